What follows belongs to an exercise in optimizing a design on an open flow for small area and a short achievable clock period; a production flow would make more cautious choices. At most, simulation tests tie the RTL to the original design; equivalence was not proved. Order is by start time. A run may have started before the one above it ended, and the first run may already hold edits. Some runs may be left out. An edit can pass the tests and still lose a function that they never use. No functional check of the RTL was part of runs 2 to 5. Power figures rest on the tool's default switching activity, not on a simulated workload.

$ cat design/flow/run.sh
#!/bin/bash
# synth_recipe.tcl (not shown) runs the flow's synth.tcl, then flattens the netlist and writes it again
# the make line also repeats each setting of config.mk as NAME=value (left out here)
make -C /OpenROAD-flow-scripts/flow DESIGN_CONFIG=/design/flow/config.mk WORK_HOME=/design/flow/orfs CLKGATE_MAP_FILE= SYNTH_SCRIPT=/design/flow/synth_recipe.tcl finish
$ cat design/flow/design.v
module bcdec (
    input  wire         clk,
    input  wire         rst,
    input  wire         in_valid,
    input  wire [511:0] data,
    input  wire [63:0]  bpar,
    input  wire [63:0]  cpar,
    output reg          out_valid,
    output reg  [511:0] dout,
    output reg  [1:0]   kind,
    output reg  [2:0]   loc_word,
    output reg  [2:0]   loc_byte,
    output reg  [2:0]   loc_bit
);
    wire [63:0] bf, cm;
    genvar gi;
    generate
        for (gi = 0; gi < 64; gi = gi + 1) begin : g_par
            assign bf[gi] = ^{data[8*gi +: 8], bpar[gi]};
            assign cm[gi] = ^{data[gi], data[64+gi], data[128+gi], data[192+gi],
                              data[256+gi], data[320+gi], data[384+gi], data[448+gi],
                              cpar[gi]};
        end
    endgenerate
    function [1:0] am64(input [63:0] x);
        reg [63:0] a, m;
        integer s, i;
        begin
            a = x;
            m = 64'd0;
            for (s = 32; s >= 1; s = s / 2)
                for (i = 0; i < s; i = i + 1) begin
                    m[i] = m[2*i] | m[2*i+1] | (a[2*i] & a[2*i+1]);
                    a[i] = a[2*i] | a[2*i+1];
                end
            am64 = {m[0], a[0]};
        end
    endfunction
    wire [1:0] amb = am64(bf);
    wire [1:0] amc = am64(cm);
    wire ab = amb[0], mb = amb[1];
    wire ac = amc[0], mc = amc[1];
    wire        g = ~(mb | mc);
    wire [63:0] cmg = cm & {64{g}};
    wire [511:0] flip;
    generate
        for (gi = 0; gi < 512; gi = gi + 1) begin : g_flip
            assign flip[gi] = bf[8*(gi/64) + (gi%64)/8] & cmg[gi%64];
        end
    endgenerate
    reg [7:0] lane_b, lane_c, word_b;
    reg [2:0] ib, ic;
    integer i;
    always @* begin
        lane_b = 8'd0; lane_c = 8'd0; word_b = 8'd0; ib = 3'd0; ic = 3'd0;
        for (i = 0; i < 64; i = i + 1) begin
            lane_b[i%8] = lane_b[i%8] | bf[i];
            word_b[i/8] = word_b[i/8] | bf[i];
            lane_c[i/8] = lane_c[i/8] | cm[i];
            ic = ic | ({3{cm[i]}} & i[2:0]);
        end
        for (i = 0; i < 8; i = i + 1)
            ib = ib | ({3{lane_b[i]}} & i[2:0]);
    end
    reg [2:0] iw;
    always @* begin
        iw = 3'd0;
        for (i = 0; i < 8; i = i + 1)
            iw = iw | ({3{word_b[i]}} & i[2:0]);
    end
    wire match = |(lane_b & lane_c);
    wire sb    = ab & ~mb;
    wire clean = ~ab & ~ac;
    wire k1    = sb & ac & ~mc & match;
    wire k2    = sb & ~ac;
    always @(posedge clk) begin
        if (rst)
            out_valid <= 1'b0;
        else
            out_valid <= in_valid;
        dout     <= data ^ flip;
        kind     <= {~clean & ~k1, ~clean & ~k2};
        loc_word <= (k1 | k2) ? iw : 3'd0;
        loc_byte <= (k1 | k2) ? ib : 3'd0;
        loc_bit  <= k1 ? ic : 3'd0;
    end
endmodule
$ cat design/flow/config.mk
export PLATFORM = sky130hd
export DESIGN_NAME = bcdec
export DESIGN_NICKNAME = bcdec
export VERILOG_FILES = /design/flow/design.v
export SDC_FILE = /design/flow/constraint.sdc
export NUM_CORES = 4
export LEC_CHECK = 0
export CAP_MARGIN = 20
export CORE_AREA = 5 5 425 425
export DIE_AREA = 0 0 430 430
export SLEW_MARGIN = 20
$ cat design/flow/constraint.sdc
create_clock -name core_clock -period 12.0 [get_ports {clk}]
set_input_delay 2.4000 -clock core_clock [delete_from_list [all_inputs] [get_ports {clk}]]
set_output_delay 2.4000 -clock core_clock [all_outputs]
set_load 0.01 [all_outputs]
==> results by group, run 1 <==
Run status
  • Status: timing/DRC/antenna clean

Setup path
  • Worst path cell trace: clkdlybuf4s50_1 -> xor2_1 -> xnor3_1 -> xnor2_2 -> or2_2 -> maj3_1 -> or4_1 -> nor4_2 -> nand2_4 -> buf_12 -> buf_4 -> nor4_1 -> xor2_1
  • Crit path from: data[214]
  • WP buf/inv: 3
  • Setup crit end kind: flop
  • Crit path launch type: input pin
  • Stages on the worst setup path: 13
  • Crit path DAT: 9200 ps
  • Most frequent CP cell: xor2_1
  • Req. time, crit path: 12540 ps
  • Critical Path Slowest Stage Cell: clkdlybuf4s50_1
  • Worst path max stage delay: 700 ps
  • End point of the critical path: dout[276]
  • Crit Path Max Fanout: 157
  • Cell family with most CP delay: simple AND/OR/NAND/NOR gates
  • Setup CP Type: in -> reg

Finish
  • Fill count: 18500
  • Non-filler cells, final: 6953
  • Layout cell share with drive strength beyond 1: 0.0829
  • Final nets: 5184
  • P&R area growth vs syn: 52.9%

Route
  • DR vias/cell: 4.54
  • Via count: 31600
  • Antenna-violating nets left: 0
  • TritonRoute pass-1 iters: 5
  • Residual DRC: 0
  • WL per Instance: 30.7 um
  • Routed Wire Length: 213 mm
  • Starting DRT DRC Count: 2889

Floorplan
  • Die height: 430 um
  • Ports: 1167
  • Floorplan die width: 430 um
  • Initial core utilization: 0.189
  • Row cnt: 154
  • CORE AREA: 0.176 mm2
  • Die ar.: 0.185 mm2

Flow run
  • Max Cap Violations: 0

STA
  • Final count of pins violating max slew: 0
  • Slew margin rel.: 0.274
  • Final Setup Violations: 0
  • RSZ-0062 raised after global routing: no
  • Final Hold Fails: 0
  • Final period util: 0.722
  • Clock period minus final worst setup slack: 8660 ps
  • Setup TNS: 0 ps
  • Measured slew at the worst slew-check pin: 1090 ps
  • Fmax: 0.115 GHz
  • Worst Slack Setup Final: 3340 ps

Synth
  • Yosys warns: 1
  • Synth Cell Area: 0.0331 mm2
  • Post-synth EDFFs: 0
  • Synth Instances: 3436
  • Syn Area/Cell: 9.65 um2
  • Cell variety after synth: 63
  • Sequential fraction of the synthesis area: 0.316
  • Synth Flop Type: dfxtp_1
  • Seq cells post-synth: 524
  • Syn_nets: 4079
  • Async SR Flop Fraction: 0

Power and ir drop
  • Switching part of the total: 0.419
  • Internal: 4.63 mW
  • Sequential power share: 0.234
  • Maximum vdd drop: 0.112 mV
  • Leakage power: 19.4 nW
  • Combinational share of power: 0.472
  • Clock power share: 0.294
  • Pwr dens: 157 mW/mm2
  • Net Sw Power: 3.34 mW

Global route
  • Pin count of the biggest net entering global routing: 158
  • Total grt overflow: 0
  • GRT Util Overall: 0.219
  • Vias in the first global route: 31800
  • First-pass GRT wire length: 281 mm
  • Antenna violations before repair: 24

Placement
  • Placer congestion estimate: 1.01
  • Setup WS pre-CTS: 2930 ps
  • Inst Count DP: 6804
  • Placed wire-length estimate: 176 mm
  • PortBufs: 1166

CTS
  • Clock-pin slew on the worst setup and hold paths: 60 ps
  • H-tree Lvls: 3
  • Root buffer cell: clkbuf_16
  • Clock Tree Buf Depth: 3
  • Setup Buffers After CTS: 0
  • CTS Hold Bufs: 0
  • CTS tree: done
  • Clk sinks: 524
  • Post_cts resized: 0
  • CTS buffer count: 75

Hold path
  • Hold/Removal Path Class: in -> reg
-- layout by cell type, fill, tap and decap left out, drive strengths merged, types with 5 or more instances in the layout --
| cell type | n |
|---|---|
| mux2 | 64 |
| inv | 11 |
| xor2 | 571 |
| o31ai | 5 |
| or4 | 25 |
| o22ai | 18 |
| nand3 | 9 |
| nor3 | 15 |
| clkinv | 11 |
| clkdlybuf4s50 | 1166 |
| clkinvlp | 8 |
| dfxtp | 524 |
| a22o | 5 |
| diode | 15 |
| o21ai | 16 |
| a221oi | 5 |
| buf | 123 |
| xnor3 | 67 |
| or2 | 5 |
| nand4 | 11 |
| nand2 | 469 |
| xnor2 | 709 |
| a22oi | 15 |
| nor4 | 501 |
| bufinv | 5 |
| clkbuf | 106 |
| nor2 | 18 |
| xor3 | 64 |
-- flip-flops by register name, indices dropped and copies added, names as in the netlist --
register,count
out_valid,1
loc_word,3
loc_bit,3
kind,2
loc_byte,3
dout,512
-- metrics by stage --
stage | util | hold WS, ps | total power, mW | instance area (um2)
3_3_place_gp | 0.273 | 2940 | 5.66 | 48000
2_1_floorplan | - | 2470 | 3.68 | 33100
3_5_place_dp | 0.274 | 2940 | 5.69 | 48100
6_report | 0.288 | 2250 | 7.98 | 50700
5_1_grt | 0.288 | 2200 | 8.32 | 50700
4_1_cts | 0.288 | 2170 | 8.09 | 50600
-- worst min-delay path by stage --
stage	depth (start not counted)	start	slack, ps	end
finish	2	rst	2250	out_valid
global route	2	rst	2200	out_valid
CTS	2	rst	2170	out_valid
detailed placement	2	rst	2940	out_valid
global placement	2	rst	2940	out_valid
floorplan	1	rst	2470	out_valid
-- routing by layer --
layer	track usage	vias up	wire length, um
li1	-	14000	-
met2	0.370	1634	103000
met4	0.0874	0	9550
met3	0.0533	389	16200
met5	0	-	0
met1	0.266	15600	85000
-- logic make-up after synthesis --
kind of cell	share of synthesized area
AOI/OAI and AO/OA	0.0199
xor gates and xnor gates	0.430
adders and majority gates	0.000906
buffers and inverters	0.0321
DFF	0.316
muxes	0.0297
and+or+nand+nor	0.171
-- power by group through the flow --
stage | Sequential (mW) | Combinational, mW | Clock [mW]
after floorplan | 1.94 | 1.74 | 0
after global placement | 1.90 | 3.76 | 0
after detailed placement | 1.90 | 3.79 | 0
after CTS | 1.87 | 3.80 | 2.42
after global routing | 1.87 | 3.96 | 2.48
final | 1.87 | 3.76 | 2.35
-- Yosys cell counts, drive strengths merged, types with 7 or more instances --
library cell | instances | area share
inv | 7 | 0.00079
xnor3 | 67 | 0.046
o22ai | 18 | 0.0034
buf | 48 | 0.0072
nor4 | 501 | 0.099
xor2 | 571 | 0.15
clkbuf | 213 | 0.024
or4 | 25 | 0.0060
nand4 | 11 | 0.0021
nand3 | 9 | 0.0015
o21ai | 16 | 0.0024
mux2 | 64 | 0.029
dfxtp | 524 | 0.32
xnor2 | 709 | 0.19
nor3 | 15 | 0.0023
xor3 | 64 | 0.046
nand2 | 469 | 0.053
nor2 | 18 | 0.0020
a22oi | 15 | 0.0034
-- layout make-up --
class	count	area (um2)	area share
Multi-Input combinational cell	2644	22000	0.435
Timing Repair Buffer	1289	12600	0.249
Sequential cell	524	10500	0.207
Tap cell	2340	2930	0.0578
Clock buffer	106	2190	0.0432
Clock inverter	28	334	0.00659
Antenna cell	15	37.5	0.000741
Inverter	7	26.3	0.000518
==> run 2: changes to the inputs <==
==> design/flow/design.v (replaced) <==
module bcdec (
    input  wire         clk,
    input  wire         rst,
    input  wire         in_valid,
    input  wire [511:0] data,
    input  wire [63:0]  bpar,
    input  wire [63:0]  cpar,
    output reg          out_valid,
    output reg  [511:0] dout,
    output reg  [1:0]   kind,
    output reg  [2:0]   loc_word,
    output reg  [2:0]   loc_byte,
    output reg  [2:0]   loc_bit
);
    wire [63:0] bf, cm;
    genvar gi;
    generate
        for (gi = 0; gi < 64; gi = gi + 1) begin : g_par
            bcdec_par9 u_bf (.x({bpar[gi], data[8*gi +: 8]}), .y(bf[gi]));
            bcdec_par9 u_cm (.x({cpar[gi], data[448+gi], data[384+gi], data[320+gi],
                                 data[256+gi], data[192+gi], data[128+gi], data[64+gi],
                                 data[gi]}), .y(cm[gi]));
        end
    endgenerate
    wire [63:0]  cmg;
    wire [1:0]   k;
    wire [2:0]   lw, lb, lj;
    bcdec_judge u_judge (.bf(bf), .cm(cm), .cmg(cmg), .kind(k),
                         .loc_word(lw), .loc_byte(lb), .loc_bit(lj));
    wire [511:0] fixed;
    generate
        for (gi = 0; gi < 512; gi = gi + 1) begin : g_fix
            bcdec_fix u_fix (.d(data[gi]), .a(bf[8*(gi/64) + (gi%64)/8]),
                             .b(cmg[gi%64]), .y(fixed[gi]));
        end
    endgenerate
    always @(posedge clk) begin
        if (rst)
            out_valid <= 1'b0;
        else
            out_valid <= in_valid;
        dout     <= fixed;
        kind     <= k;
        loc_word <= lw;
        loc_byte <= lb;
        loc_bit  <= lj;
    end
endmodule
module bcdec_xor2 (input wire a, input wire b, output wire y);
    assign y = a ^ b;
endmodule
module bcdec_par9 (input wire [8:0] x, output wire y);
    wire [3:0] l1;
    wire [1:0] l2;
    wire       l3;
    bcdec_xor2 u0 (.a(x[0]), .b(x[1]), .y(l1[0]));
    bcdec_xor2 u1 (.a(x[2]), .b(x[3]), .y(l1[1]));
    bcdec_xor2 u2 (.a(x[4]), .b(x[5]), .y(l1[2]));
    bcdec_xor2 u3 (.a(x[6]), .b(x[7]), .y(l1[3]));
    bcdec_xor2 u4 (.a(l1[0]), .b(l1[1]), .y(l2[0]));
    bcdec_xor2 u5 (.a(l1[2]), .b(l1[3]), .y(l2[1]));
    bcdec_xor2 u6 (.a(l2[0]), .b(x[8]), .y(l3));
    bcdec_xor2 u7 (.a(l3), .b(l2[1]), .y(y));
endmodule
module bcdec_fix (input wire d, input wire a, input wire b, output wire y);
    assign y = d ^ (a & b);
endmodule
module bcdec_judge (
    input  wire [63:0] bf,
    input  wire [63:0] cm,
    output wire [63:0] cmg,
    output wire [1:0]  kind,
    output wire [2:0]  loc_word,
    output wire [2:0]  loc_byte,
    output wire [2:0]  loc_bit
);
    function [1:0] am64(input [63:0] x);
        reg [63:0] a, m;
        integer s, i;
        begin
            a = x;
            m = 64'd0;
            for (s = 32; s >= 1; s = s / 2)
                for (i = 0; i < s; i = i + 1) begin
                    m[i] = m[2*i] | m[2*i+1] | (a[2*i] & a[2*i+1]);
                    a[i] = a[2*i] | a[2*i+1];
                end
            am64 = {m[0], a[0]};
        end
    endfunction
    wire [1:0] amb = am64(bf);
    wire [1:0] amc = am64(cm);
    wire ab = amb[0], mb = amb[1];
    wire ac = amc[0], mc = amc[1];
    wire g = ~(mb | mc);
    assign cmg = cm & {64{g}};
    reg [7:0] lane_b, lane_c, word_b;
    reg [2:0] ib, ic, iw;
    integer i;
    always @* begin
        lane_b = 8'd0; lane_c = 8'd0; word_b = 8'd0; ib = 3'd0; ic = 3'd0; iw = 3'd0;
        for (i = 0; i < 64; i = i + 1) begin
            lane_b[i%8] = lane_b[i%8] | bf[i];
            word_b[i/8] = word_b[i/8] | bf[i];
            lane_c[i/8] = lane_c[i/8] | cm[i];
            ic = ic | ({3{cm[i]}} & i[2:0]);
        end
        for (i = 0; i < 8; i = i + 1) begin
            ib = ib | ({3{lane_b[i]}} & i[2:0]);
            iw = iw | ({3{word_b[i]}} & i[2:0]);
        end
    end
    wire match = |(lane_b & lane_c);
    wire sb    = ab & ~mb;
    wire clean = ~ab & ~ac;
    wire k1    = sb & ac & ~mc & match;
    wire k2    = sb & ~ac;
    assign kind     = {~clean & ~k1, ~clean & ~k2};
    assign loc_word = (k1 | k2) ? iw : 3'd0;
    assign loc_byte = (k1 | k2) ? ib : 3'd0;
    assign loc_bit  = k1 ? ic : 3'd0;
endmodule
==> design/flow/flow/run.sh (new file) <==
#!/bin/bash
# The standard layout, with small buffers on the ports in place of the
# default delay-cell buffers.
set -euo pipefail
export BUFFER_PORTS_ARGS="-buffer_cell sky130_fd_sc_hd__buf_2"
bash standard.sh > standard_make.log 2>&1
==> design/flow/standard.sh (new file) <==
#!/bin/bash
# synth_recipe.tcl (not shown) runs the flow's synth.tcl, then flattens the netlist and writes it again
# the make line also repeats each setting of config.mk as NAME=value (left out here)
make -C /OpenROAD-flow-scripts/flow DESIGN_CONFIG=/design/flow/config.mk WORK_HOME=/design/flow/orfs CLKGATE_MAP_FILE= SYNTH_SCRIPT=/design/flow/synth_recipe.tcl "${@:-finish}"
--- a/design/flow/config.mk
+++ b/design/flow/config.mk
@@ -6,6 +6,8 @@
 export NUM_CORES = 4
 export LEC_CHECK = 0
 export CAP_MARGIN = 20
-export CORE_AREA = 5 5 425 425
-export DIE_AREA = 0 0 430 430
+export CORE_AREA = 5 5 275 275
+export DIE_AREA = 0 0 280 280
 export SLEW_MARGIN = 20
+export SYNTH_HIERARCHICAL = 1
+export SYNTH_MINIMUM_KEEP_SIZE = 0
removed: design/flow/run.sh
==> run 2 against run 1 <==
The flow now stops in I/O pin placement (3_2_place_iop). Synthesized cell count is 15% lower. Synthesized area is 16% lower.
==> results by group, run 2 <==
Run status
  • Status: stopped before the end
  • Stage reached: I/O pin placement (3_2_place_iop)
  • Run Error: [ERROR PPL-0024] Number of IO pins (1167) exceeds maximum number of available positions (1010). Increase the die perimeter from 1120.00um to 1587.12um.

Synth
  • Xor/xnor share of the synthesized area: 0.481 (+0.0514)
  • Sequential fraction of the synthesis area: 0.375 (+0.0587)
  • Largest family of logic cells by synthesized area: XOR/XNOR gates
  • Synth cell count leaders: 1024 x xor2_1, 544 x nand2_1, 524 x dfxtp_1
  • Adder-cell share of the synthesized area: 0.000358 (-0.000548)
  • Yosys top cell by area: dfxtp_1
  • Cell variety after synth: 33 (-48%)
  • Synth Flop Type: dfxtp_1
  • Post-synth EDFFs: 0 (unchanged)
  • Async SR Flop Fraction: 0 (unchanged)
  • Seq cells post-synth: 524 (unchanged)
  • Yosys warns: 8 (+7)
  • Syn_nets: 3547 (-13%)
  • Mux contribution to synthesized area: 0 (-0.0297)
  • Most common cell in the netlist: xor2_1
  • Compound-Gate Fraction of Synth Area: 0.0251 (+0.00517)
  • Simple-Gate Fraction of Synth Area: 0.115 (-0.0561)
  • Synth Cell Area: 0.0280 mm2 (-16%)
  • Syn Area/Cell: 9.63 um2 (-0.19%)
  • Synth Instances: 2904 (-15%)
  • Top cells by area, synth: dfxtp_1 38%, xor2_1 32%, xnor2_1 16%
  • Area share of the largest cell type after synthesis: 0.375 (+0.0587)

Floorplan
  • Initial core utilization: 0.385 (+0.197)
  • Die height: 280 um (-35%)
  • Row cnt: 99 (-36%)
  • Floorplan die width: 280 um (-35%)
## run 2: cell count changes after synthesis, moves of 11 or more
cell | previous run | this run
xor2_1 | 571 | 1024
nor4_1 | 489 | 64
clkbuf_1 | 213 | 0
xnor2_1 | 709 | 512
nand2_1 | 469 | 544
xnor3_1 | 67 | 0
and2_1 | 0 | 66
xor3_1 | 62 | 0
mux2_4 | 60 | 0
buf_2 | 38 | 0
or4_1 | 22 | 4
nand4_1 | 11 | 24
o22ai_1 | 18 | 29
## run 2: cell families after synthesis
logic type	after synthesis
XOR/XNOR	1536
AND/OR/NAND/NOR	738
flip-flops	524
AO/OA/AOI/OAI	95
buffers and inverters	10
adder cells (fa/ha/maj)	1
## run 2: Yosys stat by module, one instance, submodules excluded, a selection
module       cells  flops+latches  times used  cell area [um2]
bcdec_judge    331              0           1             2080
bcdec_fix        2              0         512             12.5
bcdec_xor2       1              0        1024             8.76
bcdec          525            524           1            10500
==> run 3: changes to the inputs <==
==> design/flow/flow/run.sh (replaced) <==
#!/bin/bash
# The standard layout, with small buffers on the ports in place of the
# default delay-cell buffers, and pins allowed on every routing track so that
# a smaller die holds all 1167 ports.
set -euo pipefail
export BUFFER_PORTS_ARGS="-buffer_cell sky130_fd_sc_hd__buf_2"
export PLACE_PINS_ARGS="-min_distance 1 -min_distance_in_tracks"
bash standard.sh > standard_make.log 2>&1
--- a/design/flow/config.mk
+++ b/design/flow/config.mk
@@ -6,8 +6,8 @@
 export NUM_CORES = 4
 export LEC_CHECK = 0
 export CAP_MARGIN = 20
-export CORE_AREA = 5 5 275 275
-export DIE_AREA = 0 0 280 280
+export CORE_AREA = 5 5 295 295
+export DIE_AREA = 0 0 300 300
 export SLEW_MARGIN = 20
 export SYNTH_HIERARCHICAL = 1
 export SYNTH_MINIMUM_KEEP_SIZE = 0
==> run 3 against run 2 <==
The run now finishes clean. Synthesized cell count did not move. Synthesized area stayed put.
==> results by group, run 3 <==
CTS
  • Clock-pin slew on the worst setup and hold paths: 60 ps
  • CTS buffer count: 61
  • Root buffer cell: clkbuf_16
  • CTS Hold Bufs: 0
  • Clk sinks: 524
  • CTS tree: done
  • Post_cts resized: 0
  • Setup Buffers After CTS: 0
  • Clock Tree Buf Depth: 3
  • H-tree Lvls: 2

Floorplan
  • Die ar.: 0.0900 mm2
  • CORE AREA: 0.0836 mm2
  • Row cnt: 106 (+7.1%)
  • Die height: 300 um (+7.1%)
  • Initial core utilization: 0.335 (-0.0506)
  • Floorplan die width: 300 um (+7.1%)
  • Ports: 1167

Power and ir drop
  • Pwr dens: 158 mW/mm2
  • Leakage power: 16.9 nW
  • Maximum vdd drop: 0.101 mV

STA
  • RSZ-0062 raised after global routing: no
  • Hold WS: 1960 ps
  • Clock period minus final worst setup slack: 6880 ps
  • Worst Slack Setup Final: 5120 ps
  • Final Setup Violations: 0
  • Final count of pins violating max slew: 0
  • Slew margin rel.: 0.251
  • Final Hold Fails: 0
  • Final period util: 0.573
  • Setup TNS: 0 ps
  • Measured slew at the worst slew-check pin: 1120 ps
  • Fmax: 0.145 GHz

Finish
  • Core Util, Final: 0.455
  • Non-filler cells, final: 5431
  • Register with the most flip-flops: dout
  • Fill count: 8290
  • Layout cell share with drive strength beyond 1: 0.320
  • Most frequent cells in the layout: 1166 x buf_2, 1020 x xor2_1, 544 x nand2_1
  • P&R area growth vs syn: 36.1%
  • Most common cell after layout, fill and taps aside: buf_2
  • Final nets: 4873
  • Max reg flops: 512

Placement
  • PortBufs: 1166
  • Placer congestion estimate: 1.02
  • Placed wire-length estimate: 115 mm
  • Inst Count DP: 5247
  • Setup WS pre-CTS: 4600 ps

Synth
  • Post-synth EDFFs: 0 (unchanged)
  • Cell variety after synth: 33 (unchanged)
  • Synth cell count leaders: 1024 x xor2_1, 544 x nand2_1, 524 x dfxtp_1
  • Async SR Flop Fraction: 0 (unchanged)
  • Synth Flop Type: dfxtp_1
  • Sequential fraction of the synthesis area: 0.375 (unchanged)
  • Yosys top cell by area: dfxtp_1
  • Yosys warns: 8 (unchanged)
  • Syn Area/Cell: 9.63 um2 (unchanged)
  • Synth Cell Area: 0.0280 mm2 (unchanged)
  • Top cells by area, synth: dfxtp_1 38%, xor2_1 32%, xnor2_1 16%
  • Area share of the largest cell type after synthesis: 0.375 (unchanged)
  • Syn_nets: 3547 (unchanged)
  • Seq cells post-synth: 524 (unchanged)
  • Synth Instances: 2904 (unchanged)
  • Most common cell in the netlist: xor2_1

Setup path
  • Critical Path Slowest Stage Cell: and4_4
  • Crit path launch type: input pin
  • Worst path max stage delay: 850 ps
  • Most frequent CP cell: xor2_1
  • Cell family with most CP delay: simple AND/OR/NAND/NOR gates
  • WP buf/inv: 2
  • Setup CP Type: in -> reg
  • Worst path cell trace: buf_2 -> xor2_1 -> xor2_1 -> xor2_1 -> xor2_1 -> buf_4 -> nor4_1 -> o21ai_0 -> nor4_1 -> o211ai_1 -> nor4_1 -> and4_4 -> and2_1 -> nand2_1 -> xnor2_1
  • Req. time, crit path: 12550 ps
  • Setup crit end kind: flop
  • Crit Path Max Fanout: 64
  • Crit path DAT: 7430 ps

Route
  • Routed Wire Length: 136 mm
  • WL per Instance: 25.0 um
  • Antenna-violating nets left: 0
  • Residual DRC: 0
  • Via count: 25900
  • DR vias/cell: 4.77
  • Starting DRT DRC Count: 1885
  • TritonRoute pass-1 iters: 5

Hold path
  • Hold depth: 2
  • Hold/Removal Path Class: in -> reg
  • Min-Delay Startpoint: rst
  • WHS Endpoint: out_valid

Global route
  • First-pass GRT wire length: 188 mm
  • Vias in the first global route: 26200
  • Pin count of the biggest net entering global routing: 65
  • Total grt overflow: 0
  • GRT Util Overall: 0.284
  • Antenna violations before repair: 100

Run status
  • Status: timing/DRC/antenna clean

Flow run
  • Max Cap Violations: 0
run 3: cell type report:
cell class                 instances  area, um2  area share
clock buffer                      88       1740      0.0457
antenna                           76        190     0.00500
tap                             1080       1350      0.0355
sequential                       524      10500       0.276
inverter                           3       11.3    0.000296
multi-input combinational       2370      17400       0.458
timing repair buffer            1270       6620       0.174
clock inverter                    20        241     0.00635
run 3: per-stage QoR:
stage                     instance area (um2)  power (mW)
after global routing                    38000        6.25
after CTS                               37900        6.03
after floorplan                         28000        2.91
after detailed placement                35900        4.15
after global placement                  35900        4.15
final                                   38100        6.01
run 3: modules after synthesis (local to each module, per instance), excerpt:
module / copies in the design / cells / flops+latches / cell area, um2
bcdec: 1 / 525 / 524 / 10500
bcdec_judge: 1 / 331 / 0 / 2080
bcdec_fix: 512 / 2 / 0 / 12.5
bcdec_xor2: 1024 / 1 / 0 / 8.76
run 3: cells by family after synthesis:
family          after synthesis  synth area share
compound gates               95            0.0251
xor+xnor                   1536             0.481
fa+ha+maj                     1          0.000358
buf+inv                      10           0.00322
flops                       524             0.375
simple gates                738             0.115
run 3: worst max-delay path by stage:
stage	slack, ps	cells after the start	from	end
floorplan	6530	15	data[236]	dout[395]
global placement	4560	15	data[16]	dout[7]
detailed placement	4600	15	data[16]	dout[164]
CTS	5280	15	data[16]	dout[305]
global route	4840	15	data[19]	dout[112]
finish	5120	15	data[16]	dout[305]
run 3: power breakdown:
group	switching (mW)	internal (mW)	total (mW)
clock network	0.783	1.09	1.87
registers	0.0300	1.83	1.86
logic	1.52	0.749	2.27
run 3: layer usage:
metal | share of wire | vias up | GRT usage
met5 | 0.0028 | - | 0
met4 | 0.059 | 60 | 0.144
met3 | 0.12 | 391 | 0.124
met2 | 0.43 | 1602 | 0.440
met1 | 0.39 | 11900 | 0.336
li1 | - | 12000 | -
==> run 4: changes to the inputs <==
--- a/design/flow/design.v
+++ b/design/flow/design.v
@@ -6,7 +6,7 @@
     input  wire [63:0]  bpar,
     input  wire [63:0]  cpar,
     output reg          out_valid,
-    output reg  [511:0] dout,
+    output wire [511:0] dout,
     output reg  [1:0]   kind,
     output reg  [2:0]   loc_word,
     output reg  [2:0]   loc_byte,
@@ -22,29 +22,32 @@
                                  data[gi]}), .y(cm[gi]));
         end
     endgenerate
-    wire [63:0]  cmg;
+    wire [63:0]  bfg, cmg;
     wire [1:0]   k;
     wire [2:0]   lw, lb, lj;
-    bcdec_judge u_judge (.bf(bf), .cm(cm), .cmg(cmg), .kind(k),
+    bcdec_judge u_judge (.bf(bf), .cm(cm), .bfg(bfg), .cmg(cmg), .kind(k),
                          .loc_word(lw), .loc_byte(lb), .loc_bit(lj));
-    wire [511:0] fixed;
-    generate
-        for (gi = 0; gi < 512; gi = gi + 1) begin : g_fix
-            bcdec_fix u_fix (.d(data[gi]), .a(bf[8*(gi/64) + (gi%64)/8]),
-                             .b(cmg[gi%64]), .y(fixed[gi]));
-        end
-    endgenerate
+    reg [511:0] data_q;
+    reg [63:0]  bfg_q, cmg_q;
     always @(posedge clk) begin
         if (rst)
             out_valid <= 1'b0;
         else
             out_valid <= in_valid;
-        dout     <= fixed;
+        data_q   <= data;
+        bfg_q    <= bfg;
+        cmg_q    <= cmg;
         kind     <= k;
         loc_word <= lw;
         loc_byte <= lb;
         loc_bit  <= lj;
     end
+    generate
+        for (gi = 0; gi < 512; gi = gi + 1) begin : g_fix
+            bcdec_fix u_fix (.d(data_q[gi]), .a(bfg_q[8*(gi/64) + (gi%64)/8]),
+                             .b(cmg_q[gi%64]), .y(dout[gi]));
+        end
+    endgenerate
 endmodule
 module bcdec_xor2 (input wire a, input wire b, output wire y);
     assign y = a ^ b;
@@ -68,6 +71,7 @@
 module bcdec_judge (
     input  wire [63:0] bf,
     input  wire [63:0] cm,
+    output wire [63:0] bfg,
     output wire [63:0] cmg,
     output wire [1:0]  kind,
     output wire [2:0]  loc_word,
@@ -92,8 +96,8 @@
     wire [1:0] amc = am64(cm);
     wire ab = amb[0], mb = amb[1];
     wire ac = amc[0], mc = amc[1];
-    wire g = ~(mb | mc);
-    assign cmg = cm & {64{g}};
+    assign bfg = bf & {64{~mb}};
+    assign cmg = cm & {64{~mc}};
     reg [7:0] lane_b, lane_c, word_b;
     reg [2:0] ib, ic, iw;
     integer i;
==> design/flow/flow/run.sh (replaced) <==
#!/bin/bash
# The standard layout, with small buffers on the ports in place of the
# default delay-cell buffers, and pins allowed on every routing track so that
# a smaller die holds all 1167 ports. Timing repair aims well past the
# clock period so that the layout reaches its fastest period.
set -euo pipefail
export BUFFER_PORTS_ARGS="-buffer_cell sky130_fd_sc_hd__buf_2"
export PLACE_PINS_ARGS="-min_distance 1 -min_distance_in_tracks"
export SETUP_SLACK_MARGIN=8
bash standard.sh > standard_make.log 2>&1
==> run 4 against run 3 <==
Critical endpoint is now kind[1]. Via count up 5.4%. Synthesized area is 11% higher. Synthesized cell count rose by 6.5%. Worst hold slack lost 65 ps.
==> results by group, run 4 <==
Synth
  • Sequential fraction of the synthesis area: 0.422 (+0.0471)
  • Syn_nets: 3737 (+5.4%)
  • Most common cell in the netlist: xor2_1
  • Seq cells post-synth: 652 (+24%)
  • Top cells by area, synth: dfxtp_1 42%, xor2_1 29%, xnor2_1 15%
  • Synth Flop Type: dfxtp_1
  • Syn Area/Cell: 9.99 um2 (+3.8%)
  • Synth cell count leaders: 1024 x xor2_1, 652 x dfxtp_1, 536 x nand2_1
  • Area share of the largest cell type after synthesis: 0.422 (+0.0471)
  • Xor/xnor share of the synthesized area: 0.435 (-0.0457)
  • Cell variety after synth: 37 (+12%)
  • Synth Cell Area: 0.0309 mm2 (+11%)
  • Adder-cell share of the synthesized area: 0.000324 (-0.0000342)
  • Yosys top cell by area: dfxtp_1
  • Yosys warns: 8 (unchanged)
  • Largest family of logic cells by synthesized area: XOR/XNOR gates
  • Simple-Gate Fraction of Synth Area: 0.117 (+0.00157)
  • Post-synth EDFFs: 0 (unchanged)
  • Compound-Gate Fraction of Synth Area: 0.0232 (-0.00191)
  • Mux contribution to synthesized area: 0 (unchanged)
  • Async SR Flop Fraction: 0 (unchanged)
  • Synth Instances: 3094 (+6.5%)

Global route
  • Grt met1 use: 0.354 (+0.0178)
  • First-pass GRT wire length: 197 mm (+4.8%)
  • Total grt overflow: 0 (unchanged)
  • GRT Util Overall: 0.298 (+0.0141)
  • Met2 usage: 0.462 (+0.0211)
  • Vias in the first global route: 28000 (+6.8%)
  • Routing usage on met3: 0.120 (-0.00375)
  • Pin count of the biggest net entering global routing: 13 (-80%)
  • GRT busiest layer: met2
  • Antenna violations before repair: 103 (+3.0%)

STA
  • Final Hold Fails: 0 (unchanged)
  • Final count of pins violating max slew: 0 (unchanged)
  • Final period util: 0.418 (-0.155)
  • Clock period minus final worst setup slack: 5020 ps (-1860 ps)
  • RSZ-0062 raised after global routing: yes
  • Final Setup Violations: 0 (unchanged)
  • Slew margin rel.: 0.476 (+0.225)
  • Setup TNS: 0 ps (unchanged)
  • Fmax: 0.199 GHz (+37%)
  • Measured slew at the worst slew-check pin: 784 ps (-337 ps)

Setup path
  • Crit Path Max Fanout: 5 (-92%)
  • Most frequent CP cell: xor2_1
  • Cell family with most CP delay: simple AND/OR/NAND/NOR gates
  • Req. time, crit path: 12500 ps (-50 ps)
  • Worst path max stage delay: 440 ps (-410 ps)
  • WP buf/inv: 2 (unchanged)
  • Setup crit end kind: flop
  • Worst path cell trace: buf_2 -> xor2_1 -> xor2_1 -> xor2_1 -> xor2_2 -> a222oi_1 -> o2111ai_1 -> nor4_1 -> nand4_1 -> buf_6 -> nor3_4 -> nand4_1 -> and2_1
  • Critical Path Slowest Stage Cell: a222oi_1
  • Setup CP Type: in -> reg
  • Crit path launch type: input pin
  • Crit path DAT: 5520 ps (-1910 ps)

Route
  • DR vias/cell: 4.80 (+0.52%)
  • Residual DRC: 0 (unchanged)
  • Antenna-violating nets left: 0 (unchanged)
  • TritonRoute pass-1 iters: 5 (unchanged)
  • Starting DRT DRC Count: 1688 (-10%)
  • Via count: 27300 (+5.4%)
  • Routed Wire Length: 143 mm (+5.2%)
  • WL per Instance: 25.1 um (+0.25%)

Finish
  • Multi-input gate area: 0.0201 mm2 (+15%)
  • Most frequent cells in the layout: 1105 x buf_2, 864 x xor2_1, 533 x nand2_1
  • Register with the most flip-flops: data_q
  • Final nets: 5122 (+5.1%)
  • Register area: 0.0133 mm2 (+27%)
  • Fill count: 7677 (-7.4%)
  • Final instance area: 0.0451 mm2 (+19%)
  • Most common cell after layout, fill and taps aside: buf_2
  • Layout cell share with drive strength beyond 1: 0.401 (+0.0811)
  • Max reg flops: 512 (unchanged)
  • Top flop regs: data_q x512, bfg_q x64, cmg_q x64
  • P&R area growth vs syn: 46.0%

Power and ir drop
  • Leakage power: 19.3 nW (+15%)
  • Pwr dens: 153 mW/mm2 (-3.1%)
  • Maximum vdd drop: 0.102 mV (+0.14%)

Floorplan
  • Floorplan die width: 300 um (unchanged)
  • CORE AREA: 0.0836 mm2 (unchanged)
  • Initial core utilization: 0.370 (+0.0353)
  • Die ar.: 0.0900 mm2 (unchanged)
  • Row cnt: 106 (unchanged)
  • Ports: 1167 (unchanged)
  • Die height: 300 um (unchanged)

Placement
  • PortBufs: 1166 (unchanged)
  • Area after DPL: 0.0385 mm2 (+7.3%)
  • Placed wire-length estimate: 114 mm (-0.50%)
  • Placer congestion estimate: 0.966 (-5.7%)

Hold path
  • Min-Delay Startpoint: data[361]
  • WHS Endpoint: data_q[361]
  • Hold/Removal Path Class: in -> reg
  • Hold depth: 1 (-1)

CTS
  • Clk sinks: 652 (+24%)
  • CTS buffer count: 77 (+26%)
  • Clock-pin slew on the worst setup and hold paths: 60 ps (about the same)
  • H-tree Lvls: 3 (+1)
  • CTS tree: done
  • Root buffer cell: clkbuf_16
  • CTS Hold Bufs: 0 (unchanged)
  • Clock Tree Buf Depth: 3 (unchanged)

Run status
  • Status: timing/DRC/antenna clean

Flow run
  • Max Cap Violations: 0 (unchanged)
run 4: cell types whose count changed in the layout (fill, tap and decap cells not counted), moves of 31 or more:
cell and change:
buf_4 +31, buf_6 +50, xor2_2 +131, xor2_1 -156, nor4_1 -33, buf_2 -61
dfxtp_4 +51, and2_1 +43, dfxtp_2 +77, nor4_4 +31
run 4: how the worst max path moves through the flow:
stage               startpoint           to  slack (ps)  cells past startpoint
CTS                  data[450]      kind[1]        7140                     14
detailed placement   data[121]  loc_word[2]        5290                     13
global route         data[131]      kind[1]        6860                     14
global placement     data[475]      kind[0]        5290                     12
finish                data[48]      kind[1]        6980                     13
floorplan            data[363]      kind[1]        7090                     11
run 4: area by class of cell:
| type | instances | area share |
|---|---|---|
| diodes | 89 | 0.00493 |
| flip-flops and latches | 652 | 0.296 |
| clock inverters | 22 | 0.00610 |
| clock buffers | 106 | 0.0489 |
| well taps | 1080 | 0.0299 |
| multi-input cells | 2431 | 0.445 |
| repair buffers | 1317 | 0.170 |
run 4: cell families after synthesis:
| logic type | after synthesis |
|---|---|
| AO/OA/AOI/OAI | 99 |
| XOR/XNOR | 1537 |
| adder cells (fa/ha/maj) | 1 |
| buffers and inverters | 14 |
| flip-flops | 652 |
| AND/OR/NAND/NOR | 791 |
run 4: timing repair:
action / CTS / global route
cloned: 11 / 2
pin swaps: 127 / 96
endpoints found under the hold margin: 0 / 0
gates resized for setup: 431 / 189
endpoints found under the setup margin: 626 / 250
setup buffers: 72 / 22
run 4: power breakdown:
group	leakage (nW)	internal [mW]	switching [mW]
Combinational	12.6	0.833	1.45
Sequential	5.53	2.25	0.0394
Clock	1.23	1.39	0.950
run 4: through the flow:
step | hold WS (ps) | total power [mW] | util | setup WS (ps) | instances
final | 1900 | 6.90 | 0.540 | 6980 | 5697
after detailed placement | 2550 | 4.18 | 0.461 | 5290 | 5373
after global placement | 2550 | 4.18 | 0.461 | 5290 | 5373
after CTS | 1850 | 6.83 | 0.524 | 7140 | 5584
after floorplan | 2430 | 3.25 | - | 7090 | 3094
after global routing | 1870 | 7.15 | 0.539 | 6860 | 5666
run 4: routing by layer:
layer | vias to the layer above | part of all wire
met5 | - | 0.0023
met4 | 48 | 0.065
met1 | 12800 | 0.39
li1 | 12500 | -
met2 | 1522 | 0.43
met3 | 448 | 0.11
run 4: modules after synthesis (local to each module, per instance), excerpt:
module / flip-flops and latches / area, um2 / cells inside
bcdec_judge: 0 / 2470 / 393
bcdec_fix: 0 / 12.5 / 2
bcdec: 652 / 13100 / 653
bcdec_xor2: 0 / 8.76 / 1
==> run 5: changes to the inputs <==
==> design/flow/design.v (replaced) <==
module bcdec (
    input  wire         clk,
    input  wire         rst,
    input  wire         in_valid,
    input  wire [511:0] data,
    input  wire [63:0]  bpar,
    input  wire [63:0]  cpar,
    output reg          out_valid,
    output wire [511:0] dout,
    output wire [1:0]   kind,
    output wire [2:0]   loc_word,
    output wire [2:0]   loc_byte,
    output wire [2:0]   loc_bit
);
    wire [63:0] bf, cm;
    genvar gi;
    generate
        for (gi = 0; gi < 64; gi = gi + 1) begin : g_par
            bcdec_par9 u_bf (.x({bpar[gi], data[8*gi +: 8]}), .y(bf[gi]));
            bcdec_par9 u_cm (.x({cpar[gi], data[448+gi], data[384+gi], data[320+gi],
                                 data[256+gi], data[192+gi], data[128+gi], data[64+gi],
                                 data[gi]}), .y(cm[gi]));
        end
    endgenerate
    wire       ab, mb, ac, mc, match, one;
    wire [2:0] iw, ib, ic;
    bcdec_facts u_facts (.bf(bf), .cm(cm), .ab(ab), .mb(mb), .ac(ac), .mc(mc),
                         .match(match), .one(one), .iw(iw), .ib(ib), .ic(ic));
    reg [511:0] data_q;
    reg [63:0]  bf_q, cm_q;
    reg         ab_q, mb_q, ac_q, mc_q, match_q, one_q;
    reg [2:0]   iw_q, ib_q, ic_q;
    always @(posedge clk) begin
        if (rst)
            out_valid <= 1'b0;
        else
            out_valid <= in_valid;
        data_q  <= data;
        bf_q    <= bf;
        cm_q    <= cm;
        ab_q    <= ab;
        mb_q    <= mb;
        ac_q    <= ac;
        mc_q    <= mc;
        match_q <= match;
        one_q   <= one;
        iw_q    <= iw;
        ib_q    <= ib;
        ic_q    <= ic;
    end
    wire [63:0] cmg;
    bcdec_gate64 u_gate (.x(cm_q), .en(one_q), .y(cmg));
    generate
        for (gi = 0; gi < 512; gi = gi + 1) begin : g_fix
            bcdec_fix u_fix (.d(data_q[gi]), .a(bf_q[8*(gi/64) + (gi%64)/8]),
                             .b(cmg[gi%64]), .y(dout[gi]));
        end
    endgenerate
    bcdec_judge u_judge (.ab(ab_q), .mb(mb_q), .ac(ac_q), .mc(mc_q), .match(match_q),
                         .iw(iw_q), .ib(ib_q), .ic(ic_q), .kind(kind),
                         .loc_word(loc_word), .loc_byte(loc_byte), .loc_bit(loc_bit));
endmodule
module bcdec_xor2 (input wire a, input wire b, output wire y);
    assign y = a ^ b;
endmodule
module bcdec_par9 (input wire [8:0] x, output wire y);
    wire [3:0] l1;
    wire [1:0] l2;
    wire       l3;
    bcdec_xor2 u0 (.a(x[0]), .b(x[1]), .y(l1[0]));
    bcdec_xor2 u1 (.a(x[2]), .b(x[3]), .y(l1[1]));
    bcdec_xor2 u2 (.a(x[4]), .b(x[5]), .y(l1[2]));
    bcdec_xor2 u3 (.a(x[6]), .b(x[7]), .y(l1[3]));
    bcdec_xor2 u4 (.a(l1[0]), .b(l1[1]), .y(l2[0]));
    bcdec_xor2 u5 (.a(l1[2]), .b(l1[3]), .y(l2[1]));
    bcdec_xor2 u6 (.a(l2[0]), .b(x[8]), .y(l3));
    bcdec_xor2 u7 (.a(l3), .b(l2[1]), .y(y));
endmodule
module bcdec_fix (input wire d, input wire a, input wire b, output wire y);
    assign y = d ^ (a & b);
endmodule
module bcdec_gate64 (input wire [63:0] x, input wire en, output wire [63:0] y);
    assign y = x & {64{en}};
endmodule
module bcdec_facts (
    input  wire [63:0] bf,
    input  wire [63:0] cm,
    output wire        ab,
    output wire        mb,
    output wire        ac,
    output wire        mc,
    output wire        match,
    output wire        one,
    output wire [2:0]  iw,
    output wire [2:0]  ib,
    output wire [2:0]  ic
);
    function [1:0] am64(input [63:0] x);
        reg [63:0] a, m;
        integer s, i;
        begin
            a = x;
            m = 64'd0;
            for (s = 32; s >= 1; s = s / 2)
                for (i = 0; i < s; i = i + 1) begin
                    m[i] = m[2*i] | m[2*i+1] | (a[2*i] & a[2*i+1]);
                    a[i] = a[2*i] | a[2*i+1];
                end
            am64 = {m[0], a[0]};
        end
    endfunction
    wire [1:0] amb = am64(bf);
    wire [1:0] amc = am64(cm);
    assign ab = amb[0];
    assign mb = amb[1];
    assign ac = amc[0];
    assign mc = amc[1];
    assign one = ~(mb | mc);
    reg [7:0] lane_b, lane_c, word_b;
    reg [2:0] rb, rc, rw;
    integer i;
    always @* begin
        lane_b = 8'd0; lane_c = 8'd0; word_b = 8'd0; rb = 3'd0; rc = 3'd0; rw = 3'd0;
        for (i = 0; i < 64; i = i + 1) begin
            lane_b[i%8] = lane_b[i%8] | bf[i];
            word_b[i/8] = word_b[i/8] | bf[i];
            lane_c[i/8] = lane_c[i/8] | cm[i];
            rc = rc | ({3{cm[i]}} & i[2:0]);
        end
        for (i = 0; i < 8; i = i + 1) begin
            rb = rb | ({3{lane_b[i]}} & i[2:0]);
            rw = rw | ({3{word_b[i]}} & i[2:0]);
        end
    end
    assign match = |(lane_b & lane_c);
    assign iw = rw;
    assign ib = rb;
    assign ic = rc;
endmodule
module bcdec_judge (
    input  wire       ab,
    input  wire       mb,
    input  wire       ac,
    input  wire       mc,
    input  wire       match,
    input  wire [2:0] iw,
    input  wire [2:0] ib,
    input  wire [2:0] ic,
    output wire [1:0] kind,
    output wire [2:0] loc_word,
    output wire [2:0] loc_byte,
    output wire [2:0] loc_bit
);
    wire sb    = ab & ~mb;
    wire clean = ~ab & ~ac;
    wire k1    = sb & ac & ~mc & match;
    wire k2    = sb & ~ac;
    assign kind     = {~clean & ~k1, ~clean & ~k2};
    assign loc_word = (k1 | k2) ? iw : 3'd0;
    assign loc_byte = (k1 | k2) ? ib : 3'd0;
    assign loc_bit  = k1 ? ic : 3'd0;
endmodule
==> design/flow/flow/run.sh (replaced) <==
#!/bin/bash
# The standard layout, with small buffers on the ports in place of the
# default delay-cell buffers. Timing repair aims well past the clock period so
# that the layout reaches its fastest period.
set -euo pipefail
export BUFFER_PORTS_ARGS="-buffer_cell sky130_fd_sc_hd__buf_2"
export SETUP_SLACK_MARGIN=8
bash standard.sh > standard_make.log 2>&1
==> design/flow/config.mk (replaced) <==
export PLATFORM = sky130hd
export DESIGN_NAME = bcdec
export DESIGN_NICKNAME = bcdec
export VERILOG_FILES = /design/flow/design.v
export SDC_FILE = /design/flow/constraint.sdc
export NUM_CORES = 4
export LEC_CHECK = 0
export ABC_CLOCK_PERIOD_IN_PS = 2000
export CAP_MARGIN = 20
export CORE_AREA = 5 5 395 395
export DIE_AREA = 0 0 400 400
export SLEW_MARGIN = 20
export SYNTH_HIERARCHICAL = 1
export SYNTH_MINIMUM_KEEP_SIZE = 0
==> run 5 against run 4 <==
Still clean on timing, DRC and antenna. Wire length increased by 33%. Count of clock-buffer cells in the layout increased by 8. Final area increased by 25%. First-iteration DRC count increased by 14%. Die area increased by 78%. Worst hold slack got worse by 57 ps. Fmax increased by 4.9%. Utilization decreased by 17 points. Setup slack improved by 230 ps. Critical endpoint is now one_q. Highest routed layer unchanged.
==> results by group, run 5 <==
Placement
  • Inst Count DP: 6292 (+17%)
  • Placed wire-length estimate: 153 mm (+34%)
  • PortBufs: 1166 (unchanged)
  • Placer congestion estimate: 0.938 (-2.9%)

STA
  • Setup TNS: 0 ps (unchanged)
  • Fmax: 0.209 GHz (+4.9%)
  • RSZ-0062 raised after global routing: yes
  • Final Setup Violations: 0 (unchanged)
  • Final period util: 0.399 (-0.0194)
  • Clock period minus final worst setup slack: 4790 ps (-233 ps)
  • Slew margin rel.: 0.316 (-0.160)
  • Final Hold Fails: 0 (unchanged)
  • Final count of pins violating max slew: 0 (unchanged)
  • Measured slew at the worst slew-check pin: 1020 ps (+238 ps)

Finish
  • Non-filler cells, final: 6693 (+17%)
  • Layout cell share with drive strength beyond 1: 0.607 (+0.206)
  • Most frequent cells in the layout: 933 x buf_2, 860 x xor2_1, 621 x dfxtp_1
  • Most common cell after layout, fill and taps aside: buf_2
  • Final nets: 5221 (+1.9%)
  • P&R area growth vs syn: 83.0%
  • Core Util, Final: 0.372 (-0.169)
  • Top flop regs: data_q x512, bf_q x64, cm_q x64
  • Max reg flops: 512 (unchanged)
  • Register with the most flip-flops: data_q

Setup path
  • End point of the critical path: one_q
  • Critical Path Slowest Stage Cell: or4_4
  • Setup crit end kind: flop
  • Worst path max stage delay: 550 ps (+110 ps)
  • Worst path cell trace: buf_2 -> xor2_1 -> xor2_1 -> xor2_2 -> xor2_4 -> a22o_1 -> a221oi_2 -> nand4_1 -> or4_4 -> or3_4 -> and4b_1
  • Crit path launch type: input pin
  • Cell family with most CP delay: simple AND/OR/NAND/NOR gates
  • Setup CP Type: in -> reg
  • Crit path DAT: 5400 ps (-120 ps)
  • Req. time, crit path: 12610 ps (+110 ps)
  • Crit path from: data[206]
  • WP buf/inv: 1 (-1)
  • Crit Path Max Fanout: 5 (unchanged)
  • Stages on the worst setup path: 11 (-2)
  • Most frequent CP cell: xor2_1

Route
  • Starting DRT DRC Count: 1924 (+14%)
  • Antenna-violating nets left: 0 (unchanged)
  • WL per Instance: 28.3 um (+13%)
  • Routed Wire Length: 190 mm (+33%)
  • Residual DRC: 0 (unchanged)
  • TritonRoute pass-1 iters: 5 (unchanged)
  • Via count: 28200 (+3.1%)
  • DR vias/cell: 4.21 (-12%)

Synth
  • Synth Cell Area: 0.0308 mm2 (-0.44%)
  • Sequential fraction of the synthesis area: 0.427 (+0.00447)
  • Syn Area/Cell: 10.1 um2 (+1.4%)
  • Syn_nets: 3681 (-1.5%)
  • Most common cell in the netlist: xor2_1
  • Yosys top cell by area: dfxtp_1
  • Async SR Flop Fraction: 0 (unchanged)
  • Synth Instances: 3038 (-1.8%)
  • Yosys warns: 8 (unchanged)
  • Top cells by area, synth: dfxtp_1 43%, xor2_1 29%, xnor2_1 15%
  • Area share of the largest cell type after synthesis: 0.427 (+0.00447)
  • Seq cells post-synth: 656 (+0.61%)
  • Post-synth EDFFs: 0 (unchanged)
  • Synth Flop Type: dfxtp_1
  • Cell variety after synth: 48 (+30%)
  • Synth cell count leaders: 1024 x xor2_1, 656 x dfxtp_1, 541 x nand2_1

Power and ir drop
  • Leakage power: 26.9 nW (+39%)
  • Pwr dens: 152 mW/mm2 (-0.92%)
  • Maximum vdd drop: 0.112 mV (+10%)

Run status
  • Status: timing/DRC/antenna clean

CTS
  • Root buffer cell: clkbuf_16
  • CTS Hold Bufs: 0 (unchanged)
  • CTS tree: done
  • H-tree Lvls: 3 (unchanged)
  • Clock-pin slew on the worst setup and hold paths: 60 ps (about the same)
  • CTS buffer count: 80 (+3.9%)
  • Clock Tree Buf Depth: 3 (unchanged)
  • Clk sinks: 656 (+0.61%)

Floorplan
  • Row cnt: 143 (+35%)
  • Die ar.: 0.160 mm2 (+78%)
  • Die height: 400 um (+33%)
  • Ports: 1167 (unchanged)
  • CORE AREA: 0.152 mm2 (+81%)
  • Initial core utilization: 0.203 (-0.167)
  • Floorplan die width: 400 um (+33%)

Flow run
  • Max Cap Violations: 0 (unchanged)

Global route
  • Total grt overflow: 0 (unchanged)
  • Vias in the first global route: 28700 (+2.5%)
  • Pin count of the biggest net entering global routing: 14 (+1)
  • Antenna violations before repair: 47 (-54%)
  • First-pass GRT wire length: 242 mm (+23%)
  • GRT Util Overall: 0.221 (-0.0773)

Hold path
  • Hold/Removal Path Class: in -> reg
==> run 5: cell types whose count changed in the layout (fill, tap and decap cells not counted), moves of 107 or more <==
cell,previous run,this run
buf_6,50,242
xnor2_1,508,110
nand2_4,0,357
xnor2_2,5,314
and2_1,109,2
nand2_1,533,66
buf_2,1105,933
==> run 5: worst min path at each step <==
stage               startpoint     endpoint  slack, ps  depth (start not counted)
finish                data[63]   data_q[63]       1840                          1
global route         data[127]  data_q[127]       1780                          1
detailed placement    data[17]   data_q[17]       2550                          1
floorplan              data[0]    data_q[0]       2430                          0
global placement     data[405]  data_q[405]       2550                          1
CTS                  data[194]  data_q[194]       1760                          1
==> run 5: metrics by stage <==
stage | total power [mW] | worst slack (ps) | instance area [um2] | hold WS (ps)
after detailed placement | 5.10 | 6290 | 39700 | 2550
after global placement | 5.09 | 6210 | 39700 | 2550
after global routing | 8.86 | 7150 | 56300 | 1780
final | 8.54 | 7210 | 56300 | 1840
after CTS | 8.26 | 7310 | 50800 | 1760
after floorplan | 3.64 | 7080 | 30800 | 2430
==> run 5: repair_timing <==
action / in CTS / in global routing
pin swaps: 463 / 575
endpoints found under the setup margin: 536 / 532
gates resized for setup: 1370 / 835
setup buffers: 135 / 93
gates cloned: 5 / 0
==> run 5: modules after synthesis, one instance, submodules excluded, a selection <==
module | times used | cells inside | flip-flops and latches
bcdec | 1 | 657 | 656
bcdec_facts | 1 | 238 | 0
bcdec_gate64 | 1 | 70 | 0
bcdec_judge | 1 | 25 | 0
bcdec_fix | 512 | 2 | 0
bcdec_xor2 | 1024 | 1 | 0
==> run 5: kinds of logic after synthesis <==
group                      synth area share
AOI/OAI and AO/OA                    0.0227
xor gates and xnor gates              0.437
adders and majority gates          0.000976
buffers and inverters               0.00293
DFF                                   0.427
and+or+nand+nor                       0.109
==> run 5: layer usage <==
| layer | routed length [um] | global-route usage | up-vias | share of wire |
|---|---|---|---|---|
| met5 | 156 | 0 | - | 0.00082 |
| met4 | 7270 | 0.0742 | 24 | 0.038 |
| met3 | 14600 | 0.0586 | 310 | 0.077 |
| met2 | 95700 | 0.388 | 1255 | 0.50 |
| met1 | 71900 | 0.262 | 14000 | 0.38 |
| li1 | - | - | 12600 | - |
==> run 5: power breakdown <==
part           switching [mW]  internal, mW
combinational            1.67         0.939
clock                    1.08          1.56
sequential              0.801          2.49
==> run 5: area by class of cell <==
cell class                 instances  area (um2)
sequential                       656       13200
tap                             2030        2540
inverter                          10        37.5
antenna                           23        57.6
timing repair buffer            1465       10500
clock inverter                    30         458
fill                           14700       95200
multi-input combinational       2365       27200
clock buffer                     114        2400
==> run 6: changes to the inputs <==
--- a/design/flow/design.v
+++ b/design/flow/design.v
@@ -22,13 +22,22 @@
                                  data[gi]}), .y(cm[gi]));
         end
     endgenerate
-    wire       ab, mb, ac, mc, match, one;
+    wire ab, mb, ac, mc;
+    bcdec_am64 u_amb (.x(bf), .a(ab), .m(mb));
+    bcdec_am64 u_amc (.x(cm), .a(ac), .m(mc));
+    wire [7:0] one;
+    generate
+        for (gi = 0; gi < 8; gi = gi + 1) begin : g_one
+            bcdec_nor2 u_one (.a(mb), .b(mc), .y(one[gi]));
+        end
+    endgenerate
+    wire       match;
     wire [2:0] iw, ib, ic;
-    bcdec_facts u_facts (.bf(bf), .cm(cm), .ab(ab), .mb(mb), .ac(ac), .mc(mc),
-                         .match(match), .one(one), .iw(iw), .ib(ib), .ic(ic));
+    bcdec_where u_where (.bf(bf), .cm(cm), .match(match), .iw(iw), .ib(ib), .ic(ic));
     reg [511:0] data_q;
     reg [63:0]  bf_q, cm_q;
-    reg         ab_q, mb_q, ac_q, mc_q, match_q, one_q;
+    reg         ab_q, mb_q, ac_q, mc_q, match_q;
+    reg [7:0]   one_q;
     reg [2:0]   iw_q, ib_q, ic_q;
     always @(posedge clk) begin
         if (rst)
@@ -49,7 +58,11 @@
         ic_q    <= ic;
     end
     wire [63:0] cmg;
-    bcdec_gate64 u_gate (.x(cm_q), .en(one_q), .y(cmg));
+    generate
+        for (gi = 0; gi < 64; gi = gi + 1) begin : g_cmg
+            bcdec_and2 u_cmg (.a(cm_q[gi]), .b(one_q[gi/8]), .y(cmg[gi]));
+        end
+    endgenerate
     generate
         for (gi = 0; gi < 512; gi = gi + 1) begin : g_fix
             bcdec_fix u_fix (.d(data_q[gi]), .a(bf_q[8*(gi/64) + (gi%64)/8]),
@@ -79,43 +92,67 @@
 module bcdec_fix (input wire d, input wire a, input wire b, output wire y);
     assign y = d ^ (a & b);
 endmodule
-module bcdec_gate64 (input wire [63:0] x, input wire en, output wire [63:0] y);
-    assign y = x & {64{en}};
+module bcdec_and2 (input wire a, input wire b, output wire y);
+    assign y = a & b;
 endmodule
-module bcdec_facts (
+module bcdec_nor2 (input wire a, input wire b, output wire y);
+    assign y = ~(a | b);
+endmodule
+module bcdec_nand2 (input wire a, input wire b, output wire y);
+    assign y = ~(a & b);
+endmodule
+module bcdec_a211oi (input wire a0, input wire a1, input wire b0, input wire b1,
+                     output wire y);
+    assign y = ~((a0 & a1) | b0 | b1);
+endmodule
+module bcdec_o211ai (input wire a0, input wire a1, input wire b0, input wire b1,
+                     output wire y);
+    assign y = ~((a0 | a1) & b0 & b1);
+endmodule
+module bcdec_am64 (input wire [63:0] x, output wire a, output wire m);
+    wire [31:0] n1, f1;
+    wire [15:0] a2, m2;
+    wire [7:0]  n3, f3;
+    wire [3:0]  a4, m4;
+    wire [1:0]  n5, f5;
+    genvar i;
+    generate
+        for (i = 0; i < 32; i = i + 1) begin : g_l1
+            bcdec_nor2  u_n (.a(x[2*i]), .b(x[2*i+1]), .y(n1[i]));
+            bcdec_nand2 u_f (.a(x[2*i]), .b(x[2*i+1]), .y(f1[i]));
+        end
+        for (i = 0; i < 16; i = i + 1) begin : g_l2
+            bcdec_nand2  u_a (.a(n1[2*i]), .b(n1[2*i+1]), .y(a2[i]));
+            bcdec_o211ai u_m (.a0(n1[2*i]), .a1(n1[2*i+1]), .b0(f1[2*i]), .b1(f1[2*i+1]),
+                              .y(m2[i]));
+        end
+        for (i = 0; i < 8; i = i + 1) begin : g_l3
+            bcdec_nor2   u_n (.a(a2[2*i]), .b(a2[2*i+1]), .y(n3[i]));
+            bcdec_a211oi u_f (.a0(a2[2*i]), .a1(a2[2*i+1]), .b0(m2[2*i]), .b1(m2[2*i+1]),
+                              .y(f3[i]));
+        end
+        for (i = 0; i < 4; i = i + 1) begin : g_l4
+            bcdec_nand2  u_a (.a(n3[2*i]), .b(n3[2*i+1]), .y(a4[i]));
+            bcdec_o211ai u_m (.a0(n3[2*i]), .a1(n3[2*i+1]), .b0(f3[2*i]), .b1(f3[2*i+1]),
+                              .y(m4[i]));
+        end
+        for (i = 0; i < 2; i = i + 1) begin : g_l5
+            bcdec_nor2   u_n (.a(a4[2*i]), .b(a4[2*i+1]), .y(n5[i]));
+            bcdec_a211oi u_f (.a0(a4[2*i]), .a1(a4[2*i+1]), .b0(m4[2*i]), .b1(m4[2*i+1]),
+                              .y(f5[i]));
+        end
+    endgenerate
+    bcdec_nand2  u_a (.a(n5[0]), .b(n5[1]), .y(a));
+    bcdec_o211ai u_m (.a0(n5[0]), .a1(n5[1]), .b0(f5[0]), .b1(f5[1]), .y(m));
+endmodule
+module bcdec_where (
     input  wire [63:0] bf,
     input  wire [63:0] cm,
-    output wire        ab,
-    output wire        mb,
-    output wire        ac,
-    output wire        mc,
     output wire        match,
-    output wire        one,
     output wire [2:0]  iw,
     output wire [2:0]  ib,
     output wire [2:0]  ic
 );
-    function [1:0] am64(input [63:0] x);
-        reg [63:0] a, m;
-        integer s, i;
-        begin
-            a = x;
-            m = 64'd0;
-            for (s = 32; s >= 1; s = s / 2)
-                for (i = 0; i < s; i = i + 1) begin
-                    m[i] = m[2*i] | m[2*i+1] | (a[2*i] & a[2*i+1]);
-                    a[i] = a[2*i] | a[2*i+1];
-                end
-            am64 = {m[0], a[0]};
-        end
-    endfunction
-    wire [1:0] amb = am64(bf);
-    wire [1:0] amc = am64(cm);
-    assign ab = amb[0];
-    assign mb = amb[1];
-    assign ac = amc[0];
-    assign mc = amc[1];
-    assign one = ~(mb | mc);
     reg [7:0] lane_b, lane_c, word_b;
     reg [2:0] rb, rc, rw;
     integer i;
==> design/flow/flow/run.sh (replaced) <==
#!/bin/bash
# The standard layout, with the smallest buffers on the ports in place of
# the default delay-cell buffers. Timing repair aims past the clock period so
# that the layout reaches a shorter period.
set -euo pipefail
export BUFFER_PORTS_ARGS="-buffer_cell sky130_fd_sc_hd__buf_1"
export SETUP_SLACK_MARGIN=7.6
bash standard.sh > standard_make.log 2>&1
--- a/design/flow/config.mk
+++ b/design/flow/config.mk
@@ -5,7 +5,6 @@
 export SDC_FILE = /design/flow/constraint.sdc
 export NUM_CORES = 4
 export LEC_CHECK = 0
-export ABC_CLOCK_PERIOD_IN_PS = 2000
 export CAP_MARGIN = 20
 export CORE_AREA = 5 5 395 395
 export DIE_AREA = 0 0 400 400
==> run 6 against run 5 <==
Final area fell by 18%. Synthesized cell count rose by 4.3%. Largest power group unchanged. Wire length fell by 5.2%. Setup slack improved by 330 ps. Flip-flop and latch count rose by 7. Via count fell by 3.4%. Critical path type unchanged. Count of clock-buffer cells in the layout fell by 10. Critical path depth rose by 2. Power fell by 7.9%.
==> results by group, run 6 <==
Synth
  • Top cells by area, synth: dfxtp_1 42%, xor2_1 29%, xnor2_1 14%
  • Synth Cell Area: 0.0314 mm2 (+2.1%)
  • Post-synth EDFFs: 0 (unchanged)
  • Synth Flop Type: dfxtp_1
  • Synth cell count leaders: 1024 x xor2_1, 663 x dfxtp_1, 640 x nand2_1
  • Sequential fraction of the synthesis area: 0.423 (-0.00414)
  • Area share of the largest cell type after synthesis: 0.423 (-0.00414)
  • Seq cells post-synth: 663 (+1.1%)
  • Syn Area/Cell: 9.91 um2 (-2.1%)
  • Yosys warns: 8 (unchanged)
  • Syn_nets: 3811 (+3.5%)
  • Cell variety after synth: 26 (-46%)
  • Yosys top cell by area: dfxtp_1
  • Async SR Flop Fraction: 0 (unchanged)
  • Synth Instances: 3168 (+4.3%)
  • Most common cell in the netlist: xor2_1

Route
  • Antenna-violating nets left: 0 (unchanged)
  • Via count: 27200 (-3.4%)
  • Routed Wire Length: 180 mm (-5.2%)
  • TritonRoute pass-1 iters: 5 (unchanged)
  • WL per Instance: 27.2 um (-4.1%)
  • Starting DRT DRC Count: 1992 (+3.5%)
  • Residual DRC: 0 (unchanged)
  • DR vias/cell: 4.11 (-2.3%)

CTS
  • CTS Hold Bufs: 0 (unchanged)
  • Clock-pin slew on the worst setup and hold paths: 60 ps (about the same)
  • H-tree Lvls: 3 (unchanged)
  • Clock Tree Buf Depth: 3 (unchanged)
  • CTS tree: done
  • Clk sinks: 663 (+1.1%)
  • Root buffer cell: clkbuf_16
  • CTS buffer count: 83 (+3.8%)

Power and ir drop
  • Maximum vdd drop: 0.106 mV (-5.2%)
  • Clock power share: 0.329 (+0.020)
  • Pwr dens: 170 mW/mm2 (+12%)
  • Net Sw Power: 3.13 mW (-12%)
  • Combinational share of power: 0.293 (-0.012)
  • Leakage power: 18.0 nW (-33%)
  • Sequential power share: 0.378 (-0.008)
  • Internal: 4.74 mW (-5.1%)
  • Switching part of the total: 0.398 (-0.0175)

Placement
  • Placed wire-length estimate: 153 mm (+0.11%)
  • Area after DPL: 0.0386 mm2 (-2.8%)
  • Inst Count DP: 6399 (+1.7%)
  • PortBufs: 1166 (unchanged)
  • Placer congestion estimate: 1.04 (+11%)

Hold path
  • Min-Delay Startpoint: data[181]
  • Hold/Removal Path Class: in -> reg

Floorplan
  • Ports: 1167 (unchanged)
  • Row cnt: 143 (unchanged)
  • Initial core utilization: 0.207 (+0.00418)
  • CORE AREA: 0.152 mm2 (unchanged)
  • Die ar.: 0.160 mm2 (unchanged)
  • Die height: 400 um (unchanged)
  • Floorplan die width: 400 um (unchanged)

Global route
  • Routing usage on met3: 0.0478 (-0.0108)
  • Vias in the first global route: 27700 (-3.4%)
  • GRT Util Overall: 0.212 (-0.00906)
  • Antenna violations before repair: 43 (-8.5%)
  • Grt met1 use: 0.261 (-0.000721)
  • Met2 usage: 0.364 (-0.0233)
  • GRT busiest layer: met2
  • First-pass GRT wire length: 232 mm (-4.1%)
  • Total grt overflow: 0 (unchanged)
  • Pin count of the biggest net entering global routing: 14 (unchanged)

STA
  • Clock period minus final worst setup slack: 4460 ps (-333 ps)
  • Setup TNS: 0 ps (unchanged)
  • Final count of pins violating max slew: 0 (unchanged)
  • Slew margin rel.: 0.382 (+0.0653)
  • RSZ-0062 raised after global routing: yes
  • Fmax: 0.224 GHz (+7.5%)
  • Hold WS: 1870 ps (+33.3 ps)
  • Measured slew at the worst slew-check pin: 919 ps (-103 ps)
  • Final period util: 0.371 (-0.0277)
  • Final Hold Fails: 0 (unchanged)
  • Final Setup Violations: 0 (unchanged)

Setup path
  • Crit path from: data[64]
  • Req. time, crit path: 12610 ps (about the same)
  • Crit Path Max Fanout: 5 (unchanged)
  • Crit path DAT: 5070 ps (-330 ps)
  • Setup CP Type: in -> reg
  • Crit path launch type: input pin
  • Setup crit end kind: flop

Finish
  • Max reg flops: 512 (unchanged)
  • Most frequent cells in the layout: 847 x xor2_1, 832 x buf_1, 630 x dfxtp_1
  • P&R area growth vs syn: 47.2%
  • Layout cell share with drive strength beyond 1: 0.255 (-0.352)
  • Multi-input gate area: 0.0217 mm2 (-20%)
  • Final instance area: 0.0462 mm2 (-18%)
  • Register with the most flip-flops: data_q
  • Final nets: 5146 (-1.4%)
  • Fill count: 16100 (+9.4%)
  • Register area: 0.0133 mm2 (+1.2%)
  • Most common cell after layout, fill and taps aside: xor2_1
  • Top flop regs: data_q x512, bf_q x64, cm_q x64
  • Non-filler cells, final: 6617 (-1.1%)

Flow run
  • Max Cap Violations: 0 (unchanged)

Run status
  • Status: timing/DRC/antenna clean
==> run 6: cells by family after synthesis <==
| kind of cell | count (synthesis) | share of synthesized area |
|---|---|---|
| AO/OA/AOI/OAI | 75 | 0.0288 |
| XOR/XNOR | 1536 | 0.428 |
| buffers and inverters | 11 | 0.00179 |
| flip-flops | 663 | 0.423 |
| AND/OR/NAND/NOR | 883 | 0.118 |
==> run 6: repair_timing <==
| item | CTS | global route |
|---|---|---|
| setup buffers | 35 | 12 |
| endpoints found under the hold margin | 0 | 0 |
| pin swaps | 77 | 176 |
| endpoints found under the setup margin | 535 | 164 |
| resized for setup | 614 | 501 |
| gates cloned | 0 | 2 |
==> run 6: routing by layer <==
| layer | share of wire | vias up |
|---|---|---|
| met3 | 0.081 | 243 |
| met4 | 0.033 | 14 |
| met1 | 0.39 | 13300 |
| li1 | - | 12400 |
| met5 | 0.00052 | - |
| met2 | 0.49 | 1237 |
==> run 6: final cells by class <==
| type | count | area share |
|---|---|---|
| multi-input cells | 2496 | 0.469 |
| flip-flops and latches | 663 | 0.288 |
| repair buffers | 1250 | 0.126 |
| well taps | 2030 | 0.0549 |
| clock buffers | 104 | 0.0499 |
| clock inverters | 46 | 0.0102 |
| diodes | 19 | 0.00103 |
| inverters | 9 | 0.000731 |
==> run 6: path summary, 6_finish.rpt <==
kind                     endpoint  slack [ps]  cells after the start
worst max-delay path     one_q[2]        7540                     13
worst min-delay path  data_q[181]        1870                      1
==> run 6: critical path: stages <==
cell and delay, ps:
buf_1 190, xor2_1 280, xor2_2 290, xor2_2 270
xor2_4 190, nor2_1 220, nand2_1 130, a211oi_2 280
o211ai_2 140, a211oi_2 230, buf_4 170, o211ai_2 150
nor2_1 130
==> run 6: power by group through the flow <==
stage                     Sequential [mW]  Combinational [mW]  Clock, mW
after floorplan                      2.75               0.998          0
after global placement               2.96                2.05          0
after detailed placement             2.97                2.05          0
after CTS                            2.96                2.14       2.66
after global routing                 3.01                2.45       2.74
final                                2.97                2.30       2.59
==> run 6: stage by stage <==
| step | total power, mW | util | setup slack [ps] |
|---|---|---|---|
| 2_1_floorplan | 3.75 | - | 7780 |
| 3_3_place_gp | 5.01 | 0.255 | 6170 |
| 3_5_place_dp | 5.02 | 0.255 | 6200 |
| 4_1_cts | 7.76 | 0.288 | 7510 |
| 5_1_grt | 8.20 | 0.305 | 7530 |
| 6_report | 7.86 | 0.305 | 7540 |
==> run 6: modules after synthesis (local to each module, per instance), excerpt <==
module | cells | flip-flops and latches | copies in the design
bcdec_o211ai | 1 | 0 | 42
bcdec_nor2 | 1 | 0 | 92
bcdec_fix | 2 | 0 | 512
bcdec_judge | 25 | 0 | 1
bcdec_xor2 | 1 | 0 | 1024
bcdec_nand2 | 1 | 0 | 106
bcdec_a211oi | 1 | 0 | 20
bcdec_where | 107 | 0 | 1
bcdec | 664 | 663 | 1
bcdec_and2 | 1 | 0 | 64
==> run 7: changes to the inputs <==
==> design/flow/flow/run.sh (replaced) <==
#!/bin/bash
# The standard layout, with the smallest buffers on the ports in place of
# the default delay-cell buffers.
set -euo pipefail
export BUFFER_PORTS_ARGS="-buffer_cell sky130_fd_sc_hd__buf_1"
bash standard.sh > standard_make.log 2>&1
==> run 7 against run 6 <==
Synthesized cell count unchanged. Utilization down 3.2 points. Largest cell class unchanged. Combinational power down 12%. Largest power group unchanged. Still clean.
==> results by group, run 7 <==
Finish
  • Fill count: 16500 (+2.6%)
  • Most frequent cells in the layout: 1166 x buf_1, 1021 x xor2_1, 663 x dfxtp_1
  • Non-filler cells, final: 6566 (-0.77%)
  • Register with the most flip-flops: data_q
  • P&R area growth vs syn: 31.9%
  • Top flop regs: data_q x512, bf_q x64, cm_q x64
  • Final nets: 5097 (-0.95%)
  • Layout cell share with drive strength beyond 1: 0.0584 (-0.196)
  • Max reg flops: 512 (unchanged)
  • Most common cell after layout, fill and taps aside: buf_1

Synth
  • Synth Instances: 3168 (unchanged)
  • Synth Flop Type: dfxtp_1
  • Synth Cell Area: 0.0314 mm2 (unchanged)
  • Area share of the largest cell type after synthesis: 0.423 (unchanged)
  • Syn_nets: 3811 (unchanged)
  • Seq cells post-synth: 663 (unchanged)
  • Top cells by area, synth: dfxtp_1 42%, xor2_1 29%, xnor2_1 14%
  • Post-synth EDFFs: 0 (unchanged)
  • Cell variety after synth: 26 (unchanged)
  • Synth cell count leaders: 1024 x xor2_1, 663 x dfxtp_1, 640 x nand2_1
  • Async SR Flop Fraction: 0 (unchanged)
  • Yosys top cell by area: dfxtp_1
  • Most common cell in the netlist: xor2_1
  • Syn Area/Cell: 9.91 um2 (unchanged)
  • Sequential fraction of the synthesis area: 0.423 (unchanged)
  • Yosys warns: 8 (unchanged)

Floorplan
  • Initial core utilization: 0.207 (unchanged)
  • Die ar.: 0.160 mm2 (unchanged)
  • Row cnt: 143 (unchanged)
  • Die height: 400 um (unchanged)
  • Floorplan die width: 400 um (unchanged)
  • CORE AREA: 0.152 mm2 (unchanged)
  • Ports: 1167 (unchanged)

Global route
  • Pin count of the biggest net entering global routing: 14 (unchanged)
  • First-pass GRT wire length: 231 mm (-0.66%)
  • Vias in the first global route: 27400 (-1.2%)
  • Antenna violations before repair: 47 (+9.3%)
  • GRT Util Overall: 0.211 (-0.00119)
  • Total grt overflow: 0 (unchanged)

CTS
  • Clock-pin slew on the worst setup and hold paths: 60 ps (about the same)
  • H-tree Lvls: 3 (unchanged)
  • Clk sinks: 663 (unchanged)
  • CTS tree: done
  • CTS buffer count: 83 (unchanged)
  • Clock Tree Buf Depth: 3 (unchanged)
  • Setup Buffers After CTS: 0 (-100%)
  • Post_cts resized: 0 (-100%)
  • CTS Hold Bufs: 0 (unchanged)
  • Root buffer cell: clkbuf_16

Placement
  • Placer congestion estimate: 1.04 (unchanged)
  • Inst Count DP: 6399 (unchanged)
  • PortBufs: 1166 (unchanged)
  • Placed wire-length estimate: 153 mm (unchanged)

Setup path
  • Setup crit end kind: primary output
  • Crit path launch type: flop
  • Setup CP Type: reg -> out
  • Critical Path Slowest Stage Cell: dfxtp_1
  • Crit Path Max Fanout: 8 (+3)
  • Worst path max stage delay: 640 ps (+350 ps)
  • Crit path DAT: 2730 ps (-2340 ps)
  • Req. time, crit path: 9600 ps (-3010 ps)
  • Worst path cell trace: and2_1 -> nand2_1 -> xnor2_1 -> buf_1

STA
  • Final Setup Violations: 0 (unchanged)
  • Slew margin rel.: 0.184 (-0.198)
  • Clock period minus final worst setup slack: 5130 ps (+676 ps)
  • Final period util: 0.428 (+0.0563)
  • RSZ-0062 raised after global routing: no
  • Final count of pins violating max slew: 0 (unchanged)
  • Setup TNS: 0 ps (unchanged)
  • Final Hold Fails: 0 (unchanged)
  • Fmax: 0.195 GHz (-13%)
  • Measured slew at the worst slew-check pin: 1220 ps (+301 ps)

Flow run
  • Max Cap Violations: 0 (unchanged)

Route
  • Residual DRC: 0 (unchanged)
  • Starting DRT DRC Count: 2016 (+1.2%)
  • Antenna-violating nets left: 0 (unchanged)
  • DR vias/cell: 4.11 (about the same)
  • WL per Instance: 27.1 um (-0.40%)
  • Routed Wire Length: 178 mm (-1.2%)
  • Via count: 27000 (-0.81%)
  • TritonRoute pass-1 iters: 6 (+1)

Power and ir drop
  • Leakage power: 15.2 nW (-15%)
  • Maximum vdd drop: 0.108 mV (+2.2%)
  • Pwr dens: 182 mW/mm2 (+6.8%)

Run status
  • Status: timing/DRC/antenna clean

Hold path
  • Hold/Removal Path Class: in -> reg
## run 7: cell types whose count changed in the layout (fill, tap and decap cells not counted), sizes merged
cell,change
buf,+73
diode,-2
o211ai,-2
clkbuf,-120
## run 7: where the power goes
| part | switching, mW | internal (mW) | total, mW |
|---|---|---|---|
| combinational | 1.44 | 0.584 | 2.02 |
| clock | 1.11 | 1.48 | 2.59 |
| sequential | 0.411 | 2.50 | 2.92 |
## run 7: final timing paths
| path | from | to | slack (ps) | depth (start not counted) |
|---|---|---|---|---|
| max | one_q[3] | dout[478] | 6870 | 4 |
| min | data[142] | data_q[142] | 1880 | 1 |
## run 7: area by class of cell
cell class | instances | area, um2 | area share
multi-input cells | 2494 | 18100 | 0.437
flip-flops and latches | 663 | 13300 | 0.320
repair buffers | 1203 | 4650 | 0.112
well taps | 2030 | 2540 | 0.0613
clock buffers | 104 | 2310 | 0.0556
clock inverters | 46 | 470 | 0.0114
diodes | 17 | 42.5 | 0.00103
inverters | 9 | 33.8 | 0.000815
## run 7: critical path, delay by kind of cell, from the launching register on
family | cells | cell delay (ps)
flops | 1 | 640
xor+xnor | 1 | 280
buf+inv | 1 | 420
simple gates | 2 | 690
## run 7: per-layer routing
metal | track usage | wire, um
met5 | 0 | 87
met4 | 0.0741 | 5900
met3 | 0.0464 | 13800
met2 | 0.361 | 86200
met1 | 0.261 | 71600
## run 7: per-module statistics from Yosys (local to each module, per instance), a selection
module	flops+latches	times used
bcdec	663	1
bcdec_a211oi	0	20
bcdec_and2	0	64
bcdec_fix	0	512
bcdec_judge	0	1
bcdec_nand2	0	106
bcdec_nor2	0	92
bcdec_o211ai	0	42
bcdec_where	0	1
bcdec_xor2	0	1024
## run 7: cell families (layout without fill, tap and decap cells)
family	after synthesis	after routing	synth area share
other	0	17	0
and+or+nand+nor	883	883	0.118
AOI/OAI and AO/OA	75	75	0.0288
buffers and inverters	11	1362	0.00179
xor gates and xnor gates	1536	1536	0.428
DFF	663	663	0.423
## run 7: metrics by stage
step,total power [mW],area (um2),hold WS (ps),setup WS (ps),util
floorplan,3.75,31400,2430,7780,-
finish,7.53,41400,1880,6870,0.273
global route,7.85,41400,1830,6600,0.273
CTS,7.65,41400,1800,6640,0.273
detailed placement,5.02,38600,2580,6200,0.255
global placement,5.01,38600,2580,6170,0.255
==> run 8: changes to the inputs <==
--- a/design/flow/config.mk
+++ b/design/flow/config.mk
@@ -6,8 +6,10 @@
 export NUM_CORES = 4
 export LEC_CHECK = 0
 export CAP_MARGIN = 20
-export CORE_AREA = 5 5 395 395
-export DIE_AREA = 0 0 400 400
+export CORE_AREA = 5 5 635 155
+export CTS_BUF_LIST = sky130_fd_sc_hd__clkbuf_8
+export CTS_CLUSTER_SIZE = 24
+export DIE_AREA = 0 0 640 160
 export SLEW_MARGIN = 20
 export SYNTH_HIERARCHICAL = 1
 export SYNTH_MINIMUM_KEEP_SIZE = 0
==> run 8 against run 7 <==
Combinational power is 3% lower. Fmax decreased by 1.4%. Synthesized area did not move. Highest routed layer is now met4. Sequential share of layout area up 1.7 points. Largest power group unchanged. Die area fell by 36%. Final area is 5.0% lower. Global-route usage increased by 8.8 points. Synthesized cell count did not move. Clock power fell by about 30%. Flip-flop and latch count stayed put. Final cell count decreased by 12%.
==> results by group, run 8 <==
Run status
  • Status: timing/DRC/antenna clean

Synth
  • Yosys top cell by area: dfxtp_1
  • Yosys warns: 8 (unchanged)
  • Synth Cell Area: 0.0314 mm2 (unchanged)
  • Sequential fraction of the synthesis area: 0.423 (unchanged)
  • Most common cell in the netlist: xor2_1
  • Synth Flop Type: dfxtp_1
  • Synth Instances: 3168 (unchanged)
  • Async SR Flop Fraction: 0 (unchanged)
  • Syn_nets: 3811 (unchanged)
  • Syn Area/Cell: 9.91 um2 (unchanged)
  • Cell variety after synth: 26 (unchanged)
  • Post-synth EDFFs: 0 (unchanged)
  • Seq cells post-synth: 663 (unchanged)
  • Synth cell count leaders: 1024 x xor2_1, 663 x dfxtp_1, 640 x nand2_1
  • Top cells by area, synth: dfxtp_1 42%, xor2_1 29%, xnor2_1 14%
  • Area share of the largest cell type after synthesis: 0.423 (unchanged)

Placement
  • Placed wire-length estimate: 139 mm (-9.5%)
  • PortBufs: 1166 (unchanged)
  • Placer congestion estimate: 1.08 (+3.7%)
  • Area after DPL: 0.0376 mm2 (-2.7%)

Finish
  • Top flop regs: data_q x512, bf_q x64, cm_q x64
  • Layout cell share with drive strength beyond 1: 0.0529 (-0.00549)
  • Multi-input gate area: 0.0181 mm2 (-0.15%)
  • Final instance area: 0.0394 mm2 (-5.0%)
  • Fill count: 9421 (-43%)
  • Final nets: 5093 (-0.078%)
  • Most common cell after layout, fill and taps aside: buf_1
  • Register with the most flip-flops: data_q
  • Most frequent cells in the layout: 1166 x buf_1, 1024 x xor2_1, 663 x dfxtp_1
  • Core Util, Final: 0.426 (+0.152)
  • Max reg flops: 512 (unchanged)
  • P&R area growth vs syn: 25.4%
  • Register area: 0.0133 mm2 (unchanged)

STA
  • Final Hold Fails: 0 (unchanged)
  • Hold WS: 1850 ps (-30.9 ps)
  • Setup TNS: 0 ps (unchanged)
  • Final count of pins violating max slew: 0 (unchanged)
  • Fmax: 0.192 GHz (-1.4%)
  • Slew margin rel.: 0.131 (-0.0531)
  • Clock period minus final worst setup slack: 5210 ps (+75.1 ps)
  • Measured slew at the worst slew-check pin: 1300 ps (+79.3 ps)
  • RSZ-0062 raised after global routing: no
  • Final Setup Violations: 0 (unchanged)
  • Final period util: 0.434 (+0.00626)

Flow run
  • Max Cap Violations: 0 (unchanged)

CTS
  • Clock-pin slew on the worst setup and hold paths: 90 ps (+30 ps)
  • Post_cts resized: 0 (unchanged)
  • CTS tree: done
  • Root buffer cell: clkbuf_8
  • CTS Hold Bufs: 0 (unchanged)
  • Clk sinks: 663 (unchanged)
  • CTS buffer count: 87 (+4.8%)
  • Setup Buffers After CTS: 0 (unchanged)
  • H-tree Lvls: 3 (unchanged)
  • Clock Tree Buf Depth: 3 (unchanged)

Setup path
  • Req. time, crit path: 9600 ps (about the same)
  • Crit path launch type: flop
  • Crit Path Max Fanout: 8 (unchanged)
  • Setup CP Type: reg -> out
  • Setup crit end kind: primary output
  • Crit path from: one_q[3]
  • End point of the critical path: dout[94]
  • Crit path DAT: 2810 ps (+80 ps)

Floorplan
  • Initial core utilization: 0.340 (+0.132)
  • Ports: 1167 (unchanged)
  • Row cnt: 54 (-62%)
  • CORE AREA: 0.0925 mm2 (-39%)
  • Floorplan die width: 640 um (+60%)
  • Die height: 160 um (-60%)
  • Die ar.: 0.102 mm2 (-36%)

Power and ir drop
  • Power Total: 6.63 mW (-12%)
  • Pwr dens: 168 mW/mm2 (-7.3%)
  • Leakage power: 14.9 nW (-2.6%)
  • Maximum vdd drop: 0.0763 mV (-30%)

Global route
  • Antenna violations before repair: 21 (-55%)
  • Total grt overflow: 0 (unchanged)
  • Pin count of the biggest net entering global routing: 12 (-2)
  • Vias in the first global route: 26300 (-3.9%)
  • GRT Util Overall: 0.299 (+0.0881)
  • First-pass GRT wire length: 214 mm (-7.1%)

Hold path
  • Hold/Removal Path Class: in -> reg

Route
  • Starting DRT DRC Count: 2824 (+40%)
  • DR vias/cell: 4.71 (+14%)
  • Routed Wire Length: 161 mm (-9.4%)
  • WL per Instance: 27.8 um (+2.8%)
  • TritonRoute pass-1 iters: 7 (+1)
  • Residual DRC: 0 (unchanged)
  • Via count: 27300 (+0.93%)
  • Antenna-violating nets left: 0 (unchanged)
[run 8: cell types whose count changed in the layout (fill, tap and decap cells not counted), sizes merged]
cell      delta
bufinv       -4
clkinv      -23
clkinvlp     +1
inv         +19
diode        -2
buf          -8
clkbuf      +11
[run 8: cell families (layout without fill, tap and decap cells)]
kind of cell,after synthesis,in the layout,share of synthesized area
DFF,663,663,0.423
xor gates and xnor gates,1536,1536,0.428
and+or+nand+nor,883,883,0.118
other,0,15,0
buffers and inverters,11,1358,0.00179
AOI/OAI and AO/OA,75,75,0.0288
[run 8: worst min-delay path by stage]
stage                    from          end  slack [ps]  cells after the start
finish               data[14]   data_q[14]        1850                      1
floorplan             data[0]    data_q[0]        2430                      0
detailed placement  data[112]  data_q[112]        2580                      1
global placement    data[102]  data_q[102]        2580                      1
CTS                   data[0]    data_q[0]        1790                      1
global route        data[358]  data_q[358]        1810                      1
[run 8: metrics by stage]
step | setup WS, ps | instances
CTS | 6880 | 5775
detailed placement | 6470 | 5621
floorplan | 7780 | 3168
global placement | 6530 | 5621
global route | 6800 | 5787
finish | 6790 | 5790
[run 8: layout make-up]
type	instances	share of cell area
repair buffers	1195	0.117
well taps	1260	0.0400
clock buffers	115	0.0402
diodes	15	0.000953
clock inverters	39	0.00502
multi-input cells	2494	0.459
inverters	9	0.000858
flip-flops and latches	663	0.337
[run 8: where the power goes]
group	internal, mW	switching, mW
registers	2.50	0.364
clock network	0.878	0.934
logic	0.570	1.38
[run 8: per-module statistics from Yosys, one instance, submodules excluded, excerpt]
| module | flops+latches | cells |
|---|---|---|
| bcdec_and2 | 0 | 1 |
| bcdec | 663 | 664 |
| bcdec_judge | 0 | 25 |
| bcdec_where | 0 | 107 |
| bcdec_a211oi | 0 | 1 |
| bcdec_nand2 | 0 | 1 |
| bcdec_fix | 0 | 2 |
| bcdec_o211ai | 0 | 1 |
| bcdec_xor2 | 0 | 1 |
| bcdec_nor2 | 0 | 1 |
[run 8: worst max-delay path: stages, from the launching register on]
cell     delay, ps
dfxtp_1        730
and2_1         530
nand2_1        150
xnor2_1        430
buf_1          220
[run 8: routing by layer]
| metal | GRT usage | wire length [um] |
|---|---|---|
| met1 | 0.414 | 70700 |
| met4 | 0.0630 | 2930 |
| met5 | 0 | 0 |
| met3 | 0.0857 | 15400 |
| met2 | 0.461 | 71900 |
==> run 9: changes to the inputs <==
==> design/flow/flow/run.sh (replaced) <==
#!/bin/bash
# The standard layout, with the smallest buffers on the ports in place of
# the default delay-cell buffers. Timing repair aims past the clock period so
# that the layout reaches a shorter period.
set -euo pipefail
export BUFFER_PORTS_ARGS="-buffer_cell sky130_fd_sc_hd__buf_1"
export SETUP_SLACK_MARGIN=7.2
bash standard.sh > standard_make.log 2>&1
==> run 9 against run 8 <==
Highest routed layer is now met5. Power grew 0.16%. Setup slack improved by 390 ps. Worst hold slack gained 1.7 ps. Critical path depth increased by 5. Critical endpoint is now match_q.
==> results by group, run 9 <==
Route
  • Top sig layer: met5
  • Residual DRC: 0 (unchanged)
  • DR vias/cell: 4.72 (+0.18%)
  • DR WL met3: 14.6 mm (-4.9%)
  • Metal2 WL: 72.2 mm (+0.35%)
  • Starting DRT DRC Count: 2954 (+4.6%)
  • Routed Wire Length: 161 mm (about the same)
  • TritonRoute pass-1 iters: 7 (unchanged)
  • WL met1: 71.5 mm (+1.0%)
  • Via count: 27300 (+0.16%)
  • Antenna-violating nets left: 0 (unchanged)
  • WL per Instance: 27.8 um (about the same)

CTS
  • Clock-pin slew on the worst setup and hold paths: 80 ps (about the same)
  • Root buffer cell: clkbuf_8
  • CTS tree: done
  • CTS Hold Bufs: 0 (unchanged)
  • CTS buffer count: 87 (unchanged)
  • H-tree Lvls: 3 (unchanged)
  • Clock Tree Buf Depth: 3 (unchanged)
  • Clk sinks: 663 (unchanged)

Synth
  • Area share of the largest cell type after synthesis: 0.423 (unchanged)
  • Synth Flop Type: dfxtp_1
  • Post-synth EDFFs: 0 (unchanged)
  • Seq cells post-synth: 663 (unchanged)
  • Most common cell in the netlist: xor2_1
  • Syn Area/Cell: 9.91 um2 (unchanged)
  • Sequential fraction of the synthesis area: 0.423 (unchanged)
  • Syn_nets: 3811 (unchanged)
  • Synth Cell Area: 0.0314 mm2 (unchanged)
  • Cell variety after synth: 26 (unchanged)
  • Async SR Flop Fraction: 0 (unchanged)
  • Synth cell count leaders: 1024 x xor2_1, 663 x dfxtp_1, 640 x nand2_1
  • Yosys top cell by area: dfxtp_1
  • Top cells by area, synth: dfxtp_1 42%, xor2_1 29%, xnor2_1 14%
  • Synth Instances: 3168 (unchanged)
  • Yosys warns: 8 (unchanged)

Global route
  • Antenna violations before repair: 24 (+14%)
  • GRT Util Overall: 0.299 (about the same)
  • Total grt overflow: 0 (unchanged)
  • First-pass GRT wire length: 215 mm (about the same)
  • Pin count of the biggest net entering global routing: 12 (unchanged)
  • Vias in the first global route: 26300 (+0.095%)

Setup path
  • Setup crit end kind: flop
  • Req. time, crit path: 12560 ps (+2960 ps)
  • Setup CP Type: in -> reg
  • Crit path DAT: 5370 ps (+2560 ps)
  • Crit Path Max Fanout: 5 (-3)
  • Crit path launch type: input pin

STA
  • Measured slew at the worst slew-check pin: 1180 ps (-118 ps)
  • Final Setup Violations: 0 (unchanged)
  • Final count of pins violating max slew: 0 (unchanged)
  • Fmax: 0.208 GHz (+8.1%)
  • Worst Slack Setup Final: 7180 ps (+391 ps)
  • Final period util: 0.401 (-0.0326)
  • Final Hold Fails: 0 (unchanged)
  • Clock period minus final worst setup slack: 4820 ps (-391 ps)
  • Setup TNS: 0 ps (unchanged)
  • Slew margin rel.: 0.210 (+0.0788)
  • RSZ-0062 raised after global routing: yes

Finish
  • Max reg flops: 512 (unchanged)
  • P&R area growth vs syn: 26.2%
  • Top flop regs: data_q x512, bf_q x64, cm_q x64
  • Final nets: 5093 (unchanged)
  • Layout cell share with drive strength beyond 1: 0.0815 (+0.0286)
  • Most frequent cells in the layout: 1111 x buf_1, 1021 x xor2_1, 659 x dfxtp_1
  • Most common cell after layout, fill and taps aside: buf_1
  • Register with the most flip-flops: data_q

Power and ir drop
  • Leakage power: 15.1 nW (+1.8%)
  • Maximum vdd drop: 0.0759 mV (-0.45%)
  • Pwr dens: 168 mW/mm2 (-0.45%)

Placement
  • PortBufs: 1166 (unchanged)
  • Placer congestion estimate: 1.08 (unchanged)
  • Placed wire-length estimate: 139 mm (unchanged)
  • Setup WS pre-CTS: 6470 ps (unchanged)

Floorplan
  • Row cnt: 54 (unchanged)
  • Die ar.: 0.102 mm2 (unchanged)
  • Die height: 160 um (unchanged)
  • Initial core utilization: 0.340 (unchanged)
  • CORE AREA: 0.0925 mm2 (unchanged)
  • Floorplan die width: 640 um (unchanged)
  • Ports: 1167 (unchanged)

Run status
  • Status: timing/DRC/antenna clean

Flow run
  • Max Cap Violations: 0 (unchanged)

Hold path
  • Hold/Removal Path Class: in -> reg
[run 9: cell counts after synthesis]
Identical to the previous run, type by type.
[run 9: per-layer routing]
layer,up-vias,GRT usage
met2,1114,0.462
met3,170,0.0835
met5,-,0
met1,13500,0.416
met4,2,0.0616
li1,12500,-
[run 9: layout make-up]
class                   instances  area [um2]
repair buffers               1195        4660
multi-input cells            2494       18300
flip-flops and latches        663       13300
fillers                      9416       52900
inverters                       9        33.8
clock buffers                 115        1580
clock inverters                39         198
diodes                         14        35.0
well taps                    1260        1580
[run 9: cell families after synthesis]
logic type	count (synthesis)	synth area share
buf+inv	11	0.00179
simple gates	883	0.118
compound gates	75	0.0288
flops	663	0.423
xor+xnor	1536	0.428
[run 9: timing repair]
action / 4_1_cts / 5_1_grt
setup buffers: 0 / 0
cloned: 0 / 0
gates resized for setup: 87 / 44
endpoints found under the setup margin: 217 / 68
[run 9: per-stage QoR]
step	area, um2	instances	hold slack, ps	utilization	total power, mW
after global routing	39600	5787	1810	0.428	6.86
after floorplan	31400	3168	2430	-	3.75
final	39600	5789	1850	0.428	6.64
after global placement	37600	5621	2580	0.406	4.77
after detailed placement	37600	5621	2580	0.406	4.77
after CTS	39500	5775	1790	0.427	6.56
[run 9: final timing paths]
kind	slack (ps)	from	end	depth (start not counted)
worst min-delay path	1850	data[14]	data_q[14]	1
worst max-delay path	7180	data[94]	match_q	9
[run 9: report_power, final]
| group | switching [mW] | internal, mW | leakage, nW | total, mW |
|---|---|---|---|---|
| registers | 0.366 | 2.50 | 5.59 | 2.87 |
| logic | 1.39 | 0.575 | 8.51 | 1.96 |
| clock network | 0.935 | 0.878 | 1.01 | 1.81 |
[run 9: Yosys stat by module (local to each module, per instance), a selection]
module        cell area, um2  flip-flops and latches  copies in the design  cells inside
bcdec_fix               12.5                       0                   512             2
bcdec_where              626                       0                     1           107
bcdec                  13300                     663                     1           664
bcdec_nand2             3.75                       0                   106             1
bcdec_and2              6.26                       0                    64             1
bcdec_a211oi            12.5                       0                    20             1
bcdec_xor2              8.76                       0                  1024             1
bcdec_o211ai            12.5                       0                    42             1
bcdec_judge              201                       0                     1            25
bcdec_nor2              3.75                       0                    92             1
[run 9: worst max-delay path: stages]
cell and delay, ps:
buf_1 250, xor2_1 200, xor2_1 190, xor2_1 340, xor2_2 330, nor4_2 850
nand2_1 140, a22oi_1 520, nand4_1 150
==> run 10: changes to the inputs <==
--- a/design/flow/flow/run.sh
+++ b/design/flow/flow/run.sh
@@ -4,5 +4,5 @@
 # that the layout reaches a shorter period.
 set -euo pipefail
 export BUFFER_PORTS_ARGS="-buffer_cell sky130_fd_sc_hd__buf_1"
-export SETUP_SLACK_MARGIN=7.2
+export SETUP_SLACK_MARGIN=8.1
 bash standard.sh > standard_make.log 2>&1
==> run 10 against run 9 <==
Wire length rose by 9.6%. Final area rose by 38%. Combinational power rose by 45%. Highest routed layer unchanged. Largest cell class unchanged. Critical endpoint is now dout[246]. Worst hold slack got worse by 95 ps. Clock power rose by 6%. Die area did not move. Synthesized cell count did not move.
==> results by group, run 10 <==
Synth
  • Synth Flop Type: dfxtp_1
  • Most common cell in the netlist: xor2_1
  • Area share of the largest cell type after synthesis: 0.423 (unchanged)
  • Async SR Flop Fraction: 0 (unchanged)
  • Yosys warns: 8 (unchanged)
  • Seq cells post-synth: 663 (unchanged)
  • Cell variety after synth: 26 (unchanged)
  • Post-synth EDFFs: 0 (unchanged)
  • Syn Area/Cell: 9.91 um2 (unchanged)
  • Yosys top cell by area: dfxtp_1
  • Synth cell count leaders: 1024 x xor2_1, 663 x dfxtp_1, 640 x nand2_1
  • Syn_nets: 3811 (unchanged)
  • Synth Instances: 3168 (unchanged)
  • Sequential fraction of the synthesis area: 0.423 (unchanged)
  • Synth Cell Area: 0.0314 mm2 (unchanged)
  • Top cells by area, synth: dfxtp_1 42%, xor2_1 29%, xnor2_1 14%

Setup path
  • Cell family with most CP delay: flip-flops
  • Crit path DAT: 2080 ps (-3290 ps)
  • Worst path cell trace: and2_4 -> buf_6 -> nand2_2 -> xnor2_1 -> buf_2
  • Worst path max stage delay: 430 ps (-420 ps)
  • Req. time, crit path: 9600 ps (-2960 ps)
  • Crit path launch type: flop
  • Crit Path Max Fanout: 8 (+3)
  • Setup crit end kind: primary output
  • Critical Path Slowest Stage Cell: dfxtp_4
  • WP buf/inv: 2 (+1)
  • Setup CP Type: reg -> out

Power and ir drop
  • Leakage power: 25.5 nW (+69%)
  • Pwr dens: 146 mW/mm2 (-13%)
  • Maximum vdd drop: 0.0963 mV (+27%)

STA
  • Measured slew at the worst slew-check pin: 692 ps (-490 ps)
  • Setup TNS: 0 ps (unchanged)
  • Final count of pins violating max slew: 0 (unchanged)
  • Final Setup Violations: 0 (unchanged)
  • Clock period minus final worst setup slack: 4480 ps (-334 ps)
  • RSZ-0062 raised after global routing: yes
  • Final period util: 0.373 (-0.0278)
  • Slew margin rel.: 0.537 (+0.328)
  • Fmax: 0.223 GHz (+7.4%)
  • Final Hold Fails: 0 (unchanged)

Placement
  • Placed wire-length estimate: 137 mm (-0.85%)
  • PortBufs: 1166 (unchanged)
  • Area after DPL: 0.0376 mm2 (about the same)
  • Placer congestion estimate: 1.08 (about the same)

Route
  • Starting DRT DRC Count: 3118 (+5.6%)
  • WL per Instance: 28.9 um (+4.0%)
  • Routed Wire Length: 177 mm (+9.6%)
  • DR vias/cell: 4.89 (+3.8%)
  • Via count: 29800 (+9.3%)
  • TritonRoute pass-1 iters: 7 (unchanged)
  • Residual DRC: 0 (unchanged)
  • Antenna-violating nets left: 0 (unchanged)

CTS
  • CTS tree: done
  • Clk sinks: 663 (unchanged)
  • Clock Tree Buf Depth: 3 (unchanged)
  • CTS buffer count: 88 (+1.1%)
  • H-tree Lvls: 3 (unchanged)
  • Root buffer cell: clkbuf_8
  • Clock-pin slew on the worst setup and hold paths: 90 ps (about the same)

Global route
  • Total grt overflow: 0 (unchanged)
  • First-pass GRT wire length: 223 mm (+3.7%)
  • Pin count of the biggest net entering global routing: 12 (unchanged)
  • GRT Util Overall: 0.311 (+0.0119)
  • Vias in the first global route: 28000 (+6.3%)
  • Antenna violations before repair: 33 (+38%)

Floorplan
  • Floorplan die width: 640 um (unchanged)
  • Die height: 160 um (unchanged)
  • Die ar.: 0.102 mm2 (unchanged)
  • CORE AREA: 0.0925 mm2 (unchanged)
  • Ports: 1167 (unchanged)
  • Initial core utilization: 0.340 (unchanged)
  • Row cnt: 54 (unchanged)

Finish
  • Top flop regs: data_q x512, bf_q x64, cm_q x64
  • Register with the most flip-flops: data_q
  • Fill count: 7102 (-25%)
  • Final nets: 5385 (+5.7%)
  • Layout cell share with drive strength beyond 1: 0.565 (+0.483)
  • Multi-input gate area: 0.0278 mm2 (+52%)
  • Most common cell after layout, fill and taps aside: xor2_1
  • Max reg flops: 512 (unchanged)
  • Final instance area: 0.0549 mm2 (+38%)
  • Most frequent cells in the layout: 767 x xor2_1, 593 x dfxtp_1, 388 x buf_2
  • P&R area growth vs syn: 74.7%
  • Register area: 0.0134 mm2 (+0.90%)

Flow run
  • Max Cap Violations: 0 (unchanged)

Run status
  • Status: timing/DRC/antenna clean

Hold path
  • Hold/Removal Path Class: in -> reg
==> run 10: cell counts after synthesis <==
Identical to the previous run, type by type.
==> run 10: repair_timing <==
item | 4_1_cts | 5_1_grt
resized for setup | 2043 | 1323
setup buffers | 104 | 185
pin swaps | 478 | 791
hold buffers | 0 | 0
gates cloned | 3 | 0
endpoints found under the setup margin | 543 | 544
==> run 10: cells by family (layout without fill, tap and decap cells) <==
family | Yosys count | in the layout | synth area share
flip-flops | 663 | 663 | 0.423
XOR/XNOR | 1536 | 1536 | 0.428
buffers and inverters | 11 | 1651 | 0.00179
other | 0 | 28 | 0
AND/OR/NAND/NOR | 883 | 884 | 0.118
AO/OA/AOI/OAI | 75 | 77 | 0.0288
==> run 10: cell type report <==
class                           count  area share
Sequential cell                   663       0.244
Multi-Input combinational cell   2497       0.507
Tap cell                         1260      0.0287
Inverter                            9    0.000616
Clock inverter                     44     0.00497
Antenna cell                       28     0.00128
Clock buffer                      115      0.0288
Timing Repair Buffer             1483       0.184
==> run 10: path summary, 6_finish.rpt <==
path / start / cells after the start / slack [ps] / to
max: one_q[6] / 5 / 7520 / dout[246]
min: data[298] / 1 / 1760 / data_q[298]
==> run 10: power by group <==
group | internal [mW] | switching, mW
clock | 0.926 | 0.982
combinational | 1.09 | 1.76
sequential | 2.52 | 0.717
==> run 10: metal layers <==
metal | vias to the layer above | track usage | part of all wire
li1 | 12900 | - | -
met5 | - | 0.00137 | 0.0026
met3 | 350 | 0.126 | 0.11
met1 | 15100 | 0.402 | 0.39
met2 | 1539 | 0.477 | 0.45
met4 | 10 | 0.0894 | 0.035
==> run 10: stage by stage <==
step                      hold slack, ps  cells  power (mW)  setup slack, ps  utilization
after floorplan                     2430   3168        3.75             7790            -
after global placement              2580   5618        4.71             5860        0.406
after detailed placement            2580   5620        4.73             6490        0.406
after CTS                           1730   5886        7.16             7590        0.508
after global routing                1730   6095        8.20             7500        0.593
final                               1760   6099        8.00             7520        0.593
==> run 10: Yosys stat by module, one instance, submodules excluded, a selection <==
module        cell area (um2)  flip-flops and latches
bcdec                   13300                     663
bcdec_o211ai             12.5                       0
bcdec_xor2               8.76                       0
bcdec_nor2               3.75                       0
bcdec_a211oi             12.5                       0
bcdec_judge               201                       0
bcdec_and2               6.26                       0
bcdec_fix                12.5                       0
bcdec_nand2              3.75                       0
bcdec_where               626                       0
==> run 11: changes to the inputs <==
--- a/design/flow/flow/run.sh
+++ b/design/flow/flow/run.sh
@@ -4,5 +4,5 @@
 # that the layout reaches a shorter period.
 set -euo pipefail
 export BUFFER_PORTS_ARGS="-buffer_cell sky130_fd_sc_hd__buf_1"
-export SETUP_SLACK_MARGIN=8.1
+export SETUP_SLACK_MARGIN=7.8
 bash standard.sh > standard_make.log 2>&1
==> run 11 against run 10 <==
Setup slack gained 42 ps. Clock power is essentially flat. Power shrank 2.6%. Die area is the same. Non-clock buffer count shrank 78. Worst hold slack gained 31 ps. Final cell count shrank 1.1%.
==> results by group, run 11 <==
Run status
  • Status: timing/DRC/antenna clean

STA
  • Clock period minus final worst setup slack: 4440 ps (-42.2 ps)
  • Slew margin rel.: 0.300 (-0.237)
  • Setup TNS: 0 ps (unchanged)
  • Final count of pins violating max slew: 0 (unchanged)
  • Final period util: 0.370 (-0.00351)
  • Hold WS: 1790 ps (+31.2 ps)
  • RSZ-0062 raised after global routing: yes
  • Worst Slack Setup Final: 7560 ps (+42.2 ps)
  • Measured slew at the worst slew-check pin: 1040 ps (+349 ps)
  • Final Setup Violations: 0 (unchanged)
  • Final Hold Fails: 0 (unchanged)
  • Fmax: 0.225 GHz (+0.95%)

Floorplan
  • Die height: 160 um (unchanged)
  • Die ar.: 0.102 mm2 (unchanged)
  • Floorplan die width: 640 um (unchanged)
  • Initial core utilization: 0.340 (unchanged)
  • Row cnt: 54 (unchanged)
  • Ports: 1167 (unchanged)
  • CORE AREA: 0.0925 mm2 (unchanged)

Synth
  • Synth Instances: 3168 (unchanged)
  • Yosys warns: 8 (unchanged)
  • Area share of the largest cell type after synthesis: 0.423 (unchanged)
  • Most common cell in the netlist: xor2_1
  • Synth cell count leaders: 1024 x xor2_1, 663 x dfxtp_1, 640 x nand2_1
  • Syn_nets: 3811 (unchanged)
  • Yosys top cell by area: dfxtp_1
  • Synth Flop Type: dfxtp_1
  • Syn Area/Cell: 9.91 um2 (unchanged)
  • Async SR Flop Fraction: 0 (unchanged)
  • Seq cells post-synth: 663 (unchanged)
  • Top cells by area, synth: dfxtp_1 42%, xor2_1 29%, xnor2_1 14%
  • Cell variety after synth: 26 (unchanged)
  • Synth Cell Area: 0.0314 mm2 (unchanged)
  • Post-synth EDFFs: 0 (unchanged)
  • Sequential fraction of the synthesis area: 0.423 (unchanged)

Power and ir drop
  • Pwr dens: 147 mW/mm2 (+0.63%)
  • Power Total: 7.79 mW (-2.6%)
  • Maximum vdd drop: 0.0748 mV (-22%)
  • Leakage power: 24.5 nW (-3.8%)

Setup path
  • Crit path DAT: 2040 ps (-40 ps)
  • Critical Path Slowest Stage Cell: dfxtp_4
  • Setup crit end kind: primary output
  • Worst path cell trace: and2_4 -> buf_6 -> nand2_4 -> xnor2_2 -> buf_2
  • Req. time, crit path: 9600 ps (about the same)
  • Worst path max stage delay: 460 ps (+30 ps)
  • Crit Path Max Fanout: 8 (unchanged)
  • Setup CP Type: reg -> out
  • Crit path launch type: flop

Hold path
  • WHS Endpoint: data_q[181]
  • Hold depth: 1 (unchanged)
  • Min-Delay Startpoint: data[181]
  • Hold/Removal Path Class: in -> reg

CTS
  • CTS buffer count: 89 (+1.1%)
  • Clock Tree Buf Depth: 3 (unchanged)
  • H-tree Lvls: 3 (unchanged)
  • Clock-pin slew on the worst setup and hold paths: 70 ps (-20 ps)
  • Clk sinks: 663 (unchanged)
  • CTS tree: done
  • Root buffer cell: clkbuf_8

Route
  • Starting DRT DRC Count: 3178 (+1.9%)
  • TritonRoute pass-1 iters: 8 (+1)
  • WL per Instance: 28.6 um (-1.3%)
  • Residual DRC: 0 (unchanged)
  • Via count: 29500 (-1.2%)
  • Routed Wire Length: 172 mm (-2.4%)
  • Antenna-violating nets left: 0 (unchanged)
  • DR vias/cell: 4.89 (-0.10%)

Placement
  • Placed wire-length estimate: 136 mm (-1.2%)
  • Inst Count DP: 5616 (-0.071%)
  • Area after DPL: 0.0376 mm2 (about the same)
  • Placer congestion estimate: 1.06 (-1.4%)
  • Setup WS pre-CTS: 6240 ps (-259 ps)
  • PortBufs: 1166 (unchanged)

Finish
  • Layout cell share with drive strength beyond 1: 0.542 (-0.0226)
  • Most frequent cells in the layout: 772 x xor2_1, 591 x dfxtp_1, 380 x buf_1
  • Most common cell after layout, fill and taps aside: xor2_1
  • Final instance area: 0.0531 mm2 (-3.3%)
  • P&R area growth vs syn: 69.0%
  • Final nets: 5308 (-1.4%)
  • Register with the most flip-flops: data_q
  • Top flop regs: data_q x512, bf_q x64, cm_q x64
  • Non-filler cells, final: 6032 (-1.1%)
  • Core Util, Final: 0.574 (-0.0193)
  • Max reg flops: 512 (unchanged)

Global route
  • GRT Util Overall: 0.304 (-0.00710)
  • First-pass GRT wire length: 219 mm (-1.7%)
  • Vias in the first global route: 27900 (-0.47%)
  • Antenna violations before repair: 29 (-12%)
  • Total grt overflow: 0 (unchanged)
  • Pin count of the biggest net entering global routing: 12 (unchanged)

Flow run
  • Max Cap Violations: 0 (unchanged)
run 11: routing by layer:
layer | share of wire | up-vias | GRT usage
met5 | 0.00055 | - | 0
met2 | 0.45 | 1471 | 0.460
met3 | 0.097 | 353 | 0.0834
met4 | 0.039 | 2 | 0.106
li1 | - | 12800 | -
met1 | 0.41 | 14900 | 0.415
run 11: per-module statistics from Yosys, one instance, submodules excluded, excerpt:
module / copies in the design / cells
bcdec_and2: 64 / 1
bcdec_a211oi: 20 / 1
bcdec_nand2: 106 / 1
bcdec_judge: 1 / 25
bcdec_xor2: 1024 / 1
bcdec_where: 1 / 107
bcdec_fix: 512 / 2
bcdec_nor2: 92 / 1
bcdec_o211ai: 42 / 1
run 11: worst max path at each step:
stage | from | endpoint | slack [ps] | depth (start not counted)
floorplan | data[222] | one_q[0] | 7790 | 11
global placement | data[233] | one_q[7] | 6200 | 12
detailed placement | data[105] | one_q[2] | 6240 | 12
CTS | one_q[3] | dout[223] | 7590 | 5
global route | one_q[3] | dout[156] | 7530 | 5
finish | one_q[3] | dout[159] | 7560 | 5
run 11: repair_timing:
action / in CTS / in global routing
setup buffers: 65 / 150
hold buffers: 0 / 0
gates resized for setup: 1667 / 1477
setup endpoints to repair: 538 / 535
pin swaps: 301 / 797
hold endpoints to repair: 0 / 0
gates cloned: 2 / 1
run 11: kinds of logic after synthesis:
kind of cell / after synthesis / synth area share
xor+xnor: 1536 / 0.428
simple gates: 883 / 0.118
flops: 663 / 0.423
compound gates: 75 / 0.0288
buf+inv: 11 / 0.00179
run 11: worst max-delay path, delay by kind of cell (launching register included):
kind	cells	cell delay (ps)
flops	1	460
simple gates	2	340
buf+inv	2	320
xor+xnor	1	180
run 11: power by group:
group / total (mW) / leakage [nW] / internal [mW] / switching [mW]
logic: 2.63 / 17.8 / 0.977 / 1.65
registers: 3.22 / 5.59 / 2.52 / 0.699
clock network: 1.93 / 1.10 / 0.946 / 0.988
run 11: final cells by class:
type / count / area (um2)
timing repair buffer: 1405 / 8990
clock buffer: 121 / 1670
fill: 7477 / 39400
clock inverter: 45 / 250
tap: 1260 / 1580
antenna: 32 / 80.1
inverter: 9 / 33.8
sequential: 663 / 13400
multi-input combinational: 2497 / 27100
==> run 12: changes to the inputs <==
--- a/design/flow/flow/run.sh
+++ b/design/flow/flow/run.sh
@@ -4,5 +4,5 @@
 # that the layout reaches a shorter period.
 set -euo pipefail
 export BUFFER_PORTS_ARGS="-buffer_cell sky130_fd_sc_hd__buf_1"
-export SETUP_SLACK_MARGIN=7.8
+export SETUP_SLACK_MARGIN=7.5
 bash standard.sh > standard_make.log 2>&1
==> run 12 against run 11 <==
Combinational power decreased by 24%. Largest cell class unchanged. Sequential power shrank 11%. Via count fell by 7.5%. Critical path type is now in -> reg. Global-route usage is 0.43 points lower. Largest power group unchanged. Utilization shrank 14 points. Synthesized area unchanged. Still clean on timing, DRC and antenna.
==> results by group, run 12 <==
Power and ir drop
  • Pwr dens: 166 mW/mm2 (+13%)
  • Maximum vdd drop: 0.0740 mV (-1.2%)
  • Leakage power: 15.6 nW (-36%)
  • Power Total: 6.70 mW (-14%)

Synth
  • Cell variety after synth: 26 (unchanged)
  • Simple-Gate Fraction of Synth Area: 0.118 (unchanged)
  • Seq cells post-synth: 663 (unchanged)
  • Post-synth EDFFs: 0 (unchanged)
  • Async SR Flop Fraction: 0 (unchanged)
  • Largest family of logic cells by synthesized area: XOR/XNOR gates
  • Mux contribution to synthesized area: 0 (unchanged)
  • Synth Flop Type: dfxtp_1
  • Xor/xnor share of the synthesized area: 0.428 (unchanged)
  • Syn Area/Cell: 9.91 um2 (unchanged)
  • Synth Instances: 3168 (unchanged)
  • Compound-Gate Fraction of Synth Area: 0.0288 (unchanged)
  • Yosys warns: 8 (unchanged)
  • Synth cell count leaders: 1024 x xor2_1, 663 x dfxtp_1, 640 x nand2_1
  • Yosys top cell by area: dfxtp_1
  • Top cells by area, synth: dfxtp_1 42%, xor2_1 29%, xnor2_1 14%
  • Most common cell in the netlist: xor2_1
  • Area share of the largest cell type after synthesis: 0.423 (unchanged)
  • Sequential fraction of the synthesis area: 0.423 (unchanged)
  • Synth Cell Area: 0.0314 mm2 (unchanged)
  • Adder-cell share of the synthesized area: 0 (unchanged)
  • Syn_nets: 3811 (unchanged)

Floorplan
  • Ports: 1167 (unchanged)
  • Die ar.: 0.102 mm2 (unchanged)
  • CORE AREA: 0.0925 mm2 (unchanged)
  • Initial core utilization: 0.340 (unchanged)
  • Floorplan die width: 640 um (unchanged)
  • Die height: 160 um (unchanged)
  • Row cnt: 54 (unchanged)

CTS
  • Clock Tree Buf Depth: 3 (unchanged)
  • Root buffer cell: clkbuf_8
  • Clk sinks: 663 (unchanged)
  • H-tree Lvls: 3 (unchanged)
  • CTS tree: done
  • CTS buffer count: 87 (-2.2%)
  • Clock-pin slew on the worst setup and hold paths: 100 ps (+30 ps)
  • CTS Hold Bufs: 0 (unchanged)

Finish
  • Core Util, Final: 0.437 (-0.137)
  • Non-filler cells, final: 5794 (-3.9%)
  • Layout cell share with drive strength beyond 1: 0.118 (-0.424)
  • Top flop regs: data_q x512, bf_q x64, cm_q x64
  • Max reg flops: 512 (unchanged)
  • Register with the most flip-flops: data_q
  • Final instance area: 0.0404 mm2 (-24%)
  • Most frequent cells in the layout: 1019 x buf_1, 986 x xor2_1, 652 x dfxtp_1
  • P&R area growth vs syn: 28.6%
  • Most common cell after layout, fill and taps aside: buf_1
  • Final nets: 5097 (-4.0%)

STA
  • Slew margin rel.: 0.367 (+0.0668)
  • RSZ-0062 raised after global routing: yes
  • Clock period minus final worst setup slack: 4540 ps (+100 ps)
  • Worst Slack Setup Final: 7460 ps (-100 ps)
  • Final Hold Fails: 0 (unchanged)
  • Hold WS: 1840 ps (+50.6 ps)
  • Measured slew at the worst slew-check pin: 942 ps (-99.4 ps)
  • Final period util: 0.378 (+0.00835)
  • Final Setup Violations: 0 (unchanged)
  • Final count of pins violating max slew: 0 (unchanged)
  • Setup TNS: 0 ps (unchanged)
  • Fmax: 0.220 GHz (-2.2%)

Hold path
  • Hold/Removal Path Class: in -> reg
  • Hold depth: 1 (unchanged)

Setup path
  • Req. time, crit path: 12600 ps (+3000 ps)
  • Setup CP Type: in -> reg
  • Worst path cell trace: buf_1 -> xor2_1 -> xor2_1 -> xor2_1 -> xor2_1 -> nor2_1 -> nand2_1 -> nor2_1 -> nand2_1 -> nor2_1 -> o211ai_4 -> nor2_1
  • Crit path launch type: input pin
  • Crit Path Max Fanout: 9 (+1)
  • Stages on the worst setup path: 12 (+7)
  • Cell family with most CP delay: XOR/XNOR gates
  • WP buf/inv: 1 (-1)
  • End point of the critical path: one_q[4]
  • Worst path max stage delay: 560 ps (+100 ps)
  • Setup crit end kind: flop
  • Crit path from: data[218]
  • Crit path DAT: 5140 ps (+3100 ps)
  • Critical Path Slowest Stage Cell: xor2_1

Route
  • Via count: 27300 (-7.5%)
  • Antenna-violating nets left: 0 (unchanged)
  • DR vias/cell: 4.71 (-3.7%)
  • TritonRoute pass-1 iters: 6 (-2)
  • WL per Instance: 27.9 um (-2.4%)
  • Starting DRT DRC Count: 2983 (-6.1%)
  • Routed Wire Length: 162 mm (-6.2%)
  • Residual DRC: 0 (unchanged)

Flow run
  • Max Cap Violations: 0 (unchanged)

Placement
  • Inst Count DP: 5621 (+0.089%)
  • Area after DPL: 0.0376 mm2 (about the same)
  • Setup WS pre-CTS: 6470 ps (+238 ps)
  • Placed wire-length estimate: 139 mm (+2.1%)
  • PortBufs: 1166 (unchanged)
  • Placer congestion estimate: 1.08 (+1.4%)

Global route
  • Total grt overflow: 0 (unchanged)
  • Antenna violations before repair: 21 (-28%)
  • GRT Util Overall: 0.300 (-0.00428)
  • Vias in the first global route: 26400 (-5.3%)
  • Pin count of the biggest net entering global routing: 12 (unchanged)
  • First-pass GRT wire length: 215 mm (-1.7%)

Run status
  • Status: timing/DRC/antenna clean
## run 12: power breakdown
part	switching [mW]	internal (mW)
Sequential	0.374	2.50
Combinational	1.41	0.600
Clock	0.941	0.878
Total	2.72	3.98
## run 12: per-module statistics from Yosys, one instance, submodules excluded, excerpt
module / area (um2) / flip-flops and latches
bcdec_nor2: 3.75 / 0
bcdec_and2: 6.26 / 0
bcdec_nand2: 3.75 / 0
bcdec_o211ai: 12.5 / 0
bcdec_fix: 12.5 / 0
bcdec_a211oi: 12.5 / 0
bcdec: 13300 / 663
bcdec_where: 626 / 0
bcdec_xor2: 8.76 / 0
bcdec_judge: 201 / 0
## run 12: how the worst min path moves through the flow
stage	to	slack, ps	start
after floorplan	data_q[0]	2430	data[0]
after global placement	data_q[102]	2580	data[102]
after detailed placement	data_q[112]	2580	data[112]
after CTS	data_q[0]	1790	data[0]
after global routing	data_q[358]	1810	data[358]
final	data_q[334]	1840	data[334]
## run 12: kinds of logic after synthesis
group | after synthesis
xor+xnor | 1536
buf+inv | 11
flops | 663
compound gates | 75
simple gates | 883
## run 12: layer usage
| layer | share of wire | global-route usage | vias up |
|---|---|---|---|
| met2 | 0.45 | 0.463 | 1120 |
| met1 | 0.44 | 0.416 | 13500 |
| li1 | - | - | 12400 |
| met4 | 0.020 | 0.0629 | 0 |
| met5 | 0 | 0 | - |
| met3 | 0.091 | 0.0842 | 187 |
## run 12: layout make-up
type                       count  area (um2)
timing repair buffer        1199        4850
multi-input combinational   2494       18800
clock buffer                 115        1580
fill                        9323       52100
antenna                       15        37.5
tap                         1260        1580
sequential                   663       13300
clock inverter                39         198
inverter                       9        33.8
## run 12: repair_timing
item                                    CTS  global route
setup buffers                             0             4
endpoints found under the setup margin  535           111
pin swaps                                 2            13
gates resized for setup                 266           111
==> run 13: changes to the inputs <==
--- a/design/flow/design.v
+++ b/design/flow/design.v
@@ -22,9 +22,12 @@
                                  data[gi]}), .y(cm[gi]));
         end
     endgenerate
-    wire ab, mb, ac, mc;
-    bcdec_am64 u_amb (.x(bf), .a(ab), .m(mb));
-    bcdec_am64 u_amc (.x(cm), .a(ac), .m(mc));
+    wire        ab, mb, ac, mc;
+    wire [31:0] n1b, n1c;
+    wire [15:0] a2b, a2c;
+    wire [7:0]  n3b, n3c;
+    bcdec_am64 u_amb (.x(bf), .a(ab), .m(mb), .n1(n1b), .a2(a2b), .n3(n3b));
+    bcdec_am64 u_amc (.x(cm), .a(ac), .m(mc), .n1(n1c), .a2(a2c), .n3(n3c));
     wire [7:0] one;
     generate
         for (gi = 0; gi < 8; gi = gi + 1) begin : g_one
@@ -33,7 +36,8 @@
     endgenerate
     wire       match;
     wire [2:0] iw, ib, ic;
-    bcdec_where u_where (.bf(bf), .cm(cm), .match(match), .iw(iw), .ib(ib), .ic(ic));
+    bcdec_where u_where (.bf(bf), .cm(cm), .n1b(n1b), .n1c(n1c), .a2b(a2b), .a2c(a2c),
+                         .n3b(n3b), .n3c(n3c), .match(match), .iw(iw), .ib(ib), .ic(ic));
     reg [511:0] data_q;
     reg [63:0]  bf_q, cm_q;
     reg         ab_q, mb_q, ac_q, mc_q, match_q;
@@ -109,10 +113,17 @@
                      output wire y);
     assign y = ~((a0 | a1) & b0 & b1);
 endmodule
-module bcdec_am64 (input wire [63:0] x, output wire a, output wire m);
-    wire [31:0] n1, f1;
-    wire [15:0] a2, m2;
-    wire [7:0]  n3, f3;
+module bcdec_am64 (
+    input  wire [63:0] x,
+    output wire        a,
+    output wire        m,
+    output wire [31:0] n1,    
+    output wire [15:0] a2,    
+    output wire [7:0]  n3     
+);
+    wire [31:0] f1;
+    wire [15:0] m2;
+    wire [7:0]  f3;
     wire [3:0]  a4, m4;
     wire [1:0]  n5, f5;
     genvar i;
@@ -148,31 +159,41 @@
 module bcdec_where (
     input  wire [63:0] bf,
     input  wire [63:0] cm,
+    input  wire [31:0] n1b,
+    input  wire [31:0] n1c,
+    input  wire [15:0] a2b,
+    input  wire [15:0] a2c,
+    input  wire [7:0]  n3b,
+    input  wire [7:0]  n3c,
     output wire        match,
     output wire [2:0]  iw,
     output wire [2:0]  ib,
     output wire [2:0]  ic
 );
-    reg [7:0] lane_b, lane_c, word_b;
-    reg [2:0] rb, rc, rw;
+    reg [31:0] ob, oc;
+    reg [15:0] pb, pc;
+    reg [7:0]  qb, qc;
     integer i;
     always @* begin
-        lane_b = 8'd0; lane_c = 8'd0; word_b = 8'd0; rb = 3'd0; rc = 3'd0; rw = 3'd0;
-        for (i = 0; i < 64; i = i + 1) begin
-            lane_b[i%8] = lane_b[i%8] | bf[i];
-            word_b[i/8] = word_b[i/8] | bf[i];
-            lane_c[i/8] = lane_c[i/8] | cm[i];
-            rc = rc | ({3{cm[i]}} & i[2:0]);
+        for (i = 0; i < 32; i = i + 1) begin
+            ob[i] = bf[2*i+1];
+            oc[i] = cm[2*i+1];
+        end
+        for (i = 0; i < 16; i = i + 1) begin
+            pb[i] = n1b[2*i+1];
+            pc[i] = n1c[2*i+1];
         end
         for (i = 0; i < 8; i = i + 1) begin
-            rb = rb | ({3{lane_b[i]}} & i[2:0]);
-            rw = rw | ({3{word_b[i]}} & i[2:0]);
+            qb[i] = a2b[2*i+1];
+            qc[i] = a2c[2*i+1];
         end
     end
-    assign match = |(lane_b & lane_c);
-    assign iw = rw;
-    assign ib = rb;
-    assign ic = rc;
+    assign ib = {|qb, ~&pb, |ob};
+    assign ic = {|qc, ~&pc, |oc};
+    wire [2:0] lc;
+    assign iw = {~&n3b[7:4], ~&{n3b[7:6], n3b[3:2]}, ~&{n3b[7], n3b[5], n3b[3], n3b[1]}};
+    assign lc = {~&n3c[7:4], ~&{n3c[7:6], n3c[3:2]}, ~&{n3c[7], n3c[5], n3c[3], n3c[1]}};
+    assign match = (ib == lc);
 endmodule
 module bcdec_judge (
     input  wire       ab,
--- a/design/flow/config.mk
+++ b/design/flow/config.mk
@@ -7,7 +7,7 @@
 export LEC_CHECK = 0
 export CAP_MARGIN = 20
 export CORE_AREA = 5 5 635 155
-export CTS_BUF_LIST = sky130_fd_sc_hd__clkbuf_8
+export CTS_BUF_LIST = sky130_fd_sc_hd__clkbuf_4
 export CTS_CLUSTER_SIZE = 24
 export DIE_AREA = 0 0 640 160
 export SLEW_MARGIN = 20
==> run 13 against run 12 <==
Still clean on timing, DRC and antenna. Final area is 17% higher. Global-route usage is 1.6 points lower. Combinational power fell by 9%. Die area unchanged. Flip-flop and latch count did not move. Count of clock-buffer cells in the layout up 93. Synthesized cell count is 1.8% lower. Fmax decreased by 1.4%. Critical path depth stayed put. First-iteration DRC count down 11%. Utilization increased by 7.4 points. Sequential share of layout area shrank 4.6 points. Critical path type unchanged. Largest cell class unchanged. Highest routed layer is now met5.
==> results by group, run 13 <==
Power and ir drop
  • Combinational share of power: 0.264 (-0.036)
  • Internal: 4.01 mW (+0.84%)
  • Maximum vdd drop: 0.0876 mV (+18%)
  • Pwr dens: 146 mW/mm2 (-12%)
  • Leakage power: 21.9 nW (+40%)
  • Sequential power share: 0.464 (+0.035)
  • Switching part of the total: 0.420 (+0.0132)
  • Net Sw Power: 2.90 mW (+6.5%)
  • Clock power share: 0.271 (about the same)

Placement
  • Inst Count DP: 5544 (-1.4%)
  • Placed wire-length estimate: 127 mm (-8.5%)
  • PortBufs: 1166 (unchanged)
  • Area after DPL: 0.0371 mm2 (-1.2%)
  • Placer congestion estimate: 0.990 (-8.0%)

STA
  • Final count of pins violating max slew: 0 (unchanged)
  • Measured slew at the worst slew-check pin: 1050 ps (+107 ps)
  • Slew margin rel.: 0.298 (-0.0687)
  • Setup TNS: 0 ps (unchanged)
  • RSZ-0062 raised after global routing: yes
  • Final Hold Fails: 0 (unchanged)
  • Final Setup Violations: 0 (unchanged)
  • Final period util: 0.384 (+0.00527)
  • Clock period minus final worst setup slack: 4600 ps (+63.2 ps)
  • Fmax: 0.217 GHz (-1.4%)

Synth
  • Syn Area/Cell: 10.0 um2 (+0.88%)
  • Yosys warns: 8 (unchanged)
  • Yosys top cell by area: dfxtp_1
  • Syn_nets: 3753 (-1.5%)
  • Most common cell in the netlist: xor2_1
  • Synth cell count leaders: 1026 x xor2_1, 663 x dfxtp_1, 621 x nand2_1
  • Synth Instances: 3110 (-1.8%)
  • Seq cells post-synth: 663 (unchanged)
  • Synth Cell Area: 0.0311 mm2 (-0.97%)
  • Synth Flop Type: dfxtp_1
  • Async SR Flop Fraction: 0 (unchanged)
  • Area share of the largest cell type after synthesis: 0.427 (+0.00413)
  • Cell variety after synth: 27 (+3.8%)
  • Top cells by area, synth: dfxtp_1 43%, xor2_1 29%, xnor2_1 14%
  • Post-synth EDFFs: 0 (unchanged)
  • Sequential fraction of the synthesis area: 0.427 (+0.00413)

Route
  • Routed Wire Length: 156 mm (-3.4%)
  • Starting DRT DRC Count: 2644 (-11%)
  • Residual DRC: 0 (unchanged)
  • Metal2 WL: 74.7 mm (+3.3%)
  • DR vias/cell: 4.72 (+0.37%)
  • Top sig layer: met5
  • DR WL met3: 10.5 mm (-29%)
  • WL met1: 66.4 mm (-7.0%)
  • Antenna-violating nets left: 0 (unchanged)
  • WL per Instance: 26.5 um (-5.0%)
  • TritonRoute pass-1 iters: 5 (-1)
  • Via count: 27800 (+2.0%)

Floorplan
  • Die ar.: 0.102 mm2 (unchanged)
  • Row cnt: 54 (unchanged)
  • Floorplan die width: 640 um (unchanged)
  • Initial core utilization: 0.336 (-0.00329)
  • Ports: 1167 (unchanged)
  • CORE AREA: 0.0925 mm2 (unchanged)
  • Die height: 160 um (unchanged)

Finish
  • P&R area growth vs syn: 51.8%
  • Top flop regs: data_q x512, bf_q x64, cm_q x64
  • Final nets: 5145 (+0.94%)
  • Max reg flops: 512 (unchanged)
  • Most common cell after layout, fill and taps aside: xor2_1
  • Non-filler cells, final: 5888 (+1.6%)
  • Register with the most flip-flops: data_q
  • Final instance area: 0.0472 mm2 (+17%)
  • Most frequent cells in the layout: 1014 x xor2_1, 645 x buf_1, 593 x dfxtp_1
  • Fill count: 8308 (-11%)
  • Layout cell share with drive strength beyond 1: 0.399 (+0.281)

Global route
  • Antenna violations before repair: 26 (+24%)
  • Vias in the first global route: 27500 (+4.0%)
  • GRT Util Overall: 0.284 (-0.0159)
  • Pin count of the biggest net entering global routing: 17 (+5)
  • Total grt overflow: 0 (unchanged)
  • First-pass GRT wire length: 206 mm (-4.0%)

CTS
  • Clk sinks: 663 (unchanged)
  • CTS buffer count: 146 (+68%)
  • Clock Tree Buf Depth: 3 (unchanged)
  • Root buffer cell: clkbuf_4
  • H-tree Lvls: 4 (+1)
  • Clock-pin slew on the worst setup and hold paths: 80 ps (-20 ps)
  • CTS tree: done

Hold path
  • Hold/Removal Path Class: in -> reg

Flow run
  • Max Cap Violations: 0 (unchanged)

Setup path
  • Setup crit end kind: flop
  • Crit Path Max Fanout: 9 (unchanged)
  • Setup CP Type: in -> reg
  • Crit path launch type: input pin
  • Req. time, crit path: 12790 ps (+190 ps)
  • Crit path DAT: 5390 ps (+250 ps)

Run status
  • Status: timing/DRC/antenna clean
-- run 13: cell types whose count changed after synthesis, sizes merged --
| cell | previous run | this run |
|---|---|---|
| nor2 | 95 | 92 |
| a22oi | 4 | 0 |
| nor4b | 0 | 1 |
| and4 | 0 | 2 |
| nor4 | 62 | 20 |
| nand2 | 640 | 621 |
| xor2 | 1024 | 1026 |
| nand4 | 8 | 16 |
| nand3 | 0 | 1 |
| or2 | 3 | 1 |
| or3 | 2 | 0 |
-- run 13: layout make-up --
type	instances	area (um2)	area share
multi-input cells	2437	23600	0.499
inverters	9	33.8	0.000715
clock buffers	208	1560	0.0331
repair buffers	1245	6760	0.143
diodes	19	47.5	0.00101
flip-flops and latches	663	13400	0.284
well taps	1260	1580	0.0334
clock inverters	47	290	0.00615
-- run 13: repair_timing --
item	CTS	global route
hold buffers	0	0
pin swaps	216	388
endpoints found under the setup margin	534	515
gates resized for setup	1331	835
gates cloned	0	1
setup buffers	12	56
-- run 13: final timing paths --
path / from / end / slack [ps] / cells past startpoint
worst max-delay path: data[203] / one_q[3] / 7400 / 12
worst min-delay path: data[180] / data_q[180] / 1600 / 1
-- run 13: routing by layer --
metal  GRT usage  up-vias
li1            -    12600
met1       0.383    13800
met2       0.468     1137
met3      0.0494      265
met4      0.0784        4
met5           0        -
-- run 13: per-stage QoR --
stage	setup WS (ps)	hold WS, ps	power (mW)	util
CTS	7400	1490	6.63	0.464
detailed placement	5550	2580	4.58	0.401
floorplan	7630	2430	3.67	-
global route	7320	1520	7.20	0.510
finish	7400	1600	6.91	0.511
global placement	5500	2580	4.57	0.401
-- run 13: worst max-delay path: stages --
cell and delay [ps]:
buf_1 200, xor2_1 250, xor2_1 260, xor2_1 220, xor2_1 840, nor2_1 200
nand2_1 180, nor2_1 110, nand2_1 100, nor2_1 70, o211ai_2 440, nor2_1 100
-- run 13: power by group through the flow --
stage,Clock [mW],Sequential [mW],Combinational [mW]
CTS,1.90,3.01,1.73
global route,2.03,3.25,1.91
global placement,0,2.92,1.64
floorplan,0,2.75,0.926
detailed placement,0,2.93,1.65
finish,1.88,3.21,1.83
-- run 13: logic make-up (layout without fill, tap and decap cells) --
group                     after synthesis  in the layout  share of synthesized area
other                                   0             19                          0
buffers and inverters                  11           1509                    0.00181
xor gates and xnor gates             1538           1538                      0.433
AOI/OAI and AO/OA                      71             71                     0.0281
and+or+nand+nor                       827            828                      0.110
DFF                                   663            663                      0.427
-- run 13: Yosys stat by module (local to each module, per instance), excerpt --
| module | times used | cell area, um2 |
|---|---|---|
| bcdec_a211oi | 20 | 12.5 |
| bcdec_nand2 | 106 | 3.75 |
| bcdec_nor2 | 92 | 3.75 |
| bcdec_xor2 | 1024 | 8.76 |
| bcdec_where | 1 | 322 |
| bcdec_o211ai | 42 | 12.5 |
| bcdec | 1 | 13300 |
| bcdec_and2 | 64 | 6.26 |
| bcdec_judge | 1 | 201 |
| bcdec_fix | 512 | 12.5 |
==> run 14: changes to the inputs <==
==> design/flow/config.mk (replaced) <==
export PLATFORM = sky130hd
export DESIGN_NAME = bcdec
export DESIGN_NICKNAME = bcdec
export VERILOG_FILES = /design/flow/design.v
export SDC_FILE = /design/flow/constraint.sdc
export NUM_CORES = 4
export LEC_CHECK = 0
export CAP_MARGIN = 20
export CORE_AREA = 5 5 695 105
export CTS_BUF_LIST = sky130_fd_sc_hd__clkbuf_8
export CTS_CLUSTER_SIZE = 24
export DIE_AREA = 0 0 700 110
export SLEW_MARGIN = 20
export SYNTH_HIERARCHICAL = 1
export SYNTH_MINIMUM_KEEP_SIZE = 0
==> run 14 against run 13 <==
Worst hold slack gained 240 ps. Sequential share of layout area grew 4.7 points. Non-clock buffer count shrank 33. Count of clock-buffer cells in the layout shrank 118. Power shrank 4.4%. Sequential power shrank about 10%. Still clean on timing, DRC and antenna. Die area shrank 25%. Global-route usage grew 3.0 points. Via count shrank 6.9%.
==> results by group, run 14 <==
CTS
  • Clock-pin slew on the worst setup and hold paths: 90 ps (about the same)
  • H-tree Lvls: 3 (-1)
  • CTS tree: done
  • Clock Tree Buf Depth: 3 (unchanged)
  • Root buffer cell: clkbuf_8
  • Clk sinks: 663 (unchanged)
  • CTS buffer count: 75 (-49%)
  • CTS Hold Bufs: 0 (unchanged)

Power and ir drop
  • Leakage power: 15.4 nW (-30%)
  • Pwr dens: 164 mW/mm2 (+12%)
  • Maximum vdd drop: 0.0859 mV (-2.0%)
  • Power Total: 6.61 mW (-4.4%)

Finish
  • Final nets: 5041 (-2.0%)
  • Multi-input gate area: 0.0193 mm2 (-18%)
  • Register area: 0.0133 mm2 (-0.73%)
  • Fill count: 6192 (-25%)
  • Most frequent cells in the layout: 1089 x buf_1, 934 x xor2_1, 655 x dfxtp_1
  • P&R area growth vs syn: 29.2%
  • Register with the most flip-flops: data_q
  • Max reg flops: 512 (unchanged)
  • Layout cell share with drive strength beyond 1: 0.125 (-0.274)
  • Top flop regs: data_q x512, bf_q x64, cm_q x64
  • Most common cell after layout, fill and taps aside: buf_1

STA
  • Fmax: 0.196 GHz (-9.6%)
  • Measured slew at the worst slew-check pin: 1180 ps (+129 ps)
  • RSZ-0062 raised after global routing: yes
  • Final count of pins violating max slew: 0 (unchanged)
  • Final Setup Violations: 0 (unchanged)
  • Final Hold Fails: 0 (unchanged)
  • Slew margin rel.: 0.214 (-0.0847)
  • Clock period minus final worst setup slack: 5090 ps (+487 ps)
  • Setup TNS: 0 ps (unchanged)
  • Hold WS: 1840 ps (+240 ps)
  • Final period util: 0.424 (+0.0406)

Hold path
  • Hold depth: 1 (unchanged)
  • Min-Delay Startpoint: data[221]
  • Hold/Removal Path Class: in -> reg
  • WHS Endpoint: data_q[221]

Global route
  • First-pass GRT wire length: 173 mm (-16%)
  • Antenna violations before repair: 8 (-69%)
  • Pin count of the biggest net entering global routing: 14 (-3)
  • Total grt overflow: 0 (unchanged)
  • Vias in the first global route: 24800 (-9.7%)
  • GRT Util Overall: 0.314 (+0.0303)

Floorplan
  • Row cnt: 36 (-33%)
  • CORE AREA: 0.0675 mm2 (-27%)
  • Die height: 110 um (-31%)
  • Initial core utilization: 0.461 (+0.124)
  • Die ar.: 0.0770 mm2 (-25%)
  • Ports: 1167 (unchanged)
  • Floorplan die width: 700 um (+9.4%)

Synth
  • Area share of the largest cell type after synthesis: 0.427 (unchanged)
  • Most common cell in the netlist: xor2_1
  • Synth Cell Area: 0.0311 mm2 (unchanged)
  • Synth cell count leaders: 1026 x xor2_1, 663 x dfxtp_1, 621 x nand2_1
  • Top cells by area, synth: dfxtp_1 43%, xor2_1 29%, xnor2_1 14%
  • Cell variety after synth: 27 (unchanged)
  • Post-synth EDFFs: 0 (unchanged)
  • Synth Instances: 3110 (unchanged)
  • Synth Flop Type: dfxtp_1
  • Yosys top cell by area: dfxtp_1
  • Yosys warns: 8 (unchanged)
  • Seq cells post-synth: 663 (unchanged)
  • Async SR Flop Fraction: 0 (unchanged)
  • Syn_nets: 3753 (unchanged)
  • Syn Area/Cell: 10.0 um2 (unchanged)
  • Sequential fraction of the synthesis area: 0.427 (unchanged)

Setup path
  • Setup crit end kind: flop
  • Setup CP Type: in -> reg
  • Crit Path Max Fanout: 9 (unchanged)
  • Req. time, crit path: 12640 ps (-150 ps)
  • Crit path DAT: 5730 ps (+340 ps)
  • Crit path launch type: input pin

Flow run
  • Max Cap Violations: 0 (unchanged)

Route
  • Routed Wire Length: 127 mm (-18%)
  • DR vias/cell: 4.81 (+1.8%)
  • Antenna-violating nets left: 0 (unchanged)
  • Starting DRT DRC Count: 2547 (-3.7%)
  • Via count: 25900 (-6.9%)
  • WL per Instance: 23.7 um (-11%)
  • TritonRoute pass-1 iters: 5 (unchanged)
  • Residual DRC: 0 (unchanged)

Run status
  • Status: timing/DRC/antenna clean

Placement
  • Placed wire-length estimate: 105 mm (-18%)
  • Placer congestion estimate: 1.12 (+13%)
  • PortBufs: 1166 (unchanged)
-- run 14: cell count changes in the layout (fill, tap and decap cells not counted), moves of 121 or more --
cell,before,now
xnor2_2,280,13
clkbuf_4,208,1
xnor2_1,184,499
buf_1,645,1089
buf_2,347,18
nand2_2,188,11
buf_6,123,2
nand2_4,257,2
nand2_1,175,608
-- run 14: worst max path at each step --
stage	from	end	depth (start not counted)
after floorplan	data[91]	match_q	9
after global placement	data[62]	mc_q	11
after detailed placement	data[127]	mc_q	11
after CTS	data[51]	one_q[7]	14
after global routing	data[115]	one_q[3]	14
final	data[103]	one_q[0]	13
-- run 14: critical path, stage by stage --
cell,delay (ps)
buf_1,200
xor2_2,240
xor2_1,200
xor2_1,290
xor2_2,210
nor2_2,210
nand2_1,180
nor2_4,210
nand2_1,160
nor2_2,910
o211ai_4,170
buf_12,210
nor2_1,120
-- run 14: modules after synthesis (local to each module, per instance), a selection --
module | area [um2] | times used
bcdec_judge | 201 | 1
bcdec_and2 | 6.26 | 64
bcdec_fix | 12.5 | 512
bcdec_xor2 | 8.76 | 1024
bcdec_o211ai | 12.5 | 42
bcdec_nor2 | 3.75 | 92
bcdec_where | 322 | 1
bcdec | 13300 | 1
bcdec_nand2 | 3.75 | 106
bcdec_a211oi | 12.5 | 20
-- run 14: cell families (layout without fill, tap and decap cells) --
family | after synthesis | after routing | synth area share
compound gates | 71 | 72 | 0.0281
xor+xnor | 1538 | 1538 | 0.433
buf+inv | 11 | 1354 | 0.00181
flops | 663 | 663 | 0.427
other cells | 0 | 1 | 0
simple gates | 827 | 827 | 0.110
-- run 14: layout make-up --
class                           count  share of cell area
Multi-Input combinational cell   2437               0.480
Sequential cell                   663               0.331
Timing Repair Buffer             1212               0.121
Clock buffer                       90              0.0308
Tap cell                          931              0.0290
Clock inverter                     43             0.00691
Inverter                            9            0.000841
Antenna cell                        1           0.0000623
-- run 14: what timing repair did --
action	4_1_cts	5_1_grt
pin swaps	35	72
endpoints found under the setup margin	494	322
setup buffers	11	15
resized for setup	161	289
gates cloned	0	1
-- run 14: metal layers --
layer  vias to the layer above  track usage  share of wire  wire length (um)
li1                      12100            -              -                 -
met1                     12600        0.452           0.46             59200
met2                      1033        0.428           0.40             50900
met3                       118        0.149           0.12             15900
met4                         8       0.0374         0.0090              1140
met5                         -            0         0.0025               320
-- run 14: power by group --
| part | internal (mW) | total, mW | switching (mW) |
|---|---|---|---|
| Clock | 0.754 | 1.71 | 0.953 |
| Combinational | 0.638 | 2.02 | 1.38 |
| Sequential | 2.50 | 2.88 | 0.383 |
-- run 14: stage by stage --
stage	std cells	utilization	area [um2]	setup WS, ps
6_report	5386	0.595	40200	6910
5_1_grt	5385	0.595	40200	6910
4_1_cts	5369	0.576	38900	7250
3_5_place_dp	5225	0.545	36800	4790
3_3_place_gp	5224	0.545	36800	4710
2_1_floorplan	3110	-	31100	7630
==> run 15: changes to the inputs <==
--- a/design/flow/config.mk
+++ b/design/flow/config.mk
@@ -6,10 +6,10 @@
 export NUM_CORES = 4
 export LEC_CHECK = 0
 export CAP_MARGIN = 20
-export CORE_AREA = 5 5 695 105
+export CORE_AREA = 5 5 515 275
 export CTS_BUF_LIST = sky130_fd_sc_hd__clkbuf_8
 export CTS_CLUSTER_SIZE = 24
-export DIE_AREA = 0 0 700 110
+export DIE_AREA = 0 0 520 280
 export SLEW_MARGIN = 20
 export SYNTH_HIERARCHICAL = 1
 export SYNTH_MINIMUM_KEEP_SIZE = 0
==> run 15 against run 14 <==
Combinational power decreased by 2%. Power increased by 5.9%. Via count decreased by 0.13%. Count of clock-buffer cells in the layout increased by 49. Wire length increased by 17%. Critical path type unchanged. Critical endpoint is now one_q[3]. Largest cell class unchanged. Largest power group unchanged. Highest routed layer unchanged.
==> results by group, run 15 <==
Synth
  • Seq cells post-synth: 663 (unchanged)
  • Async SR Flop Fraction: 0 (unchanged)
  • Syn Area/Cell: 10.0 um2 (unchanged)
  • Syn_nets: 3753 (unchanged)
  • Synth cell count leaders: 1026 x xor2_1, 663 x dfxtp_1, 621 x nand2_1
  • Top cells by area, synth: dfxtp_1 43%, xor2_1 29%, xnor2_1 14%
  • Sequential fraction of the synthesis area: 0.427 (unchanged)
  • Cell variety after synth: 27 (unchanged)
  • Synth Cell Area: 0.0311 mm2 (unchanged)
  • Yosys top cell by area: dfxtp_1
  • Most common cell in the netlist: xor2_1
  • Area share of the largest cell type after synthesis: 0.427 (unchanged)
  • Synth Flop Type: dfxtp_1
  • Yosys warns: 8 (unchanged)
  • Synth Instances: 3110 (unchanged)
  • Post-synth EDFFs: 0 (unchanged)

Route
  • Starting DRT DRC Count: 1363 (-46%)
  • Via count: 25900 (-0.13%)
  • TritonRoute pass-1 iters: 5 (unchanged)
  • Routed Wire Length: 150 mm (+17%)
  • Residual DRC: 0 (unchanged)
  • WL per Instance: 23.5 um (-0.69%)
  • DR vias/cell: 4.06 (-16%)
  • Antenna-violating nets left: 0 (unchanged)

Setup path
  • Crit Path Max Fanout: 9 (unchanged)
  • Crit path DAT: 5220 ps (-510 ps)
  • Crit path from: data[39]
  • Setup crit end kind: flop
  • Crit path launch type: input pin
  • Setup CP Type: in -> reg
  • Req. time, crit path: 12680 ps (+40 ps)

STA
  • Clock period minus final worst setup slack: 4540 ps (-554 ps)
  • Slew margin rel.: 0.311 (+0.0980)
  • Final Setup Violations: 0 (unchanged)
  • Measured slew at the worst slew-check pin: 1020 ps (-155 ps)
  • RSZ-0062 raised after global routing: yes
  • Setup TNS: 0 ps (unchanged)
  • Final period util: 0.378 (-0.0462)
  • Final Hold Fails: 0 (unchanged)
  • Worst Slack Setup Final: 7460 ps (+554 ps)
  • Final count of pins violating max slew: 0 (unchanged)
  • Fmax: 0.220 GHz (+12%)
  • Hold WS: 1800 ps (-43.4 ps)

Finish
  • Core Util, Final: 0.319 (-0.276)
  • P&R area growth vs syn: 40.6%
  • Most frequent cells in the layout: 982 x xor2_1, 963 x buf_1, 631 x dfxtp_1
  • Register area: 0.0133 mm2 (+0.30%)
  • Multi-input gate area: 0.0202 mm2 (+4.9%)
  • Non-filler cells, final: 6371 (+18%)
  • Final instance area: 0.0437 mm2 (+8.8%)
  • Max reg flops: 512 (unchanged)
  • Layout cell share with drive strength beyond 1: 0.203 (+0.0784)
  • Fill count: 14500 (+130%)
  • Register with the most flip-flops: data_q
  • Most common cell after layout, fill and taps aside: xor2_1
  • Final nets: 5096 (+1.1%)
  • Top flop regs: data_q x512, bf_q x64, cm_q x64

Flow run
  • Max Cap Violations: 0 (unchanged)

CTS
  • Clock Tree Buf Depth: 3 (unchanged)
  • H-tree Lvls: 3 (unchanged)
  • CTS tree: done
  • CTS Hold Bufs: 0 (unchanged)
  • Clk sinks: 663 (unchanged)
  • Clock-pin slew on the worst setup and hold paths: 70 ps (-20 ps)
  • CTS buffer count: 106 (+41%)
  • Root buffer cell: clkbuf_8

Floorplan
  • Ports: 1167 (unchanged)
  • Initial core utilization: 0.227 (-0.234)
  • Die ar.: 0.146 mm2 (+89%)
  • Die height: 280 um (+150%)
  • CORE AREA: 0.137 mm2 (+100%)
  • Floorplan die width: 520 um (-26%)
  • Row cnt: 99 (+180%)

Global route
  • GRT Util Overall: 0.195 (-0.119)
  • Pin count of the biggest net entering global routing: 15 (+1)
  • Total grt overflow: 0 (unchanged)
  • First-pass GRT wire length: 201 mm (+16%)
  • Antenna violations before repair: 44 (+36)
  • Vias in the first global route: 26800 (+8.0%)

Hold path
  • Min-Delay Startpoint: data[481]
  • Hold/Removal Path Class: in -> reg

Placement
  • Inst Count DP: 6122 (+17%)
  • Area after DPL: 0.0380 mm2 (+3.2%)
  • Setup WS pre-CTS: 6060 ps (+1280 ps)
  • PortBufs: 1166 (unchanged)
  • Placed wire-length estimate: 127 mm (+21%)
  • Placer congestion estimate: 0.926 (-17%)

Power and ir drop
  • Power Total: 7.00 mW (+5.9%)
  • Pwr dens: 160 mW/mm2 (-2.7%)
  • Maximum vdd drop: 0.0705 mV (-18%)
  • Leakage power: 17.7 nW (+15%)

Run status
  • Status: timing/DRC/antenna clean
run 15: metal layers:
metal | GRT usage | vias up | share of wire
met3 | 0.0642 | 228 | 0.082
met2 | 0.327 | 908 | 0.48
met4 | 0.0556 | 38 | 0.028
li1 | - | 12300 | -
met5 | 0 | - | 0.0016
met1 | 0.239 | 12300 | 0.41
run 15: worst max-delay path, cell delays in order:
cell and delay (ps):
buf_1 190, xor2_1 260, xor2_1 270, xor2_1 290
xor2_2 190, nor2_2 200, nand2_2 140, a211oi_4 450
o211ai_2 160, a211oi_2 320, o211ai_4 180, nor2_1 150
run 15: final cells by class:
type	instances	share of cell area
Multi-Input combinational cell	2436	0.463
Inverter	9	0.000773
Timing Repair Buffer	1237	0.129
Antenna cell	17	0.000973
Clock inverter	52	0.00618
Tap cell	1818	0.0520
Clock buffer	139	0.0437
Sequential cell	663	0.305
run 15: final timing paths:
check | endpoint | slack (ps) | cells past startpoint
max | one_q[3] | 7460 | 12
min | data_q[481] | 1800 | 1
run 15: cell families after synthesis:
logic type / share of synthesized area
compound gates: 0.0281
xor+xnor: 0.433
buf+inv: 0.00181
flops: 0.427
simple gates: 0.110
run 15: modules after synthesis (local to each module, per instance), a selection:
module	cell area, um2	cells
bcdec	13300	664
bcdec_where	322	49
bcdec_fix	12.5	2
bcdec_a211oi	12.5	1
bcdec_xor2	8.76	1
bcdec_and2	6.26	1
bcdec_nor2	3.75	1
bcdec_nand2	3.75	1
run 15: where the power goes:
group | internal [mW] | switching (mW) | total, mW
Clock | 1.06 | 0.980 | 2.04
Sequential | 2.51 | 0.484 | 3.00
Combinational | 0.624 | 1.34 | 1.97
Total | 4.19 | 2.81 | 7.00
run 15: what timing repair did:
item | CTS | global route
pin swaps | 85 | 152
gates resized for setup | 570 | 333
endpoints found under the hold margin | 0 | 0
setup buffers | 24 | 17
endpoints found under the setup margin | 533 | 213
==> run 16: changes to the inputs <==
--- a/design/flow/config.mk
+++ b/design/flow/config.mk
@@ -6,10 +6,10 @@
 export NUM_CORES = 4
 export LEC_CHECK = 0
 export CAP_MARGIN = 20
-export CORE_AREA = 5 5 515 275
+export CORE_AREA = 5 5 635 155
 export CTS_BUF_LIST = sky130_fd_sc_hd__clkbuf_8
 export CTS_CLUSTER_SIZE = 24
-export DIE_AREA = 0 0 520 280
+export DIE_AREA = 0 0 640 160
 export SLEW_MARGIN = 20
 export SYNTH_HIERARCHICAL = 1
 export SYNTH_MINIMUM_KEEP_SIZE = 0
==> run 16 against run 15 <==
Critical path depth up 1. Power is 6.0% lower. Non-clock buffer count shrank 51. Synthesized cell count did not move. Final cell count is 10% lower. Combinational power decreased by about 10%. Clock power decreased by 6%. Via count increased by 1.6%. Wire length is 0.54% lower. Critical path type unchanged.
==> results by group, run 16 <==
Run status
  • Status: timing/DRC/antenna clean

Power and ir drop
  • Leakage power: 15.4 nW (-13%)
  • Clock power share: 0.292 (about the same)
  • Net Sw Power: 2.54 mW (-9.4%)
  • Switching part of the total: 0.386 (-0.0146)
  • Power Total: 6.58 mW (-6.0%)
  • Pwr dens: 164 mW/mm2 (+2.5%)
  • Internal: 4.04 mW (-3.7%)
  • Sequential power share: 0.439 (+0.011)
  • Maximum vdd drop: 0.0778 mV (+10%)
  • Combinational share of power: 0.269 (-0.012)

Global route
  • Met2 usage: 0.456 (+0.129)
  • First-pass GRT wire length: 201 mm (-0.15%)
  • Antenna violations before repair: 28 (-36%)
  • Routing usage on met3: 0.0564 (-0.00779)
  • Grt met1 use: 0.371 (+0.132)
  • Pin count of the biggest net entering global routing: 12 (-3)
  • Vias in the first global route: 26300 (-1.7%)
  • GRT Util Overall: 0.277 (+0.0823)
  • GRT busiest layer: met2
  • Total grt overflow: 0 (unchanged)

CTS
  • CTS tree: done
  • CTS Hold Bufs: 0 (unchanged)
  • Root buffer cell: clkbuf_8
  • Clock-pin slew on the worst setup and hold paths: 80 ps (about the same)
  • Clk sinks: 663 (unchanged)
  • H-tree Lvls: 3 (unchanged)
  • CTS buffer count: 88 (-17%)
  • Clock Tree Buf Depth: 3 (unchanged)

Route
  • Starting DRT DRC Count: 2511 (+84%)
  • Residual DRC: 0 (unchanged)
  • DR vias/cell: 4.58 (+13%)
  • TritonRoute pass-1 iters: 5 (unchanged)
  • Routed Wire Length: 149 mm (-0.54%)
  • WL per Instance: 26.0 um (+11%)
  • Via count: 26300 (+1.6%)
  • Antenna-violating nets left: 0 (unchanged)

Synth
  • Largest family of logic cells by synthesized area: XOR/XNOR gates
  • Synth Flop Type: dfxtp_1
  • Post-synth EDFFs: 0 (unchanged)
  • Seq cells post-synth: 663 (unchanged)
  • Synth Cell Area: 0.0311 mm2 (unchanged)
  • Adder-cell share of the synthesized area: 0 (unchanged)
  • Area share of the largest cell type after synthesis: 0.427 (unchanged)
  • Mux contribution to synthesized area: 0 (unchanged)
  • Sequential fraction of the synthesis area: 0.427 (unchanged)
  • Simple-Gate Fraction of Synth Area: 0.110 (unchanged)
  • Top cells by area, synth: dfxtp_1 43%, xor2_1 29%, xnor2_1 14%
  • Yosys top cell by area: dfxtp_1
  • Compound-Gate Fraction of Synth Area: 0.0281 (unchanged)
  • Async SR Flop Fraction: 0 (unchanged)
  • Yosys warns: 8 (unchanged)
  • Xor/xnor share of the synthesized area: 0.433 (unchanged)
  • Cell variety after synth: 27 (unchanged)
  • Synth Instances: 3110 (unchanged)
  • Most common cell in the netlist: xor2_1
  • Syn_nets: 3753 (unchanged)
  • Synth cell count leaders: 1026 x xor2_1, 663 x dfxtp_1, 621 x nand2_1
  • Syn Area/Cell: 10.0 um2 (unchanged)

STA
  • Final period util: 0.376 (-0.00156)
  • Final Setup Violations: 0 (unchanged)
  • Slew margin rel.: 0.383 (+0.0711)
  • Fmax: 0.221 GHz (+0.41%)
  • Final count of pins violating max slew: 0 (unchanged)
  • RSZ-0062 raised after global routing: yes
  • Final Hold Fails: 0 (unchanged)
  • Clock period minus final worst setup slack: 4520 ps (-18.7 ps)
  • Worst Slack Setup Final: 7480 ps (+18.7 ps)
  • Setup TNS: 0 ps (unchanged)
  • Measured slew at the worst slew-check pin: 918 ps (-105 ps)

Setup path
  • Worst path cell trace: buf_1 -> xor2_1 -> xor2_1 -> xor2_1 -> xor2_1 -> nor2_2 -> nand2_1 -> a211oi_4 -> o211ai_2 -> a211oi_4 -> buf_4 -> o211ai_4 -> nor2_1
  • Worst path max stage delay: 350 ps (-100 ps)
  • Setup crit end kind: flop
  • WP buf/inv: 2 (+1)
  • Crit path launch type: input pin
  • Most frequent CP cell: xor2_1
  • Setup CP Type: in -> reg
  • Crit path DAT: 5160 ps (-60 ps)
  • Req. time, crit path: 12640 ps (-40 ps)
  • Cell family with most CP delay: XOR/XNOR gates
  • Critical Path Slowest Stage Cell: a211oi_4
  • Crit Path Max Fanout: 5 (-4)

Hold path
  • Hold/Removal Path Class: in -> reg

Finish
  • Top flop regs: data_q x512, bf_q x64, cm_q x64
  • Most frequent cells in the layout: 1066 x buf_1, 990 x xor2_1, 654 x dfxtp_1
  • Register with the most flip-flops: data_q
  • Most common cell after layout, fill and taps aside: buf_1
  • Final nets: 5028 (-1.3%)
  • Layout cell share with drive strength beyond 1: 0.111 (-0.0926)
  • P&R area growth vs syn: 28.9%
  • Max reg flops: 512 (unchanged)

Floorplan
  • Row cnt: 54 (-45%)
  • Die ar.: 0.102 mm2 (-30%)
  • Die height: 160 um (-43%)
  • Ports: 1167 (unchanged)
  • Initial core utilization: 0.336 (+0.110)
  • CORE AREA: 0.0925 mm2 (-33%)
  • Floorplan die width: 640 um (+23%)

Flow run
  • Max Cap Violations: 0 (unchanged)

Placement
  • Placed wire-length estimate: 127 mm (-0.14%)
  • PortBufs: 1166 (unchanged)
  • Setup WS pre-CTS: 5550 ps (-511 ps)
  • Placer congestion estimate: 0.990 (+6.9%)
-- run 16: layer usage --
layer / wire length, um / vias to the layer above
li1: - / 12200
met1: 65300 / 13000
met2: 70000 / 892
met3: 9730 / 217
met4: 3780 / 8
met5: 54 / -
-- run 16: cells by family after synthesis --
| kind of cell | count (synthesis) |
|---|---|
| flops | 663 |
| buf+inv | 11 |
| compound gates | 71 |
| simple gates | 827 |
| xor+xnor | 1538 |
-- run 16: power by group through the flow --
stage | Combinational, mW | Clock [mW] | Sequential [mW]
final | 1.77 | 1.92 | 2.89
after global routing | 1.86 | 2.05 | 2.93
after CTS | 1.69 | 1.95 | 2.88
after detailed placement | 1.65 | 0 | 2.93
after global placement | 1.64 | 0 | 2.92
after floorplan | 0.926 | 0 | 2.75
-- run 16: path summary, 6_finish.rpt --
kind                       from     endpoint  slack (ps)  cells past startpoint
worst max-delay path   data[99]     one_q[3]        7480                     13
worst min-delay path  data[315]  data_q[315]        1830                      1
-- run 16: modules after synthesis, one instance, submodules excluded, excerpt --
| module | flip-flops and latches | cells |
|---|---|---|
| bcdec_xor2 | 0 | 1 |
| bcdec_judge | 0 | 25 |
| bcdec_and2 | 0 | 1 |
| bcdec_a211oi | 0 | 1 |
| bcdec_o211ai | 0 | 1 |
| bcdec_nor2 | 0 | 1 |
-- run 16: cell type report --
class                           instances  area, um2
Antenna cell                           18       45.0
Clock buffer                          121       1670
Clock inverter                         37        263
Fill cell                            9290      52400
Inverter                                9       33.8
Multi-Input combinational cell       2437      18500
Sequential cell                       663      13300
Tap cell                             1260       1580
Timing Repair Buffer                 1186       4680
-- run 16: timing repair --
item,in CTS,in global routing
setup endpoints to repair,535,112
setup buffers,6,4
pin swaps,12,14
resized for setup,240,92
gates cloned,1,0
-- run 16: through the flow --
stage | hold WS (ps) | util | cell area (um2) | instances
finish | 1830 | 0.433 | 40100 | 5731
global route | 1800 | 0.433 | 40100 | 5729
CTS | 1780 | 0.428 | 39600 | 5709
detailed placement | 2580 | 0.401 | 37100 | 5544
global placement | 2580 | 0.401 | 37100 | 5544
floorplan | 2430 | - | 31100 | 3110
==> run 17: changes to the inputs <==
--- a/design/flow/flow/run.sh
+++ b/design/flow/flow/run.sh
@@ -4,5 +4,5 @@
 # that the layout reaches a shorter period.
 set -euo pipefail
 export BUFFER_PORTS_ARGS="-buffer_cell sky130_fd_sc_hd__buf_1"
-export SETUP_SLACK_MARGIN=7.5
+export SETUP_SLACK_MARGIN=7.6
 bash standard.sh > standard_make.log 2>&1
==> run 17 against run 16 <==
Sequential power hardly changed. Fmax is 1.2% higher. Clock power hardly changed. Die area stayed put. Final cell count is 0.35% higher. Non-clock buffer count is 23 higher. Global-route usage is 0.060 points higher. Utilization is 1.7 points higher. Synthesized cell count stayed put. Critical endpoint is now one_q[7]. Largest power group unchanged.
==> results by group, run 17 <==
Setup path
  • Crit path launch type: input pin
  • Crit Path Max Fanout: 4 (-1)
  • Critical Path Slowest Stage Cell: a211oi_4
  • Worst path max stage delay: 300 ps (-50 ps)
  • Req. time, crit path: 12640 ps (about the same)
  • Crit path DAT: 5110 ps (-50 ps)
  • Most frequent CP cell: xor2_1
  • Setup CP Type: in -> reg
  • Setup crit end kind: flop
  • Worst path cell trace: buf_1 -> xor2_1 -> xor2_1 -> xor2_1 -> xor2_1 -> buf_4 -> nor2_2 -> nand2_1 -> a211oi_2 -> o211ai_2 -> a211oi_4 -> o211ai_2 -> nor2_1

Hold path
  • Hold depth: 1 (unchanged)
  • Hold/Removal Path Class: in -> reg
  • Min-Delay Startpoint: data[315]
  • WHS Endpoint: data_q[315]

Run status
  • Status: timing/DRC/antenna clean

Placement
  • Inst Count DP: 5544 (unchanged)
  • Placer congestion estimate: 0.990 (unchanged)
  • PortBufs: 1166 (unchanged)
  • Placed wire-length estimate: 127 mm (unchanged)

Synth
  • Synth Flop Type: dfxtp_1
  • Area share of the largest cell type after synthesis: 0.427 (unchanged)
  • Syn_nets: 3753 (unchanged)
  • Post-synth EDFFs: 0 (unchanged)
  • Xor/xnor share of the synthesized area: 0.433 (unchanged)
  • Async SR Flop Fraction: 0 (unchanged)
  • Largest family of logic cells by synthesized area: XOR/XNOR gates
  • Mux contribution to synthesized area: 0 (unchanged)
  • Synth Instances: 3110 (unchanged)
  • Top cells by area, synth: dfxtp_1 43%, xor2_1 29%, xnor2_1 14%
  • Seq cells post-synth: 663 (unchanged)
  • Most common cell in the netlist: xor2_1
  • Synth Cell Area: 0.0311 mm2 (unchanged)
  • Simple-Gate Fraction of Synth Area: 0.110 (unchanged)
  • Syn Area/Cell: 10.0 um2 (unchanged)
  • Synth cell count leaders: 1026 x xor2_1, 663 x dfxtp_1, 621 x nand2_1
  • Adder-cell share of the synthesized area: 0 (unchanged)
  • Yosys warns: 8 (unchanged)
  • Compound-Gate Fraction of Synth Area: 0.0281 (unchanged)
  • Yosys top cell by area: dfxtp_1
  • Sequential fraction of the synthesis area: 0.427 (unchanged)
  • Cell variety after synth: 27 (unchanged)

Power and ir drop
  • Power Total: 6.73 mW (+2.3%)
  • Pwr dens: 162 mW/mm2 (-1.5%)
  • Leakage power: 16.4 nW (+6.6%)
  • Maximum vdd drop: 0.0772 mV (-0.73%)

STA
  • Setup TNS: 0 ps (unchanged)
  • Final count of pins violating max slew: 0 (unchanged)
  • Fmax: 0.224 GHz (+1.2%)
  • Final Setup Violations: 0 (unchanged)
  • Final Hold Fails: 0 (unchanged)
  • Slew margin rel.: 0.360 (-0.0221)
  • RSZ-0062 raised after global routing: yes
  • Clock period minus final worst setup slack: 4460 ps (-54.1 ps)
  • Measured slew at the worst slew-check pin: 951 ps (+32.9 ps)
  • Final period util: 0.372 (-0.00451)

Route
  • Antenna-violating nets left: 0 (unchanged)
  • Starting DRT DRC Count: 2492 (-0.76%)
  • TritonRoute pass-1 iters: 5 (unchanged)
  • Via count: 26400 (+0.42%)
  • WL per Instance: 26.0 um (+0.18%)
  • Routed Wire Length: 150 mm (+0.53%)
  • Residual DRC: 0 (unchanged)
  • DR vias/cell: 4.59 (about the same)

Finish
  • Top flop regs: data_q x512, bf_q x64, cm_q x64
  • Most common cell after layout, fill and taps aside: xor2_1
  • Layout cell share with drive strength beyond 1: 0.178 (+0.0669)
  • Most frequent cells in the layout: 942 x xor2_1, 935 x buf_1, 648 x dfxtp_1
  • P&R area growth vs syn: 33.8%
  • Register with the most flip-flops: data_q
  • Final nets: 5052 (+0.48%)
  • Non-filler cells, final: 5751 (+0.35%)
  • Max reg flops: 512 (unchanged)

CTS
  • Clock Tree Buf Depth: 3 (unchanged)
  • Clk sinks: 663 (unchanged)
  • Root buffer cell: clkbuf_8
  • CTS tree: done
  • Clock-pin slew on the worst setup and hold paths: 80 ps (about the same)
  • CTS buffer count: 88 (unchanged)
  • H-tree Lvls: 3 (unchanged)

Global route
  • First-pass GRT wire length: 201 mm (+0.23%)
  • Total grt overflow: 0 (unchanged)
  • Pin count of the biggest net entering global routing: 12 (unchanged)
  • Vias in the first global route: 26400 (+0.18%)
  • GRT Util Overall: 0.278 (+0.000601)
  • Antenna violations before repair: 29 (+3.6%)

Flow run
  • Max Cap Violations: 0 (unchanged)

Floorplan
  • Initial core utilization: 0.336 (unchanged)
  • Die ar.: 0.102 mm2 (unchanged)
  • CORE AREA: 0.0925 mm2 (unchanged)
  • Floorplan die width: 640 um (unchanged)
  • Row cnt: 54 (unchanged)
  • Ports: 1167 (unchanged)
  • Die height: 160 um (unchanged)
==> run 17: cell counts after synthesis <==
Identical to the previous run, type by type.
==> run 17: power by group <==
part           switching [mW]  total [mW]  internal, mW
logic                    1.28        1.91         0.628
clock network           0.942        1.92         0.982
registers               0.396        2.90          2.50
total                    2.62        6.73          4.11
==> run 17: metal layers <==
metal | global-route usage | part of all wire | up-vias
met1 | 0.371 | 0.43 | 13100
li1 | - | - | 12200
met3 | 0.0567 | 0.072 | 219
met5 | 0 | 0.00029 | -
met4 | 0.0714 | 0.026 | 8
met2 | 0.459 | 0.47 | 893
==> run 17: cell families after synthesis <==
group           count (synthesis)
xor+xnor                     1538
simple gates                  827
flops                         663
compound gates                 71
buf+inv                        11
==> run 17: modules after synthesis (local to each module, per instance), excerpt <==
module       cells  copies in the design  flip-flops and latches
bcdec_fix        2                   512                       0
bcdec_judge     25                     1                       0
bcdec_nand2      1                   106                       0
bcdec_nor2       1                    92                       0
bcdec_where     49                     1                       0
bcdec_xor2       1                  1024                       0
==> run 17: layout make-up <==
class / instances / area, um2
flip-flops and latches: 663 / 13300
fillers: 9100 / 50900
clock inverters: 37 / 263
multi-input cells: 2438 / 19600
clock buffers: 121 / 1670
inverters: 9 / 33.8
well taps: 1260 / 1580
diodes: 14 / 35.0
repair buffers: 1209 / 5170
==> run 17: timing repair <==
item	in CTS	in global routing
pin swaps	26	107
setup endpoints to repair	537	143
setup buffers	12	21
endpoints found under the hold margin	0	0
cloned	1	1
hold buffers	0	0
resized for setup	375	334
==> run 17: through the flow <==
step / instance area, um2 / worst slack, ps / util / hold slack [ps]
after floorplan: 31100 / 7630 / - / 2430
after global placement: 37100 / 5500 / 0.401 / 2580
after detailed placement: 37100 / 5550 / 0.401 / 2580
after CTS: 40100 / 7590 / 0.434 / 1780
after global routing: 41600 / 7530 / 0.450 / 1800
final: 41600 / 7540 / 0.450 / 1840
==> run 17: worst max-delay path: cells and delay by family <==
| kind | cells | cell delay, ps |
|---|---|---|
| AOI/OAI and AO/OA | 4 | 970 |
| xor gates and xnor gates | 4 | 830 |
| and+or+nand+nor | 3 | 480 |
| buffers and inverters | 2 | 410 |
==> run 17: how the worst max path moves through the flow <==
stage / to / slack (ps) / startpoint / depth (start not counted)
finish: one_q[7] / 7540 / data[345] / 13
global route: match_q / 7530 / data[96] / 11
CTS: dout[359] / 7590 / one_q[4] / 4
detailed placement: one_q[3] / 5550 / data[219] / 12
global placement: one_q[3] / 5500 / data[219] / 12
floorplan: match_q / 7630 / data[91] / 9
==> run 18: changes to the inputs <==
--- a/design/flow/flow/run.sh
+++ b/design/flow/flow/run.sh
@@ -4,5 +4,5 @@
 # that the layout reaches a shorter period.
 set -euo pipefail
 export BUFFER_PORTS_ARGS="-buffer_cell sky130_fd_sc_hd__buf_1"
-export SETUP_SLACK_MARGIN=7.6
+export SETUP_SLACK_MARGIN=7.5
 bash standard.sh > standard_make.log 2>&1
--- a/design/flow/config.mk
+++ b/design/flow/config.mk
@@ -6,10 +6,10 @@
 export NUM_CORES = 4
 export LEC_CHECK = 0
 export CAP_MARGIN = 20
-export CORE_AREA = 5 5 635 155
+export CORE_AREA = 5 5 595 195
 export CTS_BUF_LIST = sky130_fd_sc_hd__clkbuf_8
 export CTS_CLUSTER_SIZE = 24
-export DIE_AREA = 0 0 640 160
+export DIE_AREA = 0 0 600 200
 export SLEW_MARGIN = 20
 export SYNTH_HIERARCHICAL = 1
 export SYNTH_MINIMUM_KEEP_SIZE = 0
==> run 18 against run 17 <==
Global-route usage decreased by 5.7 points. Clock power increased by 11%. Still clean on timing, DRC and antenna. Critical path type unchanged. Synthesized area unchanged. Count of clock-buffer cells in the layout increased by 3.
==> results by group, run 18 <==
Run status
  • Status: timing/DRC/antenna clean

Floorplan
  • Floorplan die width: 600 um (-6.3%)
  • Ports: 1167 (unchanged)
  • Die ar.: 0.120 mm2 (+17%)
  • CORE AREA: 0.111 mm2 (+20%)
  • Initial core utilization: 0.281 (-0.0552)
  • Row cnt: 69 (+28%)
  • Die height: 200 um (+25%)

CTS
  • CTS Hold Bufs: 0 (unchanged)
  • Clk sinks: 663 (unchanged)
  • Clock Tree Buf Depth: 3 (unchanged)
  • Root buffer cell: clkbuf_8
  • CTS tree: done
  • Clock-pin slew on the worst setup and hold paths: 80 ps (about the same)
  • H-tree Lvls: 3 (unchanged)
  • CTS buffer count: 95 (+8.0%)

Power and ir drop
  • Leakage power: 15.8 nW (-3.6%)
  • Sequential power share: 0.421 (-0.010)
  • Clock power share: 0.309 (+0.023)
  • Switching part of the total: 0.385 (-0.00372)
  • Power Total: 6.94 mW (+3.1%)
  • Combinational share of power: 0.270 (-0.013)
  • Pwr dens: 167 mW/mm2 (+3.5%)
  • Maximum vdd drop: 0.0838 mV (+8.5%)
  • Internal: 4.27 mW (+3.7%)
  • Net Sw Power: 2.67 mW (+2.1%)

Global route
  • Met2 usage: 0.367 (-0.0920)
  • GRT Util Overall: 0.220 (-0.0573)
  • Vias in the first global route: 26600 (+0.76%)
  • Total grt overflow: 0 (unchanged)
  • First-pass GRT wire length: 188 mm (-6.6%)
  • Pin count of the biggest net entering global routing: 13 (+1)
  • Routing usage on met3: 0.0473 (-0.00940)
  • GRT busiest layer: met2
  • Grt met1 use: 0.287 (-0.0836)
  • Antenna violations before repair: 29 (unchanged)

Synth
  • Sequential fraction of the synthesis area: 0.427 (unchanged)
  • Area share of the largest cell type after synthesis: 0.427 (unchanged)
  • Synth Flop Type: dfxtp_1
  • Yosys warns: 8 (unchanged)
  • Synth Cell Area: 0.0311 mm2 (unchanged)
  • Synth Instances: 3110 (unchanged)
  • Cell variety after synth: 27 (unchanged)
  • Yosys top cell by area: dfxtp_1
  • Most common cell in the netlist: xor2_1
  • Seq cells post-synth: 663 (unchanged)
  • Synth cell count leaders: 1026 x xor2_1, 663 x dfxtp_1, 621 x nand2_1
  • Top cells by area, synth: dfxtp_1 43%, xor2_1 29%, xnor2_1 14%
  • Post-synth EDFFs: 0 (unchanged)
  • Syn_nets: 3753 (unchanged)
  • Syn Area/Cell: 10.0 um2 (unchanged)
  • Async SR Flop Fraction: 0 (unchanged)

Setup path
  • Worst path max stage delay: 310 ps (about the same)
  • Crit path DAT: 5230 ps (+120 ps)
  • Setup crit end kind: flop
  • Most frequent CP cell: xor2_1
  • Worst path cell trace: buf_1 -> xor2_1 -> xor2_2 -> xor2_1 -> xor2_1 -> buf_4 -> nor2_2 -> nand2_1 -> a211oi_2 -> o211ai_2 -> a211oi_4 -> o211ai_4 -> nor2_1
  • Req. time, crit path: 12670 ps (+30 ps)
  • Crit path launch type: input pin
  • Setup CP Type: in -> reg
  • Critical Path Slowest Stage Cell: xor2_1
  • Crit Path Max Fanout: 5 (+1)

Placement
  • Placer congestion estimate: 0.952 (-3.8%)
  • PortBufs: 1166 (unchanged)
  • Area after DPL: 0.0375 mm2 (+1.1%)
  • Placed wire-length estimate: 117 mm (-7.7%)

Route
  • Via count: 25700 (-2.7%)
  • DR vias/cell: 4.28 (-6.6%)
  • Residual DRC: 0 (unchanged)
  • TritonRoute pass-1 iters: 5 (unchanged)
  • Routed Wire Length: 140 mm (-6.6%)
  • WL per Instance: 23.3 um (-10%)
  • Antenna-violating nets left: 0 (unchanged)
  • Starting DRT DRC Count: 1573 (-37%)

Finish
  • Layout cell share with drive strength beyond 1: 0.139 (-0.0390)
  • Most common cell after layout, fill and taps aside: buf_1
  • P&R area growth vs syn: 33.3%
  • Register with the most flip-flops: data_q
  • Max reg flops: 512 (unchanged)
  • Most frequent cells in the layout: 1080 x buf_1, 945 x xor2_1, 637 x dfxtp_1
  • Final nets: 5059 (+0.14%)
  • Final instance area: 0.0415 mm2 (-0.38%)
  • Fill count: 11400 (+25%)
  • Top flop regs: data_q x512, bf_q x64, cm_q x64

STA
  • Slew margin rel.: 0.381 (+0.0204)
  • Clock period minus final worst setup slack: 4560 ps (+96.7 ps)
  • RSZ-0062 raised after global routing: yes
  • Hold WS: 1810 ps (-29.6 ps)
  • Fmax: 0.219 GHz (-2.1%)
  • Setup TNS: 0 ps (unchanged)
  • Final count of pins violating max slew: 0 (unchanged)
  • Final Setup Violations: 0 (unchanged)
  • Measured slew at the worst slew-check pin: 920 ps (-31.1 ps)
  • Final Hold Fails: 0 (unchanged)
  • Final period util: 0.380 (+0.00806)

Hold path
  • Hold/Removal Path Class: in -> reg

Flow run
  • Max Cap Violations: 0 (unchanged)
run 18: timing repair:
item / CTS / global route
resized for setup: 234 / 213
endpoints found under the setup margin: 534 / 179
gates cloned: 2 / 0
pin swaps: 20 / 57
setup buffers: 7 / 8
run 18: cell families after synthesis:
kind of cell | after synthesis | synth area share
AO/OA/AOI/OAI | 71 | 0.0281
XOR/XNOR | 1538 | 0.433
buffers and inverters | 11 | 0.00181
flip-flops | 663 | 0.427
AND/OR/NAND/NOR | 827 | 0.110
run 18: area by class of cell:
cell class,instances,area (um2),area share
multi-input cells,2438,19200,0.463
inverters,9,33.8,0.000815
flip-flops and latches,663,13300,0.321
clock inverters,46,482,0.0116
repair buffers,1209,4830,0.117
clock buffers,124,1710,0.0412
diodes,11,27.5,0.000664
well taps,1491,1870,0.0450
run 18: power by group through the flow:
stage          Clock [mW]  Sequential (mW)  Combinational, mW
6_report             2.14             2.92               1.88
5_1_grt              2.31             2.96               1.99
4_1_cts              2.19             2.91               1.78
3_5_place_dp            0             2.95               1.73
3_3_place_gp            0             2.95               1.73
2_1_floorplan           0             2.75              0.926
run 18: metal layers:
metal | routed length (um) | share of wire
met4 | 4430 | 0.032
met2 | 66300 | 0.47
met5 | 165 | 0.0012
met3 | 7660 | 0.055
met1 | 61200 | 0.44
run 18: final timing paths:
path                  cells past startpoint       from  slack, ps          end
worst max-delay path                     13  data[345]       7440     one_q[5]
worst min-delay path                      1  data[331]       1810  data_q[331]
run 18: modules after synthesis (local to each module, per instance), excerpt:
| module | cells inside | times used |
|---|---|---|
| bcdec_and2 | 1 | 64 |
| bcdec_nor2 | 1 | 92 |
| bcdec_fix | 2 | 512 |
| bcdec_nand2 | 1 | 106 |
| bcdec_a211oi | 1 | 20 |
| bcdec_judge | 25 | 1 |
| bcdec_where | 49 | 1 |
| bcdec_o211ai | 1 | 42 |
| bcdec_xor2 | 1 | 1024 |
| bcdec | 664 | 1 |
run 18: per-stage QoR:
step	util	setup slack [ps]	std cells
floorplan	-	7630	3110
global placement	0.339	5510	5793
detailed placement	0.339	5510	5793
CTS	0.366	7400	5972
global route	0.375	7470	5988
finish	0.375	7440	5991
run 18: critical path: cells and delay by family:
kind,cells,cell delay [ps]
AND/OR/NAND/NOR,3,490
XOR/XNOR,4,1000
buffers and inverters,2,410
AO/OA/AOI/OAI,4,920
==> run 19: changes to the inputs <==
--- a/design/flow/config.mk
+++ b/design/flow/config.mk
@@ -6,10 +6,11 @@
 export NUM_CORES = 4
 export LEC_CHECK = 0
 export CAP_MARGIN = 20
-export CORE_AREA = 5 5 595 195
+export CORE_AREA = 5 5 635 155
 export CTS_BUF_LIST = sky130_fd_sc_hd__clkbuf_8
 export CTS_CLUSTER_SIZE = 24
-export DIE_AREA = 0 0 600 200
+export DIE_AREA = 0 0 640 160
+export PLACE_DENSITY = 0.8
 export SLEW_MARGIN = 20
 export SYNTH_HIERARCHICAL = 1
 export SYNTH_MINIMUM_KEEP_SIZE = 0
==> run 19 against run 18 <==
Wire length increased by 30%. Fmax increased by 0.25%. Combinational power about the same. Via count increased by 11%. Flip-flop and latch count unchanged. Synthesized cell count unchanged. Final area decreased by 2.0%. Largest cell class unchanged. Die area decreased by 15%.
==> results by group, run 19 <==
Finish
  • Fill count: 8963 (-21%)
  • Final nets: 5051 (-0.16%)
  • Register with the most flip-flops: data_q
  • Register area: 0.0133 mm2 (about the same)
  • Most common cell after layout, fill and taps aside: xor2_1
  • Multi-input gate area: 0.0187 mm2 (-2.5%)
  • P&R area growth vs syn: 30.6%
  • Most frequent cells in the layout: 1000 x xor2_1, 992 x buf_1, 648 x dfxtp_1
  • Max reg flops: 512 (unchanged)
  • Final instance area: 0.0406 mm2 (-2.0%)
  • Layout cell share with drive strength beyond 1: 0.136 (-0.00286)
  • Top flop regs: data_q x512, bf_q x64, cm_q x64

STA
  • Final Hold Fails: 0 (unchanged)
  • RSZ-0062 raised after global routing: yes
  • Slew margin rel.: 0.430 (+0.0488)
  • Final period util: 0.379 (-0.000942)
  • Measured slew at the worst slew-check pin: 849 ps (-71.8 ps)
  • Fmax: 0.220 GHz (+0.25%)
  • Clock period minus final worst setup slack: 4550 ps (-11.3 ps)
  • Setup TNS: 0 ps (unchanged)
  • Final count of pins violating max slew: 0 (unchanged)
  • Final Setup Violations: 0 (unchanged)

Global route
  • Total grt overflow: 0 (unchanged)
  • Vias in the first global route: 26900 (+1.4%)
  • GRT Util Overall: 0.338 (+0.117)
  • First-pass GRT wire length: 236 mm (+26%)
  • Antenna violations before repair: 37 (+28%)
  • Pin count of the biggest net entering global routing: 12 (-1)

Run status
  • Status: timing/DRC/antenna clean

Route
  • WL per Instance: 31.6 um (+35%)
  • Antenna-violating nets left: 0 (unchanged)
  • Routed Wire Length: 182 mm (+30%)
  • TritonRoute pass-1 iters: 7 (+2)
  • Via count: 28500 (+11%)
  • Starting DRT DRC Count: 3959 (+150%)
  • DR vias/cell: 4.95 (+16%)
  • Residual DRC: 0 (unchanged)

Hold path
  • WHS Endpoint: data_q[322]
  • Hold depth: 1 (unchanged)
  • Hold/Removal Path Class: in -> reg
  • Min-Delay Startpoint: data[322]

Setup path
  • Setup crit end kind: primary output
  • Setup CP Type: reg -> out
  • Crit path from: one_q[6]
  • Worst path max stage delay: 430 ps (+120 ps)
  • Critical Path Slowest Stage Cell: xnor2_1
  • Crit path launch type: flop
  • Crit Path Max Fanout: 8 (+3)
  • Crit path DAT: 2150 ps (-3080 ps)
  • Worst path cell trace: and2_4 -> nand2_1 -> xnor2_1 -> buf_1
  • Req. time, crit path: 9600 ps (-3070 ps)

Synth
  • Synth Flop Type: dfxtp_1
  • Syn Area/Cell: 10.0 um2 (unchanged)
  • Area share of the largest cell type after synthesis: 0.427 (unchanged)
  • Sequential fraction of the synthesis area: 0.427 (unchanged)
  • Cell variety after synth: 27 (unchanged)
  • Most common cell in the netlist: xor2_1
  • Async SR Flop Fraction: 0 (unchanged)
  • Post-synth EDFFs: 0 (unchanged)
  • Synth cell count leaders: 1026 x xor2_1, 663 x dfxtp_1, 621 x nand2_1
  • Top cells by area, synth: dfxtp_1 43%, xor2_1 29%, xnor2_1 14%
  • Yosys warns: 8 (unchanged)
  • Syn_nets: 3753 (unchanged)
  • Synth Instances: 3110 (unchanged)
  • Synth Cell Area: 0.0311 mm2 (unchanged)
  • Seq cells post-synth: 663 (unchanged)
  • Yosys top cell by area: dfxtp_1

CTS
  • CTS buffer count: 88 (-7.4%)
  • Clock-pin slew on the worst setup and hold paths: 80 ps (about the same)
  • Clock Tree Buf Depth: 3 (unchanged)
  • H-tree Lvls: 3 (unchanged)
  • Clk sinks: 663 (unchanged)
  • CTS tree: done
  • Root buffer cell: clkbuf_8

Power and ir drop
  • Leakage power: 15.9 nW (+0.69%)
  • Pwr dens: 165 mW/mm2 (-1.5%)
  • Maximum vdd drop: 0.0826 mV (-1.4%)

Placement
  • Placer congestion estimate: 1.19 (+25%)
  • Placed wire-length estimate: 157 mm (+34%)
  • Area after DPL: 0.0372 mm2 (-0.91%)
  • PortBufs: 1166 (unchanged)

Floorplan
  • Floorplan die width: 640 um (+6.7%)
  • Initial core utilization: 0.336 (+0.0552)
  • Ports: 1167 (unchanged)
  • Row cnt: 54 (-22%)
  • CORE AREA: 0.0925 mm2 (-16%)
  • Die ar.: 0.102 mm2 (-15%)
  • Die height: 160 um (-20%)

Flow run
  • Max Cap Violations: 0 (unchanged)
## run 19: cell counts after synthesis
No cell type changed its count.
## run 19: area by class of cell
cell class | instances | area share
timing repair buffer | 1210 | 0.125
inverter | 9 | 0.000831
tap | 1260 | 0.0388
clock inverter | 38 | 0.00659
multi-input combinational | 2436 | 0.460
clock buffer | 117 | 0.0396
sequential | 663 | 0.328
antenna | 23 | 0.00142
## run 19: metal layers
metal | GRT usage | vias up | part of all wire
met5 | 0 | - | 0.00032
met4 | 0.105 | 10 | 0.033
met3 | 0.131 | 380 | 0.13
met2 | 0.474 | 1765 | 0.41
met1 | 0.471 | 14100 | 0.43
li1 | - | 12300 | -
## run 19: power breakdown
part / switching, mW / leakage (nW) / internal (mW)
Clock: 0.971 / 1.05 / 0.956
Combinational: 1.30 / 9.28 / 0.574
Sequential: 0.393 / 5.59 / 2.50
Total: 2.67 / 15.9 / 4.03
## run 19: repair_timing
item,in CTS,in global routing
pin swaps,21,28
hold endpoints to repair,0,0
setup endpoints to repair,531,99
resized for setup,359,109
setup buffers,13,10
hold buffers,0,0
## run 19: cell families (layout without fill, tap and decap cells)
group	count (synthesis)	in the layout	synth area share
simple gates	827	827	0.110
xor+xnor	1538	1538	0.433
compound gates	71	71	0.0281
other cells	0	23	0
flops	663	663	0.427
buf+inv	11	1374	0.00181
## run 19: critical path, delay by kind of cell, from the launching register on
family,cells,cell delay [ps]
XOR/XNOR,1,430
buffers and inverters,1,240
AND/OR/NAND/NOR,2,280
flip-flops,1,420
## run 19: per-module statistics from Yosys (local to each module, per instance), excerpt
module,flip-flops and latches,copies in the design,cells
bcdec_and2,0,64,1
bcdec_nand2,0,106,1
bcdec_nor2,0,92,1
bcdec_fix,0,512,2
bcdec_where,0,1,49
bcdec_xor2,0,1024,1
bcdec_o211ai,0,42,1
bcdec_judge,0,1,25
bcdec_a211oi,0,20,1
bcdec,663,1,664
## run 19: worst max-delay path by stage
stage / end / slack [ps] / cells past startpoint
after global placement: ic_q[2] / 6610 / 9
after floorplan: match_q / 7630 / 9
after global routing: one_q[5] / 7460 / 12
after detailed placement: one_q[5] / 6550 / 12
after CTS: dout[167] / 7480 / 4
final: dout[373] / 7450 / 4
## run 19: through the flow
stage,power [mW],std cells,worst slack [ps],utilization,hold slack [ps]
6_report,6.70,5756,7450,0.439,1810
5_1_grt,6.89,5752,7460,0.439,1790
4_1_cts,6.55,5723,7480,0.433,1760
3_5_place_dp,4.64,5555,6550,0.402,2580
3_3_place_gp,4.61,5555,6610,0.402,2580
2_1_floorplan,3.67,3110,7630,-,2430
==> run 20: changes to the inputs <==
--- a/design/flow/config.mk
+++ b/design/flow/config.mk
@@ -10,7 +10,7 @@
 export CTS_BUF_LIST = sky130_fd_sc_hd__clkbuf_8
 export CTS_CLUSTER_SIZE = 24
 export DIE_AREA = 0 0 640 160
-export PLACE_DENSITY = 0.8
+export PLACE_DENSITY = 0.45
 export SLEW_MARGIN = 20
 export SYNTH_HIERARCHICAL = 1
 export SYNTH_MINIMUM_KEEP_SIZE = 0
==> run 20 against run 19 <==
Setup slack worse by 56 ps. First-iteration DRC count is 58% lower. Sequential power hardly changed. Fmax is 1.2% lower. Non-clock buffer count stayed put. Wire length is 26% lower. Final cell count is 0.23% lower. Largest power group unchanged.
==> results by group, run 20 <==
CTS
  • Clock-pin slew on the worst setup and hold paths: 90 ps (about the same)
  • CTS Hold Bufs: 0 (unchanged)
  • H-tree Lvls: 3 (unchanged)
  • Root buffer cell: clkbuf_8
  • CTS tree: done
  • Clk sinks: 663 (unchanged)
  • CTS buffer count: 88 (unchanged)
  • Clock Tree Buf Depth: 3 (unchanged)

Synth
  • Top cells by area, synth: dfxtp_1 43%, xor2_1 29%, xnor2_1 14%
  • Sequential fraction of the synthesis area: 0.427 (unchanged)
  • Syn_nets: 3753 (unchanged)
  • Yosys top cell by area: dfxtp_1
  • Synth Instances: 3110 (unchanged)
  • Seq cells post-synth: 663 (unchanged)
  • Most common cell in the netlist: xor2_1
  • Area share of the largest cell type after synthesis: 0.427 (unchanged)
  • Synth cell count leaders: 1026 x xor2_1, 663 x dfxtp_1, 621 x nand2_1
  • Post-synth EDFFs: 0 (unchanged)
  • Synth Cell Area: 0.0311 mm2 (unchanged)
  • Syn Area/Cell: 10.0 um2 (unchanged)
  • Async SR Flop Fraction: 0 (unchanged)
  • Synth Flop Type: dfxtp_1
  • Cell variety after synth: 27 (unchanged)
  • Yosys warns: 8 (unchanged)

Hold path
  • Hold depth: 1 (unchanged)
  • Min-Delay Startpoint: data[72]
  • Hold/Removal Path Class: in -> reg
  • WHS Endpoint: data_q[72]

Setup path
  • Crit path DAT: 5220 ps (+3070 ps)
  • Crit Path Max Fanout: 5 (-3)
  • Worst path cell trace: clkbuf_2 -> xor2_1 -> xor2_1 -> xor2_2 -> xor2_4 -> nor2_4 -> buf_4 -> o211ai_2 -> a211oi_4 -> o211ai_2 -> a211oi_4 -> o211ai_4 -> nor2_1
  • Worst path max stage delay: 400 ps (-30 ps)
  • Cell family with most CP delay: compound AO/OA/AOI/OAI gates
  • Critical Path Slowest Stage Cell: a211oi_4
  • Req. time, crit path: 12620 ps (+3020 ps)
  • WP buf/inv: 2 (+1)
  • Setup CP Type: in -> reg
  • Setup crit end kind: flop
  • Stages on the worst setup path: 13 (+9)
  • Crit path launch type: input pin

Route
  • DR WL met3: 8.15 mm (-65%)
  • Routed Wire Length: 134 mm (-26%)
  • WL met1: 57.1 mm (-27%)
  • Antenna-violating nets left: 0 (unchanged)
  • WL per Instance: 23.3 um (-26%)
  • Via count: 24800 (-13%)
  • Top sig layer: met4
  • Residual DRC: 0 (unchanged)
  • Metal2 WL: 66.8 mm (-10%)
  • DR vias/cell: 4.31 (-13%)
  • TritonRoute pass-1 iters: 6 (-1)
  • Starting DRT DRC Count: 1681 (-58%)

STA
  • Final period util: 0.384 (+0.00471)
  • Final Setup Violations: 0 (unchanged)
  • Final count of pins violating max slew: 0 (unchanged)
  • Final Hold Fails: 0 (unchanged)
  • Clock period minus final worst setup slack: 4600 ps (+56.5 ps)
  • Fmax: 0.217 GHz (-1.2%)
  • Setup TNS: 0 ps (unchanged)
  • Slew margin rel.: 0.279 (-0.151)
  • RSZ-0062 raised after global routing: yes
  • Measured slew at the worst slew-check pin: 1070 ps (+223 ps)

Finish
  • Max reg flops: 512 (unchanged)
  • P&R area growth vs syn: 29.8%
  • Register with the most flip-flops: data_q
  • Top flop regs: data_q x512, bf_q x64, cm_q x64
  • Core Util, Final: 0.437 (-0.00277)
  • Layout cell share with drive strength beyond 1: 0.113 (-0.0229)
  • Final nets: 5052 (+0.020%)
  • Most common cell after layout, fill and taps aside: buf_1
  • Fill count: 9485 (+5.8%)
  • Most frequent cells in the layout: 1115 x buf_1, 949 x xor2_1, 655 x dfxtp_1

Placement
  • Placed wire-length estimate: 113 mm (-28%)
  • PortBufs: 1166 (unchanged)
  • Placer congestion estimate: 0.955 (-20%)

Power and ir drop
  • Leakage power: 15.3 nW (-4.0%)
  • Maximum vdd drop: 0.0781 mV (-5.4%)
  • Power Total: 6.66 mW (-0.62%)
  • Pwr dens: 165 mW/mm2 (about the same)

Global route
  • Pin count of the biggest net entering global routing: 12 (unchanged)
  • GRT Util Overall: 0.250 (-0.0871)
  • Vias in the first global route: 25400 (-5.6%)
  • Antenna violations before repair: 20 (-46%)
  • Total grt overflow: 0 (unchanged)
  • First-pass GRT wire length: 186 mm (-21%)

Floorplan
  • Floorplan die width: 640 um (unchanged)
  • Die ar.: 0.102 mm2 (unchanged)
  • CORE AREA: 0.0925 mm2 (unchanged)
  • Ports: 1167 (unchanged)
  • Initial core utilization: 0.336 (unchanged)
  • Die height: 160 um (unchanged)
  • Row cnt: 54 (unchanged)

Run status
  • Status: timing/DRC/antenna clean

Flow run
  • Max Cap Violations: 0 (unchanged)
[run 20: layout make-up]
| type | count | area [um2] | share of cell area |
|---|---|---|---|
| Multi-Input combinational cell | 2437 | 19000 | 0.470 |
| Inverter | 9 | 33.8 | 0.000837 |
| Sequential cell | 663 | 13300 | 0.329 |
| Clock inverter | 40 | 168 | 0.00415 |
| Tap cell | 1260 | 1580 | 0.0390 |
| Timing Repair Buffer | 1210 | 4780 | 0.118 |
| Clock buffer | 109 | 1500 | 0.0372 |
| Antenna cell | 15 | 37.5 | 0.000930 |
[run 20: worst max path at each step]
stage / startpoint / to / slack (ps)
after floorplan: data[91] / match_q / 7630
after global placement: data[135] / one_q[6] / 5610
after detailed placement: data[199] / one_q[0] / 5670
after CTS: one_q[2] / dout[278] / 7470
after global routing: data[323] / one_q[0] / 7430
final: data[11] / one_q[0] / 7400
[run 20: logic make-up after synthesis]
family          synth area share
compound gates            0.0281
xor+xnor                   0.433
buf+inv                  0.00181
flops                      0.427
simple gates               0.110
[run 20: where the power goes]
part	switching (mW)	internal [mW]	leakage, nW
sequential	0.366	2.50	5.59
clock	0.944	0.815	0.975
combinational	1.39	0.641	8.73
[run 20: what timing repair did]
item                       CTS  global route
setup endpoints to repair  520           188
gates cloned                 0             1
setup buffers                7            11
pin swaps                    6            60
resized for setup          140           207
[run 20: Yosys stat by module (local to each module, per instance), a selection]
| module | cell area [um2] | times used | flops+latches | cells |
|---|---|---|---|---|
| bcdec_fix | 12.5 | 512 | 0 | 2 |
| bcdec_o211ai | 12.5 | 42 | 0 | 1 |
| bcdec_nor2 | 3.75 | 92 | 0 | 1 |
| bcdec_a211oi | 12.5 | 20 | 0 | 1 |
| bcdec_xor2 | 8.76 | 1024 | 0 | 1 |
| bcdec_and2 | 6.26 | 64 | 0 | 1 |
| bcdec_judge | 201 | 1 | 0 | 25 |
| bcdec_nand2 | 3.75 | 106 | 0 | 1 |
| bcdec | 13300 | 1 | 663 | 664 |
| bcdec_where | 322 | 1 | 0 | 49 |
[run 20: layer usage]
metal | global-route usage | vias to the layer above
li1 | - | 12200
met3 | 0.0596 | 132
met4 | 0.0436 | 0
met1 | 0.318 | 11900
met2 | 0.437 | 504
met5 | 0 | -
[run 20: through the flow]
step	setup slack [ps]	hold slack, ps	instances	instance area, um2
floorplan	7630	2430	3110	31100
global placement	5610	2580	5560	37200
detailed placement	5670	2580	5560	37200
CTS	7470	1780	5716	39300
global route	7430	1770	5736	40400
finish	7400	1830	5743	40400
==> run 21: changes to the inputs <==
==> design/flow/flow/run.sh (replaced) <==
#!/bin/bash
# The standard layout, with the smallest buffers on the ports in place of
# the default delay-cell buffers, and the pins on the top and bottom edges only
# of a wide, low die. Timing repair aims past the clock period so that the
# layout reaches a shorter period.
set -euo pipefail
export BUFFER_PORTS_ARGS="-buffer_cell sky130_fd_sc_hd__buf_1"
export PLACE_PINS_ARGS="-exclude left:* -exclude right:*"
export SETUP_SLACK_MARGIN=7.5
bash standard.sh > standard_make.log 2>&1
==> design/flow/config.mk (replaced) <==
export PLATFORM = sky130hd
export DESIGN_NAME = bcdec
export DESIGN_NICKNAME = bcdec
export VERILOG_FILES = /design/flow/design.v
export SDC_FILE = /design/flow/constraint.sdc
export NUM_CORES = 4
export LEC_CHECK = 0
export CAP_MARGIN = 20
export CORE_AREA = 5 5 595 125
export CTS_BUF_LIST = sky130_fd_sc_hd__clkbuf_8
export CTS_CLUSTER_SIZE = 24
export DIE_AREA = 0 0 600 130
export SLEW_MARGIN = 20
export SYNTH_HIERARCHICAL = 1
export SYNTH_MINIMUM_KEEP_SIZE = 0
==> run 21 against run 20 <==
Clock power decreased by 5%. Final area decreased by 1.5%. Sequential share of layout area increased by 0.47 points. Largest cell class unchanged. Non-clock buffer count increased by 10. Critical path depth increased by 1. Final cell count decreased by 5.7%. Count of clock-buffer cells in the layout decreased by 15. Wire length decreased by 3.3%.
==> results by group, run 21 <==
Run status
  • Status: timing/DRC/antenna clean

STA
  • RSZ-0062 raised after global routing: yes
  • Measured slew at the worst slew-check pin: 1060 ps (-14.2 ps)
  • Worst Slack Setup Final: 7410 ps (+13.8 ps)
  • Clock period minus final worst setup slack: 4590 ps (-13.8 ps)
  • Final Setup Violations: 0 (unchanged)
  • Final count of pins violating max slew: 0 (unchanged)
  • Setup TNS: 0 ps (unchanged)
  • Slew margin rel.: 0.289 (+0.0102)
  • Fmax: 0.218 GHz (+0.30%)
  • Final period util: 0.383 (-0.00115)
  • Final Hold Fails: 0 (unchanged)

Route
  • Starting DRT DRC Count: 1941 (+15%)
  • WL per Instance: 23.9 um (+2.5%)
  • TritonRoute pass-1 iters: 7 (+1)
  • Antenna-violating nets left: 0 (unchanged)
  • DR vias/cell: 4.72 (+9.3%)
  • Residual DRC: 0 (unchanged)
  • Routed Wire Length: 130 mm (-3.3%)
  • Via count: 25600 (+3.2%)

Setup path
  • Crit Path Max Fanout: 4 (-1)
  • Setup crit end kind: flop
  • Req. time, crit path: 12610 ps (about the same)
  • Crit path DAT: 5200 ps (-20 ps)
  • Setup CP Type: in -> reg
  • Crit path launch type: input pin

Floorplan
  • Ports: 1167 (unchanged)
  • Die ar.: 0.0780 mm2 (-24%)
  • Floorplan die width: 600 um (-6.3%)
  • Row cnt: 43 (-20%)
  • Initial core utilization: 0.451 (+0.115)
  • Die height: 130 um (-19%)
  • CORE AREA: 0.0690 mm2 (-25%)

Synth
  • Yosys warns: 8 (unchanged)
  • Post-synth EDFFs: 0 (unchanged)
  • Syn_nets: 3753 (unchanged)
  • Cell variety after synth: 27 (unchanged)
  • Synth cell count leaders: 1026 x xor2_1, 663 x dfxtp_1, 621 x nand2_1
  • Yosys top cell by area: dfxtp_1
  • Most common cell in the netlist: xor2_1
  • Async SR Flop Fraction: 0 (unchanged)
  • Syn Area/Cell: 10.0 um2 (unchanged)
  • Synth Instances: 3110 (unchanged)
  • Synth Cell Area: 0.0311 mm2 (unchanged)
  • Seq cells post-synth: 663 (unchanged)
  • Top cells by area, synth: dfxtp_1 43%, xor2_1 29%, xnor2_1 14%
  • Synth Flop Type: dfxtp_1
  • Area share of the largest cell type after synthesis: 0.427 (unchanged)
  • Sequential fraction of the synthesis area: 0.427 (unchanged)

Placement
  • PortBufs: 1166 (unchanged)
  • Placer congestion estimate: 1.08 (+14%)
  • Placed wire-length estimate: 109 mm (-3.8%)
  • Setup WS pre-CTS: 5900 ps (+221 ps)
  • Area after DPL: 0.0369 mm2 (-0.88%)

Global route
  • Met2 usage: 0.498 (+0.0610)
  • Pin count of the biggest net entering global routing: 14 (+2)
  • Grt met1 use: 0.421 (+0.103)
  • Vias in the first global route: 25200 (-1.1%)
  • Routing usage on met3: 0.111 (+0.0514)
  • First-pass GRT wire length: 176 mm (-5.3%)
  • GRT Util Overall: 0.315 (+0.0646)
  • Total grt overflow: 0 (unchanged)
  • Antenna violations before repair: 9 (-55%)
  • GRT busiest layer: met2

CTS
  • H-tree Lvls: 3 (unchanged)
  • Clock-pin slew on the worst setup and hold paths: 80 ps (about the same)
  • Clock Tree Buf Depth: 3 (unchanged)
  • CTS buffer count: 80 (-9.1%)
  • CTS tree: done
  • Clk sinks: 663 (unchanged)
  • Root buffer cell: clkbuf_8
  • CTS Hold Bufs: 0 (unchanged)

Finish
  • Max reg flops: 512 (unchanged)
  • Final nets: 5054 (+0.040%)
  • Most common cell after layout, fill and taps aside: buf_1
  • Core Util, Final: 0.577 (+0.140)
  • Layout cell share with drive strength beyond 1: 0.108 (-0.00525)
  • Most frequent cells in the layout: 1125 x buf_1, 973 x xor2_1, 656 x dfxtp_1
  • P&R area growth vs syn: 27.9%
  • Register with the most flip-flops: data_q
  • Top flop regs: data_q x512, bf_q x64, cm_q x64
  • Final instance area: 0.0398 mm2 (-1.5%)

Flow run
  • Max Cap Violations: 0 (unchanged)

Power and ir drop
  • Pwr dens: 168 mW/mm2 (+1.9%)
  • Maximum vdd drop: 0.0822 mV (+5.2%)
  • Leakage power: 15.2 nW (-0.86%)

Hold path
  • Hold/Removal Path Class: in -> reg
[run 21: per-layer routing]
layer  routed length [um]  share of wire
met1                55100           0.43
met2                59800           0.46
met3                12600          0.097
met4                 1740          0.013
met5                  364         0.0028
[run 21: path summary, 6_finish.rpt]
check	from	to	depth (start not counted)
worst min-delay path	data[427]	data_q[427]	1
worst max-delay path	data[27]	one_q[2]	14
[run 21: cell families (layout without fill, tap and decap cells)]
family,Yosys count,in the layout,share of synthesized area
DFF,663,663,0.427
buffers and inverters,11,1363,0.00181
other,0,10,0
and+or+nand+nor,827,827,0.110
AOI/OAI and AO/OA,71,72,0.0281
xor gates and xnor gates,1538,1538,0.433
[run 21: through the flow]
step,power (mW),hold WS (ps),cells
global route,6.92,1810,5410
finish,6.68,1860,5418
detailed placement,4.72,2580,5254
floorplan,3.67,2430,3110
CTS,6.44,1800,5396
global placement,4.73,2580,5254
[run 21: cell type report]
class                      instances  area (um2)
fill                            6456       29200
multi-input combinational       2437       18800
sequential                       663       13300
timing repair buffer            1220        4870
clock buffer                      94        1290
tap                              945        1180
clock inverter                    40         258
inverter                           9        33.8
antenna                           10        25.0
[run 21: critical path, cell delays in order]
cell      delay, ps
buf_1           180
xor2_1          200
xor2_1          290
xor2_2          290
xor2_1          130
buf_4           230
nor2_2          190
nand2_1         120
a211oi_2        280
o211ai_2        150
a211oi_4        300
buf_4           190
o211ai_2        140
nor2_1          120
[run 21: what timing repair did]
action	CTS	global route
cloned	0	1
resized for setup	125	181
setup buffers	8	11
pin swaps	11	52
setup endpoints to repair	463	137
[run 21: where the power goes]
group          internal (mW)  total (mW)  switching, mW
Clock                  0.777        1.68          0.905
Sequential              2.50        2.87          0.375
Combinational          0.662        2.12           1.46
[run 21: modules after synthesis, one instance, submodules excluded, a selection]
module,flops+latches,cell area (um2),cells inside,times used
bcdec_judge,0,201,25,1
bcdec_xor2,0,8.76,1,1024
bcdec_where,0,322,49,1
bcdec_o211ai,0,12.5,1,42
bcdec,663,13300,664,1
bcdec_and2,0,6.26,1,64
bcdec_fix,0,12.5,2,512
bcdec_a211oi,0,12.5,1,20
==> run 22: changes to the inputs <==
--- a/design/flow/config.mk
+++ b/design/flow/config.mk
@@ -6,10 +6,10 @@
 export NUM_CORES = 4
 export LEC_CHECK = 0
 export CAP_MARGIN = 20
-export CORE_AREA = 5 5 595 125
+export CORE_AREA = 5 5 575 145
 export CTS_BUF_LIST = sky130_fd_sc_hd__clkbuf_8
 export CTS_CLUSTER_SIZE = 24
-export DIE_AREA = 0 0 600 130
+export DIE_AREA = 0 0 580 150
 export SLEW_MARGIN = 20
 export SYNTH_HIERARCHICAL = 1
 export SYNTH_MINIMUM_KEEP_SIZE = 0
==> run 22 against run 21 <==
Still clean. Flip-flop and latch count is the same. Synthesized area is the same. Global-route usage shrank 1.6 points. Critical path depth shrank 6. Worst hold slack gained 2.6 ps. Count of clock-buffer cells in the layout grew 18. Die area grew 12%. Power shrank 1.6%. Final area grew 0.14%. Critical path type unchanged. Largest cell class unchanged.
==> results by group, run 22 <==
Run status
  • Status: timing/DRC/antenna clean

STA
  • Final Setup Violations: 0 (unchanged)
  • RSZ-0062 raised after global routing: yes
  • Final period util: 0.378 (-0.00497)
  • Setup TNS: 0 ps (unchanged)
  • Worst Slack Setup Final: 7470 ps (+59.6 ps)
  • Final count of pins violating max slew: 0 (unchanged)
  • Fmax: 0.221 GHz (+1.3%)
  • Clock period minus final worst setup slack: 4530 ps (-59.6 ps)
  • Final Hold Fails: 0 (unchanged)
  • Measured slew at the worst slew-check pin: 1080 ps (+20.7 ps)
  • Slew margin rel.: 0.275 (-0.0145)

Global route
  • First-pass GRT wire length: 185 mm (+5.3%)
  • Vias in the first global route: 25500 (+1.2%)
  • GRT Util Overall: 0.299 (-0.0163)
  • Antenna violations before repair: 12 (+3)
  • Total grt overflow: 0 (unchanged)
  • Pin count of the biggest net entering global routing: 13 (-1)

Floorplan
  • Floorplan die width: 580 um (-3.3%)
  • Ports: 1167 (unchanged)
  • CORE AREA: 0.0791 mm2 (+15%)
  • Initial core utilization: 0.393 (-0.0575)
  • Die ar.: 0.0870 mm2 (+12%)
  • Row cnt: 51 (+19%)
  • Die height: 150 um (+15%)

Synth
  • Syn Area/Cell: 10.0 um2 (unchanged)
  • Syn_nets: 3753 (unchanged)
  • Synth Instances: 3110 (unchanged)
  • Area share of the largest cell type after synthesis: 0.427 (unchanged)
  • Yosys top cell by area: dfxtp_1
  • Async SR Flop Fraction: 0 (unchanged)
  • Cell variety after synth: 27 (unchanged)
  • Top cells by area, synth: dfxtp_1 43%, xor2_1 29%, xnor2_1 14%
  • Most common cell in the netlist: xor2_1
  • Synth Flop Type: dfxtp_1
  • Synth Cell Area: 0.0311 mm2 (unchanged)
  • Seq cells post-synth: 663 (unchanged)
  • Yosys warns: 8 (unchanged)
  • Synth cell count leaders: 1026 x xor2_1, 663 x dfxtp_1, 621 x nand2_1
  • Post-synth EDFFs: 0 (unchanged)
  • Sequential fraction of the synthesis area: 0.427 (unchanged)

Setup path
  • Most frequent CP cell: xor2_1
  • Worst path max stage delay: 620 ps (+320 ps)
  • Crit path launch type: input pin
  • Worst path cell trace: buf_1 -> xor2_1 -> xor2_1 -> xor2_2 -> xor2_4 -> nor4_1 -> nand4_1 -> or2_2
  • Crit Path Max Fanout: 4 (unchanged)
  • Critical Path Slowest Stage Cell: nor4_1
  • Crit path DAT: 5110 ps (-90 ps)
  • Req. time, crit path: 12580 ps (-30 ps)
  • Cell family with most CP delay: simple AND/OR/NAND/NOR gates
  • Setup crit end kind: flop
  • Setup CP Type: in -> reg
  • WP buf/inv: 1 (-2)

Placement
  • Setup WS pre-CTS: 6380 ps (+485 ps)
  • PortBufs: 1166 (unchanged)
  • Placed wire-length estimate: 116 mm (+6.8%)
  • Placer congestion estimate: 0.984 (-9.3%)

Route
  • Starting DRT DRC Count: 1904 (-1.9%)
  • DR vias/cell: 4.65 (-1.3%)
  • Antenna-violating nets left: 0 (unchanged)
  • Residual DRC: 0 (unchanged)
  • TritonRoute pass-1 iters: 5 (-2)
  • Routed Wire Length: 137 mm (+5.9%)
  • WL per Instance: 24.7 um (+3.4%)
  • Via count: 25800 (+1.1%)

Power and ir drop
  • Pwr dens: 165 mW/mm2 (-1.8%)
  • Leakage power: 15.3 nW (+0.96%)
  • Maximum vdd drop: 0.0756 mV (-8.0%)

Hold path
  • Hold/Removal Path Class: in -> reg

CTS
  • Root buffer cell: clkbuf_8
  • CTS tree: done
  • Clock-pin slew on the worst setup and hold paths: 90 ps (about the same)
  • H-tree Lvls: 3 (unchanged)
  • CTS Hold Bufs: 0 (unchanged)
  • Clk sinks: 663 (unchanged)
  • CTS buffer count: 85 (+6.3%)
  • Clock Tree Buf Depth: 3 (unchanged)

Finish
  • Most frequent cells in the layout: 1108 x buf_1, 989 x xor2_1, 654 x dfxtp_1
  • Register with the most flip-flops: data_q
  • Top flop regs: data_q x512, bf_q x64, cm_q x64
  • Most common cell after layout, fill and taps aside: buf_1
  • P&R area growth vs syn: 28.1%
  • Final nets: 5030 (-0.47%)
  • Max reg flops: 512 (unchanged)
  • Layout cell share with drive strength beyond 1: 0.105 (-0.00208)

Flow run
  • Max Cap Violations: 0 (unchanged)
## run 22: changes by cell type in the layout (fill, tap and decap cells not counted), sizes merged
cell	change
bufinv	+4
clkinvlp	-5
clkinv	+12
buf	-2
inv	-7
clkbuf	-9
diode	-4
## run 22: final cells by class
type	instances	area [um2]
clock buffers	112	1540
multi-input cells	2437	18600
clock inverters	44	387
repair buffers	1191	4640
well taps	1086	1360
flip-flops and latches	663	13300
diodes	6	15.0
inverters	9	33.8
fillers	7758	39200
## run 22: cell families (layout without fill, tap and decap cells)
logic type / after synthesis / after routing / synth area share
compound gates: 71 / 72 / 0.0281
simple gates: 827 / 827 / 0.110
flops: 663 / 663 / 0.427
xor+xnor: 1538 / 1538 / 0.433
other cells: 0 / 6 / 0
buf+inv: 11 / 1356 / 0.00181
## run 22: through the flow
step / std cells / hold WS (ps) / cell area (um2) / util / total power [mW]
after CTS: 5533 / 1810 / 39300 / 0.497 / 6.49
after detailed placement: 5377 / 2580 / 37000 / 0.467 / 4.55
after global placement: 5377 / 2580 / 37000 / 0.467 / 4.55
after floorplan: 3110 / 2430 / 31100 / - / 3.67
final: 5548 / 1860 / 39800 / 0.504 / 6.57
after global routing: 5545 / 1820 / 39800 / 0.504 / 6.85
## run 22: path summary, 6_finish.rpt
| path | from | end | slack [ps] | cells past startpoint |
|---|---|---|---|---|
| setup / recovery | data[227] | ic_q[0] | 7470 | 8 |
| hold / removal | data[253] | data_q[253] | 1860 | 1 |
## run 22: repair_timing
action,in CTS,in global routing
setup buffers,0,8
gates cloned,0,1
pin swaps,2,23
endpoints found under the setup margin,492,158
resized for setup,181,102
## run 22: report_power, final
| group | leakage [nW] | switching (mW) | internal [mW] |
|---|---|---|---|
| Sequential | 5.59 | 0.370 | 2.50 |
| Clock | 1.07 | 0.941 | 0.995 |
| Combinational | 8.64 | 1.20 | 0.569 |
## run 22: metal layers
layer	up-vias	routed length, um	track usage
li1	12200	-	-
met5	-	27	0
met3	210	9620	0.0587
met2	809	65000	0.487
met1	12600	59100	0.406
met4	4	3440	0.0804
## run 22: modules after synthesis, one instance, submodules excluded, excerpt
module,cells,times used,flops+latches
bcdec,664,1,663
bcdec_a211oi,1,20,0
bcdec_and2,1,64,0
bcdec_fix,2,512,0
bcdec_judge,25,1,0
bcdec_nand2,1,106,0
bcdec_nor2,1,92,0
bcdec_o211ai,1,42,0
bcdec_where,49,1,0
bcdec_xor2,1,1024,0
==> run 23: changes to the inputs <==
==> design/flow/flow/run.sh (replaced) <==
#!/bin/bash
# The standard layout, with the smallest buffers on the ports in place of
# the default delay-cell buffers. Timing repair aims past the clock period so
# that the layout reaches a shorter period.
set -euo pipefail
export BUFFER_PORTS_ARGS="-buffer_cell sky130_fd_sc_hd__buf_1"
export SETUP_SLACK_MARGIN=7.5
bash standard.sh > standard_make.log 2>&1
--- a/design/flow/config.mk
+++ b/design/flow/config.mk
@@ -6,10 +6,11 @@
 export NUM_CORES = 4
 export LEC_CHECK = 0
 export CAP_MARGIN = 20
-export CORE_AREA = 5 5 575 145
+export CORE_AREA = 5 5 635 155
 export CTS_BUF_LIST = sky130_fd_sc_hd__clkbuf_8
 export CTS_CLUSTER_SIZE = 24
-export DIE_AREA = 0 0 580 150
+export DIE_AREA = 0 0 640 160
 export SLEW_MARGIN = 20
 export SYNTH_HIERARCHICAL = 1
 export SYNTH_MINIMUM_KEEP_SIZE = 0
+export TNS_END_PERCENT = 20
==> run 23 against run 22 <==
Via count increased by 1.4%. Combinational power barely moved. Count of clock-buffer cells in the layout increased by 9. Critical path depth is the same. Critical endpoint unchanged. Die area is 18% higher. Highest routed layer unchanged. Worst hold slack worse by 37 ps. First-iteration DRC count up 38%. Power about the same. Flip-flop and latch count did not move. Sequential power about the same.
==> results by group, run 23 <==
Placement
  • Placed wire-length estimate: 127 mm (+9.3%)
  • PortBufs: 1166 (unchanged)
  • Area after DPL: 0.0371 mm2 (+0.45%)
  • Setup WS pre-CTS: 5550 ps (-827 ps)
  • Placer congestion estimate: 0.990 (+0.60%)

STA
  • Measured slew at the worst slew-check pin: 944 ps (-134 ps)
  • Setup TNS: 0 ps (unchanged)
  • Worst Slack Setup Final: 7360 ps (-111 ps)
  • RSZ-0062 raised after global routing: yes
  • Final Hold Fails: 0 (unchanged)
  • Final Setup Violations: 0 (unchanged)
  • Final count of pins violating max slew: 0 (unchanged)
  • Fmax: 0.215 GHz (-2.4%)
  • Slew margin rel.: 0.365 (+0.0905)
  • Clock period minus final worst setup slack: 4640 ps (+111 ps)
  • Final period util: 0.387 (+0.00929)

Run status
  • Status: timing/DRC/antenna clean

Route
  • Top sig layer: met5
  • TritonRoute pass-1 iters: 7 (+2)
  • Starting DRT DRC Count: 2623 (+38%)
  • Antenna-violating nets left: 0 (unchanged)
  • Residual DRC: 0 (unchanged)
  • Routed Wire Length: 149 mm (+8.6%)
  • WL met1: 65.4 mm (+11%)
  • WL per Instance: 26.0 um (+5.2%)
  • Via count: 26200 (+1.4%)
  • DR WL met3: 9.80 mm (+1.9%)
  • DR vias/cell: 4.57 (-1.8%)
  • Metal2 WL: 70.4 mm (+8.3%)

Finish
  • Most common cell after layout, fill and taps aside: buf_1
  • Most frequent cells in the layout: 1080 x buf_1, 989 x xor2_1, 654 x dfxtp_1
  • Final nets: 5028 (-0.040%)
  • Layout cell share with drive strength beyond 1: 0.105 (-0.000154)
  • P&R area growth vs syn: 28.5%
  • Register with the most flip-flops: data_q
  • Max reg flops: 512 (unchanged)
  • Top flop regs: data_q x512, bf_q x64, cm_q x64
  • Final instance area: 0.0400 mm2 (+0.37%)

Floorplan
  • Ports: 1167 (unchanged)
  • Die ar.: 0.102 mm2 (+18%)
  • Floorplan die width: 640 um (+10%)
  • Initial core utilization: 0.336 (-0.0571)
  • Row cnt: 54 (+5.9%)
  • CORE AREA: 0.0925 mm2 (+17%)
  • Die height: 160 um (+6.7%)

Global route
  • GRT Util Overall: 0.277 (-0.0215)
  • Pin count of the biggest net entering global routing: 12 (-1)
  • Antenna violations before repair: 28 (+16)
  • Vias in the first global route: 26300 (+3.2%)
  • First-pass GRT wire length: 201 mm (+8.3%)
  • Total grt overflow: 0 (unchanged)

Synth
  • Top cells by area, synth: dfxtp_1 43%, xor2_1 29%, xnor2_1 14%
  • Yosys warns: 8 (unchanged)
  • Synth Instances: 3110 (unchanged)
  • Synth Cell Area: 0.0311 mm2 (unchanged)
  • Post-synth EDFFs: 0 (unchanged)
  • Syn_nets: 3753 (unchanged)
  • Area share of the largest cell type after synthesis: 0.427 (unchanged)
  • Sequential fraction of the synthesis area: 0.427 (unchanged)
  • Most common cell in the netlist: xor2_1
  • Synth Flop Type: dfxtp_1
  • Yosys top cell by area: dfxtp_1
  • Cell variety after synth: 27 (unchanged)
  • Seq cells post-synth: 663 (unchanged)
  • Synth cell count leaders: 1026 x xor2_1, 663 x dfxtp_1, 621 x nand2_1
  • Syn Area/Cell: 10.0 um2 (unchanged)
  • Async SR Flop Fraction: 0 (unchanged)

CTS
  • Clock-pin slew on the worst setup and hold paths: 80 ps (about the same)
  • Clock Tree Buf Depth: 3 (unchanged)
  • Root buffer cell: clkbuf_8
  • H-tree Lvls: 3 (unchanged)
  • CTS buffer count: 88 (+3.5%)
  • CTS Hold Bufs: 0 (unchanged)
  • Clk sinks: 663 (unchanged)
  • CTS tree: done

Hold path
  • Hold/Removal Path Class: in -> reg

Power and ir drop
  • Internal: 4.04 mW (-0.64%)
  • Maximum vdd drop: 0.0773 mV (+2.2%)
  • Sequential power share: 0.438 (about the same)
  • Power Total: 6.58 mW (about the same)
  • Combinational share of power: 0.269 (about the same)
  • Switching part of the total: 0.386 (+0.00428)
  • Net Sw Power: 2.54 mW (+1.2%)
  • Pwr dens: 164 mW/mm2 (-0.32%)
  • Clock power share: 0.293 (-0.002)
  • Leakage power: 15.3 nW (-0.12%)

Setup path
  • Req. time, crit path: 12590 ps (about the same)
  • Crit Path Max Fanout: 4 (unchanged)
  • Setup CP Type: in -> reg
  • Crit path launch type: input pin
  • Setup crit end kind: flop
  • Crit path DAT: 5230 ps (+120 ps)

Flow run
  • Max Cap Violations: 0 (unchanged)
run 23: cell counts after synthesis:
No cell type changed its count.
run 23: path summary, 6_finish.rpt:
check                 startpoint          end  cells after the start
worst max-delay path   data[217]      ic_q[0]                      8
worst min-delay path   data[315]  data_q[315]                      1
run 23: power groups by stage:
stage          Sequential (mW)  Clock [mW]  Combinational, mW
2_1_floorplan             2.75           0              0.926
3_3_place_gp              2.92           0               1.64
3_5_place_dp              2.93           0               1.65
4_1_cts                   2.88        1.95               1.69
5_1_grt                   2.92        2.05               1.86
6_report                  2.88        1.93               1.77
run 23: cell families after synthesis:
logic type	synth area share
AO/OA/AOI/OAI	0.0281
AND/OR/NAND/NOR	0.110
XOR/XNOR	0.433
flip-flops	0.427
buffers and inverters	0.00181
run 23: per-module statistics from Yosys (local to each module, per instance), a selection:
| module | flops+latches | cells inside | area (um2) | times used |
|---|---|---|---|---|
| bcdec_xor2 | 0 | 1 | 8.76 | 1024 |
| bcdec_judge | 0 | 25 | 201 | 1 |
| bcdec_fix | 0 | 2 | 12.5 | 512 |
| bcdec_nor2 | 0 | 1 | 3.75 | 92 |
| bcdec_o211ai | 0 | 1 | 12.5 | 42 |
| bcdec_a211oi | 0 | 1 | 12.5 | 20 |
run 23: final cells by class:
cell class	instances	area [um2]
Clock inverter	37	263
Inverter	9	33.8
Antenna cell	16	40.0
Clock buffer	121	1670
Timing Repair Buffer	1186	4660
Fill cell	9318	52500
Tap cell	1260	1580
Sequential cell	663	13300
Multi-Input combinational cell	2437	18400
run 23: what timing repair did:
item / in CTS / in global routing
gates resized for setup: 196 / 90
setup buffers: 6 / 4
gates cloned: 1 / 0
pin swaps: 11 / 20
setup endpoints to repair: 535 / 262
run 23: routing by layer:
metal,up-vias,global-route usage
met5,-,0
met4,8,0.0717
met3,189,0.0589
met2,819,0.457
met1,13000,0.369
li1,12200,-
run 23: worst max-delay path: stages:
cell and delay (ps):
buf_1 200, xor2_2 250, xor2_1 250, xor2_1 190
xor2_1 200, nor4_1 730, nand4_1 540, or2_2 460
run 23: metrics by stage:
stage | util | instances | hold slack [ps]
2_1_floorplan | - | 3110 | 2430
3_3_place_gp | 0.401 | 5544 | 2580
3_5_place_dp | 0.401 | 5544 | 2580
4_1_cts | 0.428 | 5709 | 1780
5_1_grt | 0.432 | 5729 | 1790
6_report | 0.432 | 5729 | 1820
==> run 24: changes to the inputs <==
--- a/design/flow/config.mk
+++ b/design/flow/config.mk
@@ -13,4 +13,4 @@
 export SLEW_MARGIN = 20
 export SYNTH_HIERARCHICAL = 1
 export SYNTH_MINIMUM_KEEP_SIZE = 0
-export TNS_END_PERCENT = 20
+export TNS_END_PERCENT = 50
==> run 24 against run 23 <==
Worst hold slack gained 6.9 ps. Setup slack improved by 87 ps. Wire length decreased by 0.14%. First-iteration DRC count fell by 1.4%. Still clean on timing, DRC and antenna. Die area unchanged. Sequential power about the same. Combinational power hardly changed. Via count rose by 0.45%.
==> results by group, run 24 <==
Finish
  • Register with the most flip-flops: data_q
  • Final instance area: 0.0401 mm2 (+0.28%)
  • Fill count: 9291 (-0.29%)
  • Final nets: 5028 (unchanged)
  • Most common cell after layout, fill and taps aside: buf_1
  • Multi-input gate area: 0.0185 mm2 (+0.49%)
  • P&R area growth vs syn: 28.9%
  • Layout cell share with drive strength beyond 1: 0.110 (+0.00472)
  • Non-filler cells, final: 5730 (+0.017%)
  • Register area: 0.0133 mm2 (about the same)
  • Most frequent cells in the layout: 1071 x buf_1, 986 x xor2_1, 654 x dfxtp_1
  • Max reg flops: 512 (unchanged)
  • Top flop regs: data_q x512, bf_q x64, cm_q x64

Synth
  • Yosys top cell by area: dfxtp_1
  • Syn_nets: 3753 (unchanged)
  • Post-synth EDFFs: 0 (unchanged)
  • Sequential fraction of the synthesis area: 0.427 (unchanged)
  • Synth Flop Type: dfxtp_1
  • Cell variety after synth: 27 (unchanged)
  • Most common cell in the netlist: xor2_1
  • Yosys warns: 8 (unchanged)
  • Area share of the largest cell type after synthesis: 0.427 (unchanged)
  • Seq cells post-synth: 663 (unchanged)
  • Synth Instances: 3110 (unchanged)
  • Synth Cell Area: 0.0311 mm2 (unchanged)
  • Async SR Flop Fraction: 0 (unchanged)
  • Syn Area/Cell: 10.0 um2 (unchanged)
  • Synth cell count leaders: 1026 x xor2_1, 663 x dfxtp_1, 621 x nand2_1
  • Top cells by area, synth: dfxtp_1 43%, xor2_1 29%, xnor2_1 14%

Global route
  • Vias in the first global route: 26300 (+0.12%)
  • Antenna violations before repair: 28 (unchanged)
  • First-pass GRT wire length: 201 mm (about the same)
  • Total grt overflow: 0 (unchanged)
  • GRT Util Overall: 0.277 (about the same)
  • Pin count of the biggest net entering global routing: 12 (unchanged)

STA
  • Setup TNS: 0 ps (unchanged)
  • Final Setup Violations: 0 (unchanged)
  • RSZ-0062 raised after global routing: yes
  • Fmax: 0.219 GHz (+1.9%)
  • Clock period minus final worst setup slack: 4560 ps (-87.0 ps)
  • Final count of pins violating max slew: 0 (unchanged)
  • Final Hold Fails: 0 (unchanged)
  • Final period util: 0.380 (-0.00725)
  • Measured slew at the worst slew-check pin: 926 ps (-18.0 ps)
  • Slew margin rel.: 0.377 (+0.0121)

Route
  • WL met1: 65.1 mm (-0.50%)
  • Residual DRC: 0 (unchanged)
  • Metal2 WL: 70.3 mm (-0.19%)
  • DR vias/cell: 4.59 (+0.43%)
  • WL per Instance: 26.0 um (-0.16%)
  • Starting DRT DRC Count: 2585 (-1.4%)
  • DR WL met3: 9.88 mm (+0.74%)
  • Antenna-violating nets left: 0 (unchanged)
  • Top sig layer: met5
  • TritonRoute pass-1 iters: 5 (-2)
  • Via count: 26300 (+0.45%)
  • Routed Wire Length: 149 mm (-0.14%)

CTS
  • Clock-pin slew on the worst setup and hold paths: 80 ps (about the same)
  • CTS tree: done
  • Root buffer cell: clkbuf_8
  • H-tree Lvls: 3 (unchanged)
  • CTS Hold Bufs: 0 (unchanged)
  • Clock Tree Buf Depth: 3 (unchanged)
  • Clk sinks: 663 (unchanged)
  • CTS buffer count: 88 (unchanged)

Power and ir drop
  • Pwr dens: 164 mW/mm2 (-0.15%)
  • Power Total: 6.58 mW (+0.13%)
  • Leakage power: 15.4 nW (+0.42%)
  • Maximum vdd drop: 0.0776 mV (+0.40%)

Floorplan
  • Row cnt: 54 (unchanged)
  • Die ar.: 0.102 mm2 (unchanged)
  • Ports: 1167 (unchanged)
  • CORE AREA: 0.0925 mm2 (unchanged)
  • Initial core utilization: 0.336 (unchanged)
  • Floorplan die width: 640 um (unchanged)
  • Die height: 160 um (unchanged)

Setup path
  • Req. time, crit path: 12650 ps (+60 ps)
  • Setup CP Type: in -> reg
  • Critical Path Slowest Stage Cell: a211oi_4
  • Crit Path Max Fanout: 5 (+1)
  • Crit path launch type: input pin
  • Worst path max stage delay: 430 ps (-300 ps)
  • Worst path cell trace: buf_1 -> xor2_2 -> xor2_2 -> xor2_1 -> xor2_1 -> nor2_1 -> nand2_1 -> nor2_2 -> nand2_1 -> a211oi_4 -> o211ai_4 -> nor2_1
  • Crit path DAT: 5200 ps (-30 ps)
  • Setup crit end kind: flop

Placement
  • Area after DPL: 0.0371 mm2 (unchanged)
  • Placed wire-length estimate: 127 mm (unchanged)
  • Inst Count DP: 5544 (unchanged)
  • PortBufs: 1166 (unchanged)
  • Placer congestion estimate: 0.990 (unchanged)

Hold path
  • Min-Delay Startpoint: data[315]
  • Hold depth: 1 (unchanged)
  • Hold/Removal Path Class: in -> reg
  • WHS Endpoint: data_q[315]

Flow run
  • Max Cap Violations: 0 (unchanged)

Run status
  • Status: timing/DRC/antenna clean
run 24: modules after synthesis (local to each module, per instance), a selection:
| module | copies in the design | cells inside | flops+latches | cell area [um2] |
|---|---|---|---|---|
| bcdec_o211ai | 42 | 1 | 0 | 12.5 |
| bcdec_and2 | 64 | 1 | 0 | 6.26 |
| bcdec_xor2 | 1024 | 1 | 0 | 8.76 |
| bcdec_fix | 512 | 2 | 0 | 12.5 |
| bcdec_a211oi | 20 | 1 | 0 | 12.5 |
| bcdec_nor2 | 92 | 1 | 0 | 3.75 |
| bcdec_judge | 1 | 25 | 0 | 201 |
| bcdec_where | 1 | 49 | 0 | 322 |
| bcdec_nand2 | 106 | 1 | 0 | 3.75 |
run 24: how the worst max path moves through the flow:
stage | start | depth (start not counted) | slack [ps] | to
floorplan | data[91] | 9 | 7630 | match_q
global placement | data[219] | 12 | 5500 | one_q[3]
detailed placement | data[219] | 12 | 5550 | one_q[3]
CTS | mb_q | 3 | 7400 | loc_word[1]
global route | data[99] | 12 | 7440 | one_q[3]
finish | data[181] | 12 | 7440 | one_q[3]
run 24: per-layer routing:
metal | global-route usage | vias up
li1 | - | 12200
met1 | 0.370 | 13000
met2 | 0.456 | 883
met3 | 0.0564 | 188
met4 | 0.0727 | 8
met5 | 0 | -
run 24: per-stage QoR:
stage	setup slack, ps	hold slack [ps]	util
2_1_floorplan	7630	2430	-
3_3_place_gp	5500	2580	0.401
3_5_place_dp	5550	2580	0.401
4_1_cts	7400	1780	0.428
5_1_grt	7440	1800	0.433
6_report	7440	1830	0.433
run 24: layout make-up:
| cell class | count | share of cell area |
|---|---|---|
| repair buffers | 1186 | 0.117 |
| clock inverters | 37 | 0.00655 |
| well taps | 1260 | 0.0393 |
| clock buffers | 121 | 0.0415 |
| inverters | 9 | 0.000843 |
| diodes | 17 | 0.00106 |
| multi-input cells | 2437 | 0.462 |
| flip-flops and latches | 663 | 0.332 |
run 24: worst max-delay path: cells and delay by family:
kind / cells / cell delay [ps]
buf+inv: 1 / 290
xor+xnor: 4 / 970
compound gates: 2 / 650
simple gates: 5 / 860
run 24: cell families (layout without fill, tap and decap cells):
group,after synthesis,in the layout,synth area share
buffers and inverters,11,1353,0.00181
AOI/OAI and AO/OA,71,72,0.0281
and+or+nand+nor,827,827,0.110
other,0,17,0
DFF,663,663,0.427
xor gates and xnor gates,1538,1538,0.433
run 24: report_power, final:
part           internal [mW]  switching, mW  total [mW]
registers               2.50          0.385        2.89
clock network          0.982          0.941        1.92
logic                  0.557           1.22        1.77
total                   4.04           2.54        6.58
run 24: repair_timing:
action | CTS | global route
setup buffers | 6 | 4
setup endpoints to repair | 535 | 150
pin swaps | 12 | 21
gates resized for setup | 228 | 99
gates cloned | 1 | 0
==> run 25: changes to the inputs <==
--- a/design/flow/config.mk
+++ b/design/flow/config.mk
@@ -8,9 +8,7 @@
 export CAP_MARGIN = 20
 export CORE_AREA = 5 5 635 155
 export CTS_BUF_LIST = sky130_fd_sc_hd__clkbuf_8
-export CTS_CLUSTER_SIZE = 24
 export DIE_AREA = 0 0 640 160
 export SLEW_MARGIN = 20
 export SYNTH_HIERARCHICAL = 1
 export SYNTH_MINIMUM_KEEP_SIZE = 0
-export TNS_END_PERCENT = 50
==> run 25 against run 24 <==
Still clean. Via count is essentially flat. Combinational power is essentially flat. Sequential power is essentially flat. Count of clock-buffer cells in the layout is the same. Critical path type unchanged. Fmax grew 0.86%. Die area is the same. Largest power group unchanged.
==> results by group, run 25 <==
Synth
  • Area share of the largest cell type after synthesis: 0.427 (unchanged)
  • Yosys warns: 8 (unchanged)
  • Top cells by area, synth: dfxtp_1 43%, xor2_1 29%, xnor2_1 14%
  • Syn Area/Cell: 10.0 um2 (unchanged)
  • Seq cells post-synth: 663 (unchanged)
  • Yosys top cell by area: dfxtp_1
  • Cell variety after synth: 27 (unchanged)
  • Synth Flop Type: dfxtp_1
  • Async SR Flop Fraction: 0 (unchanged)
  • Synth Instances: 3110 (unchanged)
  • Sequential fraction of the synthesis area: 0.427 (unchanged)
  • Synth Cell Area: 0.0311 mm2 (unchanged)
  • Most common cell in the netlist: xor2_1
  • Post-synth EDFFs: 0 (unchanged)
  • Synth cell count leaders: 1026 x xor2_1, 663 x dfxtp_1, 621 x nand2_1
  • Syn_nets: 3753 (unchanged)

Finish
  • P&R area growth vs syn: 28.9% (about the same)
  • Top flop regs: data_q x512, bf_q x64, cm_q x64
  • Final nets: 5028 (unchanged)
  • Max reg flops: 512 (unchanged)
  • Most frequent cells in the layout: 1066 x buf_1, 990 x xor2_1, 654 x dfxtp_1
  • Core Util, Final: 0.433 (about the same)
  • Layout cell share with drive strength beyond 1: 0.111 (+0.000674)
  • Multi-input gate area: 0.0185 mm2 (about the same)
  • Non-filler cells, final: 5731 (+0.017%)
  • Register with the most flip-flops: data_q
  • Fill count: 9290 (-0.011%)
  • Most common cell after layout, fill and taps aside: buf_1
  • Register area: 0.0133 mm2 (unchanged)

Flow run
  • Max Cap Violations: 0 (unchanged)

Route
  • Starting DRT DRC Count: 2511 (-2.9%)
  • Via count: 26300 (-0.099%)
  • TritonRoute pass-1 iters: 5 (unchanged)
  • Routed Wire Length: 149 mm (about the same)
  • WL per Instance: 26.0 um (about the same)
  • Residual DRC: 0 (unchanged)
  • DR vias/cell: 4.58 (-0.12%)
  • Antenna-violating nets left: 0 (unchanged)

CTS
  • CTS buffer count: 88 (unchanged)
  • H-tree Lvls: 3 (unchanged)
  • Root buffer cell: clkbuf_8
  • CTS Hold Bufs: 0 (unchanged)
  • CTS tree: done
  • Clock-pin slew on the worst setup and hold paths: 80 ps (about the same)
  • Clock Tree Buf Depth: 3 (unchanged)
  • Clk sinks: 663 (unchanged)

Floorplan
  • Die ar.: 0.102 mm2 (unchanged)
  • Row cnt: 54 (unchanged)
  • Die height: 160 um (unchanged)
  • Initial core utilization: 0.336 (unchanged)
  • Floorplan die width: 640 um (unchanged)
  • CORE AREA: 0.0925 mm2 (unchanged)
  • Ports: 1167 (unchanged)

Setup path
  • Req. time, crit path: 12640 ps (about the same)
  • Setup CP Type: in -> reg
  • Setup crit end kind: flop
  • Crit path launch type: input pin
  • Crit Path Max Fanout: 5 (unchanged)
  • Crit path DAT: 5160 ps (-40 ps)

Global route
  • Total grt overflow: 0 (unchanged)
  • Pin count of the biggest net entering global routing: 12 (unchanged)
  • First-pass GRT wire length: 201 mm (about the same)
  • Vias in the first global route: 26300 (+0.027%)
  • GRT Util Overall: 0.277 (about the same)
  • Antenna violations before repair: 28 (unchanged)

Run status
  • Status: timing/DRC/antenna clean

STA
  • Fmax: 0.221 GHz (+0.86%)
  • Hold WS: 1830 ps (+4.43 ps)
  • Final period util: 0.376 (-0.00323)
  • Clock period minus final worst setup slack: 4520 ps (-38.8 ps)
  • Final Setup Violations: 0 (unchanged)
  • Measured slew at the worst slew-check pin: 918 ps (-7.85 ps)
  • RSZ-0062 raised after global routing: yes
  • Setup TNS: 0 ps (unchanged)
  • Slew margin rel.: 0.383 (+0.00528)
  • Final Hold Fails: 0 (unchanged)
  • Final count of pins violating max slew: 0 (unchanged)

Power and ir drop
  • Pwr dens: 164 mW/mm2 (about the same)
  • Maximum vdd drop: 0.0778 mV (+0.26%)
  • Leakage power: 15.4 nW (+0.28%)

Placement
  • Placer congestion estimate: 0.990 (unchanged)
  • PortBufs: 1166 (unchanged)
  • Placed wire-length estimate: 127 mm (unchanged)
  • Inst Count DP: 5544 (unchanged)

Hold path
  • Hold/Removal Path Class: in -> reg
  • Hold depth: 1 (unchanged)
==> run 25: cell count changes in the layout (fill, tap and decap cells not counted), sizes merged <==
cell    before   now
buf       1171  1173
clkbuf     136   134
diode       17    18
==> run 25: cell type report <==
cell class,count,share of cell area
multi-input cells,2437,0.462
inverters,9,0.000843
clock buffers,121,0.0415
repair buffers,1186,0.117
diodes,18,0.00112
flip-flops and latches,663,0.332
well taps,1260,0.0393
clock inverters,37,0.00655
==> run 25: modules after synthesis (local to each module, per instance), a selection <==
module | area (um2) | cells inside
bcdec_nand2 | 3.75 | 1
bcdec_xor2 | 8.76 | 1
bcdec_judge | 201 | 25
bcdec_a211oi | 12.5 | 1
bcdec_fix | 12.5 | 2
bcdec_and2 | 6.26 | 1
bcdec_nor2 | 3.75 | 1
bcdec_where | 322 | 49
==> run 25: worst max-delay path, stage by stage <==
cell,delay (ps)
buf_1,210
xor2_1,270
xor2_1,310
xor2_1,200
xor2_1,200
nor2_2,210
nand2_1,160
a211oi_4,350
o211ai_2,170
a211oi_4,180
buf_4,190
o211ai_4,150
nor2_1,140
==> run 25: cell families (layout without fill, tap and decap cells) <==
| logic type | Yosys count | after routing | synth area share |
|---|---|---|---|
| xor gates and xnor gates | 1538 | 1538 | 0.433 |
| and+or+nand+nor | 827 | 827 | 0.110 |
| DFF | 663 | 663 | 0.427 |
| AOI/OAI and AO/OA | 71 | 72 | 0.0281 |
| buffers and inverters | 11 | 1353 | 0.00181 |
| other | 0 | 18 | 0 |
==> run 25: path summary, 6_finish.rpt <==
path | slack (ps) | end | from
worst min-delay path | 1830 | data_q[315] | data[315]
worst max-delay path | 7480 | one_q[3] | data[99]
==> run 25: per-stage QoR <==
stage	total power, mW	setup WS [ps]	instance area, um2
final	6.58	7480	40100
after global routing	6.84	7460	40100
after CTS	6.52	7470	39600
after detailed placement	4.58	5550	37100
after global placement	4.57	5500	37100
after floorplan	3.67	7630	31100
==> run 25: routing by layer <==
layer | global-route usage | vias to the layer above | share of wire
met4 | 0.0727 | 8 | 0.025
met2 | 0.456 | 892 | 0.47
met3 | 0.0564 | 217 | 0.065
met5 | 0 | - | 0.00036
met1 | 0.371 | 13000 | 0.44
li1 | - | 12200 | -
==> run 25: what timing repair did <==
item / CTS / global route
pin swaps: 12 / 14
gates cloned: 1 / 0
endpoints found under the setup margin: 535 / 112
resized for setup: 240 / 92
setup buffers: 6 / 4
==> run 25: power breakdown <==
group,switching (mW),total [mW],internal (mW)
clock,0.940,1.92,0.982
sequential,0.384,2.89,2.50
combinational,1.22,1.77,0.554
==> run 26: changes to the inputs <==
--- a/design/flow/flow/run.sh
+++ b/design/flow/flow/run.sh
@@ -4,5 +4,5 @@
 # that the layout reaches a shorter period.
 set -euo pipefail
 export BUFFER_PORTS_ARGS="-buffer_cell sky130_fd_sc_hd__buf_1"
-export SETUP_SLACK_MARGIN=7.5
+export SETUP_SLACK_MARGIN=7.4
 bash standard.sh > standard_make.log 2>&1
--- a/design/flow/config.mk
+++ b/design/flow/config.mk
@@ -8,6 +8,7 @@
 export CAP_MARGIN = 20
 export CORE_AREA = 5 5 635 155
 export CTS_BUF_LIST = sky130_fd_sc_hd__clkbuf_8
+export CTS_CLUSTER_SIZE = 24
 export DIE_AREA = 0 0 640 160
 export SLEW_MARGIN = 20
 export SYNTH_HIERARCHICAL = 1
==> run 26 against run 25 <==
Clock power about the same. First-iteration DRC count grew 0.12%. Non-clock buffer count fell by 2. Synthesized area is the same. Sequential power about the same. Critical path depth shrank 5. Fmax is 3.6% lower. Largest power group unchanged. Final cell count hardly changed. Setup slack got worse by 170 ps. Power fell by 0.51%. Final area down 0.83%. Worst hold slack got worse by 6.0 ps.
==> results by group, run 26 <==
Finish
  • Most frequent cells in the layout: 1088 x buf_1, 1003 x xor2_1, 654 x dfxtp_1
  • Core Util, Final: 0.430 (-0.00360)
  • Non-filler cells, final: 5727 (-0.070%)
  • Most common cell after layout, fill and taps aside: buf_1
  • Max reg flops: 512 (unchanged)
  • Final nets: 5026 (-0.040%)
  • Layout cell share with drive strength beyond 1: 0.0964 (-0.0143)
  • Top flop regs: data_q x512, bf_q x64, cm_q x64
  • Final instance area: 0.0398 mm2 (-0.83%)
  • P&R area growth vs syn: 27.8%
  • Register with the most flip-flops: data_q

Global route
  • Pin count of the biggest net entering global routing: 12 (unchanged)
  • Total grt overflow: 0 (unchanged)
  • Vias in the first global route: 26200 (-0.36%)
  • First-pass GRT wire length: 200 mm (-0.35%)
  • GRT Util Overall: 0.276 (-0.000837)
  • Antenna violations before repair: 28 (unchanged)

Power and ir drop
  • Leakage power: 15.2 nW (-1.1%)
  • Pwr dens: 165 mW/mm2 (+0.32%)
  • Maximum vdd drop: 0.0770 mV (-1.1%)

Placement
  • Placed wire-length estimate: 127 mm (unchanged)
  • Area after DPL: 0.0371 mm2 (unchanged)
  • Inst Count DP: 5544 (unchanged)
  • PortBufs: 1166 (unchanged)
  • Placer congestion estimate: 0.990 (unchanged)

CTS
  • H-tree Lvls: 3 (unchanged)
  • CTS Hold Bufs: 0 (unchanged)
  • Clk sinks: 663 (unchanged)
  • Root buffer cell: clkbuf_8
  • CTS tree: done
  • Clock Tree Buf Depth: 3 (unchanged)
  • Clock-pin slew on the worst setup and hold paths: 80 ps (about the same)
  • CTS buffer count: 88 (unchanged)

Route
  • Starting DRT DRC Count: 2514 (+0.12%)
  • Antenna-violating nets left: 0 (unchanged)
  • Residual DRC: 0 (unchanged)
  • TritonRoute pass-1 iters: 5 (unchanged)
  • Routed Wire Length: 149 mm (about the same)
  • WL per Instance: 26.0 um (about the same)
  • DR vias/cell: 4.58 (about the same)
  • Via count: 26200 (-0.16%)

Synth
  • Async SR Flop Fraction: 0 (unchanged)
  • Synth cell count leaders: 1026 x xor2_1, 663 x dfxtp_1, 621 x nand2_1
  • Syn_nets: 3753 (unchanged)
  • Syn Area/Cell: 10.0 um2 (unchanged)
  • Synth Cell Area: 0.0311 mm2 (unchanged)
  • Most common cell in the netlist: xor2_1
  • Top cells by area, synth: dfxtp_1 43%, xor2_1 29%, xnor2_1 14%
  • Cell variety after synth: 27 (unchanged)
  • Synth Instances: 3110 (unchanged)
  • Area share of the largest cell type after synthesis: 0.427 (unchanged)
  • Synth Flop Type: dfxtp_1
  • Seq cells post-synth: 663 (unchanged)
  • Post-synth EDFFs: 0 (unchanged)
  • Yosys warns: 8 (unchanged)
  • Yosys top cell by area: dfxtp_1
  • Sequential fraction of the synthesis area: 0.427 (unchanged)

Run status
  • Status: timing/DRC/antenna clean

Floorplan
  • Initial core utilization: 0.336 (unchanged)
  • Floorplan die width: 640 um (unchanged)
  • Die height: 160 um (unchanged)
  • Ports: 1167 (unchanged)
  • Die ar.: 0.102 mm2 (unchanged)
  • Row cnt: 54 (unchanged)
  • CORE AREA: 0.0925 mm2 (unchanged)

Setup path
  • Crit path from: data[155]
  • Req. time, crit path: 12590 ps (-50 ps)
  • Crit path DAT: 5270 ps (+110 ps)
  • End point of the critical path: ic_q[0]
  • Crit path launch type: input pin
  • Crit Path Max Fanout: 4 (-1)
  • Setup crit end kind: flop
  • Setup CP Type: in -> reg

STA
  • Measured slew at the worst slew-check pin: 906 ps (-12.4 ps)
  • Setup TNS: 0 ps (unchanged)
  • Final Hold Fails: 0 (unchanged)
  • Final period util: 0.390 (+0.0139)
  • RSZ-0062 raised after global routing: yes
  • Final count of pins violating max slew: 0 (unchanged)
  • Fmax: 0.214 GHz (-3.6%)
  • Final Setup Violations: 0 (unchanged)
  • Hold WS: 1830 ps (-6.02 ps)
  • Slew margin rel.: 0.394 (+0.0113)
  • Clock period minus final worst setup slack: 4680 ps (+167 ps)

Flow run
  • Max Cap Violations: 0 (unchanged)

Hold path
  • Hold/Removal Path Class: in -> reg
==> run 26: modules after synthesis, one instance, submodules excluded, a selection <==
module        flip-flops and latches  cells inside  copies in the design
bcdec_xor2                         0             1                  1024
bcdec_nand2                        0             1                   106
bcdec                            663           664                     1
bcdec_o211ai                       0             1                    42
bcdec_and2                         0             1                    64
bcdec_fix                          0             2                   512
bcdec_where                        0            49                     1
==> run 26: per-stage QoR <==
| stage | worst slack, ps | total power [mW] |
|---|---|---|
| global route | 7380 | 6.81 |
| floorplan | 7630 | 3.67 |
| CTS | 7360 | 6.51 |
| global placement | 5500 | 4.57 |
| finish | 7320 | 6.55 |
| detailed placement | 5550 | 4.58 |
==> run 26: kinds of logic after synthesis <==
family | count (synthesis) | synth area share
flops | 663 | 0.427
simple gates | 827 | 0.110
xor+xnor | 1538 | 0.433
buf+inv | 11 | 0.00181
compound gates | 71 | 0.0281
==> run 26: worst min path at each step <==
stage | from | to | slack [ps] | depth (start not counted)
2_1_floorplan | data[0] | data_q[0] | 2430 | 0
3_3_place_gp | data[385] | data_q[385] | 2580 | 1
3_5_place_dp | data[171] | data_q[171] | 2580 | 1
4_1_cts | data[315] | data_q[315] | 1780 | 1
5_1_grt | data[58] | data_q[58] | 1800 | 1
6_report | data[315] | data_q[315] | 1830 | 1
==> run 26: cell type report <==
cell class	instances	area (um2)
clock inverters	37	263
diodes	16	40.0
clock buffers	121	1670
repair buffers	1184	4630
flip-flops and latches	663	13300
multi-input cells	2437	18300
fillers	9334	52700
well taps	1260	1580
inverters	9	33.8
==> run 26: layer usage <==
layer	up-vias	part of all wire	global-route usage
met4	6	0.025	0.0733
met1	12900	0.44	0.368
met2	897	0.47	0.455
met5	-	0.00030	0
met3	197	0.069	0.0579
li1	12200	-	-
==> run 26: report_power, final <==
| group | leakage [nW] | switching (mW) | internal, mW | total, mW |
|---|---|---|---|---|
| Combinational | 8.56 | 1.20 | 0.541 | 1.74 |
| Sequential | 5.59 | 0.381 | 2.50 | 2.88 |
| Clock | 1.08 | 0.939 | 0.982 | 1.92 |
| Total | 15.2 | 2.52 | 4.02 | 6.55 |
==> run 26: worst max-delay path, cell delays in order <==
cell and delay, ps:
buf_1 200, xor2_2 250, xor2_1 220, xor2_1 200, xor2_1 190, nor4_1 790, nand4_1 550, or2_2 460
==> run 26: repair_timing <==
item                       CTS  global route
resized for setup          165            75
pin swaps                    4             9
setup endpoints to repair  461           105
setup buffers                4             4
cloned                       0             1

-- afterwards: timing with drivers on the ports --
No port has a modelled driver above. Below, the same layouts with a new extraction and two added sets of constraints. Step 1 sets driving cells, clkbuf_16 on the clock port and buf_2 on the other inputs (assumed; they add their load-dependent delay and slew). Step 2 times the ports against the registers' clock, not the clock port: input delays grow and output delays shrink by t, the midpoint of the rising clock arrivals with the driver on. Three values: no drivers, after step 1, after step 2; two values: the first two.
run | t, ns | slack for setup (ns) | worst data-port slew with drivers (ns)
run 1 | 0.765 | 3.337 / 3.379 / 2.614 | 0.21
run 3 | 0.695 | 5.122 / 5.150 / 4.455 | 0.18
run 4 | 0.663 | 6.979 / 7.008 / 6.345 | 0.14
run 5 | 0.743 | 7.212 / 7.191 / 6.448 | 0.34
run 6 | 0.772 | 7.545 / 7.528 / 6.820 | 0.23
run 7 | 0.769 | 6.869 / 6.786 / 6.296 | 0.24
run 8 | 0.750 | 6.794 / 6.751 / 6.166 | 0.11
run 9 | 0.749 | 7.185 / 7.182 / 6.443 | 0.11
run 10 | 0.776 | 7.518 / 7.477 / 6.935 | 0.14
run 11 | 0.768 | 7.560 / 7.519 / 6.794 | 0.13
run 12 | 0.756 | 7.460 / 7.435 / 6.688 | 0.11
run 13 | 1.002 | 7.397 / 7.328 / 6.415 | 0.15
run 14 | 0.790 | 6.910 / 6.973 / 6.183 | 0.08
run 15 | 0.838 | 7.464 / 7.434 / 6.671 | 0.19
run 16 | 0.786 | 7.483 / 7.443 / 6.743 | 0.16
run 17 | 0.784 | 7.537 / 7.539 / 6.800 | 0.15
run 18 | 0.809 | 7.440 / 7.456 / 6.647 | 0.14
run 19 | 0.803 | 7.452 / 7.395 / 6.639 | 0.21
run 20 | 0.766 | 7.395 / 7.407 / 6.641 | 0.10
run 21 | 0.748 | 7.409 / 7.439 / 6.691 | 0.11
run 22 | 0.764 | 7.469 / 7.447 / 6.746 | 0.17
run 23 | 0.793 | 7.357 / 7.395 / 6.602 | 0.15
run 24 | 0.790 | 7.444 / 7.453 / 6.703 | 0.16
run 25 | 0.786 | 7.483 / 7.443 / 6.743 | 0.16
run 26 | 0.788 | 7.316 / 7.356 / 6.574 | 0.17
After both steps every run listed still meets setup and hold. For run 13, which loses most, drivers alone change the setup slack by -0.069 ns; drivers and shift together by -0.982 ns.
